From an optimization exercise on the open Yosys and OpenROAD flow, aimed at small area; shortcuts taken in it are not production practice.
Where RTL was checked, it was by simulation tests only, not by an equivalence proof against the original.
Order is by start time. A run may have started before the one above it ended, and the first run may already hold edits.
The series may have gaps, and a smaller design here may also do less where the tests do not look.
Function not checked in runs 1, 9 and 10: the RTL went through the layout flow alone.
Power is estimated from default activity; no workload was simulated.

`run.sh`:
```
#!/bin/bash
# synth_recipe.tcl (not shown) runs the flow's synth.tcl, then flattens the netlist and writes it again
# the make line also repeats each setting of config.mk as NAME=value (left out here)
make -C /OpenROAD-flow-scripts/flow DESIGN_CONFIG=/design/flow/config.mk WORK_HOME=/design/flow/orfs CLKGATE_MAP_FILE= SYNTH_SCRIPT=/design/flow/synth_recipe.tcl finish
```
`config.mk`:
```
export PLATFORM = sky130hd
export DESIGN_NAME = hall_tracker
export DESIGN_NICKNAME = hall_tracker
export VERILOG_FILES = /design/flow/design.v
export SDC_FILE = /design/flow/constraint.sdc
export NUM_CORES = 4
export LEC_CHECK = 0
export CAP_MARGIN = 20
export CORE_MARGIN = 2
export CORE_UTILIZATION = 40
export SLEW_MARGIN = 20
```
`constraint.sdc`:
```
create_clock -name core_clock -period 20.0 [get_ports {clk}]
set_input_delay 4.0000 -clock core_clock [delete_from_list [all_inputs] [get_ports {clk}]]
set_output_delay 4.0000 -clock core_clock [all_outputs]
set_load 0.01 [all_outputs]
```
`design.v`:
```
module hall_div (
    input  wire        clk,
    input  wire        rst,
    input  wire        start,
    input  wire [63:0] num,
    input  wire [63:0] den,
    output reg         done,
    output reg  [63:0] quo
);
    reg [63:0] rem;
    reg [63:0] d;
    reg [6:0]  cnt;
    reg        run;
    wire [64:0] trial = {rem, quo[63]} - {1'b0, d};
    always @(posedge clk) begin
        if (rst) begin
            run  <= 1'b0;
            done <= 1'b0;
            cnt  <= 7'd0;
            rem  <= 64'd0;
            d    <= 64'd0;
            quo  <= 64'd0;
        end else begin
            done <= 1'b0;
            if (start) begin
                rem <= 64'd0;
                quo <= num;
                d   <= den;
                cnt <= 7'd64;
                run <= 1'b1;
            end else if (run) begin
                if (!trial[64]) begin
                    rem <= trial[63:0];
                    quo <= {quo[62:0], 1'b1};
                end else begin
                    rem <= {rem[62:0], quo[63]};
                    quo <= {quo[62:0], 1'b0};
                end
                cnt <= cnt - 7'd1;
                if (cnt == 7'd1) begin
                    run  <= 1'b0;
                    done <= 1'b1;
                end
            end
        end
    end
endmodule
module hall_tracker (
    input  wire        clk,
    input  wire        rst,
    input  wire        hdir,
    input  wire [10:0] hofs,
    input  wire [8:0]  spdto,       
    input  wire [6:0]  invmax,
    input  wire [15:0] cpmm,        
    input  wire        cmd_valid,
    output wire        cmd_ready,
    input  wire [1:0]  cmd_op,
    input  wire [31:0] cmd_tgate,   
    input  wire [2:0]  cmd_hst,     
    input  wire        cmd_ovf,
    input  wire [1:0]  cmd_ne,      
    input  wire [31:0] cmd_ts0,
    input  wire [2:0]  cmd_st0,
    input  wire [31:0] cmd_ts1,
    input  wire [2:0]  cmd_st1,
    input  wire [31:0] cmd_delta,   
    output reg  [2:0]  hstate,
    output reg  [2:0]  sector,
    output reg         still,
    output reg         dir,
    output reg  [1:0]  posq,
    output reg         hinv,
    output reg         hflt,
    output reg         hskip,
    output reg         spdsat,
    output reg         edgeovr,
    output reg         nots,
    output reg  [15:0] raw,
    output reg  [31:0] track,
    output reg  [31:0] pos,
    output reg  [15:0] spd,
    output reg  [15:0] v4,
    output reg  [31:0] edget,
    output reg  [31:0] edgei,
    output reg  [10:0] elpos,
    output reg  [7:0]  frac,
    output reg  [7:0]  invcnt,
    output reg  [7:0]  skipcnt,
    output reg  [7:0]  ovrcnt,
    output reg  [7:0]  misscnt
);
    localparam OP_FRAME   = 2'd0;
    localparam OP_MISSED  = 2'd1;
    localparam OP_REHOME  = 2'd2;
    localparam OP_REBRING = 2'd3;
    localparam [3:0] S_IDLE      = 4'd0,
                     S_REC       = 4'd1,
                     S_SPD_WAIT  = 4'd2,
                     S_POST      = 4'd3,
                     S_SYNC      = 4'd4,
                     S_FRAC      = 4'd5,
                     S_FRAC_WAIT = 4'd6,
                     S_DERIVE    = 4'd7,
                     S_POS       = 4'd8,
                     S_POS_WAIT  = 4'd9,
                     S_V4        = 4'd10,
                     S_V4_WAIT   = 4'd11,
                     S_REHOME    = 4'd12;
    localparam [36:0] SPD_NUM = 37'd100000000000;   
    localparam [23:0] V4_NUM  = 24'd10000000;       
    reg [3:0] st;
    assign cmd_ready = (st == S_IDLE);
    reg [1:0]  op_r;
    reg [31:0] tgate_r;
    reg [2:0]  hst_r;
    reg [1:0]  ne_r;
    reg [31:0] ts_r [0:1];
    reg [2:0]  est_r [0:1];
    reg [31:0] delta_r;
    reg        ref_ok;        
    reg        seen;          
    reg        lastpos;       
    reg        first;         
    reg        tlast_ok;      
    reg [31:0] tlast;         
    reg [1:0]  nival;         
    reg [31:0] ival0;         
    reg [31:0] ival1;         
    reg [15:0] rawp;
    reg [7:0]  invrun;
    reg [41:0] pi;
    reg [41:0] hist [0:3];
    reg        hist_ok;
    reg [1:0]  ri;            
    reg        inval_e;       
    reg        inval_l;       
    reg        neg_r;         
    reg [31:0] gap_r;
    reg         div_start;
    reg  [63:0] div_num;
    reg  [63:0] div_den;
    wire        div_done;
    wire [63:0] div_quo;
    hall_div u_div (
        .clk(clk), .rst(rst), .start(div_start),
        .num(div_num), .den(div_den), .done(div_done), .quo(div_quo)
    );
    function [3:0] sector_of;    
        input [2:0] s;
        case (s)
            3'b001: sector_of = {1'b1, 3'd0};
            3'b011: sector_of = {1'b1, 3'd1};
            3'b010: sector_of = {1'b1, 3'd2};
            3'b110: sector_of = {1'b1, 3'd3};
            3'b100: sector_of = {1'b1, 3'd4};
            3'b101: sector_of = {1'b1, 3'd5};
            default: sector_of = 4'd0;
        endcase
    endfunction
    wire        rec_edge  = (ri < ne_r);
    wire [2:0]  rec_state = rec_edge ? est_r[ri[0]] : hst_r;
    wire [31:0] rec_ts    = ts_r[ri[0]];
    wire [3:0]  rec_dec   = sector_of(rec_state);
    wire        rec_valid = rec_dec[3];
    wire [2:0]  rec_sec   = rec_dec[2:0];
    wire [2:0]  rec_d     = (rec_sec >= sector) ? (rec_sec - sector)
                                                : (rec_sec + 3'd6 - sector);
    wire        rec_two   = (rec_d == 3'd2) || (rec_d == 3'd4);
    wire        rec_up    = (rec_d == 3'd1) || (rec_d == 3'd2);
    wire        rec_neg   = rec_up ? hdir : ~hdir;
    wire [15:0] rec_cnt   = rec_neg ? (rec_two ? 16'hFFFE : 16'hFFFF)
                                    : (rec_two ? 16'd2 : 16'd1);
    wire [31:0] spdto_t   = spdto * 32'd100000;      
    wire [31:0] rec_gap   = rec_ts - tlast;
    wire [31:0] tick_gap  = tgate_r - tlast;
    wire [47:0] spd_den   = cpmm * rec_gap;
    wire [15:0] raw_step  = raw - rawp;
    wire [31:0] ival_max  = (nival == 2'd2 && ival1 > ival0) ? ival1 : ival0;
    wire [41:0] track_x   = {{10{track[31]}}, track};
    wire [41:0] pi_new    = lastpos ? ({track_x[33:0], 8'd0} + {34'd0, frac})
                                    : ({track_x[33:0] + 34'd1, 8'd0} - {34'd0, frac});
    wire        asc       = !seen || (lastpos != hdir);
    wire [11:0] el_sum    = asc ? ({1'b0, sector, 8'd0} + {4'd0, frac} + {1'b0, hofs})
                                : ({1'b0, sector, 8'd0} + 12'd256 - {4'd0, frac} + {1'b0, hofs});
    wire [11:0] el_mod    = (el_sum >= 12'd1536) ? (el_sum - 12'd1536) : el_sum;
    wire signed [47:0] pos_n   = $signed(track) * 48'sd2000 + $signed({32'd0, cpmm});
    wire        [47:0] pos_abs = pos_n[47] ? (48'd0 - pos_n) : pos_n;
    wire        [16:0] pos_d   = {cpmm, 1'b0};
    wire [41:0] v4_diff   = pi - (hist_ok ? hist[0] : pi);
    wire [41:0] v4_abs    = v4_diff[41] ? (42'd0 - v4_diff) : v4_diff;
    wire [28:0] v4_clip   = (v4_abs > 42'h10000000) ? 29'h10000000 : v4_abs[28:0];
    function [7:0] inc8;
        input [7:0] v;
        inc8 = (v == 8'hFF) ? v : v + 8'd1;
    endfunction
    integer k;
    always @(posedge clk) begin
        if (rst) begin
            st       <= S_IDLE;
            hstate   <= 3'd0;  sector <= 3'd0; still <= 1'b1; dir <= 1'b0;
            posq     <= 2'd0;  hinv   <= 1'b0; hflt  <= 1'b0; hskip <= 1'b0;
            spdsat   <= 1'b0;  edgeovr <= 1'b0; nots <= 1'b0;
            raw      <= 16'd0; track  <= 32'd0; pos  <= 32'd0;
            spd      <= 16'd0; v4     <= 16'd0;
            edget    <= 32'd0; edgei  <= 32'd0; elpos <= 11'd0; frac <= 8'd128;
            invcnt   <= 8'd0;  skipcnt <= 8'd0; ovrcnt <= 8'd0; misscnt <= 8'd0;
            ref_ok   <= 1'b0;  seen   <= 1'b0; lastpos <= 1'b1; first <= 1'b0;
            tlast_ok <= 1'b0;  tlast  <= 32'd0; nival <= 2'd0;
            ival0    <= 32'd0; ival1  <= 32'd0; rawp <= 16'd0; invrun <= 8'd0;
            pi       <= 42'd0; hist_ok <= 1'b0;
            for (k = 0; k < 4; k = k + 1) hist[k] <= 42'd0;
            op_r     <= 2'd0;  tgate_r <= 32'd0; hst_r <= 3'd0; ne_r <= 2'd0;
            ts_r[0]  <= 32'd0; ts_r[1] <= 32'd0; est_r[0] <= 3'd0; est_r[1] <= 3'd0;
            delta_r  <= 32'd0;
            ri       <= 2'd0;  inval_e <= 1'b0; inval_l <= 1'b0; neg_r <= 1'b0;
            gap_r    <= 32'd0;
            div_start <= 1'b0; div_num <= 64'd0; div_den <= 64'd0;
        end else begin
            div_start <= 1'b0;
            case (st)
            S_IDLE: if (cmd_valid) begin
                op_r     <= cmd_op;
                tgate_r  <= cmd_tgate;
                hst_r    <= cmd_hst;
                ne_r     <= (cmd_ne > 2'd2) ? 2'd2 : cmd_ne;
                ts_r[0]  <= cmd_ts0;
                ts_r[1]  <= cmd_ts1;
                est_r[0] <= cmd_st0;
                est_r[1] <= cmd_st1;
                delta_r  <= cmd_delta;
                ri       <= 2'd0;
                inval_e  <= 1'b0;
                inval_l  <= 1'b0;
                case (cmd_op)
                OP_FRAME: begin
                    {hinv, hflt, hskip, spdsat, edgeovr} <= 5'd0;
                    hstate <= cmd_hst;
                    if (cmd_ovf) begin
                        edgeovr <= 1'b1;
                        ovrcnt  <= inc8(ovrcnt);
                    end
                    st <= S_REC;
                end
                OP_MISSED: begin
                    {hinv, hflt, hskip, spdsat, edgeovr} <= 5'd0;
                    misscnt <= inc8(misscnt);
                    nots    <= 1'b1;
                    first   <= 1'b1;
                    st <= S_SYNC;
                end
                OP_REHOME: st <= S_REHOME;
                default: begin   
                    ref_ok  <= 1'b0;
                    seen    <= 1'b0;
                    frac    <= 8'd128;
                    lastpos <= 1'b1;
                end
                endcase
            end
            S_REC: begin
                ri <= ri + 2'd1;
                if (ri == ne_r) st <= S_POST;
                if (!rec_valid) begin
                    if (rec_edge) inval_e <= 1'b1;
                    else          inval_l <= 1'b1;
                end else if (!ref_ok) begin
                    sector <= rec_sec;
                    ref_ok <= 1'b1;
                end else if (rec_d == 3'd3) begin
                    hskip   <= 1'b1;
                    skipcnt <= inc8(skipcnt);
                    if (posq == 2'd2) posq <= 2'd1;
                    sector  <= rec_sec;
                    nots    <= 1'b1;
                    first   <= 1'b1;
                end else if (rec_d != 3'd0) begin
                    raw     <= raw + rec_cnt;
                    sector  <= rec_sec;
                    seen    <= 1'b1;
                    lastpos <= !rec_neg;
                    dir     <= rec_neg;
                    if (!rec_edge) begin
                        nots  <= 1'b1;
                        first <= 1'b1;
                    end else begin
                        if (!tlast_ok || still || rec_gap > spdto_t) begin
                            spd   <= 16'd0;
                            edgei <= 32'd0;
                            nival <= 2'd0;
                            frac  <= 8'd0;
                        end else if (first) begin
                            frac  <= 8'd0;
                            edgei <= 32'd0;
                        end else begin
                            neg_r     <= rec_neg;
                            gap_r     <= rec_gap;
                            div_num   <= (rec_two ? {SPD_NUM, 1'b0} : {1'b0, SPD_NUM});
                            div_den   <= {16'd0, spd_den};
                            div_start <= 1'b1;
                            st        <= S_SPD_WAIT;
                        end
                        still    <= 1'b0;
                        first    <= 1'b0;
                        tlast    <= rec_ts;
                        tlast_ok <= 1'b1;
                        edget    <= rec_ts;
                    end
                end
            end
            S_SPD_WAIT: if (div_done) begin
                if (div_quo > 64'd32767) begin
                    spd    <= neg_r ? 16'h8001 : 16'h7FFF;
                    spdsat <= 1'b1;
                end else begin
                    spd    <= neg_r ? (16'd0 - div_quo[15:0]) : div_quo[15:0];
                end
                edgei <= gap_r;
                ival1 <= ival0;
                ival0 <= gap_r;
                if (nival != 2'd2) nival <= nival + 2'd1;
                nots  <= 1'b0;
                st    <= S_REC;
            end
            S_POST: begin
                if (inval_e || inval_l) begin
                    hinv   <= 1'b1;
                    invcnt <= inc8(invcnt);
                end
                if (inval_l) begin
                    invrun <= inc8(invrun);
                    if (inc8(invrun) == {1'b0, invmax}) begin
                        hflt <= 1'b1;
                        if (posq == 2'd2) posq <= 2'd1;
                    end
                end else begin
                    invrun <= 8'd0;
                end
                st <= S_SYNC;
            end
            S_SYNC: begin
                track <= track + {{16{raw_step[15]}}, raw_step};
                rawp  <= raw;
                if (tlast_ok && !still && tick_gap > spdto_t) begin
                    still <= 1'b1;
                    spd   <= 16'd0;
                end
                st <= S_FRAC;
            end
            S_FRAC: begin
                st <= S_DERIVE;
                if (seen && !still && !nots) begin
                    if (nival != 2'd0) begin
                        div_num   <= {24'd0, tick_gap, 8'd0};
                        div_den   <= {32'd0, ival_max};
                        div_start <= 1'b1;
                        st        <= S_FRAC_WAIT;
                    end else begin
                        frac <= 8'd0;
                    end
                end
            end
            S_FRAC_WAIT: if (div_done) begin
                frac <= (div_quo > 64'd255) ? 8'd255 : div_quo[7:0];
                st   <= S_DERIVE;
            end
            S_DERIVE: begin
                pi    <= pi_new;
                elpos <= el_mod[10:0];
                st    <= S_POS;
            end
            S_POS: begin
                neg_r     <= pos_n[47];
                div_num   <= pos_n[47] ? {16'd0, pos_abs + {31'd0, pos_d} - 48'd1}
                                       : {16'd0, pos_abs};
                div_den   <= {47'd0, pos_d};
                div_start <= 1'b1;
                st        <= S_POS_WAIT;
            end
            S_POS_WAIT: if (div_done) begin
                pos <= neg_r ? (32'd0 - div_quo[31:0]) : div_quo[31:0];
                if (op_r == OP_REHOME) begin
                    st <= S_IDLE;
                end else begin
                    st <= S_V4;
                end
            end
            S_V4: begin
                neg_r     <= v4_diff[41];
                div_num   <= {35'd0, v4_clip} * {40'd0, V4_NUM};
                div_den   <= {40'd0, cpmm, 8'd0};
                div_start <= 1'b1;
                st        <= S_V4_WAIT;
            end
            S_V4_WAIT: if (div_done) begin
                if (still)
                    v4 <= 16'd0;
                else if (div_quo > 64'd32767)
                    v4 <= neg_r ? 16'h8001 : 16'h7FFF;
                else
                    v4 <= neg_r ? (16'd0 - div_quo[15:0]) : div_quo[15:0];
                hist[0] <= hist_ok ? hist[1] : pi;
                hist[1] <= hist_ok ? hist[2] : pi;
                hist[2] <= hist_ok ? hist[3] : pi;
                hist[3] <= pi;
                hist_ok <= 1'b1;
                st      <= S_IDLE;
            end
            S_REHOME: begin
                track <= track + delta_r;
                pi    <= pi + {{2{delta_r[31]}}, delta_r, 8'd0};
                if (hist_ok)
                    for (k = 0; k < 4; k = k + 1)
                        hist[k] <= hist[k] + {{2{delta_r[31]}}, delta_r, 8'd0};
                posq  <= 2'd2;
                st    <= S_POS;
            end
            default: st <= S_IDLE;
            endcase
        end
    end
endmodule
```
==> metrics.cfg, run 1 <==
[yosys]
synthCells = 12900
synth_area_per_cell_um2 = 8.01
synth_cell_types = 99
synth_common_cells = nand2_1, a21oi_1, inv_1, ha_1, nor2_1
netlist.area_leader.share = 0.197
synth_seq_area_share = 0.197
yosys_warnings = 5
synth.cell_area_um2 = 103000
ys_ff_latch = 1018
synth_edf_count = 0
async_reset_ff_frac = 0
synth_flop_cell = dfxtp_1
yosysMostFrequentCell = nand2_1
ys_top_cells_by_area = dfxtp_1, fa_1, ha_1, a21oi_1, nand2_1
synth_top_area_cell = dfxtp_1

[run]
drv_cap = 0

[placement]
port_buffers = 432
gp_congestion = 0.977
placed_cells = 16300
place_hpwl_um = 278000

[cells_and_area]
nets = 15000
fin_cells = 16500
final_util = 0.449
area_growth_pct = 11.7
drive_gt1_frac = 0.0420

[sta]
slew_violations = 0
period_share = 0.678
max_freq_mhz = 73.7
finalSetupTns_ps = 0
setup_violations = 0
hold_viol = 0
rsz0062_at_grt = no
period_needed_ps = 13560
skew_ps = 104
worst_pin_slew_ps = 1180
slew_headroom = 0.209

[worst_setup_path]
end_kind = flop
ff2ff_setup_slack_ps = 6440
cpPeakStageDelay_ps = 870
r2r_start = hist_ok
required_ps = 20610
cp_slowest_cell = dfxtp_4
crit_path_end = div_num[51]
reg2reg_depth = 43
path_max_fanout = 77
timing.rr.end = div_num[51]
critPathLaunch = hist_ok
crit_path_start_kind = flop
crit_type = reg2reg
arrival_ps = 14180

[floorplanning]
initial_core_util = 0.402
num_rows = 186
core-area_um2 = 257000
die_h_um = 512
die-area_um2 = 262000
die_x_um = 512
io_pins = 433

[routing]
dr_total_vias = 92300
wl_per_cell_um = 21.6
routed_via_density = 5.59
ant_nets = 0
finalWirelength_um = 357000
first_pass_iters = 6
drt_iter0_markers = 8734
drc = 0

[cts]
clock-sinks = 1018
ctsHoldBuffers = 0
post-cts-setup-buffers = 0
clockBufferDepth = 3
cts_tree = built
cts.reportedPaths.clkPinSlew_ps = 60
post_cts_resized = 0
htreeDepth = 3
clk_latency_ps = 840
root_buffer = clkbuf_16
cts_buffers = 120

[global_route]
antenna_found_initial = 40
grt_first_pass_wirelength_um = 541000
grt_start_max_net_pins = 136
grt_pass1_vias = 87100
grt_remaining_overflow = 0
grt_util_all_layers = 0.264

[worst_hold_path]
hold_class = reg2reg

[outcome]
outcome = timing/DRC/antenna clean

==> cell families (layout without fill, tap and decap cells) <==
logic type,after synthesis,in the layout,synth area share
compound gates,3194,3194,0.193
other cells,2,12,0.0000727
xor+xnor,772,772,0.0655
flops,1018,1018,0.197
fa+ha+maj,1823,1823,0.274
simple gates,3950,3950,0.172
buf+inv,1801,2016,0.0656
mux,333,333,0.0328
==> layer usage <==
metal  GRT usage  wire length [um]  up-vias
met4      0.0616              8290       22
li1            -                 -    44500
met1       0.377            164000    44500
met5           0               139        -
met3      0.0579             29800      461
met2       0.403            154000     2830
==> cells in the final DEF (no fill, tap or decap), types with 27 or more instances in the layout <==
cell type        netlist  layout
nand4_1               75      75
nor2b_1              139     139
buf_4                  0     179
dfxtp_1             1018    1013
a21oi_1             1251    1251
a31oi_1               88      88
or3_1                 98      97
a311oi_1              27      27
nand3_1              212     211
mux2i_1              294     294
clkdlybuf4s50_1        0     426
nor2_1              1092    1080
nor3_1               221     217
and2_1               174     173
o21a_1               112     111
nor4_1                40      40
inv_1               1187    1187
mux2_2                39      39
nand2b_1             109     109
a21o_1               264     264
fa_1                 723     723
xnor2_1              479     468
a22oi_1               55      55
ha_1                1100    1100
xor2_1               293     282
o31ai_1               70      70
and3_1                85      82
clkbuf_16              0     121
o21bai_1              83      82
nand2_1             1561    1558
o211ai_1              85      85
o21ai_0              546     545
a211oi_1             284     283
or2_2                 36      36
==> flip-flops by register name (all words and copies together), names as in the netlist, 32 cells and up <==
name	flops
delta_r	32
div_den	48
div_num	53
edgei	32
edget	32
gap_r	32
hist	168
ival0	32
ival1	32
pi	42
pos	32
tgate_r	32
track	32
ts_r	64
u_div.d	48
u_div.quo	64
u_div.rem	64
==> metrics by stage <==
| step | hold slack [ps] | setup slack (ps) | area (um^2) |
|---|---|---|---|
| after global placement | 427 | 6030 | 111000 |
| after floorplan | 413 | 7880 | 103000 |
| after CTS | 436 | 6670 | 115000 |
| after global routing | 456 | 5400 | 115000 |
| final | 445 | 6440 | 115000 |
| after detailed placement | 427 | 5940 | 111000 |
==> worst min path at each step <==
| stage | startpoint | end | slack [ps] | depth (start not counted) |
|---|---|---|---|---|
| floorplan | nival[0] | nival[0] | 410 | 1 |
| global placement | nival[0] | nival[0] | 430 | 1 |
| detailed placement | nival[0] | nival[0] | 430 | 1 |
| CTS | nival[0] | nival[0] | 440 | 1 |
| global route | nival[0] | nival[0] | 460 | 1 |
| finish | nival[0] | nival[0] | 440 | 1 |
==> final cells by class <==
type | instances | area (um^2)
clock buffers | 167 | 3400
repair buffers | 612 | 5670
clock inverters | 47 | 643
well taps | 3384 | 4230
diodes | 9 | 22.5
fillers | 25700 | 141000
multi-input cells | 10100 | 76500
inverters | 1190 | 4470
flip-flops and latches | 1018 | 20400
==> critical path: cells and delay by family, from the launching register on <==
family	cells	cell delay, ps
AOI/OAI and AO/OA	21	5400
xor gates and xnor gates	1	130
adders and majority gates	8	3530
buffers and inverters	4	970
DFF	1	870
and+or+nand+nor	9	2310
Power of run 1 is left out: the tool's default activity adds up to more than one toggle a clock period on the data nets, which glitch-free logic cannot reach.
==> run 2: changes to the inputs <==
==> design.v (replaced) <==
module hall_tracker (
    input  wire        clk,
    input  wire        rst,
    input  wire        hdir,
    input  wire [10:0] hofs,
    input  wire [8:0]  spdto,
    input  wire [6:0]  invmax,
    input  wire [15:0] cpmm,
    input  wire        cmd_valid,
    output wire        cmd_ready,
    input  wire [1:0]  cmd_op,
    input  wire [31:0] cmd_tgate,
    input  wire [2:0]  cmd_hst,
    input  wire        cmd_ovf,
    input  wire [1:0]  cmd_ne,
    input  wire [31:0] cmd_ts0,
    input  wire [2:0]  cmd_st0,
    input  wire [31:0] cmd_ts1,
    input  wire [2:0]  cmd_st1,
    input  wire [31:0] cmd_delta,
    output reg  [2:0]  hstate,
    output reg  [2:0]  sector,
    output reg         still,
    output reg         dir,
    output reg  [1:0]  posq,
    output reg         hinv,
    output reg         hflt,
    output reg         hskip,
    output reg         spdsat,
    output reg         edgeovr,
    output reg         nots,
    output reg  [15:0] raw,
    output reg  [31:0] track,
    output reg  [31:0] pos,
    output reg  [15:0] spd,
    output reg  [15:0] v4,
    output reg  [31:0] edget,
    output wire [31:0] edgei,
    output reg  [10:0] elpos,
    output reg  [7:0]  frac,
    output reg  [7:0]  invcnt,
    output reg  [7:0]  skipcnt,
    output reg  [7:0]  ovrcnt,
    output reg  [7:0]  misscnt
);
    localparam OP_FRAME   = 2'd0;
    localparam OP_MISSED  = 2'd1;
    localparam OP_REHOME  = 2'd2;
    localparam [5:0] S_IDLE = 6'd0,
                     S_TO   = 6'd1,
                     S_REC  = 6'd2,
                     S_E1   = 6'd3,
                     S_E2   = 6'd4,
                     S_E3   = 6'd5,
                     S_SDIV = 6'd6,
                     S_SFIN = 6'd7,
                     S_POST = 6'd8,
                     S_SY1  = 6'd9,
                     S_SY2  = 6'd10,
                     S_SY3  = 6'd11,
                     S_FR0  = 6'd12,
                     S_FR1  = 6'd13,
                     S_FR2  = 6'd14,
                     S_FR3  = 6'd15,
                     S_FRD  = 6'd16,
                     S_D1   = 6'd17,
                     S_D2   = 6'd18,
                     S_D3   = 6'd19,
                     S_V1   = 6'd20,
                     S_V2   = 6'd21,
                     S_V3   = 6'd22,
                     S_V4   = 6'd23,
                     S_V5   = 6'd24,
                     S_V6   = 6'd25,
                     S_V7   = 6'd26,
                     S_V8   = 6'd27,
                     S_V9   = 6'd28,
                     S_P1   = 6'd29,
                     S_P2   = 6'd30,
                     S_P3   = 6'd31,
                     S_P4   = 6'd32,
                     S_P5   = 6'd33,
                     S_P6   = 6'd34,
                     S_P7   = 6'd35,
                     S_P8   = 6'd36,
                     S_RH   = 6'd37;
    localparam [37:0] K1 = 38'd100000000000;    
    reg [5:0] st;
    reg [5:0] cnt;
    assign cmd_ready = (st == S_IDLE);
    reg        missed;
    reg [31:0] xr;           
    reg [31:0] yr;           
    reg [2:0]  st0r, st1r;
    reg [1:0]  ne_r;
    reg [1:0]  ri;
    reg        ref_ok, seen, lastpos, first, tlast_ok, hist_ok;
    reg [1:0]  nival;
    reg [25:0] ival0, ival1;
    reg [25:0] edgei_r;
    reg [7:0]  invrun;
    reg [3:0]  rs_cur;
    reg [1:0]  dw_cur;
    reg [3:0]  rs1, rs2, rs3;
    reg [1:0]  dw1, dw2, dw3;
    reg [8:0]  g0, g1, g2, g3;
    reg        inval_e, inval_l, neg_r, two_r, sat, q1b, dbsel, sgn, divgo;
    reg [15:0] ra;
    reg [31:0] rb;
    assign edgei = {6'd0, edgei_r};
    wire [20:0] acc = {v4, elpos[4:0]};
    function [3:0] sector_of;
        input [2:0] s;
        case (s)
            3'b001: sector_of = {1'b1, 3'd0};
            3'b011: sector_of = {1'b1, 3'd1};
            3'b010: sector_of = {1'b1, 3'd2};
            3'b110: sector_of = {1'b1, 3'd3};
            3'b100: sector_of = {1'b1, 3'd4};
            3'b101: sector_of = {1'b1, 3'd5};
            default: sector_of = 4'd0;
        endcase
    endfunction
    wire        rec_edge  = (ri < ne_r);
    wire [2:0]  rec_state = rec_edge ? (ri[0] ? st1r : st0r) : hstate;
    wire [3:0]  rec_dec   = sector_of(rec_state);
    wire        rec_valid = rec_dec[3];
    wire [2:0]  rec_sec   = rec_dec[2:0];
    wire [2:0]  rec_d     = (rec_sec >= sector) ? (rec_sec - sector)
                                                : (rec_sec + 3'd6 - sector);
    wire        rec_two   = (rec_d == 3'd2) || (rec_d == 3'd4);
    wire        rec_up    = (rec_d == 3'd1) || (rec_d == 3'd2);
    wire        rec_neg   = rec_up ? hdir : ~hdir;
    wire [3:0]  rec_cnt   = rec_neg ? (rec_two ? 4'hE : 4'hF) : (rec_two ? 4'd2 : 4'd1);
    wire        rec_count = rec_valid && ref_ok && (rec_d != 3'd0) && (rec_d != 3'd3);
    function [7:0] inc8;
        input [7:0] v;
        inc8 = (v == 8'hFF) ? v : v + 8'd1;
    endfunction
    reg         sa_bit;
    wire [16:0] sa_num  = {ra, sa_bit};
    wire [17:0] sa_diff = {1'b0, sa_num} - {2'b0, cpmm};
    wire        sa_ge   = ~sa_diff[17];
    wire [15:0] sa_rem  = sa_ge ? sa_diff[15:0] : sa_num[15:0];
    wire [5:0]  kidx = 6'd37 - cnt;
    wire [38:0] kv   = {K1, 1'b0};
    wire        kbit = two_r ? kv[kidx] : kv[kidx + 6'd1];
    localparam [3:0] A_ZERO = 4'd0, A_RB = 4'd1, A_RBSH = 4'd2, A_POS = 4'd3,
                     A_X = 4'd4, A_Y = 4'd5, A_ACC = 4'd6, A_CPMM = 4'd7,
                     A_HI = 4'd8, A_RAW = 4'd9, A_SMALL = 4'd10;
    localparam [3:0] B_ZERO = 4'd0, B_EDGET = 4'd1, B_DB = 4'd2, B_ASH2 = 4'd3,
                     B_TRACK = 4'd4, B_TOCMP = 4'd5, B_RS = 4'd6, B_G0 = 4'd7,
                     B_SPD = 4'd8, B_RA = 4'd9, B_FRAC = 4'd10, B_HOFS = 4'd11,
                     B_1536 = 4'd12, B_RBH = 4'd13, B_RB = 4'd14;
    reg  [3:0]  asel, bsel;
    reg         ginv, gcin;
    reg  [2:0]  hi3;
    reg  [3:0]  sml;
    reg         dbx;
    reg  [3:0]  rsx;
    reg  [31:0] ga, gb;
    wire        asc  = !seen || (lastpos != hdir);
    wire [25:0] dbv  = (dbsel | dbx) ? ival1 : ival0;
    always @* begin
        case (cnt[1:0])
            2'd0: rsx = rs1;
            2'd1: rsx = rs2;
            2'd2: rsx = rs3;
            default: rsx = rs_cur;
        endcase
    end
    always @* begin
        case (asel)
            A_RB:    ga = rb;
            A_RBSH:  ga = {rb[30:0], q1b};
            A_POS:   ga = pos;
            A_X:     ga = xr;
            A_Y:     ga = yr;
            A_ACC:   ga = {11'd0, acc};
            A_CPMM:  ga = {16'd0, cpmm};
            A_HI:    ga = {21'd0, hi3, 8'd0};
            A_RAW:   ga = {16'd0, raw};
            A_SMALL: ga = {{28{sml[3]}}, sml};
            default: ga = 32'd0;
        endcase
        case (bsel)
            B_EDGET: gb = edget;
            B_DB:    gb = {6'd0, dbv};
            B_ASH2:  gb = {ga[29:0], 2'b00};
            B_TRACK: gb = track;
            B_TOCMP: gb = {6'd0, acc, 5'd0};
            B_RS:    gb = {{20{rsx[3]}}, rsx, 8'd0};
            B_G0:    gb = {23'd0, g0};
            B_SPD:   gb = {16'd0, spd};
            B_RA:    gb = {16'd0, ra};
            B_FRAC:  gb = {24'd0, frac};
            B_HOFS:  gb = {21'd0, hofs};
            B_1536:  gb = 32'd1536;
            B_RBH:   gb = {1'b0, rb[31:1]};
            B_RB:    gb = rb;
            default: gb = 32'd0;
        endcase
    end
    wire [32:0] gsum = {1'b0, ga} + {1'b0, gb ^ {32{ginv}}} + {32'd0, gcin};
    wire [31:0] gout = gsum[31:0];
    wire        gco  = gsum[32];
    wire        ovf_p = !ga[31] && !gb[31] &&  gout[31];
    wire        ovf_n =  ga[31] &&  gb[31] && !gout[31];
    wire [1:0]  dW = dw1 + dw2 + dw3 + dw_cur;
    always @* begin
        asel = A_ZERO; bsel = B_ZERO; ginv = 1'b0; gcin = 1'b0;
        hi3 = 3'd0; sml = rec_cnt; dbx = 1'b0; sa_bit = 1'b0;
        case (st)
            S_TO:   begin asel = A_ACC; bsel = B_ASH2; end
            S_E1:   begin asel = ri[0] ? A_Y : A_X; bsel = B_EDGET; ginv = 1'b1; gcin = 1'b1; end
            S_E2:   begin asel = A_RB; bsel = B_TOCMP; ginv = 1'b1; end
            S_E3:   begin asel = ri[0] ? A_Y : A_X; end
            S_SDIV: begin asel = A_RBSH; bsel = B_DB; ginv = 1'b1; gcin = 1'b1; sa_bit = kbit; end
            S_SFIN: begin bsel = B_SPD; ginv = neg_r; gcin = neg_r; end
            S_SY1:  begin asel = A_POS; bsel = B_EDGET; ginv = 1'b1; gcin = 1'b1; end
            S_SY2:  begin asel = A_POS; bsel = B_TOCMP; ginv = 1'b1; end
            S_SY3:  begin asel = A_SMALL; sml = rs_cur; bsel = B_TRACK; end
            S_FR0:  begin bsel = B_DB; end
            S_FR1:  begin asel = A_RB; bsel = B_DB; dbx = 1'b1; ginv = 1'b1; gcin = 1'b1; end
            S_FR2:  begin asel = A_POS; bsel = B_DB; ginv = 1'b1; gcin = 1'b1; end
            S_FR3:  begin asel = A_POS; end
            S_FRD:  begin asel = A_RBSH; bsel = B_DB; ginv = 1'b1; gcin = 1'b1; end
            S_D1:   begin asel = A_HI; hi3 = sector + {2'd0, !asc}; bsel = B_HOFS; end
            S_D2:   begin asel = A_RB; bsel = B_FRAC; ginv = !asc; gcin = !asc; end
            S_D3:   begin asel = A_RB; bsel = B_1536; ginv = 1'b1; gcin = 1'b1; end
            S_V1:   begin asel = A_HI; hi3 = {2'd0, !lastpos}; bsel = B_FRAC; ginv = !lastpos; gcin = !lastpos; end
            S_V2:   begin asel = A_RB; bsel = B_G0; ginv = 1'b1; gcin = 1'b1; end
            S_V3:   begin asel = A_RB; bsel = B_RS; end
            S_V4:   begin bsel = B_RB; ginv = rb[31]; gcin = rb[31]; end
            S_V5:   begin asel = A_RB; bsel = B_ASH2; end
            S_V7:   begin sa_bit = rb[31]; end
            S_V8:   begin bsel = B_RB; ginv = neg_r; gcin = neg_r; end
            S_V9:   begin asel = A_HI; hi3 = {2'd0, !lastpos}; bsel = B_FRAC; ginv = !lastpos; gcin = !lastpos; end
            S_P1:   begin bsel = B_TRACK; ginv = track[31]; end
            S_P2:   begin sa_bit = pos[31]; end
            S_P3:   begin asel = sgn ? A_CPMM : A_ZERO; bsel = B_RA; ginv = sgn; end
            S_P4:   begin asel = A_RB; bsel = B_ASH2; end
            S_P5:   begin asel = A_POS; bsel = B_ASH2; end
            S_P7:   begin sa_bit = cnt[5] ? 1'b0 : rb[31]; end
            S_P8:   begin asel = A_POS; bsel = B_RBH; gcin = rb[0]; end
            S_RH:   begin asel = A_X; bsel = B_TRACK; end
            default: ;
        endcase
    end
    always @(posedge clk) begin
        if (rst) begin
            st       <= S_IDLE;  cnt <= 6'd0;
            hstate   <= 3'd0;  sector <= 3'd0; still <= 1'b1; dir <= 1'b0;
            posq     <= 2'd0;  hinv   <= 1'b0; hflt  <= 1'b0; hskip <= 1'b0;
            spdsat   <= 1'b0;  edgeovr <= 1'b0; nots <= 1'b0;
            raw      <= 16'd0; track  <= 32'd0; pos  <= 32'd0;
            spd      <= 16'd0; v4     <= 16'd0;
            edget    <= 32'd0; edgei_r <= 26'd0; elpos <= 11'd0; frac <= 8'd128;
            invcnt   <= 8'd0;  skipcnt <= 8'd0; ovrcnt <= 8'd0; misscnt <= 8'd0;
            ref_ok   <= 1'b0;  seen   <= 1'b0; lastpos <= 1'b1; first <= 1'b0;
            tlast_ok <= 1'b0;  hist_ok <= 1'b0; nival <= 2'd0;
            ival0    <= 26'd0; ival1  <= 26'd0; invrun <= 8'd0;
            rs_cur   <= 4'd0;  dw_cur <= 2'd0;
            rs1 <= 4'd0; rs2 <= 4'd0; rs3 <= 4'd0;
            dw1 <= 2'd0; dw2 <= 2'd0; dw3 <= 2'd0;
            g0 <= 9'd0; g1 <= 9'd0; g2 <= 9'd0; g3 <= 9'd0;
            missed   <= 1'b0; xr <= 32'd0; yr <= 32'd0; st0r <= 3'd0; st1r <= 3'd0;
            ne_r     <= 2'd0; ri <= 2'd0;
            inval_e  <= 1'b0; inval_l <= 1'b0; neg_r <= 1'b0; two_r <= 1'b0;
            sat      <= 1'b0; q1b <= 1'b0; dbsel <= 1'b0; sgn <= 1'b0; divgo <= 1'b0;
            ra       <= 16'd0; rb <= 32'd0;
        end else begin
            case (st)
            S_IDLE: if (cmd_valid) begin
                xr      <= (cmd_op == OP_REHOME) ? cmd_delta : cmd_ts0;
                yr      <= cmd_ts1;
                st0r    <= cmd_st0;
                st1r    <= cmd_st1;
                ne_r    <= (cmd_ne > 2'd2) ? 2'd2 : cmd_ne;
                ri      <= 2'd0;
                inval_e <= 1'b0;
                inval_l <= 1'b0;
                dbsel   <= 1'b0;
                cnt     <= 6'd0;
                missed  <= cmd_op[0];
                case (cmd_op)
                OP_FRAME, OP_MISSED: begin
                    {hinv, hflt, hskip, spdsat, edgeovr} <= 5'd0;
                    pos    <= cmd_tgate;
                    {v4, elpos[4:0]} <= {12'd0, spdto};
                    rs_cur <= 4'd0;
                    if (cmd_op == OP_FRAME) begin
                        hstate <= cmd_hst;
                        if (cmd_ovf) begin
                            edgeovr <= 1'b1;
                            ovrcnt  <= inc8(ovrcnt);
                        end
                    end else begin
                        misscnt <= inc8(misscnt);
                        nots    <= 1'b1;
                        first   <= 1'b1;
                    end
                    st <= S_TO;
                end
                OP_REHOME: st <= S_RH;
                default: begin
                    ref_ok  <= 1'b0;
                    seen    <= 1'b0;
                    frac    <= 8'd128;
                    lastpos <= 1'b1;
                end
                endcase
            end
            S_TO: begin
                {v4, elpos[4:0]} <= gout[20:0];
                cnt <= cnt + 6'd1;
                if (cnt == 6'd4) st <= missed ? S_SY1 : S_REC;
            end
            S_REC: begin
                if (rec_count && rec_edge) begin
                    st <= S_E1;
                end else begin
                    ri <= ri + 2'd1;
                    if (ri == ne_r) st <= S_POST;
                end
                if (!rec_valid) begin
                    if (rec_edge) inval_e <= 1'b1;
                    else          inval_l <= 1'b1;
                end else if (!ref_ok) begin
                    sector <= rec_sec;
                    ref_ok <= 1'b1;
                end else if (rec_d == 3'd3) begin
                    hskip   <= 1'b1;
                    skipcnt <= inc8(skipcnt);
                    if (posq == 2'd2) posq <= 2'd1;
                    sector  <= rec_sec;
                    nots    <= 1'b1;
                    first   <= 1'b1;
                end else if (rec_d != 3'd0) begin
                    raw     <= raw + {{12{rec_cnt[3]}}, rec_cnt};
                    rs_cur  <= rs_cur + rec_cnt;
                    sector  <= rec_sec;
                    seen    <= 1'b1;
                    lastpos <= !rec_neg;
                    dir     <= rec_neg;
                    neg_r   <= rec_neg;
                    two_r   <= rec_two;
                    if (!rec_edge) begin
                        nots  <= 1'b1;
                        first <= 1'b1;
                    end
                end
            end
            S_E1: begin
                rb <= gout;                  
                st <= S_E2;
            end
            S_E2: begin
                if (!tlast_ok || still || gco) begin
                    spd     <= 16'd0;
                    edgei_r <= 26'd0;
                    nival   <= 2'd0;
                    frac    <= 8'd0;
                    divgo   <= 1'b0;
                end else if (first) begin
                    frac    <= 8'd0;
                    edgei_r <= 26'd0;
                    divgo   <= 1'b0;
                end else begin
                    ival1   <= ival0;
                    ival0   <= rb[25:0];
                    divgo   <= 1'b1;
                end
                still    <= 1'b0;
                first    <= 1'b0;
                tlast_ok <= 1'b1;
                st <= S_E3;
            end
            S_E3: begin
                edget <= gout;
                ra    <= 16'd0;
                rb    <= 32'd0;
                q1b   <= 1'b0;
                sat   <= 1'b0;
                cnt   <= 6'd0;
                if (divgo) begin
                    st <= S_SDIV;
                end else begin
                    ri <= ri + 2'd1;
                    st <= S_REC;
                end
            end
            S_SDIV: begin
                if (cnt != 6'd38) begin
                    ra  <= sa_rem;
                    q1b <= sa_ge;
                end
                if (cnt != 6'd0) begin
                    rb  <= gco ? gout : {rb[30:0], q1b};
                    spd <= {spd[14:0], gco};
                    if (gco && cnt <= 6'd23) sat <= 1'b1;
                end
                cnt <= cnt + 6'd1;
                if (cnt == 6'd38) st <= S_SFIN;
            end
            S_SFIN: begin
                if (sat) begin
                    spd    <= neg_r ? 16'h8001 : 16'h7FFF;
                    spdsat <= 1'b1;
                end else begin
                    spd    <= gout[15:0];
                end
                edgei_r <= ival0;
                if (nival != 2'd2) nival <= nival + 2'd1;
                nots <= 1'b0;
                ri   <= ri + 2'd1;
                st   <= S_REC;
            end
            S_POST: begin
                if (inval_e || inval_l) begin
                    hinv   <= 1'b1;
                    invcnt <= inc8(invcnt);
                end
                if (inval_l) begin
                    invrun <= inc8(invrun);
                    if (inc8(invrun) == {1'b0, invmax}) begin
                        hflt <= 1'b1;
                        if (posq == 2'd2) posq <= 2'd1;
                    end
                end else begin
                    invrun <= 8'd0;
                end
                st <= S_SY1;
            end
            S_SY1: begin
                pos <= gout;                 
                st  <= S_SY2;
            end
            S_SY2: begin
                if (tlast_ok && !still && gco) begin
                    still <= 1'b1;
                    spd   <= 16'd0;
                end
                st <= S_SY3;
            end
            S_SY3: begin
                track <= gout;
                if (ovf_n)      dw_cur <= dw_cur + 2'd1;
                else if (ovf_p) dw_cur <= dw_cur - 2'd1;
                st <= S_FR0;
            end
            S_FR0: begin
                rb <= gout;                  
                if (seen && !still && !nots) begin
                    if (nival != 2'd0) st <= S_FR1;
                    else begin
                        frac <= 8'd0;
                        st   <= S_D1;
                    end
                end else begin
                    st <= S_D1;
                end
            end
            S_FR1: begin
                dbsel <= (nival == 2'd2) && !gco;
                st    <= S_FR2;
            end
            S_FR2: begin
                if (gco) begin
                    frac <= 8'd255;
                    st   <= S_D1;
                end else begin
                    st   <= S_FR3;
                end
            end
            S_FR3: begin
                rb  <= gout;
                q1b <= 1'b0;
                cnt <= 6'd0;
                st  <= S_FRD;
            end
            S_FRD: begin
                rb   <= gco ? gout : {rb[30:0], 1'b0};
                frac <= {frac[6:0], gco};
                cnt  <= cnt + 6'd1;
                if (cnt == 6'd7) st <= S_D1;
            end
            S_D1: begin
                rb <= gout;
                st <= S_D2;
            end
            S_D2: begin
                rb <= gout;
                st <= S_D3;
            end
            S_D3: begin
                elpos <= gco ? gout[10:0] : rb[10:0];
                st    <= S_V1;
            end
            S_V1: begin
                rb  <= gout;                 
                cnt <= 6'd0;
                if (!hist_ok) begin
                    v4 <= 16'd0;
                    st <= S_V9;
                end else begin
                    st <= S_V2;
                end
            end
            S_V2: begin
                rb <= gout;
                st <= S_V3;
            end
            S_V3: begin
                rb  <= gout;
                cnt <= cnt + 6'd1;
                if (cnt == 6'd3) st <= S_V4;
            end
            S_V4: begin
                cnt <= 6'd0;
                if (still) begin
                    v4 <= 16'd0;
                    st <= S_V9;
                end else if (dW != 2'd0) begin
                    v4 <= (dW == 2'd3 || (dW == 2'd2 && !rb[31])) ? 16'h8001 : 16'h7FFF;
                    st <= S_V9;
                end else begin
                    neg_r <= rb[31];
                    rb    <= gout;
                    st    <= S_V5;
                end
            end
            S_V5: begin
                rb  <= gout;
                cnt <= cnt + 6'd1;
                if (cnt == 6'd6) begin
                    cnt <= 6'd0;
                    st  <= S_V6;
                end
            end
            S_V6: begin
                rb  <= {rb[30:0], 1'b0};
                ra  <= 16'd0;
                cnt <= cnt + 6'd1;
                if (cnt == 6'd2) begin
                    cnt <= 6'd0;
                    st  <= S_V7;
                end
            end
            S_V7: begin
                ra  <= sa_rem;
                rb  <= {rb[30:0], sa_ge};
                cnt <= cnt + 6'd1;
                if (cnt == 6'd27) st <= S_V8;
            end
            S_V8: begin
                if (|rb[27:15])
                    v4 <= neg_r ? 16'h8001 : 16'h7FFF;
                else
                    v4 <= gout[15:0];
                st <= S_V9;
            end
            S_V9: begin
                if (hist_ok) begin
                    g0 <= g1; g1 <= g2; g2 <= g3;
                    rs1 <= rs2; rs2 <= rs3; rs3 <= rs_cur;
                    dw1 <= dw2; dw2 <= dw3; dw3 <= dw_cur;
                end else begin
                    g0 <= gout[8:0]; g1 <= gout[8:0]; g2 <= gout[8:0];
                    rs1 <= 4'd0; rs2 <= 4'd0; rs3 <= 4'd0;
                    dw1 <= 2'd0; dw2 <= 2'd0; dw3 <= 2'd0;
                end
                g3      <= gout[8:0];
                dw_cur  <= 2'd0;
                hist_ok <= 1'b1;
                st      <= S_P1;
            end
            S_P1: begin
                sgn <= track[31];
                pos <= gout;                 
                ra  <= 16'd0;
                cnt <= 6'd0;
                st  <= S_P2;
            end
            S_P2: begin
                ra  <= sa_rem;
                pos <= {pos[30:0], sa_ge ^ sgn};
                cnt <= cnt + 6'd1;
                if (cnt == 6'd31) begin
                    cnt <= 6'd0;
                    st  <= S_P3;
                end
            end
            S_P3: begin
                rb <= gout;                  
                st <= S_P4;
            end
            S_P4: begin
                rb  <= gout;
                cnt <= cnt + 6'd1;
                if (cnt == 6'd2) begin
                    cnt <= 6'd0;
                    st  <= S_P5;
                end
            end
            S_P5: begin
                pos <= gout;
                cnt <= cnt + 6'd1;
                if (cnt == 6'd2) begin
                    cnt <= 6'd0;
                    st  <= S_P6;
                end
            end
            S_P6: begin
                pos <= {pos[30:0], 1'b0};
                ra  <= 16'd0;
                cnt <= cnt + 6'd1;
                if (cnt == 6'd2) begin
                    cnt <= 6'd0;
                    st  <= S_P7;
                end
            end
            S_P7: begin
                ra  <= sa_rem;
                rb  <= {rb[30:0], sa_ge};
                cnt <= cnt + 6'd1;
                if (cnt == 6'd35) st <= S_P8;
            end
            S_P8: begin
                pos <= gout;
                st  <= S_IDLE;
            end
            S_RH: begin
                track <= gout;
                if (ovf_n)      dw_cur <= dw_cur + 2'd1;
                else if (ovf_p) dw_cur <= dw_cur - 2'd1;
                posq  <= 2'd2;
                st    <= S_P1;
            end
            default: st <= S_IDLE;
            endcase
        end
    end
endmodule
==> run 2 against run 1 <==
- non-clock buffer count is 106 lower
- sequential cell count is 509 lower
- fmax is 36% higher
- first-iteration DRC count is 47% lower
- clock-buffer cell count is 88 lower
- sequential share of layout area is 10 points higher
- die area is 71% lower
- routed wire length is 62% lower
- final area is 68% lower
- cell count is 69% lower
- area after synthesis is 72% lower
- clock skew is 73 ps lower
- critical path type is now in2reg
- critical endpoint is now edgei_r[22]
- highest routed layer unchanged
==> metrics.cfg, run 2 <==
[worst_setup_path]
r2r_start = st[2]
arrival_ps = 10540  ; -3640 ps
crit_top_cell = buf_4
end_kind = flop
path_max_fanout = 54  ; -30%
crit_path_start_kind = input pin
required_ps = 20580  ; -30 ps
cpPeakStageDelay_ps = 690  ; -180 ps
cp_cell_sequence = clkdlybuf4s50_1, xnor2_1, and2_1, a32oi_1, nand4_1, nor4b_4, buf_4, xnor2_1, fa_1, inv_1, fa_1, a211oi_2, o211a_4, o31ai_4, a41o_1, a211o_1, a31o_1, buf_4, or3_2, buf_4, a21oi_4, a22o_1
cp_slowest_cell = a21oi_4
crit_type = in2reg
critPathLaunch = hdir

[routing]
ant_nets = 0  ; unchanged
first_pass_iters = 8  ; +2
drc = 0  ; unchanged
finalWirelength_um = 135000  ; -62%
routed_via_density = 6.15  ; +10%
dr_total_vias = 31400  ; -66%
drt_iter0_markers = 4606  ; -47%
wl_per_cell_um = 26.4  ; +22%

[yosys]
synth_seq_area_share = 0.348  ; +0.151
synth_area_per_cell_um2 = 7.64  ; -4.6%
netlist.area_leader.share = 0.348  ; +0.151
synth_flop_cell = dfxtp_1
yosysMostFrequentCell = nand2_1
synthCells = 3830  ; -70%
ys_top_cells_by_area = dfxtp_1, nand2_1, a21oi_1, nor2_1, ha_1
synth.cell_area_um2 = 29300  ; -72%
ys_ff_latch = 509  ; -50%
yosys_warnings = 1  ; -4
synth_edf_count = 0  ; unchanged
async_reset_ff_frac = 0  ; unchanged
synth_common_cells = nand2_1, dfxtp_1, a21oi_1, nor2_1, clkbuf_1
synth_cell_types = 94  ; -5.1%
synth_top_area_cell = dfxtp_1

[sta]
period_share = 0.498  ; -0.180
period_needed_ps = 9960  ; -3600 ps
max_freq_mhz = 100  ; +36%
setup_violations = 0  ; unchanged
finalSetupTns_ps = 0  ; unchanged
worst_pin_slew_ps = 1200  ; +22.2 ps
skew_ps = 31.3  ; -72.6 ps
slew_headroom = 0.196  ; -0.0131
hold_viol = 0  ; unchanged
slew_violations = 0  ; unchanged
rsz0062_at_grt = no

[floorplanning]
io_pins = 433  ; unchanged
num_rows = 99  ; -47%
die_x_um = 275  ; -46%
die_h_um = 275  ; -46%
die-area_um2 = 75400  ; -71%
initial_core_util = 0.403  ; about the same
core-area_um2 = 72700  ; -72%

[cells_and_area]
nets = 4381  ; -71%
mostFrequentLayoutCells = nand2_1, dfxtp_1, a21oi_1
fin_cells = 5109  ; -69%
multi_input_area_um2 = 17700  ; -77%
layout_commonest_cell = nand2_1
drive_gt1_frac = 0.0613  ; +0.0194
fillCellCount = 7133  ; -72%
regArea_um2 = 10200  ; -50%
area_growth_pct = 24.2

[global_route]
grt_util_all_layers = 0.343  ; +0.0787
grt_start_max_net_pins = 214  ; +57%
grt_first_pass_wirelength_um = 193000  ; -64%
antenna_found_initial = 13  ; -68%
grt_pass1_vias = 28000  ; -68%
grt_remaining_overflow = 0  ; unchanged

[worst_hold_path]
hp-start = elpos[7]
hold_class = reg2reg

[cts]
clockBufferDepth = 3  ; unchanged
htreeDepth = 2  ; -1
clock-sinks = 509  ; -50%
clk_latency_ps = 640  ; -200 ps
cts_tree = built
root_buffer = clkbuf_16
post_cts_resized = 0  ; unchanged
post-cts-setup-buffers = 0  ; unchanged
ctsHoldBuffers = 0  ; unchanged
cts_buffers = 57  ; -53%
cts.reportedPaths.clkPinSlew_ps = 60  ; about the same

[placement]
gp_congestion = 0.978  ; about the same
place_hpwl_um = 98800  ; -64%
placed_cells = 4995  ; -69%
port_buffers = 426  ; -1.4%

[run]
drv_cap = 0  ; unchanged

[outcome]
outcome = timing/DRC/antenna clean

[power]
leakage_uw = 0.0131
ir_drop_mv = 0.0826
powerDensity_nw_per_um2 = 121

-- run 2: final cells by class --
type | instances | area share
multi-input cells | 2929 | 0.486
repair buffers | 506 | 0.134
clock inverters | 27 | 0.0102
clock buffers | 79 | 0.0460
diodes | 8 | 0.000551
flip-flops and latches | 509 | 0.280
well taps | 959 | 0.0330
inverters | 92 | 0.00950
-- run 2: critical path: cells and delay by family --
| family | cells | cell delay [ps] |
|---|---|---|
| buffers and inverters | 5 | 1660 |
| AND/OR/NAND/NOR | 4 | 1190 |
| AO/OA/AOI/OAI | 9 | 2520 |
| adder cells (fa/ha/maj) | 2 | 710 |
| XOR/XNOR | 2 | 380 |
-- run 2: layer usage --
metal	share of wire	wire, um	GRT usage	vias to the layer above
met5	0.00059	80	0	-
met2	0.43	58600	0.516	1872
li1	-	-	-	14400
met4	0.041	5560	0.130	14
met3	0.11	15400	0.0772	330
met1	0.41	55400	0.476	14800
-- run 2: stage by stage --
| step | setup WS, ps | power (uW) | util | hold WS (ps) | area, um^2 |
|---|---|---|---|---|---|
| floorplan | 11390 | 2360 | - | 432 | 29300 |
| global placement | 9510 | 3180 | 0.472 | 438 | 34300 |
| detailed placement | 9420 | 3190 | 0.472 | 443 | 34300 |
| CTS | 10050 | 4340 | 0.500 | 451 | 36300 |
| global route | 9690 | 4560 | 0.500 | 471 | 36300 |
| finish | 10040 | 4390 | 0.500 | 453 | 36300 |
-- run 2: power by group --
group / internal (uW) / switching, uW
Combinational: 636 / 1320
Clock: 687 / 464
Sequential: 1120 / 166
-- run 2: path summary, 6_finish.rpt --
kind | endpoint | cells after the start | slack (ps)
worst max-delay path | edgei_r[22] | 22 | 10040
worst min register to register | elpos[7] | 2 | 450
worst max register to register | edgei_r[22] | 23 | 12190
worst min-delay path | elpos[7] | 2 | 450
-- run 2: logic make-up (layout without fill, tap and decap cells) --
logic type	Yosys count	count (layout)	share of synthesized area
AO/OA/AOI/OAI	1195	1195	0.277
XOR/XNOR	149	149	0.0446
adder cells (fa/ha/maj)	97	97	0.0433
buffers and inverters	397	704	0.0549
flip-flops	509	509	0.348
multiplexers	64	64	0.0221
other	1	14	0.000128
AND/OR/NAND/NOR	1418	1418	0.210
==> run 3: changes to the inputs <==
==> design.v (replaced) <==
module hall_add #(
    parameter W = 32
) (
    input  wire [W-1:0] a,
    input  wire [W-1:0] b,
    input  wire         ci,
    output wire [W-1:0] s,
    output wire         co
);
    wire [W:0] c;
    assign c[0] = ci;
    genvar i;
    generate
        for (i = 0; i < W; i = i + 1) begin : g_bit
            assign s[i]   = a[i] ^ b[i] ^ c[i];
            assign c[i+1] = (a[i] & b[i]) | (c[i] & (a[i] ^ b[i]));
        end
    endgenerate
    assign co = c[W];
endmodule
module hall_tracker (
    input  wire        clk,
    input  wire        rst,
    input  wire        hdir,
    input  wire [10:0] hofs,
    input  wire [8:0]  spdto,
    input  wire [6:0]  invmax,
    input  wire [15:0] cpmm,
    input  wire        cmd_valid,
    output wire        cmd_ready,
    input  wire [1:0]  cmd_op,
    input  wire [31:0] cmd_tgate,
    input  wire [2:0]  cmd_hst,
    input  wire        cmd_ovf,
    input  wire [1:0]  cmd_ne,
    input  wire [31:0] cmd_ts0,
    input  wire [2:0]  cmd_st0,
    input  wire [31:0] cmd_ts1,
    input  wire [2:0]  cmd_st1,
    input  wire [31:0] cmd_delta,
    output reg  [2:0]  hstate,
    output reg  [2:0]  sector,
    output reg         still,
    output reg         dir,
    output reg  [1:0]  posq,
    output reg         hinv,
    output reg         hflt,
    output reg         hskip,
    output reg         spdsat,
    output reg         edgeovr,
    output reg         nots,
    output reg  [15:0] raw,
    output reg  [31:0] track,
    output reg  [31:0] pos,
    output reg  [15:0] spd,
    output reg  [15:0] v4,
    output reg  [31:0] edget,
    output wire [31:0] edgei,
    output reg  [10:0] elpos,
    output reg  [7:0]  frac,
    output reg  [7:0]  invcnt,
    output reg  [7:0]  skipcnt,
    output reg  [7:0]  ovrcnt,
    output reg  [7:0]  misscnt
);
    localparam OP_FRAME   = 2'd0;
    localparam OP_MISSED  = 2'd1;
    localparam OP_REHOME  = 2'd2;
    localparam [5:0] S_IDLE = 6'd0,
                     S_TO   = 6'd1,
                     S_REC  = 6'd2,
                     S_E1   = 6'd3,
                     S_E2   = 6'd4,
                     S_E3   = 6'd5,
                     S_SDIV = 6'd6,
                     S_SFIN = 6'd7,
                     S_POST = 6'd8,
                     S_SY1  = 6'd9,
                     S_SY2  = 6'd10,
                     S_SY3  = 6'd11,
                     S_FR0  = 6'd12,
                     S_FR1  = 6'd13,
                     S_FR2  = 6'd14,
                     S_FR3  = 6'd15,
                     S_FRD  = 6'd16,
                     S_D1   = 6'd17,
                     S_D2   = 6'd18,
                     S_D3   = 6'd19,
                     S_V1   = 6'd20,
                     S_V2   = 6'd21,
                     S_V3   = 6'd22,
                     S_V4   = 6'd23,
                     S_V5   = 6'd24,
                     S_V6   = 6'd25,
                     S_V7   = 6'd26,
                     S_V8   = 6'd27,
                     S_V9   = 6'd28,
                     S_P1   = 6'd29,
                     S_P2   = 6'd30,
                     S_P3   = 6'd31,
                     S_P4   = 6'd32,
                     S_P5   = 6'd33,
                     S_P6   = 6'd34,
                     S_P7   = 6'd35,
                     S_P8   = 6'd36,
                     S_RH   = 6'd37,
                     S_P9   = 6'd38,
                     S_VA   = 6'd39,
                     S_VB   = 6'd40,
                     S_CLR  = 6'd41;
    localparam [37:0] K1 = 38'd100000000000;    
    reg [5:0] st;
    reg [5:0] cnt;
    assign cmd_ready = (st == S_IDLE);
    wire   clr = (st == S_CLR);
    reg        missed;
    reg [31:0] yr;           
    reg [2:0]  st0r, st1r;
    reg [1:0]  ne_r;
    reg [1:0]  ri;
    reg        ref_ok, seen, lastpos, first, tlast_ok, hist_ok;
    reg [1:0]  nival;
    reg [25:0] ival0, ival1;
    reg        ez;           
    reg [7:0]  invrun;
    reg [3:0]  rs_cur;
    reg [1:0]  dw_cur;
    reg [3:0]  rs1, rs2, rs3;
    reg [1:0]  dw1, dw2, dw3;
    reg [8:0]  g0, g1, g2, g3;
    reg        inval_e, inval_l, neg_r, two_r, sat, q1b, dbsel, sgn, divgo, rnd;
    reg [15:0] ra;
    reg [31:0] rb;
    assign edgei = {6'd0, ival0 & {26{!ez}}};
    wire [25:0] acc = {v4, elpos[9:0]};
    function [3:0] sector_of;
        input [2:0] s;
        case (s)
            3'b001: sector_of = {1'b1, 3'd0};
            3'b011: sector_of = {1'b1, 3'd1};
            3'b010: sector_of = {1'b1, 3'd2};
            3'b110: sector_of = {1'b1, 3'd3};
            3'b100: sector_of = {1'b1, 3'd4};
            3'b101: sector_of = {1'b1, 3'd5};
            default: sector_of = 4'd0;
        endcase
    endfunction
    wire        rec_edge  = (ri < ne_r);
    wire [2:0]  rec_state = rec_edge ? (ri[0] ? st1r : st0r) : hstate;
    wire [3:0]  rec_dec   = sector_of(rec_state);
    wire        rec_valid = rec_dec[3];
    wire [2:0]  rec_sec   = rec_dec[2:0];
    wire [2:0]  rec_d     = (rec_sec >= sector) ? (rec_sec - sector)
                                                : (rec_sec + 3'd6 - sector);
    wire        rec_two   = (rec_d == 3'd2) || (rec_d == 3'd4);
    wire        rec_up    = (rec_d == 3'd1) || (rec_d == 3'd2);
    wire        rec_neg   = rec_up ? hdir : ~hdir;
    wire [3:0]  rec_cnt   = rec_neg ? (rec_two ? 4'hE : 4'hF) : (rec_two ? 4'd2 : 4'd1);
    wire        rec_count = rec_valid && ref_ok && (rec_d != 3'd0) && (rec_d != 3'd3);
    function [7:0] inc8;
        input [7:0] v;
        reg c;
        integer i;
        begin
            c = ~&v;
            for (i = 0; i < 8; i = i + 1) begin
                inc8[i] = v[i] ^ c;
                c = c & v[i];
            end
        end
    endfunction
    function [5:0] inc6;
        input [5:0] v;
        reg c;
        integer i;
        begin
            c = 1'b1;
            for (i = 0; i < 6; i = i + 1) begin
                inc6[i] = v[i] ^ c;
                c = c & v[i];
            end
        end
    endfunction
    reg         sa_bit;
    wire [16:0] sa_num  = {ra, sa_bit};
    wire [16:0] sa_diff;
    wire        sa_ge;
    hall_add #(.W(17)) u_sa (.a(sa_num), .b(~{1'b0, cpmm}), .ci(1'b1), .s(sa_diff), .co(sa_ge));
    wire [15:0] sa_rem  = sa_ge ? sa_diff[15:0] : sa_num[15:0];
    wire [38:0] kv   = {K1, 1'b0};
    reg         kbit;
    integer     kk;
    always @* begin
        kbit = 1'b0;
        for (kk = 0; kk < 38; kk = kk + 1)
            if (cnt == kk) kbit = two_r ? kv[37 - kk] : kv[38 - kk];
    end
    localparam [3:0] A_ZERO = 4'd0, A_RB = 4'd1, A_RBSH = 4'd2, A_POS = 4'd3,
                     A_Y = 4'd4, A_ACC = 4'd5, A_CPMM = 4'd6, A_HI = 4'd7,
                     A_RAW = 4'd8, A_TRACK = 4'd9;
    localparam [3:0] B_ZERO = 4'd0, B_EDGET = 4'd1, B_DB = 4'd2, B_ASH2 = 4'd3,
                     B_RS = 4'd4, B_G0 = 4'd5, B_SPD = 4'd6, B_RA = 4'd7,
                     B_FRAC = 4'd8, B_HOFS = 4'd9, B_1536 = 4'd10, B_RB = 4'd11;
    reg  [3:0]  asel, bsel;
    reg         ginv, gcin;
    reg  [2:0]  hi3;
    reg         dbx;
    reg  [2:0]  rsel;
    reg  [3:0]  rsx;
    reg  [31:0] ga, gb;
    wire        asc  = !seen || (lastpos != hdir);
    wire [25:0] dbv  = (dbsel | dbx) ? ival1 : ival0;
    always @* begin
        case (rsel)
            3'd0: rsx = rs1;
            3'd1: rsx = rs2;
            3'd2: rsx = rs3;
            3'd3: rsx = rs_cur;
            default: rsx = rec_cnt;
        endcase
    end
    always @* begin
        case (asel)
            A_RB:    ga = rb;
            A_RBSH:  ga = {rb[30:0], q1b};
            A_POS:   ga = pos;
            A_Y:     ga = yr;
            A_ACC:   ga = {6'd0, acc};
            A_CPMM:  ga = {16'd0, cpmm};
            A_HI:    ga = {21'd0, hi3, 8'd0};
            A_RAW:   ga = {16'd0, raw};
            A_TRACK: ga = track;
            default: ga = 32'd0;
        endcase
        case (bsel)
            B_EDGET: gb = edget;
            B_DB:    gb = {6'd0, dbv};
            B_ASH2:  gb = {ga[29:0], 2'b00};
            B_RS:    gb = {{28{rsx[3]}}, rsx};
            B_G0:    gb = {23'd0, g0};
            B_SPD:   gb = {16'd0, spd};
            B_RA:    gb = {16'd0, ra};
            B_FRAC:  gb = {24'd0, frac};
            B_HOFS:  gb = {21'd0, hofs};
            B_1536:  gb = 32'd1536;
            B_RB:    gb = rb;
            default: gb = 32'd0;
        endcase
    end
    wire [31:0] gout;
    wire        gco;
    hall_add #(.W(32)) u_ga (.a(ga), .b(gb ^ {32{ginv}}), .ci(gcin), .s(gout), .co(gco));
    wire        ovf_p = !ga[31] && !gb[31] &&  gout[31];
    wire        ovf_n =  ga[31] &&  gb[31] && !gout[31];
    wire [1:0]  dW = dw1 + dw2 + dw3 + dw_cur;
    wire [3:0]  rs_add;
    hall_add #(.W(4)) u_rs (.a(rs_cur), .b(rec_cnt), .ci(1'b0), .s(rs_add), .co());
    always @* begin
        asel = A_ZERO; bsel = B_ZERO; ginv = 1'b0; gcin = 1'b0;
        hi3 = 3'd0; rsel = 3'd4; dbx = 1'b0; sa_bit = 1'b0;
        case (st)
            S_TO:   begin asel = A_ACC; bsel = B_ASH2; end
            S_REC:  begin asel = A_RAW; bsel = B_RS; end
            S_E1:   begin asel = ri[0] ? A_Y : A_RB; bsel = B_EDGET; ginv = 1'b1; gcin = 1'b1; end
            S_E2:   begin asel = A_ACC; bsel = B_RB; ginv = 1'b1; gcin = 1'b1; end
            S_E3:   begin asel = A_RB; bsel = B_EDGET; end
            S_SDIV: begin
                if (cnt != 6'd0) begin
                    asel = A_RBSH; bsel = B_DB; ginv = 1'b1; gcin = 1'b1;
                end
                sa_bit = kbit;
            end
            S_SFIN: begin bsel = B_SPD; ginv = neg_r; gcin = neg_r; end
            S_SY1:  begin asel = A_POS; bsel = B_EDGET; ginv = 1'b1; gcin = 1'b1; end
            S_SY2:  begin asel = A_ACC; bsel = B_RB; ginv = 1'b1; gcin = 1'b1; end
            S_SY3:  begin asel = A_TRACK; bsel = B_RS; rsel = 3'd3; end
            S_FR0:  begin bsel = B_DB; end
            S_FR1:  begin asel = A_RB; bsel = B_DB; dbx = 1'b1; ginv = 1'b1; gcin = 1'b1; end
            S_FR2:  begin asel = A_POS; bsel = B_DB; ginv = 1'b1; gcin = 1'b1; end
            S_FR3:  begin asel = A_POS; end
            S_FRD:  begin asel = A_RBSH; bsel = B_DB; ginv = 1'b1; gcin = 1'b1; end
            S_D1:   begin asel = A_HI; hi3 = sector + {2'd0, !asc}; bsel = B_HOFS; end
            S_D2:   begin asel = A_RB; bsel = B_FRAC; ginv = !asc; gcin = !asc; end
            S_D3:   begin asel = A_RB; bsel = B_1536; ginv = 1'b1; gcin = 1'b1; end
            S_V1:   begin bsel = B_RS; rsel = 3'd0; gcin = !lastpos; end
            S_V2:   begin asel = A_RB; bsel = B_RS; rsel = {1'b0, cnt[1:0]}; end
            S_VA:   begin asel = A_RB; bsel = B_FRAC; ginv = !lastpos; gcin = !lastpos; end
            S_VB:   begin asel = A_RB; bsel = B_G0; ginv = 1'b1; gcin = 1'b1; end
            S_V4:   begin bsel = B_RB; ginv = rb[31]; gcin = rb[31]; end
            S_V5:   begin asel = A_RB; bsel = B_ASH2; end
            S_V7:   begin sa_bit = rb[31]; end
            S_V8:   begin bsel = B_RB; ginv = neg_r; gcin = neg_r; end
            S_V9:   begin asel = A_HI; hi3 = {2'd0, !lastpos}; bsel = B_FRAC; ginv = !lastpos; gcin = !lastpos; end
            S_P1:   begin asel = A_TRACK; end
            S_P2:   begin sa_bit = pos[31] ^ sgn; end
            S_P3:   begin asel = sgn ? A_CPMM : A_ZERO; bsel = B_RA; ginv = sgn; end
            S_P4:   begin asel = A_RB; bsel = B_ASH2; end
            S_P5:   begin asel = A_POS; bsel = B_ASH2; end
            S_P7:   begin sa_bit = cnt[5] ? 1'b0 : rb[31]; end
            S_P8:   begin asel = A_POS; bsel = B_RB; gcin = rnd; end
            S_RH:   begin asel = A_TRACK; bsel = B_RB; end
            default: ;
        endcase
    end
    always @(posedge clk) begin
        if (rst) st <= S_CLR;
        else case (st)
            S_CLR:  st <= S_IDLE;
            S_IDLE: if (cmd_valid) begin
                case (cmd_op)
                    OP_FRAME, OP_MISSED: st <= S_TO;
                    OP_REHOME:           st <= S_RH;
                    default:             ;
                endcase
            end
            S_TO:   if (cnt == 6'd4) st <= missed ? S_SY1 : S_REC;
            S_REC:  if (rec_count && rec_edge) st <= S_E1;
                    else if (ri == ne_r) st <= S_POST;
            S_E1:   st <= S_E2;
            S_E2:   st <= S_E3;
            S_E3:   st <= divgo ? S_SDIV : S_REC;
            S_SDIV: if (cnt == 6'd38) st <= S_SFIN;
            S_SFIN: st <= S_REC;
            S_POST: st <= S_SY1;
            S_SY1:  st <= S_SY2;
            S_SY2:  st <= S_SY3;
            S_SY3:  st <= S_FR0;
            S_FR0:  st <= (seen && !still && !nots && nival != 2'd0) ? S_FR1 : S_D1;
            S_FR1:  st <= S_FR2;
            S_FR2:  st <= gco ? S_D1 : S_FR3;
            S_FR3:  st <= S_FRD;
            S_FRD:  if (cnt == 6'd7) st <= S_D1;
            S_D1:   st <= S_D2;
            S_D2:   st <= S_D3;
            S_D3:   st <= S_V1;
            S_V1:   st <= hist_ok ? S_V2 : S_V9;
            S_V2:   if (cnt == 6'd3) st <= S_V3;
            S_V3:   if (cnt == 6'd7) st <= S_VA;
            S_VA:   st <= S_VB;
            S_VB:   st <= S_V4;
            S_V4:   st <= (still || dW != 2'd0) ? S_V9 : S_V5;
            S_V5:   if (cnt == 6'd6) st <= S_V6;
            S_V6:   if (cnt == 6'd2) st <= S_V7;
            S_V7:   if (cnt == 6'd27) st <= S_V8;
            S_V8:   st <= S_V9;
            S_V9:   st <= S_P1;
            S_P1:   st <= S_P2;
            S_P2:   if (cnt == 6'd31) st <= S_P3;
            S_P3:   st <= S_P4;
            S_P4:   if (cnt == 6'd2) st <= S_P5;
            S_P5:   if (cnt == 6'd2) st <= S_P6;
            S_P6:   if (cnt == 6'd2) st <= S_P7;
            S_P7:   if (cnt == 6'd34) st <= S_P9;
            S_P9:   st <= S_P8;
            S_P8:   st <= S_IDLE;
            S_RH:   st <= S_P1;
            default: st <= S_IDLE;
        endcase
    end
    always @(posedge clk) begin
        case (st)
            S_TO, S_SDIV, S_FRD, S_V2, S_V3, S_V5, S_V6, S_V7,
            S_P2, S_P4, S_P5, S_P6, S_P7: begin
                if ((st == S_TO   && cnt == 6'd4)  || (st == S_SDIV && cnt == 6'd38) ||
                    (st == S_FRD  && cnt == 6'd7)  || (st == S_V3  && cnt == 6'd7)  ||
                    (st == S_V2   && cnt == 6'd3)  ||
                    (st == S_V5   && cnt == 6'd6)  || (st == S_V6  && cnt == 6'd2)  ||
                    (st == S_V7   && cnt == 6'd27) || (st == S_P2  && cnt == 6'd31) ||
                    (st == S_P4   && cnt == 6'd2)  || (st == S_P5  && cnt == 6'd2)  ||
                    (st == S_P6   && cnt == 6'd2)  || (st == S_P7  && cnt == 6'd34))
                    cnt <= 6'd0;
                else
                    cnt <= inc6(cnt);
            end
            S_V1:   cnt <= 6'd1;
            default: cnt <= 6'd0;
        endcase
    end
    always @(posedge clk) begin
        case (st)
            S_IDLE: if (cmd_valid) begin
                rb      <= (cmd_op == OP_REHOME) ? cmd_delta : cmd_ts0;
                yr      <= cmd_ts1;
                st0r    <= cmd_st0;
                st1r    <= cmd_st1;
                ne_r    <= (cmd_ne > 2'd2) ? 2'd2 : cmd_ne;
                ri      <= 2'd0;
                inval_e <= 1'b0;
                inval_l <= 1'b0;
                dbsel   <= 1'b0;
                missed  <= cmd_op[0];
                rs_cur  <= 4'd0;
            end
            S_REC: begin
                if (!(rec_count && rec_edge)) ri <= ri + 2'd1;
                if (!rec_valid) begin
                    if (rec_edge) inval_e <= 1'b1;
                    else          inval_l <= 1'b1;
                end
                if (rec_count) begin
                    rs_cur <= rs_add;
                    neg_r  <= rec_neg;
                    two_r  <= rec_two;
                end
            end
            S_E1: rb <= gout;                
            S_E2: begin
                divgo <= !(!tlast_ok || still || !gco || first);
                if (!(!tlast_ok || still || !gco || first)) begin
                    ival1 <= ival0;
                    ival0 <= rb[25:0];
                end
            end
            S_E3: begin
                ra  <= 16'd0;
                q1b <= 1'b0;
                sat <= 1'b0;
                if (!divgo) ri <= ri + 2'd1;
            end
            S_SDIV: begin
                if (cnt != 6'd38) begin
                    ra  <= sa_rem;
                    q1b <= sa_ge;
                end
                if (cnt == 6'd0)
                    rb <= gout;              
                else
                    rb <= gco ? gout : {rb[30:0], q1b};
                if (cnt != 6'd0 && gco && cnt <= 6'd23) sat <= 1'b1;
            end
            S_SFIN: ri <= ri + 2'd1;
            S_SY1:  rb <= gout;              
            S_SY3: begin
                if (ovf_n)      dw_cur <= dw_cur + 2'd1;
                else if (ovf_p) dw_cur <= dw_cur - 2'd1;
            end
            S_FR0:  rb <= gout;              
            S_FR1:  dbsel <= (nival == 2'd2) && !gco;
            S_FR3: begin
                rb  <= gout;
                q1b <= 1'b0;
            end
            S_FRD:  rb <= gco ? gout : {rb[30:0], 1'b0};
            S_D1, S_D2, S_V1, S_V2, S_VA, S_VB, S_V5, S_P3, S_P4: rb <= gout;
            S_V3:   rb <= {rb[30:0], 1'b0};
            S_V4: begin
                neg_r <= rb[31];
                rb    <= gout;
            end
            S_V6: begin
                rb <= {rb[30:0], 1'b0};
                ra <= 16'd0;
            end
            S_V7, S_P7: begin
                ra <= sa_rem;
                rb <= {rb[30:0], sa_ge};
            end
            S_V9: begin
                if (hist_ok) begin
                    g0 <= g1; g1 <= g2; g2 <= g3;
                    rs1 <= rs2; rs2 <= rs3; rs3 <= rs_cur;
                    dw1 <= dw2; dw2 <= dw3; dw3 <= dw_cur;
                end else begin
                    g0 <= gout[8:0]; g1 <= gout[8:0]; g2 <= gout[8:0];
                    rs1 <= 4'd0; rs2 <= 4'd0; rs3 <= 4'd0;
                    dw1 <= 2'd0; dw2 <= 2'd0; dw3 <= 2'd0;
                end
                g3     <= gout[8:0];
                dw_cur <= 2'd0;
            end
            S_P1: begin
                sgn <= track[31];
                ra  <= 16'd0;
            end
            S_P2:   ra <= sa_rem;
            S_P6:   ra <= 16'd0;
            S_P9:   rnd <= sa_ge;            
            S_RH: begin
                if (ovf_n)      dw_cur <= dw_cur + 2'd1;
                else if (ovf_p) dw_cur <= dw_cur - 2'd1;
            end
            default: ;
        endcase
    end
    always @(posedge clk) begin
        case (st)
            S_CLR: begin
                hstate   <= 3'd0;  sector <= 3'd0; still <= 1'b1; dir <= 1'b0;
                posq     <= 2'd0;  hinv   <= 1'b0; hflt  <= 1'b0; hskip <= 1'b0;
                spdsat   <= 1'b0;  edgeovr <= 1'b0; nots <= 1'b0;
                raw      <= gout[15:0]; track <= gout; pos <= gout;
                spd      <= gout[15:0]; v4 <= gout[15:0];
                edget    <= gout;  ez <= 1'b1; elpos <= gout[10:0]; frac <= 8'd128;
                invcnt   <= 8'd0;  skipcnt <= 8'd0; ovrcnt <= 8'd0; misscnt <= 8'd0;
                ref_ok   <= 1'b0;  seen   <= 1'b0; lastpos <= 1'b1; first <= 1'b0;
                tlast_ok <= 1'b0;  hist_ok <= 1'b0; nival <= 2'd0;
                invrun   <= 8'd0;
            end
            S_IDLE: if (cmd_valid) begin
                case (cmd_op)
                OP_FRAME, OP_MISSED: begin
                    {hinv, hflt, hskip, spdsat, edgeovr} <= 5'd0;
                    pos <= cmd_tgate;
                    {v4, elpos[9:0]} <= {12'd0, spdto, 5'd0};
                    if (cmd_op == OP_FRAME) begin
                        hstate <= cmd_hst;
                        if (cmd_ovf) begin
                            edgeovr <= 1'b1;
                            ovrcnt  <= inc8(ovrcnt);
                        end
                    end else begin
                        misscnt <= inc8(misscnt);
                        nots    <= 1'b1;
                        first   <= 1'b1;
                    end
                end
                OP_REHOME: ;
                default: begin
                    ref_ok  <= 1'b0;
                    seen    <= 1'b0;
                    frac    <= 8'd128;
                    lastpos <= 1'b1;
                end
                endcase
            end
            S_TO: {v4, elpos[9:0]} <= gout[25:0];
            S_REC: begin
                if (!rec_valid) begin
                end else if (!ref_ok) begin
                    sector <= rec_sec;
                    ref_ok <= 1'b1;
                end else if (rec_d == 3'd3) begin
                    hskip   <= 1'b1;
                    skipcnt <= inc8(skipcnt);
                    if (posq == 2'd2) posq <= 2'd1;
                    sector  <= rec_sec;
                    nots    <= 1'b1;
                    first   <= 1'b1;
                end else if (rec_d != 3'd0) begin
                    raw     <= gout[15:0];
                    sector  <= rec_sec;
                    seen    <= 1'b1;
                    lastpos <= !rec_neg;
                    dir     <= rec_neg;
                    if (!rec_edge) begin
                        nots  <= 1'b1;
                        first <= 1'b1;
                    end
                end
            end
            S_E2: begin
                if (!tlast_ok || still || !gco) begin
                    spd   <= 16'd0;
                    ez    <= 1'b1;
                    nival <= 2'd0;
                    frac  <= 8'd0;
                end else if (first) begin
                    frac  <= 8'd0;
                    ez    <= 1'b1;
                end
                still    <= 1'b0;
                first    <= 1'b0;
                tlast_ok <= 1'b1;
            end
            S_E3: edget <= gout;
            S_SDIV: if (cnt != 6'd0) spd <= {spd[14:0], gco};
            S_SFIN: begin
                if (sat) begin
                    spd    <= neg_r ? 16'h8001 : 16'h7FFF;
                    spdsat <= 1'b1;
                end else begin
                    spd    <= gout[15:0];
                end
                ez    <= 1'b0;
                nival <= {nival[1] | nival[0], ~nival[1] & ~nival[0]};
                nots  <= 1'b0;
            end
            S_POST: begin
                if (inval_e || inval_l) begin
                    hinv   <= 1'b1;
                    invcnt <= inc8(invcnt);
                end
                if (inval_l) begin
                    invrun <= inc8(invrun);
                    if (inc8(invrun) == {1'b0, invmax}) begin
                        hflt <= 1'b1;
                        if (posq == 2'd2) posq <= 2'd1;
                    end
                end else begin
                    invrun <= 8'd0;
                end
            end
            S_SY1: pos <= gout;              
            S_SY2: if (tlast_ok && !still && !gco) begin
                still <= 1'b1;
                spd   <= 16'd0;
            end
            S_SY3: track <= gout;
            S_FR0: if (seen && !still && !nots && nival == 2'd0) frac <= 8'd0;
            S_FR2: if (gco) frac <= 8'd255;
            S_FRD: frac <= {frac[6:0], gco};
            S_D3:  elpos <= gco ? gout[10:0] : rb[10:0];
            S_V1:  if (!hist_ok) v4 <= 16'd0;
            S_V4:  if (still)
                       v4 <= 16'd0;
                   else if (dW != 2'd0)
                       v4 <= (dW == 2'd3 || (dW == 2'd2 && !rb[31])) ? 16'h8001 : 16'h7FFF;
            S_V8:  if (|rb[27:15])
                       v4 <= neg_r ? 16'h8001 : 16'h7FFF;
                   else
                       v4 <= gout[15:0];
            S_V9:  hist_ok <= 1'b1;
            S_P1:  pos <= gout;              
            S_P2:  pos <= {pos[30:0], sa_ge ^ sgn};
            S_P5:  pos <= gout;
            S_P6:  pos <= {pos[30:0], 1'b0};
            S_P8:  pos <= gout;
            S_RH: begin
                track <= gout;
                posq  <= 2'd2;
            end
            default: ;
        endcase
    end
endmodule
--- a/config.mk
+++ b/config.mk
@@ -5,6 +5,7 @@
 export SDC_FILE = /design/flow/constraint.sdc
 export NUM_CORES = 4
 export LEC_CHECK = 0
+export ABC_AREA = 1
 export CAP_MARGIN = 20
 export CORE_MARGIN = 2
 export CORE_UTILIZATION = 40
==> run 3 against run 2 <==
- non-clock buffer count grew 1
- sequential share of layout area grew 12 points
- cell count shrank 16%
- sequential cell count shrank 56
- routed wire length shrank 7.3%
- die area shrank 9.7%
- largest cell class is now flip-flops and latches
- synthesized cell count shrank 23%
- final area shrank 7.5%
- fmax shrank 49%
==> metrics.cfg, run 3 <==
[yosys]
synth_seq_area_share = 0.511  ; +0.163
ys_ff_latch = 453  ; -11%
synth_mux_area_frac = 0  ; -0.0221
synth_cell_types = 63  ; -33%
yosysMostFrequentCell = nand2_1
ys_top_cells_by_area = edfxtp_1, nand2_1, inv_1, nor2_1, fa_1
async_reset_ff_frac = 0  ; unchanged
synth_flop_cell = edfxtp_1
netlist.area_leader.share = 0.502  ; +0.154
synth_xor_area_frac = 0.00863  ; -0.0360
synth_top_area_cell = edfxtp_1
synth_area_per_cell_um2 = 8.99  ; +18%
synth_compound_area_frac = 0.110  ; -0.167
synthAdderAreaFrac = 0.0643  ; +0.0211
synth_common_cells = nand2_1, edfxtp_1, inv_1, nor2_1, nand3_1
yosys.area_share.simple = 0.229  ; +0.0188
synth.cell_area_um2 = 26400  ; -9.9%
yosys_warnings = 1  ; unchanged
synth_comb_area_leader = simple AND/OR/NAND/NOR gates
synth_edf_count = 441  ; +441
synthCells = 2933  ; -23%

[routing]
ant_nets = 0  ; unchanged
drt_iter0_markers = 3666  ; -20%
first_pass_iters = 6  ; -2
finalWirelength_um = 125000  ; -7.3%
dr_total_vias = 25300  ; -20%
drc = 0  ; unchanged
wl_per_cell_um = 29.2  ; +11%
routed_via_density = 5.90  ; -4.1%

[sta]
period_share = 0.974  ; +0.476
skew_ps = 32.8  ; +1.49 ps
setup_violations = 0  ; unchanged
hold_viol = 0  ; unchanged
rsz0062_at_grt = no
worst_pin_slew_ps = 1130  ; -69.1 ps
whs_ps = 443  ; -9.43 ps
period_needed_ps = 19490  ; +9530 ps
slew_violations = 0  ; unchanged
slew_headroom = 0.240  ; +0.0443
finalWorstSetupSlack_ps = 512  ; -9530 ps
max_freq_mhz = 51.3  ; -49%
finalSetupTns_ps = 0  ; unchanged

[floorplanning]
die-area_um2 = 68000  ; -9.7%
num_rows = 94  ; -5.1%
core-area_um2 = 65500  ; -9.9%
initial_core_util = 0.403  ; about the same
die_x_um = 261  ; -5.0%
die_h_um = 261  ; -5.0%
io_pins = 433  ; unchanged

[placement]
port_buffers = 426  ; unchanged
place_worst_setup_slack_ps = -961  ; -10380 ps
gp_congestion = 0.986  ; +0.85%
place_hpwl_um = 97600  ; -1.3%

[worst_setup_path]
crit_type = in2reg
reg2reg_depth = 66  ; +190%
worst-path-buf-inv = 10  ; +5
critical_path_depth = 53  ; +140%
cpPeakStageDelay_ps = 470  ; -220 ps
timing.rr.end = spd[12]
required_ps = 20340  ; -240 ps
ff2ff_setup_slack_ps = 1050  ; -11140 ps
arrival_ps = 19820  ; +9280 ps
cp_slowest_cell = fa_1
crit_family = adder cells
crit_path_start_kind = input pin
crit_path_end = spd[12]
end_kind = flop
path_max_fanout = 8  ; -85%
r2r_start = ri[0]
crit_top_cell = fa_2
critPathLaunch = hdir

[global_route]
grt_remaining_overflow = 0  ; unchanged
grt_pass1_vias = 23900  ; -14%
antenna_found_initial = 2  ; -11
grt_start_max_net_pins = 59  ; -72%
grt_first_pass_wirelength_um = 174000  ; -9.9%
grt_util_all_layers = 0.361  ; +0.0179

[cts]
htreeDepth = 2  ; unchanged
cts_buffers = 54  ; -5.3%
cts_tree = built
cts.reportedPaths.clkPinSlew_ps = 60  ; about the same
clockBufferDepth = 3  ; unchanged
root_buffer = clkbuf_16
clk_latency_ps = 630  ; about the same
clock-sinks = 453  ; -11%

[cells_and_area]
drive_gt1_frac = 0.0807  ; +0.0194
layout_commonest_cell = nand2_1
area_growth_pct = 27.5
nets = 3672  ; -16%
final_util = 0.513  ; +0.0134
mostFrequentLayoutCells = nand2_1, edfxtp_1, clkdlybuf4s50_1
n_antenna_cell = 0  ; -8

[worst_hold_path]
min_path_cells = 0  ; -2
hold_class = reg2reg

[run]
drv_cap = 0  ; unchanged

[outcome]
outcome = timing/DRC/antenna clean

run 3: worst min path at each step:
stage,slack [ps],endpoint,start
2_1_floorplan,430,ival0[10],rb[10]
3_3_place_gp,430,ival1[23],ival0[23]
3_5_place_dp,440,ival1[14],ival0[14]
4_1_cts,440,ival1[4],ival0[4]
5_1_grt,450,ival1[14],ival0[14]
6_report,440,ival1[13],ival0[13]
run 3: logic make-up after synthesis:
family                   count (synthesis)
adder cells (fa/ha/maj)                105
XOR/XNOR                                26
flip-flops                             453
AND/OR/NAND/NOR                       1406
buffers and inverters                  501
AO/OA/AOI/OAI                          441
other                                    1
run 3: worst reg2reg max path: cells and delay by family, from the launching register on:
kind | cells | cell delay (ps)
AND/OR/NAND/NOR | 15 | 1800
adder cells (fa/ha/maj) | 35 | 14030
flip-flops | 1 | 390
buffers and inverters | 11 | 1190
AO/OA/AOI/OAI | 5 | 1310
run 3: cell type report:
type                    instances  area, um^2
clock buffers                  68        1430
clock inverters                31         268
fillers                      6026       31900
inverters                     378        1420
multi-input cells            1984       11000
flip-flops and latches        453       13500
well taps                     864        1080
repair buffers                507        4940
run 3: through the flow:
stage | cells | instance area, um^2
after floorplan | 2938 | 26500
after global placement | 4183 | 31800
after detailed placement | 4183 | 31800
after CTS | 4285 | 33600
after global routing | 4285 | 33600
final | 4285 | 33600
run 3: layer usage:
metal  track usage  share of wire  wire (um)  vias up
met5             0        0.00022         27        -
li1              -              -          -    10900
met3         0.117           0.14      16900      211
met1         0.526           0.42      53000    12400
met4         0.112          0.034       4300        4
met2         0.505           0.41      51000     1771
run 3: what timing repair did:
item,CTS,global route
cloned,1,0
pin swaps,2,0
hold buffers,0,0
setup buffers,2,0
setup endpoints to repair,104,132
resized for setup,10,10
Power of run 3 is not shown: default switching activity piles up to over one toggle a cycle in this logic, so the estimate is an artifact.
==> run 4: changes to the inputs <==
--- a/config.mk
+++ b/config.mk
@@ -9,4 +9,5 @@
 export CAP_MARGIN = 20
 export CORE_MARGIN = 2
 export CORE_UTILIZATION = 40
+export CTS_BUF_LIST = sky130_fd_sc_hd__clkbuf_8
 export SLEW_MARGIN = 20
==> run 4 against run 3 <==
- core utilization is 0.28 points lower
- non-clock buffer count is 1 lower
- global-route usage is 0.26 points higher
- highest routed layer unchanged
- die area stayed put
- first-iteration DRC count is 5.4% lower
- largest cell class unchanged
- area after synthesis stayed put
==> metrics.cfg, run 4 <==
[outcome]
outcome = timing/DRC/antenna clean

[worst_setup_path]
arrival_ps = 19860  ; +40 ps
required_ps = 20400  ; +60 ps
crit_type = in2reg
cp_slowest_cell = fa_1
end_kind = flop
crit_top_cell = fa_1
crit_path_start_kind = input pin
cpPeakStageDelay_ps = 470  ; about the same
path_max_fanout = 8  ; unchanged

[routing]
first_pass_iters = 5  ; -1
routed_via_density = 5.84  ; -1.1%
dr_total_vias = 25300  ; -0.0040%
drc = 0  ; unchanged
routed-wl-met2_um = 51600  ; +1.2%
ant_nets = 0  ; unchanged
wl_met1_um = 52500  ; -0.91%
drt_iter0_markers = 3468  ; -5.4%
wl_per_cell_um = 29.0  ; -0.68%
wl_met3_um = 17600  ; +3.9%
dr.max_layer_used = met5
finalWirelength_um = 126000  ; +0.41%

[worst_hold_path]
hold_class = reg2reg

[yosys]
synth_area_per_cell_um2 = 8.99  ; unchanged
ys_top_cells_by_area = edfxtp_1, nand2_1, inv_1, nor2_1, fa_1
synth_edf_count = 441  ; unchanged
synthCells = 2933  ; unchanged
yosys_warnings = 1  ; unchanged
ys_ff_latch = 453  ; unchanged
netlist.area_leader.share = 0.502  ; unchanged
synth_seq_area_share = 0.511  ; unchanged
synth.cell_area_um2 = 26400  ; unchanged
synth_top_area_cell = edfxtp_1
synth_flop_cell = edfxtp_1
async_reset_ff_frac = 0  ; unchanged
synth_cell_types = 63  ; unchanged
synth_common_cells = nand2_1, edfxtp_1, inv_1, nor2_1, nand3_1
yosysMostFrequentCell = nand2_1

[global_route]
grt_remaining_overflow = 0  ; unchanged
grt_start_max_net_pins = 59  ; unchanged
grt_util_all_layers = 0.363  ; +0.00263
antenna_found_initial = 4  ; +2
grt_first_pass_wirelength_um = 175000  ; +0.60%
grt_pass1_vias = 24200  ; +0.90%

[cts]
root_buffer = clkbuf_8
cts.reportedPaths.clkPinSlew_ps = 60  ; about the same
cts_buffers = 82  ; +52%
clockBufferDepth = 3  ; unchanged
clk_latency_ps = 700  ; +70 ps
clock-sinks = 453  ; unchanged
cts_tree = built
htreeDepth = 3  ; +1

[cells_and_area]
final_util = 0.511  ; -0.00279
nets = 3699  ; +0.74%
drive_gt1_frac = 0.0883  ; +0.00758
mostFrequentLayoutCells = nand2_1, edfxtp_1, clkdlybuf4s50_1
layout_commonest_cell = nand2_1
area_growth_pct = 26.8

[placement]
place_hpwl_um = 97600  ; unchanged
gp_congestion = 0.986  ; unchanged
port_buffers = 426  ; unchanged

[floorplanning]
io_pins = 433  ; unchanged
initial_core_util = 0.403  ; unchanged
die_x_um = 261  ; unchanged
die_h_um = 261  ; unchanged
die-area_um2 = 68000  ; unchanged
num_rows = 94  ; unchanged
core-area_um2 = 65500  ; unchanged

[sta]
period_share = 0.973  ; -0.00142
max_freq_mhz = 51.4  ; +0.15%
setup_violations = 0  ; unchanged
skew_ps = 28.9  ; -3.90 ps
hold_viol = 0  ; unchanged
whs_ps = 439  ; -4.14 ps
period_needed_ps = 19460  ; -28.3 ps
worst_pin_slew_ps = 1150  ; +21.6 ps
rsz0062_at_grt = no
slew_headroom = 0.225  ; -0.0145
slew_violations = 0  ; unchanged

[run]
drv_cap = 0  ; unchanged

[run 4: per-stage QoR]
| step | setup WS (ps) | area [um^2] | std cells | setup TNS, ps |
|---|---|---|---|---|
| final | 541 | 33400 | 4332 | 0 |
| after global routing | 51.0 | 33400 | 4332 | 0 |
| after CTS | 28.9 | 33400 | 4330 | 0 |
| after detailed placement | -961 | 31800 | 4183 | -102180 |
| after global placement | -725 | 31800 | 4183 | -72070 |
| after floorplan | 40.5 | 26500 | 2938 | 0 |
[run 4: critical path: cells and delay by family]
family,cells,cell delay [ps]
AO/OA/AOI/OAI,2,260
adder cells (fa/ha/maj),32,13260
buffers and inverters,9,1350
AND/OR/NAND/NOR,9,980
[run 4: cell families after synthesis]
logic type / after synthesis / synth area share
buf+inv: 501 / 0.0767
fa+ha+maj: 105 / 0.0643
simple gates: 1406 / 0.229
other cells: 1 / 0.000142
flops: 453 / 0.511
xor+xnor: 26 / 0.00863
compound gates: 441 / 0.110
[run 4: what timing repair did]
item	in CTS	in global routing
pin swaps	1	0
setup buffers	1	0
endpoints found under the hold margin	0	0
resized for setup	6	10
hold buffers	0	0
endpoints found under the setup margin	100	132
gates cloned	0	0
[run 4: final timing paths]
path / startpoint / end / slack [ps] / cells past startpoint
setup / recovery: hdir / frac[0] / 540 / 52
hold / removal: ival0[16] / ival1[16] / 440 / 0
setup reg to reg: ri[0] / frac[0] / 1010 / 65
hold reg to reg: ival0[16] / ival1[16] / 440 / 0
[run 4: final cells by class]
type | instances | area, um^2
diodes | 1 | 2.50
clock buffers | 83 | 1140
clock inverters | 63 | 402
fillers | 6092 | 32100
inverters | 378 | 1420
multi-input cells | 1984 | 11000
flip-flops and latches | 453 | 13500
well taps | 864 | 1080
repair buffers | 506 | 4910
[run 4: routing by layer]
layer | vias up | global-route usage
li1 | 11000 | -
met2 | 1732 | 0.509
met4 | 2 | 0.111
met3 | 235 | 0.127
met1 | 12300 | 0.524
met5 | - | 0
Power of run 4 is left out for the same reason.
==> run 5: changes to the inputs <==
==> flow/run.sh (new file) <==
#!/bin/bash
# Standard layout, with plain buf_1 cells as the port buffers.
set -euo pipefail
export BUFFER_PORTS_ARGS="-buffer_cell sky130_fd_sc_hd__buf_1"
bash standard.sh > standard.log 2>&1
==> standard.sh (new file) <==
#!/bin/bash
# synth_recipe.tcl (not shown) runs the flow's synth.tcl, then flattens the netlist and writes it again
# the make line also repeats each setting of config.mk as NAME=value (left out here)
make -C /OpenROAD-flow-scripts/flow DESIGN_CONFIG=/design/flow/config.mk WORK_HOME=/design/flow/orfs CLKGATE_MAP_FILE= SYNTH_SCRIPT=/design/flow/synth_recipe.tcl "${@:-finish}"
--- a/config.mk
+++ b/config.mk
@@ -9,5 +9,4 @@
 export CAP_MARGIN = 20
 export CORE_MARGIN = 2
 export CORE_UTILIZATION = 40
-export CTS_BUF_LIST = sky130_fd_sc_hd__clkbuf_8
 export SLEW_MARGIN = 20
removed: run.sh
==> run 5 against run 4 <==
- still clean on timing, DRC and antenna
- setup slack better by 26 ps
- area after synthesis is the same
- sequential cell count unchanged
- cell count fell by 1.2%
- fmax grew 0.13%
- non-clock buffer count is 3 lower
- clock-buffer cell count is 17 lower
- via count fell by 1.9%
- critical endpoint is now spd[1]
- largest cell class unchanged
==> metrics.cfg, run 5 <==
[yosys]
synth.cell_area_um2 = 26400  ; unchanged
yosys_warnings = 1  ; unchanged
async_reset_ff_frac = 0  ; unchanged
netlist.area_leader.share = 0.502  ; unchanged
ys_ff_latch = 453  ; unchanged
synth_cell_types = 63  ; unchanged
yosysMostFrequentCell = nand2_1
synthCells = 2933  ; unchanged
synth_common_cells = nand2_1, edfxtp_1, inv_1, nor2_1, nand3_1
synth_top_area_cell = edfxtp_1
synth_area_per_cell_um2 = 8.99  ; unchanged
synth_edf_count = 441  ; unchanged
synth_flop_cell = edfxtp_1
synth_seq_area_share = 0.511  ; unchanged
ys_top_cells_by_area = edfxtp_1, nand2_1, inv_1, nor2_1, fa_1

[placement]
gp_congestion = 1.07  ; +8.4%
place_hpwl_um = 89000  ; -8.8%
port_buffers = 426  ; unchanged

[cells_and_area]
drive_gt1_frac = 0.0773  ; -0.0109
layout_commonest_cell = nand2_1
area_growth_pct = 17.4
mostFrequentLayoutCells = nand2_1, edfxtp_1, buf_1
nets = 3666  ; -0.89%
fillCellCount = 6478  ; +6.3%

[global_route]
grt_remaining_overflow = 0  ; unchanged
antenna_found_initial = 0  ; -4
grt_pass1_vias = 22600  ; -6.4%
grt_util_all_layers = 0.333  ; -0.0306
grt_first_pass_wirelength_um = 161000  ; -7.8%
grt_start_max_net_pins = 59  ; unchanged

[floorplanning]
initial_core_util = 0.403  ; unchanged
core-area_um2 = 65500  ; unchanged
die_h_um = 261  ; unchanged
num_rows = 94  ; unchanged
die-area_um2 = 68000  ; unchanged
io_pins = 433  ; unchanged
die_x_um = 261  ; unchanged

[routing]
dr_total_vias = 24800  ; -1.9%
drc = 0  ; unchanged
first_pass_iters = 8  ; +3
wl_per_cell_um = 27.3  ; -6.2%
finalWirelength_um = 117000  ; -7.3%
ant_nets = 0  ; unchanged
routed_via_density = 5.80  ; -0.67%
drt_iter0_markers = 3921  ; +13%

[sta]
worst_pin_slew_ps = 1160  ; +3.57 ps
period_needed_ps = 19430  ; -25.7 ps
skew_ps = 55.0  ; +26.0 ps
setup_violations = 0  ; unchanged
slew_violations = 0  ; unchanged
max_freq_mhz = 51.5  ; +0.13%
hold_viol = 0  ; unchanged
rsz0062_at_grt = no
slew_headroom = 0.223  ; -0.00240
period_share = 0.972  ; -0.00128
finalSetupTns_ps = 0  ; unchanged

[worst_setup_path]
cpPeakStageDelay_ps = 470  ; about the same
r2r_start = ri[1]
crit_top_cell = fa_1
crit_path_start_kind = input pin
arrival_ps = 19780  ; -80 ps
worst-path-buf-inv = 9  ; unchanged
required_ps = 20340  ; -60 ps
ff2ff_setup_slack_ps = 990  ; -20 ps
end_kind = flop
path_max_fanout = 8  ; unchanged
cp_slowest_cell = fa_1
reg2reg_depth = 63  ; -3.1%
crit_family = adder cells
crit_type = in2reg
timing.rr.end = spd[1]

[cts]
ctsHoldBuffers = 0  ; unchanged
cts.reportedPaths.clkPinSlew_ps = 70  ; about the same
root_buffer = clkbuf_16
htreeDepth = 2  ; -1
cts_buffers = 52  ; -37%
clk_latency_ps = 650  ; -50 ps
cts_tree = built
clock-sinks = 453  ; unchanged
post-cts-setup-buffers = 0  ; -1
clockBufferDepth = 3  ; unchanged
post_cts_resized = 0  ; -6

[run]
drv_cap = 0  ; unchanged

[worst_hold_path]
min_path_cells = 0  ; unchanged
hold_class = reg2reg
hp-start = ival0[20]
min_to = ival1[20]

[outcome]
outcome = timing/DRC/antenna clean

[run 5: cell types whose count changed in the layout (fill, tap and decap cells not counted), sizes merged]
cell / change
bufinv: +3
clkdlybuf4s50: -426
inv: -21
buf: +422
clkinv: -13
clkbuf: -16
clkinvlp: -2
[run 5: layout make-up]
type | instances | area [um^2] | share of cell area
clock buffers | 66 | 1380 | 0.0444
flip-flops and latches | 453 | 13500 | 0.435
repair buffers | 503 | 2240 | 0.0725
inverters | 378 | 1420 | 0.0459
diodes | 1 | 2.50 | 0.0000808
clock inverters | 30 | 355 | 0.0115
well taps | 864 | 1080 | 0.0349
multi-input cells | 1984 | 11000 | 0.355
[run 5: cell families (layout without fill, tap and decap cells)]
family / count (synthesis) / in the layout / share of synthesized area
DFF: 453 / 453 / 0.511
adders and majority gates: 105 / 105 / 0.0643
xor gates and xnor gates: 26 / 26 / 0.00863
other: 1 / 7 / 0.000142
and+or+nand+nor: 1406 / 1406 / 0.229
AOI/OAI and AO/OA: 441 / 441 / 0.110
buffers and inverters: 501 / 977 / 0.0767
[run 5: routing by layer]
metal	up-vias	wire length [um]	track usage
li1	10900	-	-
met1	11900	47600	0.480
met2	1843	47200	0.460
met3	219	17300	0.116
met4	0	4550	0.114
met5	-	0	0
[run 5: worst max-delay path by stage]
| stage | startpoint | cells past startpoint | slack [ps] | endpoint |
|---|---|---|---|---|
| 2_1_floorplan | hdir | 49 | 40 | spd[0] |
| 3_3_place_gp | hdir | 52 | -250 | spd[13] |
| 3_5_place_dp | hdir | 52 | -470 | spd[13] |
| 4_1_cts | hdir | 52 | 200 | spd[7] |
| 5_1_grt | hdir | 52 | 10 | spd[10] |
| 6_report | hdir | 52 | 570 | spd[1] |
[run 5: through the flow]
stage               instance area [um^2]  setup WS, ps   util  hold WS [ps]  std cells
finish                             31000           566  0.473           446       4279
global route                       31000          10.0  0.473           450       4278
CTS                                30900           195  0.472           445       4276
detailed placement                 29200          -470  0.445           432       4180
global placement                   29200          -248  0.445           428       4180
floorplan                          26500          40.5      -           426       2938
Power of run 5 is left out for the same reason.
==> run 6: changes to the inputs <==
--- a/config.mk
+++ b/config.mk
@@ -9,4 +9,5 @@
 export CAP_MARGIN = 20
 export CORE_MARGIN = 2
 export CORE_UTILIZATION = 40
+export CTS_BUF_LIST = sky130_fd_sc_hd__clkbuf_8
 export SLEW_MARGIN = 20
==> run 6 against run 5 <==
- critical endpoint is now spd[7]
- critical path depth is the same
- non-clock buffer count grew 1
- routed wire length grew 0.20%
- hold slack lost 14 ps
- still clean on timing, DRC and antenna
- global-route usage grew 0.22 points
- synthesized cell count is the same
==> metrics.cfg, run 6 <==
[worst_setup_path]
path_max_fanout = 8  ; unchanged
cp_slowest_cell = fa_1
arrival_ps = 19860  ; +80 ps
crit_family = adder cells
crit_type = in2reg
cpPeakStageDelay_ps = 470  ; about the same
crit_top_cell = fa_1
worst-path-buf-inv = 9  ; unchanged
end_kind = flop
crit_path_start_kind = input pin
required_ps = 20420  ; +80 ps

[cells_and_area]
multi_input_area_um2 = 11000  ; about the same
mostFrequentLayoutCells = nand2_1, edfxtp_1, buf_1
regArea_um2 = 13500  ; unchanged
nets = 3699  ; +0.90%
area_growth_pct = 16.5
layout_commonest_cell = nand2_1
fillCellCount = 6532  ; +0.83%
drive_gt1_frac = 0.0844  ; +0.00704
stdcell_area_um2 = 30700  ; -0.73%

[cts]
htreeDepth = 3  ; +1
clockBufferDepth = 3  ; unchanged
post-cts-setup-buffers = 0  ; unchanged
cts_tree = built
cts.reportedPaths.clkPinSlew_ps = 60  ; about the same
clock-sinks = 453  ; unchanged
root_buffer = clkbuf_8
ctsHoldBuffers = 0  ; unchanged
clk_latency_ps = 720  ; +70 ps
cts_buffers = 84  ; +62%

[yosys]
synth_edf_count = 441  ; unchanged
async_reset_ff_frac = 0  ; unchanged
synth_cell_types = 63  ; unchanged
ys_top_cells_by_area = edfxtp_1, nand2_1, inv_1, nor2_1, fa_1
synth_common_cells = nand2_1, edfxtp_1, inv_1, nor2_1, nand3_1
synthCells = 2933  ; unchanged
yosys_warnings = 1  ; unchanged
synth_area_per_cell_um2 = 8.99  ; unchanged
netlist.area_leader.share = 0.502  ; unchanged
ys_ff_latch = 453  ; unchanged
yosysMostFrequentCell = nand2_1
synth_seq_area_share = 0.511  ; unchanged
synth_flop_cell = edfxtp_1
synth_top_area_cell = edfxtp_1
synth.cell_area_um2 = 26400  ; unchanged

[floorplanning]
num_rows = 94  ; unchanged
die-area_um2 = 68000  ; unchanged
core-area_um2 = 65500  ; unchanged
die_x_um = 261  ; unchanged
io_pins = 433  ; unchanged
initial_core_util = 0.403  ; unchanged
die_h_um = 261  ; unchanged

[global_route]
grt_util_all_layers = 0.335  ; +0.00222
grt_first_pass_wirelength_um = 162000  ; +0.45%
antenna_found_initial = 5  ; +5
grt_pass1_vias = 22800  ; +0.79%
grt_start_max_net_pins = 59  ; unchanged
grt_remaining_overflow = 0  ; unchanged

[sta]
whs_ps = 432  ; -13.7 ps
skew_ps = 71.2  ; +16.2 ps
period_needed_ps = 19440  ; +5.75 ps
slew_violations = 0  ; unchanged
period_share = 0.972  ; about the same
hold_viol = 0  ; unchanged
max_freq_mhz = 51.4  ; about the same
rsz0062_at_grt = no
slew_headroom = 0.228  ; +0.00537
setup_violations = 0  ; unchanged
worst_pin_slew_ps = 1150  ; -8.00 ps

[routing]
dr_total_vias = 25000  ; +0.86%
wl_met1_um = 47300  ; -0.48%
drc = 0  ; unchanged
drt_iter0_markers = 3693  ; -5.8%
routed_via_density = 5.78  ; -0.28%
first_pass_iters = 8  ; unchanged
wl_met3_um = 17600  ; +2.0%
ant_nets = 0  ; unchanged
routed-wl-met2_um = 47400  ; +0.41%
wl_per_cell_um = 27.0  ; -0.93%
finalWirelength_um = 117000  ; +0.20%
dr.max_layer_used = met5

[placement]
place_area_um2 = 29200  ; unchanged
place_hpwl_um = 89000  ; unchanged
port_buffers = 426  ; unchanged
gp_congestion = 1.07  ; unchanged

[run]
drv_cap = 0  ; unchanged

[worst_hold_path]
hold_class = reg2reg

[outcome]
outcome = timing/DRC/antenna clean

[run 6: layout make-up]
class,count,share of cell area
repair buffers,504,0.0735
flip-flops and latches,453,0.439
diodes,3,0.000244
inverters,378,0.0462
well taps,864,0.0352
clock inverters,57,0.0101
clock buffers,85,0.0381
multi-input cells,1984,0.358
[run 6: per-stage QoR]
step            util  worst slack, ps  TNS (ps)  instances
4_1_cts        0.468              286         0       4322
3_3_place_gp   0.445             -248    -10650       4180
3_5_place_dp   0.445             -470    -39060       4180
6_report       0.469              560         0       4328
2_1_floorplan      -             40.5         0       2938
5_1_grt        0.469             33.6         0       4326
[run 6: per-layer routing]
layer | up-vias | GRT usage
li1 | 11000 | -
met1 | 12000 | 0.481
met2 | 1806 | 0.458
met3 | 224 | 0.120
met4 | 4 | 0.128
met5 | - | 0
[run 6: worst paths after layout]
| kind | endpoint | cells past startpoint | startpoint | slack, ps |
|---|---|---|---|---|
| setup / recovery | spd[7] | 52 | hdir | 560 |
| hold / removal | ival1[14] | 0 | ival0[14] | 430 |
| setup reg to reg | spd[7] | 63 | ri[1] | 980 |
| hold reg to reg | ival1[14] | 0 | ival0[14] | 430 |
[run 6: what timing repair did]
item / 4_1_cts / 5_1_grt
resized for setup: 0 / 12
endpoints found under the hold margin: 0 / 0
setup endpoints to repair: 0 / 128
[run 6: logic make-up after synthesis]
logic type	count (synthesis)	share of synthesized area
AO/OA/AOI/OAI	441	0.110
XOR/XNOR	26	0.00863
adder cells (fa/ha/maj)	105	0.0643
buffers and inverters	501	0.0767
flip-flops	453	0.511
other	1	0.000142
AND/OR/NAND/NOR	1406	0.229
Power of run 6 is left out for the same reason.
==> run 7: changes to the inputs <==
--- a/config.mk
+++ b/config.mk
@@ -9,5 +9,6 @@
 export CAP_MARGIN = 20
 export CORE_MARGIN = 2
 export CORE_UTILIZATION = 40
-export CTS_BUF_LIST = sky130_fd_sc_hd__clkbuf_8
+export CTS_BUF_LIST = sky130_fd_sc_hd__clkbuf_4
+export CTS_CLUSTER_SIZE = 20
 export SLEW_MARGIN = 20
==> run 7 against run 6 <==
- routed wire length up 0.66%
- sequential share of layout area fell by 0.50 points
- final area is 1.1% higher
- register-to-register slack got worse by 150 ps
- die area unchanged
- via count grew 1.8%
==> metrics.cfg, run 7 <==
[routing]
drc = 0  ; unchanged
dr_total_vias = 25500  ; +1.8%
drt_iter0_markers = 3585  ; -2.9%
routed_via_density = 5.75  ; -0.53%
wl_per_cell_um = 26.6  ; -1.6%
finalWirelength_um = 118000  ; +0.66%
first_pass_iters = 6  ; -2
ant_nets = 0  ; unchanged

[cts]
clk_latency_ps = 1040  ; +320 ps
cts_tree = built
cts.reportedPaths.clkPinSlew_ps = 70  ; about the same
clockBufferDepth = 3  ; unchanged
ctsHoldBuffers = 0  ; unchanged
root_buffer = clkbuf_4
htreeDepth = 4  ; +1
clock-sinks = 453  ; unchanged
cts_buffers = 134  ; +60%

[floorplanning]
die_h_um = 261  ; unchanged
initial_core_util = 0.403  ; unchanged
die-area_um2 = 68000  ; unchanged
core-area_um2 = 65500  ; unchanged
num_rows = 94  ; unchanged
die_x_um = 261  ; unchanged
io_pins = 433  ; unchanged

[yosys]
synth.cell_area_um2 = 26400  ; unchanged
synth_top_area_cell = edfxtp_1
yosys_warnings = 1  ; unchanged
synth_cell_types = 63  ; unchanged
ys_ff_latch = 453  ; unchanged
synthCells = 2933  ; unchanged
ys_top_cells_by_area = edfxtp_1, nand2_1, inv_1, nor2_1, fa_1
synth_edf_count = 441  ; unchanged
synth_common_cells = nand2_1, edfxtp_1, inv_1, nor2_1, nand3_1
synth_area_per_cell_um2 = 8.99  ; unchanged
yosysMostFrequentCell = nand2_1
synth_flop_cell = edfxtp_1
async_reset_ff_frac = 0  ; unchanged
synth_seq_area_share = 0.511  ; unchanged
netlist.area_leader.share = 0.502  ; unchanged

[worst_setup_path]
required_ps = 20690  ; +270 ps
crit_top_cell = fa_1
end_kind = flop
cp_slowest_cell = fa_1
crit_path_start_kind = input pin
arrival_ps = 20070  ; +210 ps
path_max_fanout = 16  ; +8
cpPeakStageDelay_ps = 480  ; about the same
crit_type = in2reg

[global_route]
grt_first_pass_wirelength_um = 163000  ; +0.68%
grt_remaining_overflow = 0  ; unchanged
grt_start_max_net_pins = 59  ; unchanged
antenna_found_initial = 5  ; unchanged
grt_pass1_vias = 23400  ; +2.7%
grt_util_all_layers = 0.338  ; +0.00345

[placement]
port_buffers = 426  ; unchanged
place_area_um2 = 29200  ; unchanged
place_hpwl_um = 89000  ; unchanged
placed_cells = 4180  ; unchanged
gp_congestion = 1.07  ; unchanged

[sta]
rsz0062_at_grt = no
period_share = 0.969  ; -0.00303
period_needed_ps = 19380  ; -60.7 ps
slew_violations = 0  ; unchanged
worst_pin_slew_ps = 1180  ; +29.6 ps
max_freq_mhz = 51.6  ; +0.31%
skew_ps = 86.5  ; +15.3 ps
setup_violations = 0  ; unchanged
slew_headroom = 0.208  ; -0.0199
hold_viol = 0  ; unchanged

[cells_and_area]
fin_cells = 4429  ; +2.3%
mostFrequentLayoutCells = nand2_1, edfxtp_1, buf_1
area_growth_pct = 17.9
nets = 3751  ; +1.4%
stdcell_area_um2 = 31100  ; +1.1%
drive_gt1_frac = 0.114  ; +0.0300
layout_commonest_cell = nand2_1

[worst_hold_path]
hold_class = reg2reg

[run]
drv_cap = 0  ; unchanged

[outcome]
outcome = timing/DRC/antenna clean

run 7: cell counts after synthesis:
No cell type changed its count.
run 7: what timing repair did:
item	CTS	global route
resized for setup	0	7
endpoints found under the hold margin	0	0
endpoints found under the setup margin	0	129
setup buffers	0	3
run 7: area by class of cell:
type	instances	area (um^2)
Fill cell	6522	34400
Clock inverter	40	349
Sequential cell	453	13500
Timing Repair Buffer	505	2240
Clock buffer	199	1490
Tap cell	864	1080
Antenna cell	5	12.5
Multi-Input combinational cell	1985	11000
Inverter	378	1420
run 7: cell families after synthesis:
group	share of synthesized area
xor+xnor	0.00863
simple gates	0.229
buf+inv	0.0767
flops	0.511
compound gates	0.110
other cells	0.000142
fa+ha+maj	0.0643
run 7: critical path, delay by kind of cell:
kind / cells / cell delay [ps]
buffers and inverters: 9 / 960
adder cells (fa/ha/maj): 32 / 13880
AND/OR/NAND/NOR: 8 / 740
AO/OA/AOI/OAI: 3 / 500
run 7: per-layer routing:
layer | global-route usage | vias up | share of wire
li1 | - | 11200 | -
met1 | 0.477 | 12200 | 0.40
met5 | 0.0128 | - | 0.00099
met4 | 0.139 | 2 | 0.040
met2 | 0.460 | 1877 | 0.41
met3 | 0.131 | 249 | 0.15
run 7: metrics by stage:
step	utilization	setup WS, ps	setup TNS (ps)	hold slack [ps]
after floorplan	-	40.5	0	426
after global placement	0.445	-248	-10650	428
after detailed placement	0.445	-470	-39060	432
after CTS	0.473	503	0	404
after global routing	0.475	24.5	0	412
final	0.475	621	0	420
run 7: final timing paths:
check	from	slack, ps	end	cells after the start
worst max-delay path	hdir	620	spd[1]	52
worst min-delay path	ival0[6]	420	ival1[6]	0
worst max register to register	ri[1]	830	spd[1]	62
worst min register to register	ival0[6]	420	ival1[6]	0
Power of run 7 is left out for the same reason.
==> run 8: changes to the inputs <==
--- a/design.v
+++ b/design.v
@@ -107,7 +107,9 @@
                      S_P9   = 6'd38,
                      S_VA   = 6'd39,
                      S_VB   = 6'd40,
-                     S_CLR  = 6'd41;
+                     S_CLR  = 6'd41,
+                     S_RAW  = 6'd42,
+                     S_PST2 = 6'd43;
     localparam [37:0] K1 = 38'd100000000000;    
     reg [5:0] st;
     reg [5:0] cnt;
@@ -169,6 +171,10 @@
             end
         end
     endfunction
+    wire [7:0] inc_in = (st == S_IDLE) ? (cmd_op[0] ? misscnt : ovrcnt) :
+                        (st == S_REC)  ? skipcnt :
+                        (st == S_POST) ? invcnt : invrun;
+    wire [7:0] inc_out = inc8(inc_in);
     function [5:0] inc6;
         input [5:0] v;
         reg c;
@@ -216,7 +222,7 @@
             3'd1: rsx = rs2;
             3'd2: rsx = rs3;
             3'd3: rsx = rs_cur;
-            default: rsx = rec_cnt;
+            default: rsx = neg_r ? (two_r ? 4'hE : 4'hF) : (two_r ? 4'd2 : 4'd1);
         endcase
     end
     always @* begin
@@ -260,7 +266,7 @@
         hi3 = 3'd0; rsel = 3'd4; dbx = 1'b0; sa_bit = 1'b0;
         case (st)
             S_TO:   begin asel = A_ACC; bsel = B_ASH2; end
-            S_REC:  begin asel = A_RAW; bsel = B_RS; end
+            S_RAW:  begin asel = A_RAW; bsel = B_RS; end
             S_E1:   begin asel = ri[0] ? A_Y : A_RB; bsel = B_EDGET; ginv = 1'b1; gcin = 1'b1; end
             S_E2:   begin asel = A_ACC; bsel = B_RB; ginv = 1'b1; gcin = 1'b1; end
             S_E3:   begin asel = A_RB; bsel = B_EDGET; end
@@ -314,14 +320,18 @@
                 endcase
             end
             S_TO:   if (cnt == 6'd4) st <= missed ? S_SY1 : S_REC;
-            S_REC:  if (rec_count && rec_edge) st <= S_E1;
+            S_REC:  if (rec_count) st <= S_RAW;
                     else if (ri == ne_r) st <= S_POST;
+            S_RAW:  if (rec_edge) st <= S_E1;
+                    else if (ri == ne_r) st <= S_POST;
+                    else st <= S_REC;
             S_E1:   st <= S_E2;
             S_E2:   st <= S_E3;
             S_E3:   st <= divgo ? S_SDIV : S_REC;
             S_SDIV: if (cnt == 6'd38) st <= S_SFIN;
             S_SFIN: st <= S_REC;
-            S_POST: st <= S_SY1;
+            S_POST: st <= S_PST2;
+            S_PST2: st <= S_SY1;
             S_SY1:  st <= S_SY2;
             S_SY2:  st <= S_SY3;
             S_SY3:  st <= S_FR0;
@@ -392,7 +402,7 @@
                 rs_cur  <= 4'd0;
             end
             S_REC: begin
-                if (!(rec_count && rec_edge)) ri <= ri + 2'd1;
+                if (!rec_count) ri <= ri + 2'd1;
                 if (!rec_valid) begin
                     if (rec_edge) inval_e <= 1'b1;
                     else          inval_l <= 1'b1;
@@ -403,6 +413,7 @@
                     two_r  <= rec_two;
                 end
             end
+            S_RAW: if (!rec_edge) ri <= ri + 2'd1;
             S_E1: rb <= gout;                
             S_E2: begin
                 divgo <= !(!tlast_ok || still || !gco || first);
@@ -506,10 +517,10 @@
                         hstate <= cmd_hst;
                         if (cmd_ovf) begin
                             edgeovr <= 1'b1;
-                            ovrcnt  <= inc8(ovrcnt);
+                            ovrcnt  <= inc_out;
                         end
                     end else begin
-                        misscnt <= inc8(misscnt);
+                        misscnt <= inc_out;
                         nots    <= 1'b1;
                         first   <= 1'b1;
                     end
@@ -531,13 +542,12 @@
                     ref_ok <= 1'b1;
                 end else if (rec_d == 3'd3) begin
                     hskip   <= 1'b1;
-                    skipcnt <= inc8(skipcnt);
+                    skipcnt <= inc_out;
                     if (posq == 2'd2) posq <= 2'd1;
                     sector  <= rec_sec;
                     nots    <= 1'b1;
                     first   <= 1'b1;
                 end else if (rec_d != 3'd0) begin
-                    raw     <= gout[15:0];
                     sector  <= rec_sec;
                     seen    <= 1'b1;
                     lastpos <= !rec_neg;
@@ -562,6 +572,7 @@
                 first    <= 1'b0;
                 tlast_ok <= 1'b1;
             end
+            S_RAW: raw <= gout[15:0];
             S_E3: edget <= gout;
             S_SDIV: if (cnt != 6'd0) spd <= {spd[14:0], gco};
             S_SFIN: begin
@@ -578,11 +589,13 @@
             S_POST: begin
                 if (inval_e || inval_l) begin
                     hinv   <= 1'b1;
-                    invcnt <= inc8(invcnt);
+                    invcnt <= inc_out;
                 end
+            end
+            S_PST2: begin
                 if (inval_l) begin
-                    invrun <= inc8(invrun);
-                    if (inc8(invrun) == {1'b0, invmax}) begin
+                    invrun <= inc_out;
+                    if (inc_out == {1'b0, invmax}) begin
                         hflt <= 1'b1;
                         if (posq == 2'd2) posq <= 2'd1;
                     end
--- a/config.mk
+++ b/config.mk
@@ -9,6 +9,5 @@
 export CAP_MARGIN = 20
 export CORE_MARGIN = 2
 export CORE_UTILIZATION = 40
-export CTS_BUF_LIST = sky130_fd_sc_hd__clkbuf_4
-export CTS_CLUSTER_SIZE = 20
+export CTS_BUF_LIST = sky130_fd_sc_hd__clkbuf_8
 export SLEW_MARGIN = 20
==> run 8 against run 7 <==
- via count decreased by 2.8%
- critical endpoint is now spd[0]
- hold slack better by 21 ps
- final area fell by 3.0%
- clock-buffer cell count is 115 lower
- core utilization increased by 0.28 points
- cell count is 4.4% lower
- setup slack lost 170 ps
==> metrics.cfg, run 8 <==
[run]
drv_cap = 0  ; unchanged

[floorplanning]
die-area_um2 = 66100  ; -2.7%
io_pins = 433  ; unchanged
die_h_um = 257  ; -1.4%
core-area_um2 = 63200  ; -3.5%
die_x_um = 257  ; -1.4%
num_rows = 92  ; -2.1%
initial_core_util = 0.406  ; +0.00311

[worst_setup_path]
crit_top_cell = fa_1
crit_path_start_kind = input pin
arrival_ps = 19960  ; -110 ps
crit_type = in2reg
required_ps = 20420  ; -270 ps
cp_slowest_cell = fa_1
path_max_fanout = 8  ; -8
cpPeakStageDelay_ps = 480  ; about the same
end_kind = flop

[yosys]
synth_flop_cell = edfxtp_1
async_reset_ff_frac = 0  ; unchanged
synth_common_cells = nand2_1, edfxtp_1, nor2_1, inv_1, nand3_1
ys_ff_latch = 453  ; unchanged
synth_cell_types = 64  ; +1.6%
yosysMostFrequentCell = nand2_1
yosys_warnings = 1  ; unchanged
synth.cell_area_um2 = 25600  ; -2.8%
synthCells = 2846  ; -3.0%
ys_top_cells_by_area = edfxtp_1, nand2_1, fa_1, nor2_1, inv_1
synth_edf_count = 441  ; unchanged
netlist.area_leader.share = 0.516  ; +0.0144
synth_top_area_cell = edfxtp_1
synth_area_per_cell_um2 = 9.01  ; +0.18%
synth_seq_area_share = 0.526  ; +0.0147

[cts]
root_buffer = clkbuf_8
clk_latency_ps = 710  ; -330 ps
ctsHoldBuffers = 0  ; unchanged
htreeDepth = 3  ; -1
cts_tree = built
clockBufferDepth = 3  ; unchanged
cts.reportedPaths.clkPinSlew_ps = 60  ; about the same
cts_buffers = 84  ; -37%
clock-sinks = 453  ; unchanged

[global_route]
grt_util_all_layers = 0.342  ; +0.00328
antenna_found_initial = 7  ; +2
grt_remaining_overflow = 0  ; unchanged
grt_first_pass_wirelength_um = 163000  ; +0.25%
grt_pass1_vias = 23200  ; -0.95%
grt_start_max_net_pins = 59  ; unchanged

[routing]
ant_nets = 0  ; unchanged
first_pass_iters = 8  ; +2
drt_iter0_markers = 3654  ; +1.9%
routed_via_density = 5.85  ; +1.7%
wl_per_cell_um = 27.3  ; +2.9%
finalWirelength_um = 116000  ; -1.7%
drc = 0  ; unchanged
dr_total_vias = 24800  ; -2.8%

[placement]
gp_congestion = 0.996  ; -6.8%
place_hpwl_um = 86500  ; -2.8%
port_buffers = 426  ; unchanged
placed_cells = 4081  ; -2.4%

[sta]
skew_ps = 46.1  ; -40.4 ps
rsz0062_at_grt = no
slew_headroom = 0.222  ; +0.0138
max_freq_mhz = 51.2  ; -0.84%
slew_violations = 0  ; unchanged
hold_viol = 0  ; unchanged
period_share = 0.977  ; +0.00826
period_needed_ps = 19540  ; +165 ps
setup_violations = 0  ; unchanged
worst_pin_slew_ps = 1150  ; -24.0 ps

[cells_and_area]
nets = 3589  ; -4.3%
mostFrequentLayoutCells = nand2_1, edfxtp_1, buf_1
area_growth_pct = 17.7
drive_gt1_frac = 0.0866  ; -0.0278
fin_cells = 4233  ; -4.4%
layout_commonest_cell = nand2_1

[worst_hold_path]
hold_class = reg2reg

[outcome]
outcome = timing/DRC/antenna clean

run 8: cell type report:
class	instances	area, um^2
Sequential cell	453	13500
Timing Repair Buffer	515	2340
Inverter	294	1110
Clock buffer	84	1160
Clock inverter	64	395
Antenna cell	2	5.00
Tap cell	846	1060
Multi-Input combinational cell	1975	10600
Fill cell	6212	33000
run 8: kinds of logic after synthesis:
family                   count (synthesis)  synth area share
AND/OR/NAND/NOR                       1408             0.231
AO/OA/AOI/OAI                          452             0.114
flip-flops                             453             0.526
XOR/XNOR                                27           0.00952
adder cells (fa/ha/maj)                 77            0.0525
other                                    1          0.000146
multiplexers                             5           0.00195
buffers and inverters                  423            0.0653
run 8: path summary, 6_finish.rpt:
kind | from | end | slack [ps] | cells after the start
max | hdir | spd[0] | 460 | 54
min | ival0[1] | ival1[1] | 440 | 0
max reg2reg | st[0] | spd[0] | 2030 | 58
min reg2reg | ival0[1] | ival1[1] | 440 | 0
run 8: what timing repair did:
| item | in CTS | in global routing |
|---|---|---|
| setup endpoints to repair | 0 | 129 |
| resized for setup | 0 | 9 |
| setup buffers | 0 | 1 |
run 8: metrics by stage:
stage	setup WS (ps)	hold WS, ps	cell area, um^2	TNS [ps]	util
finish	456	442	30200	0	0.477
global route	13.9	456	30200	0	0.477
CTS	105	446	30100	0	0.476
detailed placement	-563	432	28500	-42970	0.452
global placement	-409	429	28500	-27890	0.452
floorplan	18.2	426	25700	0	-
run 8: layer usage:
metal / global-route usage / wire, um / vias to the layer above
met3: 0.0906 / 14000 / 294
met2: 0.514 / 50600 / 1759
met4: 0.168 / 6010 / 6
met1: 0.457 / 45000 / 11900
met5: 0 / 36 / -
li1: - / - / 10800
run 8: worst max-delay path, delay by kind of cell:
family | cells | cell delay, ps
AO/OA/AOI/OAI | 5 | 900
AND/OR/NAND/NOR | 6 | 610
buffers and inverters | 11 | 1190
adder cells (fa/ha/maj) | 32 | 13250
Power of run 8 is left out for the same reason.
==> run 9: changes to the inputs <==
--- a/design.v
+++ b/design.v
@@ -353,7 +353,7 @@
             S_V6:   if (cnt == 6'd2) st <= S_V7;
             S_V7:   if (cnt == 6'd27) st <= S_V8;
             S_V8:   st <= S_V9;
-            S_V9:   st <= S_P1;
+            S_V9:   if (hist_ok || cnt == 6'd3) st <= S_P1;
             S_P1:   st <= S_P2;
             S_P2:   if (cnt == 6'd31) st <= S_P3;
             S_P3:   st <= S_P4;
@@ -382,7 +382,8 @@
                 else
                     cnt <= inc6(cnt);
             end
-            S_V1:   cnt <= 6'd1;
+            S_V1:   cnt <= {5'd0, hist_ok};
+            S_V9:   cnt <= inc6(cnt);
             default: cnt <= 6'd0;
         endcase
     end
@@ -452,7 +453,14 @@
                 q1b <= 1'b0;
             end
             S_FRD:  rb <= gco ? gout : {rb[30:0], 1'b0};
-            S_D1, S_D2, S_V1, S_V2, S_VA, S_VB, S_V5, S_P3, S_P4: rb <= gout;
+            S_V1: begin
+                rb <= gout;
+                if (!hist_ok) begin
+                    rs_cur <= 4'd0;
+                    dw_cur <= 2'd0;
+                end
+            end
+            S_D1, S_D2, S_V2, S_VA, S_VB, S_V5, S_P3, S_P4: rb <= gout;
             S_V3:   rb <= {rb[30:0], 1'b0};
             S_V4: begin
                 neg_r <= rb[31];
@@ -467,15 +475,9 @@
                 rb <= {rb[30:0], sa_ge};
             end
             S_V9: begin
-                if (hist_ok) begin
-                    g0 <= g1; g1 <= g2; g2 <= g3;
-                    rs1 <= rs2; rs2 <= rs3; rs3 <= rs_cur;
-                    dw1 <= dw2; dw2 <= dw3; dw3 <= dw_cur;
-                end else begin
-                    g0 <= gout[8:0]; g1 <= gout[8:0]; g2 <= gout[8:0];
-                    rs1 <= 4'd0; rs2 <= 4'd0; rs3 <= 4'd0;
-                    dw1 <= 2'd0; dw2 <= 2'd0; dw3 <= 2'd0;
-                end
+                g0 <= g1; g1 <= g2; g2 <= g3;
+                rs1 <= rs2; rs2 <= rs3; rs3 <= rs_cur;
+                dw1 <= dw2; dw2 <= dw3; dw3 <= dw_cur;
                 g3     <= gout[8:0];
                 dw_cur <= 2'd0;
             end
@@ -622,7 +624,7 @@
                        v4 <= neg_r ? 16'h8001 : 16'h7FFF;
                    else
                        v4 <= gout[15:0];
-            S_V9:  hist_ok <= 1'b1;
+            S_V9:  if (hist_ok || cnt == 6'd3) hist_ok <= 1'b1;
             S_P1:  pos <= gout;              
             S_P2:  pos <= {pos[30:0], sa_ge ^ sgn};
             S_P5:  pos <= gout;
--- a/config.mk
+++ b/config.mk
@@ -10,4 +10,6 @@
 export CORE_MARGIN = 2
 export CORE_UTILIZATION = 40
 export CTS_BUF_LIST = sky130_fd_sc_hd__clkbuf_8
+export CTS_CLUSTER_DIAMETER = 50
+export CTS_CLUSTER_SIZE = 20
 export SLEW_MARGIN = 20
==> run 9 against run 8 <==
- still clean
- die area decreased by 1.8%
- sequential share of layout area increased by 0.95 points
- first-iteration DRC count increased by 8.8%
- routed wire length increased by 5.4%
- clock-buffer cell count decreased by 22
- critical endpoint is now rb[10]
- largest cell class unchanged
==> metrics.cfg, run 9 <==
[cts]
cts.reportedPaths.clkPinSlew_ps = 90  ; +30 ps
ctsHoldBuffers = 0  ; unchanged
post_cts_resized = 0  ; unchanged
root_buffer = clkbuf_8
cts_buffers = 60  ; -29%
post-cts-setup-buffers = 0  ; unchanged
clockBufferDepth = 3  ; unchanged
htreeDepth = 2  ; -1
clk_latency_ps = 750  ; +40 ps
clock-sinks = 453  ; unchanged
cts_tree = built

[yosys]
ys_top_cells_by_area = edfxtp_1, nand2_1, nor2_1, fa_1, inv_1
yosys_warnings = 1  ; unchanged
yosysMostFrequentCell = nand2_1
synth_seq_area_share = 0.536  ; +0.00972
ys_ff_latch = 453  ; unchanged
synthAdderAreaFrac = 0.0535  ; +0.000971
synth_mux_area_frac = 0.00239  ; +0.000434
synth_flop_cell = edfxtp_1
synth_comb_area_leader = simple AND/OR/NAND/NOR gates
synth_top_area_cell = edfxtp_1
yosys.area_share.simple = 0.211  ; -0.0200
synthCells = 2720  ; -4.4%
synth_cell_types = 61  ; -4.7%
synth_area_per_cell_um2 = 9.26  ; +2.7%
synth_xor_area_frac = 0.0100  ; +0.000524
async_reset_ff_frac = 0  ; unchanged
synth.cell_area_um2 = 25200  ; -1.8%
synth_common_cells = nand2_1, edfxtp_1, nor2_1, inv_1, nand3_1
netlist.area_leader.share = 0.526  ; +0.00955
synth_compound_area_frac = 0.125  ; +0.0110
synth_edf_count = 441  ; unchanged

[routing]
drt_iter0_markers = 3976  ; +8.8%
routed_via_density = 6.07  ; +3.8%
wl_per_cell_um = 29.9  ; +9.5%
first_pass_iters = 9  ; +1
finalWirelength_um = 122000  ; +5.4%
dr_total_vias = 24800  ; -0.052%
drc = 0  ; unchanged
ant_nets = 0  ; unchanged

[sta]
setup_violations = 0  ; unchanged
worst_pin_slew_ps = 1210  ; +52.8 ps
slew_violations = 0  ; unchanged
period_share = 0.966  ; -0.0108
max_freq_mhz = 51.7  ; +1.1%
period_needed_ps = 19330  ; -216 ps
rsz0062_at_grt = no
slew_headroom = 0.195  ; -0.0270
skew_ps = 70.7  ; +24.6 ps
hold_viol = 0  ; unchanged

[worst_setup_path]
path_max_fanout = 31  ; +23
required_ps = 20560  ; +140 ps
crit_path_start_kind = input pin
crit_type = in2reg
arrival_ps = 19880  ; -80 ps
cp_slowest_cell = fa_1
cpPeakStageDelay_ps = 470  ; about the same
crit_top_cell = fa_2
end_kind = flop

[outcome]
outcome = timing/DRC/antenna clean

[cells_and_area]
layout_commonest_cell = nand2_1
drive_gt1_frac = 0.0829  ; -0.00369
regArea_um2 = 13500  ; unchanged
final_util = 0.477  ; about the same
area_growth_pct = 17.3
multi_input_area_um2 = 10200  ; -3.8%
mostFrequentLayoutCells = nand2_1, edfxtp_1, buf_1
fillCellCount = 6150  ; -1.0%
nets = 3448  ; -3.9%

[floorplanning]
die_h_um = 255  ; -0.90%
die-area_um2 = 65000  ; -1.8%
io_pins = 433  ; unchanged
die_x_um = 255  ; -0.90%
num_rows = 91  ; -1.1%
core-area_um2 = 61900  ; -2.0%
initial_core_util = 0.406  ; +0.000714

[global_route]
grt_first_pass_wirelength_um = 167000  ; +2.4%
grt_remaining_overflow = 0  ; unchanged
grt_start_max_net_pins = 58  ; -1.7%
antenna_found_initial = 4  ; -3
grt_pass1_vias = 23000  ; -0.93%
grt_util_all_layers = 0.365  ; +0.0237

[placement]
port_buffers = 426  ; unchanged
place_hpwl_um = 94300  ; +8.9%
gp_congestion = 1.04  ; +4.4%

[run]
drv_cap = 0  ; unchanged

[worst_hold_path]
hold_class = reg2reg

-- run 9: changes by cell type after synthesis, sizes merged, moves of 11 or more --
cell / change
nand4: -12
o221ai: -13
inv: -11
a221oi: +12
buf: -19
o21ai: +16
nor3: +11
o211ai: +13
nand2: -130
a22oi: +13
nor2: +16
o2111ai: -13
-- run 9: cells by family (layout without fill, tap and decap cells) --
kind of cell | Yosys count | after routing
and+or+nand+nor | 1272 | 1272
buffers and inverters | 401 | 910
other | 1 | 10
adders and majority gates | 77 | 77
muxes | 6 | 6
xor gates and xnor gates | 28 | 28
AOI/OAI and AO/OA | 482 | 482
DFF | 453 | 453
-- run 9: final timing paths --
path / startpoint / end / slack (ps) / cells after the start
max reg2reg: st[2] / rb[10] / 2020 / 55
min: g1[3] / g0[3] / 420 / 0
min reg2reg: g1[3] / g0[3] / 420 / 0
max: hdir / rb[10] / 670 / 53
-- run 9: area by class of cell --
| cell class | instances | share of cell area |
|---|---|---|
| flip-flops and latches | 453 | 0.456 |
| inverters | 283 | 0.0361 |
| well taps | 837 | 0.0354 |
| clock buffers | 62 | 0.0289 |
| repair buffers | 513 | 0.0783 |
| clock inverters | 52 | 0.0185 |
| multi-input cells | 1871 | 0.346 |
| diodes | 4 | 0.000339 |
-- run 9: metrics by stage --
| stage | instance area (um^2) | setup slack, ps | std cells | setup TNS, ps | hold slack [ps] |
|---|---|---|---|---|---|
| global route | 29500 | 21.6 | 4075 | 0 | 424 |
| CTS | 29500 | 397 | 4071 | 0 | 423 |
| finish | 29500 | 672 | 4075 | 0 | 420 |
| detailed placement | 28100 | -277 | 3957 | -23670 | 405 |
| global placement | 28100 | -129 | 3957 | -8770 | 402 |
| floorplan | 25300 | 11.8 | 2725 | 0 | 400 |
-- run 9: per-layer routing --
layer,vias up,wire [um],GRT usage
li1,10400,-,-
met1,12100,48400,0.525
met2,2006,51400,0.529
met3,273,17900,0.108
met4,0,4250,0.117
met5,-,0,0
-- run 9: critical path, delay by kind of cell --
kind	cells	cell delay (ps)
and+or+nand+nor	7	640
AOI/OAI and AO/OA	3	510
buffers and inverters	11	1360
adders and majority gates	32	13370
Power of run 9 is left out for the same reason.
==> run 10: changes to the inputs <==
--- a/config.mk
+++ b/config.mk
@@ -9,7 +9,7 @@
 export CAP_MARGIN = 20
 export CORE_MARGIN = 2
 export CORE_UTILIZATION = 40
-export CTS_BUF_LIST = sky130_fd_sc_hd__clkbuf_8
-export CTS_CLUSTER_DIAMETER = 50
-export CTS_CLUSTER_SIZE = 20
+export CTS_BUF_LIST = sky130_fd_sc_hd__clkbuf_16
+export CTS_CLUSTER_DIAMETER = 60
+export CTS_CLUSTER_SIZE = 30
 export SLEW_MARGIN = 20
==> run 10 against run 9 <==
- still clean
- sequential cell count unchanged
- register-to-register slack gained 50 ps
- core utilization increased by 0.38 points
- first-iteration DRC count down 3.1%
- clock skew is 24 ps lower
- clock-buffer cell count decreased by 17
- via count about the same
- setup slack worse by 23 ps
- non-clock buffer count stayed put
- area after synthesis did not move
- highest routed layer unchanged
==> metrics.cfg, run 10 <==
[cells_and_area]
final_util = 0.481  ; +0.00378
layout_commonest_cell = nand2_1
drive_gt1_frac = 0.0759  ; -0.00698
fillCellCount = 6080  ; -1.1%
mostFrequentLayoutCells = nand2_1, edfxtp_1, buf_1
nets = 3432  ; -0.46%
multi_input_area_um2 = 10200  ; about the same
area_growth_pct = 18.3
regArea_um2 = 13500  ; unchanged

[worst_setup_path]
crit_family = adder cells
r2r_start = st[2]
cpPeakStageDelay_ps = 470  ; about the same
end_kind = flop
crit_path_start_kind = input pin
path_max_fanout = 31  ; unchanged
timing.rr.end = spd[9]
required_ps = 20310  ; -250 ps
arrival_ps = 19660  ; -220 ps
reg2reg_depth = 54  ; -1.8%
cp_slowest_cell = fa_1
crit_type = in2reg
worst-path-buf-inv = 10  ; -1
ff2ff_setup_slack_ps = 2070  ; +50 ps
crit_top_cell = fa_2

[sta]
period_needed_ps = 19350  ; +23.0 ps
max_freq_mhz = 51.7  ; -0.12%
worst_pin_slew_ps = 1150  ; -60.6 ps
period_share = 0.968  ; +0.00115
finalWorstSetupSlack_ps = 649  ; -23.0 ps
slew_violations = 0  ; unchanged
skew_ps = 46.6  ; -24.1 ps
setup_violations = 0  ; unchanged
hold_viol = 0  ; unchanged
rsz0062_at_grt = no
slew_headroom = 0.236  ; +0.0404

[yosys]
ys_top_cells_by_area = edfxtp_1, nand2_1, nor2_1, fa_1, inv_1
synth_flop_cell = edfxtp_1
synthCells = 2720  ; unchanged
ys_ff_latch = 453  ; unchanged
async_reset_ff_frac = 0  ; unchanged
synth_seq_area_share = 0.536  ; unchanged
synth_common_cells = nand2_1, edfxtp_1, nor2_1, inv_1, nand3_1
netlist.area_leader.share = 0.526  ; unchanged
synth_top_area_cell = edfxtp_1
synth_area_per_cell_um2 = 9.26  ; unchanged
synth.cell_area_um2 = 25200  ; unchanged
yosysMostFrequentCell = nand2_1
yosys_warnings = 1  ; unchanged
synth_edf_count = 441  ; unchanged
synth_cell_types = 61  ; unchanged

[cts]
cts.reportedPaths.clkPinSlew_ps = 70  ; -20 ps
cts_buffers = 44  ; -27%
clock-sinks = 453  ; unchanged
ctsHoldBuffers = 0  ; unchanged
clk_latency_ps = 620  ; -130 ps
htreeDepth = 2  ; unchanged
post-cts-setup-buffers = 0  ; unchanged
cts_tree = built
clockBufferDepth = 3  ; unchanged
root_buffer = clkbuf_16

[global_route]
grt_remaining_overflow = 0  ; unchanged
grt_start_max_net_pins = 58  ; unchanged
grt_util_all_layers = 0.365  ; -0.000680
grt_pass1_vias = 22900  ; -0.44%
antenna_found_initial = 4  ; unchanged
grt_first_pass_wirelength_um = 167000  ; -0.32%

[run]
drv_cap = 0  ; unchanged

[placement]
place_hpwl_um = 94300  ; unchanged
gp_congestion = 1.04  ; unchanged
place_worst_setup_slack_ps = -277  ; unchanged
port_buffers = 426  ; unchanged

[floorplanning]
die_h_um = 255  ; unchanged
io_pins = 433  ; unchanged
die_x_um = 255  ; unchanged
die-area_um2 = 65000  ; unchanged
num_rows = 91  ; unchanged
initial_core_util = 0.406  ; unchanged
core-area_um2 = 61900  ; unchanged

[routing]
dr_total_vias = 24700  ; -0.032%
wl_per_cell_um = 30.0  ; +0.37%
finalWirelength_um = 121000  ; -0.34%
drt_iter0_markers = 3852  ; -3.1%
drc = 0  ; unchanged
routed_via_density = 6.12  ; +0.68%
ant_nets = 0  ; unchanged
first_pass_iters = 8  ; -1

[outcome]
outcome = timing/DRC/antenna clean

[worst_hold_path]
min_to = g0[0]
min_path_cells = 0  ; unchanged
hp-start = g1[0]
hold_class = reg2reg

==> run 10: cell counts after synthesis <==
No cell type changed its count.
==> run 10: how the worst max path moves through the flow <==
stage          startpoint      end  depth (start not counted)
6_report             hdir   spd[9]                         52
2_1_floorplan        hdir       ez                         53
4_1_cts              hdir    rb[4]                         52
3_5_place_dp         hdir  frac[5]                         54
5_1_grt              hdir    rb[6]                         53
3_3_place_gp         hdir  spd[12]                         52
==> run 10: through the flow <==
step | setup TNS [ps] | std cells | cell area [um^2] | hold slack, ps
floorplan | 0 | 2725 | 25300 | 400
global placement | -8770 | 3957 | 28100 | 402
detailed placement | -23670 | 3957 | 28100 | 405
CTS | 0 | 4039 | 29700 | 421
global route | 0 | 4039 | 29800 | 426
finish | 0 | 4046 | 29800 | 420
==> run 10: final cells by class <==
| class | count | area share |
|---|---|---|
| Sequential cell | 453 | 0.453 |
| Multi-Input combinational cell | 1871 | 0.344 |
| Timing Repair Buffer | 513 | 0.0778 |
| Clock buffer | 45 | 0.0378 |
| Inverter | 283 | 0.0358 |
| Tap cell | 837 | 0.0352 |
| Clock inverter | 37 | 0.0165 |
| Antenna cell | 7 | 0.000588 |
==> run 10: timing repair <==
action | CTS | global route
gates resized for setup | 0 | 12
setup endpoints to repair | 0 | 128
hold endpoints to repair | 0 | 0
==> run 10: worst register-to-register path, delay by kind of cell, from the launching register on <==
family / cells / cell delay, ps
and+or+nand+nor: 13 / 2440
adders and majority gates: 32 / 13280
AOI/OAI and AO/OA: 1 / 340
buffers and inverters: 8 / 1240
DFF: 1 / 400
==> run 10: cells by family (layout without fill, tap and decap cells) <==
logic type,Yosys count,after routing,share of synthesized area
fa+ha+maj,77,77,0.0535
buf+inv,401,878,0.0627
simple gates,1272,1272,0.211
flops,453,453,0.536
other cells,1,13,0.000149
xor+xnor,28,28,0.0100
mux,6,6,0.00239
compound gates,482,482,0.125
==> run 10: metal layers <==
metal	wire length [um]	global-route usage
met5	0	0
met4	4160	0.116
met3	17600	0.113
met2	51400	0.523
met1	48300	0.525
Power of run 10 is left out for the same reason.
==> run 11: changes to the inputs <==
--- a/design.v
+++ b/design.v
@@ -134,7 +134,7 @@
     reg [15:0] ra;
     reg [31:0] rb;
     assign edgei = {6'd0, ival0 & {26{!ez}}};
-    wire [25:0] acc = {v4, elpos[9:0]};
+    wire [25:0] acc = {elpos[9:0], v4};
     function [3:0] sector_of;
         input [2:0] s;
         case (s)
@@ -514,7 +514,7 @@
                 OP_FRAME, OP_MISSED: begin
                     {hinv, hflt, hskip, spdsat, edgeovr} <= 5'd0;
                     pos <= cmd_tgate;
-                    {v4, elpos[9:0]} <= {12'd0, spdto, 5'd0};
+                    {elpos[9:0], v4} <= {12'd0, spdto, 5'd0};
                     if (cmd_op == OP_FRAME) begin
                         hstate <= cmd_hst;
                         if (cmd_ovf) begin
@@ -536,7 +536,7 @@
                 end
                 endcase
             end
-            S_TO: {v4, elpos[9:0]} <= gout[25:0];
+            S_TO: {elpos[9:0], v4} <= gout[25:0];
             S_REC: begin
                 if (!rec_valid) begin
                 end else if (!ref_ok) begin
--- a/config.mk
+++ b/config.mk
@@ -9,7 +9,7 @@
 export CAP_MARGIN = 20
 export CORE_MARGIN = 2
 export CORE_UTILIZATION = 40
-export CTS_BUF_LIST = sky130_fd_sc_hd__clkbuf_16
-export CTS_CLUSTER_DIAMETER = 60
-export CTS_CLUSTER_SIZE = 30
+export CTS_BUF_LIST = sky130_fd_sc_hd__clkbuf_8
+export CTS_CLUSTER_DIAMETER = 50
+export CTS_CLUSTER_SIZE = 20
 export SLEW_MARGIN = 20
==> run 11 against run 10 <==
- clock-buffer cell count rose by 14
- final area fell by 0.87%
- still clean
- synthesized cell count fell by 2.2%
- first-iteration DRC count fell by 10%
- setup slack improved by 24 ps
- critical path type unchanged
- area after synthesis fell by 0.15%
==> metrics.cfg, run 11 <==
[yosys]
synth_flop_cell = edfxtp_1
yosysMostFrequentCell = nand2_1
yosys_warnings = 1  ; unchanged
synthCells = 2661  ; -2.2%
ys_ff_latch = 453  ; unchanged
netlist.area_leader.share = 0.527  ; +0.000812
synth_cell_types = 64  ; +4.9%
synth_seq_area_share = 0.536  ; +0.000826
synth_area_per_cell_um2 = 9.45  ; +2.1%
synth_edf_count = 441  ; unchanged
synth_common_cells = nand2_1, edfxtp_1, inv_1, nor2_1, nand3_1
async_reset_ff_frac = 0  ; unchanged
ys_top_cells_by_area = edfxtp_1, nand2_1, fa_1, inv_1, nor2_1
synth.cell_area_um2 = 25100  ; -0.15%
synth_top_area_cell = edfxtp_1

[sta]
hold_viol = 0  ; unchanged
period_needed_ps = 19330  ; -23.6 ps
skew_ps = 42.8  ; -3.79 ps
period_share = 0.966  ; -0.00118
slew_headroom = 0.203  ; -0.0330
rsz0062_at_grt = no
setup_violations = 0  ; unchanged
max_freq_mhz = 51.7  ; +0.12%
slew_violations = 0  ; unchanged
worst_pin_slew_ps = 1190  ; +38.6 ps
finalSetupTns_ps = 0  ; unchanged
whs_ps = 410  ; -10.6 ps

[cts]
cts_buffers = 58  ; +32%
clockBufferDepth = 3  ; unchanged
cts_tree = built
clk_latency_ps = 730  ; +110 ps
clock-sinks = 453  ; unchanged
htreeDepth = 2  ; unchanged
cts.reportedPaths.clkPinSlew_ps = 100  ; +30 ps
root_buffer = clkbuf_8

[outcome]
outcome = timing/DRC/antenna clean

[worst_setup_path]
crit_path_start_kind = input pin
cpPeakStageDelay_ps = 470  ; about the same
arrival_ps = 19770  ; +110 ps
path_max_fanout = 8  ; -74%
reg2reg_depth = 52  ; -3.7%
r2r_start = st[4]
crit_type = in2reg
end_kind = flop
crit_top_cell = fa_1
required_ps = 20440  ; +130 ps
cp_slowest_cell = fa_1
timing.rr.end = spd[0]
ff2ff_setup_slack_ps = 2130  ; +60 ps

[routing]
ant_nets = 0  ; unchanged
dr_total_vias = 23900  ; -3.6%
drc = 0  ; unchanged
wl_per_cell_um = 29.3  ; -2.5%
first_pass_iters = 6  ; -2
drt_iter0_markers = 3457  ; -10%
finalWirelength_um = 117000  ; -3.5%
routed_via_density = 5.96  ; -2.6%

[floorplanning]
die_h_um = 255  ; about the same
die_x_um = 255  ; about the same
num_rows = 91  ; unchanged
die-area_um2 = 64900  ; -0.15%
io_pins = 433  ; unchanged
initial_core_util = 0.406  ; -0.000626
core-area_um2 = 61900  ; unchanged

[global_route]
grt_pass1_vias = 22700  ; -0.90%
antenna_found_initial = 6  ; +2
grt_util_all_layers = 0.354  ; -0.0109
grt_first_pass_wirelength_um = 163000  ; -2.2%
grt_start_max_net_pins = 52  ; -10%
grt_remaining_overflow = 0  ; unchanged

[cells_and_area]
layout_commonest_cell = nand2_1
area_growth_pct = 17.4
fin_cells = 4006  ; -0.99%
fillCellCount = 6085  ; +0.082%
multi_input_area_um2 = 10200  ; -0.67%
nets = 3385  ; -1.4%
drive_gt1_frac = 0.0837  ; +0.00779
mostFrequentLayoutCells = nand2_1, edfxtp_1, buf_1
regArea_um2 = 13500  ; unchanged

[placement]
placed_cells = 3893  ; -1.6%
gp_congestion = 0.997  ; -4.1%
port_buffers = 426  ; unchanged
place_hpwl_um = 90700  ; -3.8%

[worst_hold_path]
hold_class = reg2reg
min_to = g1[1]
min_path_cells = 0  ; unchanged
hp-start = g2[1]

[run]
drv_cap = 0  ; unchanged

run 11: cell type report:
cell class,count,share of cell area
tap,837,0.0355
timing repair buffer,511,0.0786
antenna,2,0.000170
sequential,453,0.457
clock inverter,49,0.0211
multi-input combinational,1811,0.344
inverter,284,0.0362
clock buffer,59,0.0275
run 11: metal layers:
metal / global-route usage / share of wire
met1: 0.509 / 0.41
met3: 0.107 / 0.13
met2: 0.510 / 0.42
met4: 0.110 / 0.034
met5: 0 / 0.00028
run 11: what timing repair did:
item	CTS	global route
gates resized for setup	0	8
hold buffers	0	0
setup buffers	0	2
endpoints found under the setup margin	0	120
run 11: worst max path at each step:
stage / startpoint / endpoint / cells past startpoint
3_3_place_gp: hdir / spd[10] / 52
3_5_place_dp: hdir / rb[28] / 50
2_1_floorplan: hdir / spd[0] / 47
6_report: hdir / spd[0] / 53
4_1_cts: hdir / rb[28] / 50
5_1_grt: hdir / spd[0] / 53
run 11: worst max-delay path, delay by kind of cell:
kind	cells	cell delay [ps]
compound gates	3	460
fa+ha+maj	32	13300
xor+xnor	1	200
simple gates	6	550
buf+inv	11	1240
run 11: stage by stage:
step           utilization  setup WS, ps  area, um^2
2_1_floorplan            -          3.02       25200
3_3_place_gp         0.452          -240       28000
3_5_place_dp         0.452          -313       28000
4_1_cts              0.476           387       29500
5_1_grt              0.477          20.0       29500
6_report             0.477           672       29500
run 11: cells by family after synthesis:
| family | Yosys count | share of synthesized area |
|---|---|---|
| compound gates | 467 | 0.123 |
| xor+xnor | 38 | 0.0132 |
| fa+ha+maj | 77 | 0.0536 |
| buf+inv | 402 | 0.0634 |
| flops | 453 | 0.536 |
| mux | 6 | 0.00239 |
| other cells | 1 | 0.000149 |
| simple gates | 1217 | 0.208 |
Power of run 11 is left out for the same reason.
==> run 12: changes to the inputs <==
--- a/design.v
+++ b/design.v
@@ -202,7 +202,7 @@
             if (cnt == kk) kbit = two_r ? kv[37 - kk] : kv[38 - kk];
     end
     localparam [3:0] A_ZERO = 4'd0, A_RB = 4'd1, A_RBSH = 4'd2, A_POS = 4'd3,
-                     A_Y = 4'd4, A_ACC = 4'd5, A_CPMM = 4'd6, A_HI = 4'd7,
+                     A_Y = 4'd4, A_ACC = 4'd5, A_CPMM = 4'd6, A_HI = 4'd7, A_LP = 4'd11,
                      A_RAW = 4'd8, A_TRACK = 4'd9;
     localparam [3:0] B_ZERO = 4'd0, B_EDGET = 4'd1, B_DB = 4'd2, B_ASH2 = 4'd3,
                      B_RS = 4'd4, B_G0 = 4'd5, B_SPD = 4'd6, B_RA = 4'd7,
@@ -213,6 +213,8 @@
     reg         dbx;
     reg  [2:0]  rsel;
     reg  [3:0]  rsx;
+    wire [2:0]  rsa = rsx[3] ? (3'd0 - rsx[2:0]) : rsx[2:0];
+    wire        rsn = rsx[3];
     reg  [31:0] ga, gb;
     wire        asc  = !seen || (lastpos != hdir);
     wire [25:0] dbv  = (dbsel | dbx) ? ival1 : ival0;
@@ -234,6 +236,7 @@
             A_ACC:   ga = {6'd0, acc};
             A_CPMM:  ga = {16'd0, cpmm};
             A_HI:    ga = {21'd0, hi3, 8'd0};
+            A_LP:    ga = {31'd0, !lastpos};
             A_RAW:   ga = {16'd0, raw};
             A_TRACK: ga = track;
             default: ga = 32'd0;
@@ -242,7 +245,7 @@
             B_EDGET: gb = edget;
             B_DB:    gb = {6'd0, dbv};
             B_ASH2:  gb = {ga[29:0], 2'b00};
-            B_RS:    gb = {{28{rsx[3]}}, rsx};
+            B_RS:    gb = {29'd0, rsa};          
             B_G0:    gb = {23'd0, g0};
             B_SPD:   gb = {16'd0, spd};
             B_RA:    gb = {16'd0, ra};
@@ -256,8 +259,8 @@
     wire [31:0] gout;
     wire        gco;
     hall_add #(.W(32)) u_ga (.a(ga), .b(gb ^ {32{ginv}}), .ci(gcin), .s(gout), .co(gco));
-    wire        ovf_p = !ga[31] && !gb[31] &&  gout[31];
-    wire        ovf_n =  ga[31] &&  gb[31] && !gout[31];
+    wire        ovf_p = !ga[31] && !(gb[31] ^ ginv) &&  gout[31];
+    wire        ovf_n =  ga[31] &&  (gb[31] ^ ginv) && !gout[31];
     wire [1:0]  dW = dw1 + dw2 + dw3 + dw_cur;
     wire [3:0]  rs_add;
     hall_add #(.W(4)) u_rs (.a(rs_cur), .b(rec_cnt), .ci(1'b0), .s(rs_add), .co());
@@ -266,7 +269,7 @@
         hi3 = 3'd0; rsel = 3'd4; dbx = 1'b0; sa_bit = 1'b0;
         case (st)
             S_TO:   begin asel = A_ACC; bsel = B_ASH2; end
-            S_RAW:  begin asel = A_RAW; bsel = B_RS; end
+            S_RAW:  begin asel = A_RAW; bsel = B_RS; ginv = rsn; gcin = rsn; end
             S_E1:   begin asel = ri[0] ? A_Y : A_RB; bsel = B_EDGET; ginv = 1'b1; gcin = 1'b1; end
             S_E2:   begin asel = A_ACC; bsel = B_RB; ginv = 1'b1; gcin = 1'b1; end
             S_E3:   begin asel = A_RB; bsel = B_EDGET; end
@@ -279,7 +282,7 @@
             S_SFIN: begin bsel = B_SPD; ginv = neg_r; gcin = neg_r; end
             S_SY1:  begin asel = A_POS; bsel = B_EDGET; ginv = 1'b1; gcin = 1'b1; end
             S_SY2:  begin asel = A_ACC; bsel = B_RB; ginv = 1'b1; gcin = 1'b1; end
-            S_SY3:  begin asel = A_TRACK; bsel = B_RS; rsel = 3'd3; end
+            S_SY3:  begin asel = A_TRACK; bsel = B_RS; rsel = 3'd3; ginv = rsn; gcin = rsn; end
             S_FR0:  begin bsel = B_DB; end
             S_FR1:  begin asel = A_RB; bsel = B_DB; dbx = 1'b1; ginv = 1'b1; gcin = 1'b1; end
             S_FR2:  begin asel = A_POS; bsel = B_DB; ginv = 1'b1; gcin = 1'b1; end
@@ -288,8 +291,8 @@
             S_D1:   begin asel = A_HI; hi3 = sector + {2'd0, !asc}; bsel = B_HOFS; end
             S_D2:   begin asel = A_RB; bsel = B_FRAC; ginv = !asc; gcin = !asc; end
             S_D3:   begin asel = A_RB; bsel = B_1536; ginv = 1'b1; gcin = 1'b1; end
-            S_V1:   begin bsel = B_RS; rsel = 3'd0; gcin = !lastpos; end
-            S_V2:   begin asel = A_RB; bsel = B_RS; rsel = {1'b0, cnt[1:0]}; end
+            S_V1:   begin asel = A_LP; bsel = B_RS; rsel = 3'd0; ginv = rsn; gcin = rsn; end
+            S_V2:   begin asel = A_RB; bsel = B_RS; rsel = {1'b0, cnt[1:0]}; ginv = rsn; gcin = rsn; end
             S_VA:   begin asel = A_RB; bsel = B_FRAC; ginv = !lastpos; gcin = !lastpos; end
             S_VB:   begin asel = A_RB; bsel = B_G0; ginv = 1'b1; gcin = 1'b1; end
             S_V4:   begin bsel = B_RB; ginv = rb[31]; gcin = rb[31]; end
==> run 12 against run 11 <==
- fmax shrank 0.93%
- synthesized cell count increased by 0.75%
- global-route usage is 0.37 points lower
- final area is 1.1% lower
- clock-buffer cell count shrank 2
- via count down 0.53%
- routed wire length is 1.1% lower
- critical path depth down 5
- clock skew rose by 31 ps
- largest cell class unchanged
- highest routed layer unchanged
==> metrics.cfg, run 12 <==
[yosys]
synth_mux_area_frac = 0.00200  ; -0.000391
synth.cell_area_um2 = 25000  ; -0.36%
ys_ff_latch = 453  ; unchanged
synthAdderAreaFrac = 0.0553  ; +0.00169
yosys.area_share.simple = 0.210  ; +0.00236
synth_top_area_cell = edfxtp_1
synth_cell_types = 60  ; -6.3%
yosys_warnings = 1  ; unchanged
synth_seq_area_share = 0.538  ; +0.00196
synth_edf_count = 441  ; unchanged
yosysMostFrequentCell = nand2_1
synth_comb_area_leader = simple AND/OR/NAND/NOR gates
synth_compound_area_frac = 0.118  ; -0.00520
synth_common_cells = nand2_1, edfxtp_1, inv_1, nor2_1, nand3_1
synthCells = 2681  ; +0.75%
ys_top_cells_by_area = edfxtp_1, nand2_1, inv_1, fa_1, nor2_1
netlist.area_leader.share = 0.529  ; +0.00192
synth_xor_area_frac = 0.0119  ; -0.00135
synth_flop_cell = edfxtp_1
synth_area_per_cell_um2 = 9.34  ; -1.1%
async_reset_ff_frac = 0  ; unchanged

[worst_setup_path]
cpPeakStageDelay_ps = 470  ; about the same
crit_path_start_kind = input pin
cp_slowest_cell = fa_1
r2r_start = st[4]
end_kind = flop
path_max_fanout = 10  ; +2
ff2ff_setup_slack_ps = 2010  ; -120 ps
crit_top_cell = fa_1
required_ps = 20480  ; +40 ps
timing.rr.end = spd[12]
crit_type = in2reg
worst-path-buf-inv = 9  ; -2
arrival_ps = 19990  ; +220 ps
crit_family = adder cells
reg2reg_depth = 50  ; -3.8%

[sta]
skew_ps = 73.8  ; +31.0 ps
rsz0062_at_grt = no
period_needed_ps = 19510  ; +181 ps
slew_headroom = 0.305  ; +0.102
finalSetupTns_ps = 0  ; unchanged
slew_violations = 0  ; unchanged
setup_violations = 0  ; unchanged
max_freq_mhz = 51.3  ; -0.93%
whs_ps = 411  ; +0.773 ps
worst_pin_slew_ps = 1040  ; -147 ps
period_share = 0.975  ; +0.00905
hold_viol = 0  ; unchanged

[floorplanning]
io_pins = 433  ; unchanged
core-area_um2 = 61800  ; -0.18%
initial_core_util = 0.405  ; -0.000730
num_rows = 91  ; unchanged
die-area_um2 = 64600  ; -0.36%
die_h_um = 254  ; -0.18%
die_x_um = 254  ; -0.18%

[routing]
dr_total_vias = 23700  ; -0.53%
drc = 0  ; unchanged
first_pass_iters = 6  ; unchanged
routed_via_density = 5.91  ; -0.71%
wl_per_cell_um = 28.9  ; -1.3%
finalWirelength_um = 116000  ; -1.1%
drt_iter0_markers = 3427  ; -0.87%
ant_nets = 0  ; unchanged

[placement]
port_buffers = 426  ; unchanged
gp_congestion = 1.04  ; +4.3%
place_hpwl_um = 89700  ; -1.1%

[cells_and_area]
regArea_um2 = 13500  ; unchanged
area_growth_pct = 16.6
layout_commonest_cell = nand2_1
drive_gt1_frac = 0.0816  ; -0.00210
nets = 3395  ; +0.30%
fillCellCount = 6087  ; +0.033%
mostFrequentLayoutCells = nand2_1, edfxtp_1, buf_1
multi_input_area_um2 = 10100  ; -0.87%

[cts]
clock-sinks = 453  ; unchanged
root_buffer = clkbuf_8
cts_tree = built
clk_latency_ps = 760  ; +30 ps
cts.reportedPaths.clkPinSlew_ps = 100  ; about the same
cts_buffers = 57  ; -1.7%
htreeDepth = 2  ; unchanged
clockBufferDepth = 3  ; unchanged

[outcome]
outcome = timing/DRC/antenna clean

[worst_hold_path]
hp-start = g1[3]
min_path_cells = 0  ; unchanged
min_to = g0[3]
hold_class = reg2reg

[global_route]
antenna_found_initial = 6  ; unchanged
grt_util_all_layers = 0.350  ; -0.00373
grt_pass1_vias = 22200  ; -1.8%
grt_first_pass_wirelength_um = 160000  ; -1.5%
grt_remaining_overflow = 0  ; unchanged
grt_start_max_net_pins = 59  ; +13%

[run]
drv_cap = 0  ; unchanged

run 12: cell count changes in the layout (fill, tap and decap cells not counted), sizes merged, moves of 10 or more:
cell / before / now
o221ai: 16 / 28
inv: 303 / 328
a31oi: 7 / 33
or2: 5 / 15
a41oi: 32 / 2
o211ai: 67 / 28
a211oi: 4 / 16
a21oi: 106 / 93
buf: 510 / 491
nand2: 653 / 696
run 12: cell families (layout without fill, tap and decap cells):
kind of cell / count (synthesis) / after routing
buffers and inverters: 413 / 902
AOI/OAI and AO/OA: 452 / 452
DFF: 453 / 453
other: 1 / 7
and+or+nand+nor: 1243 / 1243
adders and majority gates: 80 / 80
muxes: 5 / 5
xor gates and xnor gates: 34 / 34
run 12: cell type report:
cell class                 instances  area share
sequential                       453       0.462
multi-input combinational       1820       0.345
timing repair buffer             493      0.0745
inverter                         301      0.0387
tap                              837      0.0359
clock buffer                      57      0.0269
clock inverter                    51      0.0172
antenna                            1   0.0000857
run 12: worst max path at each step:
stage / from / to / slack [ps] / depth (start not counted)
2_1_floorplan: hdir / spd[0] / 3 / 48
3_3_place_gp: hdir / spd[13] / -370 / 51
3_5_place_dp: hdir / spd[6] / -460 / 51
4_1_cts: hdir / elpos[6] / 280 / 48
5_1_grt: hdir / spd[10] / 30 / 51
6_report: hdir / spd[12] / 490 / 48
run 12: timing repair:
action                     4_1_cts  5_1_grt
hold buffers                     0        0
resized for setup                0        8
setup endpoints to repair        0      123
setup buffers                    0        0
run 12: through the flow:
step                cells  worst slack (ps)  utilization  area, um^2
floorplan            2686              3.09            -       25100
global placement     3902              -374        0.450       27800
detailed placement   3902              -460        0.450       27800
CTS                  4010               279        0.471       29100
global route         4013              34.9        0.472       29200
finish               4013               491        0.472       29200
run 12: metal layers:
metal	wire length (um)	up-vias	GRT usage	part of all wire
met2	49000	1715	0.502	0.42
met1	47300	11600	0.506	0.41
li1	-	10200	-	-
met3	15800	225	0.106	0.14
met5	72	-	0	0.00062
met4	3770	4	0.108	0.033
Power of run 12 is left out for the same reason.
==> run 13: changes to the inputs <==
--- a/config.mk
+++ b/config.mk
@@ -12,4 +12,5 @@
 export CTS_BUF_LIST = sky130_fd_sc_hd__clkbuf_8
 export CTS_CLUSTER_DIAMETER = 50
 export CTS_CLUSTER_SIZE = 20
+export GPL_TIMING_DRIVEN = 0
 export SLEW_MARGIN = 20
==> run 13 against run 12 <==
- die area stayed put
- setup slack worse by 31 ps
- fmax is 0.16% lower
- critical path type unchanged
- sequential share of layout area is 0.50 points lower
- critical path depth is 3 higher
- critical endpoint is now spd[14]
- hold slack better by 9.2 ps
- global-route usage is 0.66 points higher
- routed wire length is 1.5% higher
- non-clock buffer count is 65 higher
- core utilization is 0.51 points higher
- cell count is 1.5% higher
- synthesized cell count stayed put
==> metrics.cfg, run 13 <==
[worst_setup_path]
cpPeakStageDelay_ps = 470  ; about the same
timing.rr.end = spd[14]
required_ps = 20460  ; -20 ps
crit_top_cell = fa_2
crit_path_start_kind = input pin
cp_slowest_cell = fa_1
path_max_fanout = 7  ; -3
crit_type = in2reg
arrival_ps = 20000  ; about the same
end_kind = flop
reg2reg_depth = 54  ; +8.0%
r2r_start = st[4]
ff2ff_setup_slack_ps = 1400  ; -610 ps

[routing]
first_pass_iters = 9  ; +3
drt_iter0_markers = 3396  ; -0.90%
finalWirelength_um = 118000  ; +1.5%
dr_total_vias = 24000  ; +0.96%
wl_per_cell_um = 28.9  ; about the same
routed_via_density = 5.88  ; -0.53%
drc = 0  ; unchanged
ant_nets = 0  ; unchanged

[yosys]
async_reset_ff_frac = 0  ; unchanged
yosys_warnings = 1  ; unchanged
ys_ff_latch = 453  ; unchanged
netlist.area_leader.share = 0.529  ; unchanged
ys_top_cells_by_area = edfxtp_1, nand2_1, inv_1, fa_1, nor2_1
synth_seq_area_share = 0.538  ; unchanged
synth_common_cells = nand2_1, edfxtp_1, inv_1, nor2_1, nand3_1
synth_edf_count = 441  ; unchanged
synth_area_per_cell_um2 = 9.34  ; unchanged
synth_cell_types = 60  ; unchanged
synth.cell_area_um2 = 25000  ; unchanged
yosysMostFrequentCell = nand2_1
synthCells = 2681  ; unchanged
synth_top_area_cell = edfxtp_1
synth_flop_cell = edfxtp_1

[sta]
slew_violations = 0  ; unchanged
rsz0062_at_grt = no
max_freq_mhz = 51.2  ; -0.16%
skew_ps = 59.6  ; -14.2 ps
period_needed_ps = 19540  ; +30.8 ps
setup_violations = 0  ; unchanged
hold_viol = 0  ; unchanged
period_share = 0.977  ; +0.00154
slew_headroom = 0.239  ; -0.0661
finalSetupTns_ps = 0  ; unchanged
worst_pin_slew_ps = 1140  ; +98.7 ps

[cts]
clockBufferDepth = 3  ; unchanged
cts_buffers = 55  ; -3.5%
clk_latency_ps = 740  ; -20 ps
root_buffer = clkbuf_8
htreeDepth = 2  ; unchanged
cts_tree = built
clock-sinks = 453  ; unchanged
cts.reportedPaths.clkPinSlew_ps = 90  ; about the same

[global_route]
grt_remaining_overflow = 0  ; unchanged
antenna_found_initial = 7  ; +1
grt_first_pass_wirelength_um = 163000  ; +1.3%
grt_start_max_net_pins = 53  ; -10%
grt_util_all_layers = 0.357  ; +0.00661
grt_pass1_vias = 22600  ; +1.5%

[cells_and_area]
layout_commonest_cell = nand2_1
area_growth_pct = 17.8
mostFrequentLayoutCells = nand2_1, edfxtp_1, buf_1
nets = 3458  ; +1.9%
regArea_um2 = 13500  ; unchanged
fillCellCount = 6017  ; -1.1%
final_util = 0.477  ; +0.00514
multi_input_area_um2 = 10100  ; +0.41%
drive_gt1_frac = 0.0751  ; -0.00646

[floorplanning]
io_pins = 433  ; unchanged
die-area_um2 = 64600  ; unchanged
num_rows = 91  ; unchanged
initial_core_util = 0.405  ; unchanged
die_x_um = 254  ; unchanged
die_h_um = 254  ; unchanged
core-area_um2 = 61800  ; unchanged

[outcome]
outcome = timing/DRC/antenna clean

[worst_hold_path]
hp-start = g3[1]
min_to = g2[1]
min_path_cells = 0  ; unchanged
hold_class = reg2reg

[placement]
gp_congestion = 1.03  ; -1.1%
port_buffers = 426  ; unchanged
place_hpwl_um = 94000  ; +4.7%

[run]
drv_cap = 0  ; unchanged

## run 13: area by class of cell
| type | instances | area share |
|---|---|---|
| Clock buffer | 55 | 0.0256 |
| Antenna cell | 1 | 0.0000848 |
| Tap cell | 837 | 0.0355 |
| Timing Repair Buffer | 446 | 0.0642 |
| Sequential cell | 453 | 0.457 |
| Buffer | 112 | 0.0172 |
| Clock inverter | 48 | 0.0195 |
| Inverter | 301 | 0.0385 |
| Multi-Input combinational cell | 1820 | 0.343 |
## run 13: how the worst max path moves through the flow
stage	start	to	slack [ps]	depth (start not counted)
6_report	hdir	spd[14]	460	51
5_1_grt	hdir	spd[10]	20	51
4_1_cts	hdir	rb[21]	20	50
3_5_place_dp	hdir	spd[12]	-1870	49
3_3_place_gp	hdir	spd[12]	-1870	49
2_1_floorplan	hdir	spd[0]	3	48
## run 13: logic make-up (layout without fill, tap and decap cells)
kind of cell	Yosys count	after routing	share of synthesized area
AOI/OAI and AO/OA	452	452	0.118
xor gates and xnor gates	34	34	0.0119
adders and majority gates	80	80	0.0553
buffers and inverters	413	962	0.0643
DFF	453	453	0.538
muxes	5	5	0.00200
other	1	7	0.000150
and+or+nand+nor	1243	1243	0.210
## run 13: repair_timing
| action | 4_1_cts | 5_1_grt |
|---|---|---|
| cloned | 0 | 1 |
| setup buffers | 7 | 1 |
| pin swaps | 5 | 2 |
| hold buffers | 0 | 0 |
| endpoints found under the setup margin | 138 | 129 |
| gates resized for setup | 13 | 12 |
## run 13: routing by layer
layer	global-route usage	wire length (um)	vias up
met4	0.110	3870	8
met1	0.496	46700	11700
met5	0	49	-
met3	0.123	16700	237
li1	-	-	10300
met2	0.524	50300	1690
## run 13: metrics by stage
stage,hold WS (ps),setup slack [ps],area (um^2),instances
floorplan,400,3.09,25100,2686
global placement,401,-1870,27800,3949
detailed placement,405,-1870,28000,3960
CTS,412,15.1,29400,4070
global route,415,24.9,29500,4073
finish,420,460,29500,4073
## run 13: critical path, delay by kind of cell
kind	cells	cell delay, ps
fa+ha+maj	32	13350
compound gates	3	700
buf+inv	10	1210
simple gates	5	670
xor+xnor	1	80
Power of run 13 is left out for the same reason.
==> run 14: changes to the inputs <==
--- a/config.mk
+++ b/config.mk
@@ -5,12 +5,11 @@
 export SDC_FILE = /design/flow/constraint.sdc
 export NUM_CORES = 4
 export LEC_CHECK = 0
-export ABC_AREA = 1
+export ABC_AREA = 0
 export CAP_MARGIN = 20
 export CORE_MARGIN = 2
 export CORE_UTILIZATION = 40
 export CTS_BUF_LIST = sky130_fd_sc_hd__clkbuf_8
 export CTS_CLUSTER_DIAMETER = 50
 export CTS_CLUSTER_SIZE = 20
-export GPL_TIMING_DRIVEN = 0
 export SLEW_MARGIN = 20
==> run 14 against run 13 <==
- hold slack lost 6.1 ps
- register-to-register slack gained 510 ps
- global-route usage shrank 3.8 points
- final area shrank 0.55%
- critical path type unchanged
- highest routed layer unchanged
==> metrics.cfg, run 14 <==
[yosys]
synthCells = 2200  ; -18%
synth_flop_cell = edfxtp_1
ys_ff_latch = 453  ; unchanged
yosysMostFrequentCell = edfxtp_1
ys_top_cells_by_area = edfxtp_1, nand2_1, fa_1, a221oi_1, a22oi_1
synth_area_per_cell_um2 = 11.3  ; +21%
synth.cell_area_um2 = 25000  ; -0.34%
synth_edf_count = 441  ; unchanged
synth_top_area_cell = edfxtp_1
synth_common_cells = edfxtp_1, nand2_1, nor2_1, clkbuf_1, a22oi_1
synth_seq_area_share = 0.540  ; +0.00184
async_reset_ff_frac = 0  ; unchanged
netlist.area_leader.share = 0.531  ; +0.00180
yosys_warnings = 1  ; unchanged
synth_cell_types = 92  ; +53%

[global_route]
grt_pass1_vias = 21300  ; -5.7%
grt_remaining_overflow = 0  ; unchanged
antenna_found_initial = 5  ; -2
use_met3 = 0.0844  ; -0.0389
busiest_layer = met2
grt_start_max_net_pins = 66  ; +25%
grt_util_all_layers = 0.319  ; -0.0376
grtUsageMet1 = 0.423  ; -0.0731
use_met2 = 0.484  ; -0.0400
grt_first_pass_wirelength_um = 149000  ; -8.5%

[routing]
finalWirelength_um = 106000  ; -9.5%
ant_nets = 0  ; unchanged
wl_per_cell_um = 30.4  ; +5.3%
first_pass_iters = 12  ; +3
dr_total_vias = 22100  ; -7.7%
drc = 0  ; unchanged
drt_iter0_markers = 3317  ; -2.3%
routed_via_density = 6.32  ; +7.4%

[sta]
skew_ps = 87.4  ; +27.8 ps
rsz0062_at_grt = no
worst_pin_slew_ps = 1120  ; -16.7 ps
slew_violations = 0  ; unchanged
hold_viol = 0  ; unchanged
max_freq_mhz = 51.2  ; about the same
setup_violations = 0  ; unchanged
period_needed_ps = 19530  ; -11.3 ps
slew_headroom = 0.250  ; +0.0112
period_share = 0.976  ; about the same
whs_ps = 414  ; -6.12 ps

[cells_and_area]
drive_gt1_frac = 0.109  ; +0.0339
nets = 2881  ; -17%
mostFrequentLayoutCells = edfxtp_1, buf_1, nand2_1
area_growth_pct = 17.6
layout_commonest_cell = edfxtp_1

[floorplanning]
num_rows = 91  ; unchanged
core-area_um2 = 61700  ; -0.18%
initial_core_util = 0.404  ; -0.000631
die_x_um = 254  ; -0.17%
io_pins = 433  ; unchanged
die_h_um = 254  ; -0.17%
die-area_um2 = 64400  ; -0.33%

[run]
drv_cap = 0  ; unchanged

[cts]
cts.reportedPaths.clkPinSlew_ps = 90  ; about the same
root_buffer = clkbuf_8
cts_buffers = 57  ; +3.6%
clk_latency_ps = 740  ; about the same
post-cts-setup-buffers = 0  ; -7
htreeDepth = 2  ; unchanged
cts_tree = built
clock-sinks = 453  ; unchanged
clockBufferDepth = 3  ; unchanged

[worst_setup_path]
cp_slowest_cell = fa_1
arrival_ps = 19920  ; -80 ps
cpPeakStageDelay_ps = 480  ; about the same
crit_type = in2reg
path_max_fanout = 7  ; unchanged
crit_path_start_kind = input pin
required_ps = 20390  ; -70 ps
end_kind = flop
crit_top_cell = fa_2

[placement]
port_buffers = 426  ; unchanged
place_hpwl_um = 78100  ; -17%
gp_congestion = 0.994  ; -3.4%

[worst_hold_path]
hold_class = reg2reg

[outcome]
outcome = timing/DRC/antenna clean

==> run 14: cell types whose count changed in the layout (fill, tap and decap cells not counted), moves of 63 or more <==
cell	before	now
nor2_1	257	114
nand3_1	148	39
nand2_1	686	299
buf_4	17	80
clkbuf_1	80	0
inv_1	276	64
==> run 14: worst max-delay path: cells and delay by family <==
family / cells / cell delay, ps
adders and majority gates: 32 / 13090
AOI/OAI and AO/OA: 5 / 1120
buffers and inverters: 6 / 730
and+or+nand+nor: 4 / 690
xor gates and xnor gates: 2 / 240
==> run 14: metrics by stage <==
stage | std cells | TNS [ps] | setup WS [ps] | cell area [um^2] | utilization
finish | 3500 | 0 | 472 | 29400 | 0.476
global route | 3498 | 0 | 33.9 | 29300 | 0.476
CTS | 3493 | 0 | 267 | 29100 | 0.472
detailed placement | 3386 | -24130 | -370 | 27700 | 0.449
global placement | 3386 | -15800 | -292 | 27700 | 0.449
floorplan | 2205 | 0 | 7.88 | 25100 | -
==> run 14: area by class of cell <==
| cell class | count | area (um^2) |
|---|---|---|
| fill | 5807 | 32400 |
| tap | 837 | 1050 |
| inverter | 68 | 258 |
| multi-input combinational | 1518 | 10800 |
| clock buffer | 58 | 798 |
| timing repair buffer | 514 | 2350 |
| clock inverter | 49 | 616 |
| sequential | 453 | 13500 |
| antenna | 3 | 7.51 |
==> run 14: layer usage <==
layer | share of wire | routed length (um) | vias to the layer above
met5 | 0.00012 | 13 | -
met4 | 0.053 | 5600 | 2
met3 | 0.12 | 13000 | 267
met2 | 0.45 | 47800 | 1675
met1 | 0.38 | 40100 | 10900
li1 | - | - | 9276
==> run 14: timing repair <==
action | CTS | global route
setup endpoints to repair | 0 | 68
resized for setup | 0 | 28
hold buffers | 0 | 0
==> run 14: kinds of logic after synthesis <==
family / synth area share
adder cells (fa/ha/maj): 0.0554
AO/OA/AOI/OAI: 0.185
other: 0.000150
buffers and inverters: 0.0410
XOR/XNOR: 0.0248
AND/OR/NAND/NOR: 0.132
flip-flops: 0.540
multiplexers: 0.0212
==> run 14: path summary, 6_finish.rpt <==
path,start,end,slack [ps],depth (start not counted)
max,hdir,rb[24],470,49
min,g1[4],g0[4],410,0
max reg2reg,st[3],rb[24],1910,52
min reg2reg,g1[4],g0[4],410,0
Power of run 14 is left out for the same reason.
==> run 15: changes to the inputs <==
==> config.mk (replaced) <==
export PLATFORM = sky130hd
export DESIGN_NAME = hall_tracker
export DESIGN_NICKNAME = hall_tracker
export VERILOG_FILES = /design/flow/design.v
export SDC_FILE = /design/flow/constraint.sdc
export NUM_CORES = 4
export LEC_CHECK = 0
export ABC_AREA = 1
export CAP_MARGIN = 20
export CORE_MARGIN = 2
export CORE_UTILIZATION = 60
export CTS_BUF_LIST = sky130_fd_sc_hd__clkbuf_8
export CTS_CLUSTER_DIAMETER = 40
export CTS_CLUSTER_SIZE = 16
export SLEW_MARGIN = 20
==> run 15 against run 14 <==
- register-to-register slack worse by 310 ps
- critical path depth stayed put
- fmax increased by 0.15%
- final area is 1.1% lower
- via count grew 12%
- sequential share of layout area grew 0.51 points
- non-clock buffer count decreased by 25
- sequential cell count did not move
- clock skew fell by 44 ps
- setup slack improved by 29 ps
- hold slack worse by 6.1 ps
- clock-buffer cell count rose by 1
- critical path type unchanged
- critical endpoint is now spd[10]
==> metrics.cfg, run 15 <==
[cts]
cts.reportedPaths.clkPinSlew_ps = 100  ; about the same
clk_latency_ps = 720  ; -20 ps
clock-sinks = 453  ; unchanged
root_buffer = clkbuf_8
htreeDepth = 2  ; unchanged
cts_buffers = 58  ; +1.8%
cts_tree = built
clockBufferDepth = 3  ; unchanged

[routing]
drt_iter0_markers = 4973  ; +50%
drc = 0  ; unchanged
ant_nets = 0  ; unchanged
wl_per_cell_um = 29.4  ; -3.4%
dr_total_vias = 24800  ; +12%
finalWirelength_um = 109000  ; +2.4%
routed_via_density = 6.69  ; +5.9%
first_pass_iters = 7  ; -5

[yosys]
synth_cell_types = 60  ; -35%
ys_top_cells_by_area = edfxtp_1, nand2_1, inv_1, fa_1, nor2_1
synthCells = 2681  ; +22%
synth_flop_cell = edfxtp_1
async_reset_ff_frac = 0  ; unchanged
ys_ff_latch = 453  ; unchanged
synth_seq_area_share = 0.538  ; -0.00184
synth_common_cells = nand2_1, edfxtp_1, inv_1, nor2_1, nand3_1
yosys_warnings = 1  ; unchanged
netlist.area_leader.share = 0.529  ; -0.00180
synth_area_per_cell_um2 = 9.34  ; -18%
yosysMostFrequentCell = nand2_1
synth.cell_area_um2 = 25000  ; +0.34%
synth_top_area_cell = edfxtp_1
synth_edf_count = 441  ; unchanged

[global_route]
use_met3 = 0.215  ; +0.131
grt_pass1_vias = 23400  ; +9.9%
grt_start_max_net_pins = 59  ; -11%
use_met2 = 0.704  ; +0.220
grtUsageMet1 = 0.641  ; +0.218
grt_remaining_overflow = 0  ; unchanged
antenna_found_initial = 7  ; +2
grt_util_all_layers = 0.491  ; +0.172
busiest_layer = met2
grt_first_pass_wirelength_um = 154000  ; +3.4%

[cells_and_area]
fillCellCount = 2990  ; -49%
drive_gt1_frac = 0.0817  ; -0.0273
stdcell_area_um2 = 29000  ; -1.1%
mostFrequentLayoutCells = nand2_1, edfxtp_1, buf_1
fin_cells = 3710  ; +6.0%
layout_commonest_cell = nand2_1
nets = 3392  ; +18%
area_growth_pct = 15.9

[floorplanning]
io_pins = 433  ; unchanged
die_h_um = 208  ; -18%
num_rows = 74  ; -19%
core-area_um2 = 41000  ; -34%
initial_core_util = 0.611  ; +0.206
die-area_um2 = 43400  ; -33%
die_x_um = 208  ; -18%

[placement]
gp_congestion = 1.09  ; +9.4%
placed_cells = 3591  ; +6.1%
port_buffers = 426  ; unchanged
place_area_um2 = 27400  ; -1.1%
place_hpwl_um = 82700  ; +5.9%

[worst_hold_path]
hold_class = reg2reg

[worst_setup_path]
cp_slowest_cell = fa_1
required_ps = 20440  ; +50 ps
cpPeakStageDelay_ps = 480  ; about the same
crit_top_cell = fa_1
arrival_ps = 19940  ; +20 ps
path_max_fanout = 20  ; +13
end_kind = flop
crit_path_start_kind = input pin
crit_type = in2reg
ff2ff_setup_slack_ps = 1600  ; -310 ps

[outcome]
outcome = timing/DRC/antenna clean

[sta]
skew_ps = 42.9  ; -44.5 ps
rsz0062_at_grt = yes
hold_viol = 0  ; unchanged
period_needed_ps = 19500  ; -28.8 ps
max_freq_mhz = 51.3  ; +0.15%
finalSetupTns_ps = 0  ; unchanged
worst_pin_slew_ps = 1170  ; +45.8 ps
slew_headroom = 0.221  ; -0.0297
setup_violations = 0  ; unchanged
period_share = 0.975  ; -0.00144
slew_violations = 0  ; unchanged

[run]
drv_cap = 0  ; unchanged

[run 15: cell types whose count changed in the layout (fill, tap and decap cells not counted), moves of 44 or more]
cell      change
nand2_1     +390
a21o_1       -45
a221oi_1     -44
nor2b_1      -51
nor2_1      +140
nand3_1     +109
a222oi_1     -44
inv_1       +213
[run 15: cell families after synthesis]
| logic type | share of synthesized area |
|---|---|
| other cells | 0.000150 |
| fa+ha+maj | 0.0553 |
| flops | 0.538 |
| compound gates | 0.118 |
| mux | 0.00200 |
| buf+inv | 0.0643 |
| simple gates | 0.210 |
| xor+xnor | 0.0119 |
[run 15: per-layer routing]
metal	wire length (um)	vias up
li1	-	10200
met1	36800	11600
met2	45500	2567
met3	20200	422
met4	6320	10
met5	129	-
[run 15: area by class of cell]
cell class | instances | area, um^2 | area share
Sequential cell | 453 | 13500 | 0.465
Antenna cell | 7 | 17.5 | 0.000604
Tap cell | 532 | 666 | 0.0229
Timing Repair Buffer | 489 | 2140 | 0.0738
Clock buffer | 59 | 812 | 0.0280
Multi-Input combinational cell | 1820 | 10100 | 0.347
Clock inverter | 49 | 701 | 0.0241
Inverter | 301 | 1130 | 0.0389
[run 15: final timing paths]
path	startpoint	to	depth (start not counted)
min reg2reg	g1[4]	g0[4]	0
min	g1[4]	g0[4]	0
max	hdir	spd[10]	49
max reg2reg	st[1]	spd[10]	54
[run 15: stage by stage]
| stage | hold WS (ps) | utilization | worst slack [ps] |
|---|---|---|---|
| after floorplan | 400 | - | 3.09 |
| after CTS | 416 | 0.705 | 224 |
| final | 408 | 0.708 | 501 |
| after global routing | 421 | 0.707 | -12.0 |
| after global placement | 401 | 0.668 | -233 |
| after detailed placement | 405 | 0.668 | -480 |
[run 15: critical path, delay by kind of cell]
kind / cells / cell delay, ps
xor gates and xnor gates: 1 / 100
and+or+nand+nor: 2 / 380
AOI/OAI and AO/OA: 4 / 650
adders and majority gates: 32 / 13490
buffers and inverters: 10 / 1290
[run 15: repair_timing]
item	in CTS	in global routing
hold buffers	0	0
setup endpoints to repair	0	129
gates resized for setup	0	13
setup buffers	0	2
Power of run 15 is left out for the same reason.
==> run 16: changes to the inputs <==
--- a/design.v
+++ b/design.v
@@ -216,7 +216,7 @@
     wire [2:0]  rsa = rsx[3] ? (3'd0 - rsx[2:0]) : rsx[2:0];
     wire        rsn = rsx[3];
     reg  [31:0] ga, gb;
-    wire        asc  = !seen || (lastpos != hdir);
+    reg         asc;     
     wire [25:0] dbv  = (dbsel | dbx) ? ival1 : ival0;
     always @* begin
         case (rsel)
@@ -446,6 +446,7 @@
             S_SFIN: ri <= ri + 2'd1;
             S_SY1:  rb <= gout;              
             S_SY3: begin
+                asc <= !seen || (lastpos != hdir);
                 if (ovf_n)      dw_cur <= dw_cur + 2'd1;
                 else if (ovf_p) dw_cur <= dw_cur - 2'd1;
             end
--- a/config.mk
+++ b/config.mk
@@ -11,5 +11,5 @@
 export CORE_UTILIZATION = 60
 export CTS_BUF_LIST = sky130_fd_sc_hd__clkbuf_8
 export CTS_CLUSTER_DIAMETER = 40
-export CTS_CLUSTER_SIZE = 16
+export CTS_CLUSTER_SIZE = 20
 export SLEW_MARGIN = 20
==> run 16 against run 15 <==
- register-to-register slack worse by 110 ps
- first-iteration DRC count shrank 0.36%
- die area increased by 0.95%
- largest cell class unchanged
- highest routed layer unchanged
- setup slack gained 110 ps
==> metrics.cfg, run 16 <==
[cts]
cts_buffers = 66  ; +14%
clock-sinks = 454  ; +0.22%
post-cts-setup-buffers = 0  ; unchanged
htreeDepth = 3  ; +1
cts.reportedPaths.clkPinSlew_ps = 80  ; -20 ps
clk_latency_ps = 700  ; -20 ps
post_cts_resized = 0  ; unchanged
cts_tree = built
root_buffer = clkbuf_8
clockBufferDepth = 3  ; unchanged
ctsHoldBuffers = 0  ; unchanged

[sta]
hold_viol = 0  ; unchanged
skew_ps = 48.3  ; +5.38 ps
setup_violations = 0  ; unchanged
period_share = 0.970  ; -0.00535
max_freq_mhz = 51.6  ; +0.55%
worst_pin_slew_ps = 1080  ; -82.9 ps
finalSetupTns_ps = 0  ; unchanged
whs_ps = 419  ; +11.3 ps
slew_violations = 0  ; unchanged
slew_headroom = 0.278  ; +0.0571
rsz0062_at_grt = no
finalWorstSetupSlack_ps = 608  ; +107 ps
period_needed_ps = 19390  ; -107 ps

[floorplanning]
num_rows = 75  ; +1.4%
die-area_um2 = 43800  ; +0.95%
die_x_um = 209  ; +0.48%
core-area_um2 = 41800  ; +1.8%
die_h_um = 209  ; +0.48%
io_pins = 433  ; unchanged
initial_core_util = 0.606  ; -0.00501

[worst_setup_path]
crit_type = in2reg
required_ps = 20370  ; -70 ps
cpPeakStageDelay_ps = 480  ; about the same
r2r_start = st[2]
cp_slowest_cell = fa_1
path_max_fanout = 16  ; -20%
crit_path_start_kind = input pin
crit_top_cell = fa_1
arrival_ps = 19760  ; -180 ps
critPathLaunch = cpmm[0]
end_kind = flop

[yosys]
yosys_warnings = 1  ; unchanged
synth_area_per_cell_um2 = 9.34  ; about the same
synth_common_cells = nand2_1, edfxtp_1, nor2_1, inv_1, nand3_1
async_reset_ff_frac = 0  ; unchanged
synth_top_area_cell = edfxtp_1
synth_cell_types = 61  ; +1.7%
ys_top_cells_by_area = edfxtp_1, nand2_1, nor2_1, inv_1, fa_1
synthCells = 2707  ; +0.97%
synth_edf_count = 442  ; +0.23%
netlist.area_leader.share = 0.525  ; -0.00391
synth_seq_area_share = 0.534  ; -0.00401
synth_flop_cell = edfxtp_1
yosysMostFrequentCell = nand2_1
synth.cell_area_um2 = 25300  ; +0.97%
ys_ff_latch = 454  ; +0.22%

[global_route]
grt_pass1_vias = 23200  ; -1.1%
antenna_found_initial = 8  ; +1
grt_first_pass_wirelength_um = 154000  ; about the same
grt_remaining_overflow = 0  ; unchanged
grt_start_max_net_pins = 61  ; +3.4%
grt_util_all_layers = 0.491  ; about the same

[cells_and_area]
mostFrequentLayoutCells = nand2_1, edfxtp_1, buf_1
fillCellCount = 3161  ; +5.7%
drive_gt1_frac = 0.0832  ; +0.00155
area_growth_pct = 14.6
layout_commonest_cell = nand2_1
nets = 3402  ; +0.29%
stdcell_area_um2 = 29000  ; -0.13%

[routing]
first_pass_iters = 10  ; +3
routed_via_density = 6.69  ; about the same
ant_nets = 0  ; unchanged
finalWirelength_um = 109000  ; +0.36%
routed-wl-met2_um = 43400  ; -4.6%
drt_iter0_markers = 4955  ; -0.36%
dr_total_vias = 25000  ; +0.54%
wl_per_cell_um = 29.3  ; -0.23%
wl_met1_um = 37400  ; +1.5%
drc = 0  ; unchanged
dr.max_layer_used = met5
wl_met3_um = 21300  ; +5.3%

[outcome]
outcome = timing/DRC/antenna clean

[placement]
port_buffers = 426  ; unchanged
place_hpwl_um = 82200  ; -0.58%
place_area_um2 = 27500  ; +0.31%
place_worst_setup_slack_ps = 56.2  ; +536 ps
gp_congestion = 1.06  ; -3.0%

[worst_hold_path]
hp-start = g3[8]
hold_class = reg2reg

[run]
drv_cap = 0  ; unchanged

## run 16: logic make-up (layout without fill, tap and decap cells)
| kind of cell | Yosys count | after routing | synth area share |
|---|---|---|---|
| and+or+nand+nor | 1211 | 1211 | 0.201 |
| AOI/OAI and AO/OA | 464 | 464 | 0.119 |
| DFF | 454 | 454 | 0.534 |
| buffers and inverters | 445 | 917 | 0.0700 |
| adders and majority gates | 80 | 80 | 0.0547 |
| muxes | 27 | 27 | 0.0117 |
| xor gates and xnor gates | 25 | 25 | 0.00896 |
| other | 1 | 15 | 0.000148 |
## run 16: worst paths after layout
path | to | slack [ps] | cells past startpoint
setup / recovery | spd[14] | 610 | 47
hold reg to reg | g2[8] | 420 | 0
hold / removal | g2[8] | 420 | 0
setup reg to reg | spd[14] | 1490 | 54
## run 16: per-stage QoR
step,utilization,std cells
2_1_floorplan,-,2712
4_1_cts,0.694,3723
3_3_place_gp,0.658,3604
5_1_grt,0.694,3727
6_report,0.694,3732
3_5_place_dp,0.658,3604
## run 16: area by class of cell
cell class	instances	area, um^2	area share
Antenna cell	9	22.5	0.000777
Clock buffer	68	936	0.0323
Clock inverter	51	533	0.0184
Inverter	321	1210	0.0417
Multi-Input combinational cell	1813	10100	0.349
Sequential cell	454	13500	0.466
Tap cell	539	674	0.0233
Timing Repair Buffer	477	1990	0.0688
## run 16: layer usage
layer  GRT usage  vias to the layer above
met3       0.227                      484
met5      0.0189                        -
met2       0.668                     2722
met1       0.657                    11500
li1            -                    10200
met4       0.252                        6
## run 16: worst max-delay path, delay by kind of cell
family	cells	cell delay [ps]
AO/OA/AOI/OAI	1	280
adder cells (fa/ha/maj)	32	13740
buffers and inverters	8	860
AND/OR/NAND/NOR	6	860
Power of run 16 is left out for the same reason.
==> run 17: changes to the inputs <==
--- a/design.v
+++ b/design.v
@@ -216,7 +216,7 @@
     wire [2:0]  rsa = rsx[3] ? (3'd0 - rsx[2:0]) : rsx[2:0];
     wire        rsn = rsx[3];
     reg  [31:0] ga, gb;
-    reg         asc;     
+    wire        asc  = !seen || (lastpos != hdir);
     wire [25:0] dbv  = (dbsel | dbx) ? ival1 : ival0;
     always @* begin
         case (rsel)
@@ -446,7 +446,6 @@
             S_SFIN: ri <= ri + 2'd1;
             S_SY1:  rb <= gout;              
             S_SY3: begin
-                asc <= !seen || (lastpos != hdir);
                 if (ovf_n)      dw_cur <= dw_cur + 2'd1;
                 else if (ovf_p) dw_cur <= dw_cur - 2'd1;
             end
--- a/config.mk
+++ b/config.mk
@@ -10,6 +10,6 @@
 export CORE_MARGIN = 2
 export CORE_UTILIZATION = 60
 export CTS_BUF_LIST = sky130_fd_sc_hd__clkbuf_8
-export CTS_CLUSTER_DIAMETER = 40
+export CTS_CLUSTER_DIAMETER = 50
 export CTS_CLUSTER_SIZE = 20
 export SLEW_MARGIN = 20
==> run 17 against run 16 <==
- still clean
- routed wire length is 0.96% lower
- clock skew is 16 ps lower
- hold slack better by 8.8 ps
- clock-buffer cell count is 21 lower
- area after synthesis is 0.96% lower
- critical endpoint is now spd[11]
- fmax is 0.55% lower
- sequential cell count is 1 lower
==> metrics.cfg, run 17 <==
[routing]
routed_via_density = 6.67  ; -0.22%
first_pass_iters = 8  ; -2
finalWirelength_um = 108000  ; -0.96%
ant_nets = 0  ; unchanged
wl_per_cell_um = 29.4  ; +0.41%
dr_total_vias = 24600  ; -1.6%
drc = 0  ; unchanged
drt_iter0_markers = 4736  ; -4.4%

[global_route]
grt_pass1_vias = 23400  ; +1.1%
grt_remaining_overflow = 0  ; unchanged
grt_first_pass_wirelength_um = 153000  ; -0.12%
grt_start_max_net_pins = 59  ; -3.3%
grt_util_all_layers = 0.490  ; -0.000590
antenna_found_initial = 7  ; -1

[floorplanning]
initial_core_util = 0.611  ; +0.00501
core-area_um2 = 41000  ; -1.8%
die_h_um = 208  ; -0.47%
die_x_um = 208  ; -0.47%
die-area_um2 = 43400  ; -0.94%
num_rows = 74  ; -1.3%
io_pins = 433  ; unchanged

[yosys]
ys_top_cells_by_area = edfxtp_1, nand2_1, inv_1, fa_1, nor2_1
synthCells = 2681  ; -0.96%
synth_flop_cell = edfxtp_1
async_reset_ff_frac = 0  ; unchanged
ys_ff_latch = 453  ; -0.22%
netlist.area_leader.share = 0.529  ; +0.00391
yosys_warnings = 1  ; unchanged
synth_cell_types = 60  ; -1.6%
synth_edf_count = 441  ; -0.23%
yosysMostFrequentCell = nand2_1
synth_top_area_cell = edfxtp_1
synth_area_per_cell_um2 = 9.34  ; about the same
synth.cell_area_um2 = 25000  ; -0.96%
synth_seq_area_share = 0.538  ; +0.00401
synth_common_cells = nand2_1, edfxtp_1, inv_1, nor2_1, nand3_1

[cells_and_area]
area_growth_pct = 14.2
layout_commonest_cell = nand2_1
fin_cells = 3681  ; -1.4%
drive_gt1_frac = 0.0734  ; -0.00978
final_util = 0.697  ; +0.00307
nets = 3378  ; -0.71%
mostFrequentLayoutCells = nand2_1, edfxtp_1, buf_1

[worst_hold_path]
hold_class = reg2reg
hp-start = g2[0]
min_path_cells = 0  ; unchanged
min_to = g1[0]

[sta]
period_needed_ps = 19500  ; +108 ps
slew_headroom = 0.195  ; -0.0828
skew_ps = 32.3  ; -16.0 ps
hold_viol = 0  ; unchanged
slew_violations = 0  ; unchanged
whs_ps = 428  ; +8.83 ps
finalWorstSetupSlack_ps = 500  ; -108 ps
max_freq_mhz = 51.3  ; -0.55%
worst_pin_slew_ps = 1200  ; +115 ps
setup_violations = 0  ; unchanged
period_share = 0.975  ; +0.00540

[cts]
clk_latency_ps = 710  ; about the same
clock-sinks = 453  ; -0.22%
cts_buffers = 45  ; -32%
clockBufferDepth = 3  ; unchanged
htreeDepth = 2  ; -1
cts_tree = built
cts.reportedPaths.clkPinSlew_ps = 100  ; +20 ps
ctsHoldBuffers = 0  ; unchanged
root_buffer = clkbuf_8

[worst_setup_path]
crit_family = adder cells
crit_path_start_kind = input pin
worst-path-buf-inv = 10  ; +2
reg2reg_depth = 55  ; +1.9%
r2r_start = st[2]
cp_slowest_cell = fa_1
crit_top_cell = fa_1
ff2ff_setup_slack_ps = 1670  ; +180 ps
end_kind = flop
crit_type = in2reg
cpPeakStageDelay_ps = 480  ; about the same
timing.rr.end = spd[11]
required_ps = 20430  ; +60 ps
path_max_fanout = 20  ; +4
arrival_ps = 19930  ; +170 ps

[placement]
place_worst_setup_slack_ps = -480  ; -536 ps
place_hpwl_um = 82700  ; +0.58%
port_buffers = 426  ; unchanged
gp_congestion = 1.09  ; +3.1%
placed_cells = 3591  ; -0.36%

[run]
drv_cap = 0  ; unchanged

[outcome]
outcome = timing/DRC/antenna clean

## run 17: changes by cell type in the layout (fill, tap and decap cells not counted), moves of 12 or more
cell | before | now
nand2_1 | 605 | 689
nand3_1 | 191 | 148
mux2_2 | 21 | 0
clkbuf_8 | 68 | 47
inv_1 | 290 | 278
nand4_1 | 26 | 47
inv_2 | 32 | 20
a221oi_1 | 26 | 11
nor2_1 | 303 | 254
o21ai_0 | 138 | 106
a31oi_1 | 9 | 32
## run 17: metrics by stage
step	TNS (ps)	cell area, um^2
6_report	0	28600
3_5_place_dp	-40860	27400
2_1_floorplan	0	25100
3_3_place_gp	-14000	27400
4_1_cts	0	28500
5_1_grt	-47.5	28600
## run 17: routing by layer
metal,global-route usage,part of all wire,vias to the layer above
li1,-,-,10200
met1,0.639,0.34,11500
met2,0.697,0.41,2465
met3,0.209,0.18,440
met4,0.258,0.063,4
met5,0,0.00037,-
## run 17: cell families after synthesis
| kind of cell | count (synthesis) | share of synthesized area |
|---|---|---|
| AO/OA/AOI/OAI | 452 | 0.118 |
| XOR/XNOR | 34 | 0.0119 |
| adder cells (fa/ha/maj) | 80 | 0.0553 |
| buffers and inverters | 413 | 0.0643 |
| flip-flops | 453 | 0.538 |
| multiplexers | 5 | 0.00200 |
| other | 1 | 0.000150 |
| AND/OR/NAND/NOR | 1243 | 0.210 |
## run 17: worst max-delay path by stage
stage | from | to | slack (ps) | depth (start not counted)
4_1_cts | hdir | rb[13] | 250 | 50
5_1_grt | hdir | rb[7] | -8 | 52
3_5_place_dp | hdir | rb[13] | -480 | 50
6_report | hdir | spd[11] | 500 | 49
2_1_floorplan | hdir | spd[0] | 3 | 48
3_3_place_gp | hdir | spd[12] | -230 | 51
## run 17: what timing repair did
action,CTS,global route
setup endpoints to repair,0,129
setup buffers,0,2
resized for setup,0,13
## run 17: area by class of cell
type | instances | area (um^2)
sequential | 453 | 13500
clock inverter | 36 | 462
inverter | 301 | 1130
clock buffer | 47 | 647
timing repair buffer | 488 | 2130
multi-input combinational | 1820 | 10100
antenna | 4 | 10.0
tap | 532 | 666
fill | 3073 | 12400
Power of run 17 is left out for the same reason.
==> run 18: changes to the inputs <==
--- a/config.mk
+++ b/config.mk
@@ -8,7 +8,7 @@
 export ABC_AREA = 1
 export CAP_MARGIN = 20
 export CORE_MARGIN = 2
-export CORE_UTILIZATION = 60
+export CORE_UTILIZATION = 50
 export CTS_BUF_LIST = sky130_fd_sc_hd__clkbuf_8
 export CTS_CLUSTER_DIAMETER = 50
 export CTS_CLUSTER_SIZE = 20
==> run 18 against run 17 <==
- routed wire length up 0.98%
- critical path depth rose by 2
- cell count increased by 4.1%
- synthesized cell count unchanged
- final area increased by 1.1%
- sequential share of layout area down 0.50 points
- clock-buffer cell count increased by 6
- area after synthesis did not move
- largest cell class unchanged
==> metrics.cfg, run 18 <==
[cts]
root_buffer = clkbuf_8
cts_tree = built
clk_latency_ps = 720  ; about the same
clock-sinks = 453  ; unchanged
cts.reportedPaths.clkPinSlew_ps = 100  ; about the same
cts_buffers = 53  ; +18%
clockBufferDepth = 3  ; unchanged
htreeDepth = 2  ; unchanged

[yosys]
synth_common_cells = nand2_1, edfxtp_1, inv_1, nor2_1, nand3_1
ys_ff_latch = 453  ; unchanged
netlist.area_leader.share = 0.529  ; unchanged
yosysMostFrequentCell = nand2_1
synth_cell_types = 60  ; unchanged
synthCells = 2681  ; unchanged
synth_seq_area_share = 0.538  ; unchanged
synth_top_area_cell = edfxtp_1
yosys_warnings = 1  ; unchanged
synth_flop_cell = edfxtp_1
synth_edf_count = 441  ; unchanged
synth_area_per_cell_um2 = 9.34  ; unchanged
synth.cell_area_um2 = 25000  ; unchanged
ys_top_cells_by_area = edfxtp_1, nand2_1, inv_1, fa_1, nor2_1
async_reset_ff_frac = 0  ; unchanged

[cells_and_area]
layout_commonest_cell = nand2_1
fillCellCount = 4554  ; +48%
n_antenna_cell = 0  ; -4
stdcell_area_um2 = 28900  ; +1.1%
regArea_um2 = 13500  ; unchanged
drive_gt1_frac = 0.0769  ; +0.00342
multi_input_area_um2 = 10100  ; about the same
area_growth_pct = 15.4
mostFrequentLayoutCells = nand2_1, edfxtp_1, buf_1
nets = 3386  ; +0.24%

[global_route]
grt_pass1_vias = 22200  ; -5.0%
grt_util_all_layers = 0.412  ; -0.0780
antenna_found_initial = 2  ; -5
grt_remaining_overflow = 0  ; unchanged
grt_start_max_net_pins = 59  ; unchanged
grt_first_pass_wirelength_um = 155000  ; +0.89%

[worst_setup_path]
crit_path_start_kind = input pin
end_kind = flop
timing.rr.end = spd[1]
crit_top_cell = fa_1
r2r_start = st[3]
crit_type = in2reg
arrival_ps = 19860  ; -70 ps
cpPeakStageDelay_ps = 470  ; about the same
ff2ff_setup_slack_ps = 1670  ; about the same
path_max_fanout = 8  ; -60%
reg2reg_depth = 57  ; +3.6%
required_ps = 20440  ; about the same
cp_slowest_cell = fa_1

[floorplanning]
die_x_um = 228  ; +9.4%
die-area_um2 = 51900  ; +20%
io_pins = 433  ; unchanged
die_h_um = 228  ; +9.4%
initial_core_util = 0.503  ; -0.107
num_rows = 82  ; +11%
core-area_um2 = 49800  ; +21%

[placement]
place_area_um2 = 27600  ; +0.64%
place_worst_setup_slack_ps = -388  ; +92.1 ps
gp_congestion = 1.06  ; -2.2%
port_buffers = 426  ; unchanged
place_hpwl_um = 84100  ; +1.7%

[sta]
worst_pin_slew_ps = 1070  ; -126 ps
hold_viol = 0  ; unchanged
slew_violations = 0  ; unchanged
max_freq_mhz = 51.5  ; +0.39%
finalWorstSetupSlack_ps = 575  ; +75.2 ps
period_share = 0.971  ; -0.00376
slew_headroom = 0.282  ; +0.0875
rsz0062_at_grt = no
whs_ps = 420  ; -7.50 ps
period_needed_ps = 19430  ; -75.2 ps
skew_ps = 45.7  ; +13.5 ps
setup_violations = 0  ; unchanged

[routing]
drc = 0  ; unchanged
routed_via_density = 6.20  ; -7.0%
first_pass_iters = 7  ; -1
dr_total_vias = 23800  ; -3.2%
drt_iter0_markers = 3556  ; -25%
finalWirelength_um = 109000  ; +0.98%
ant_nets = 0  ; unchanged
wl_per_cell_um = 28.5  ; -3.0%

[worst_hold_path]
min_path_cells = 0  ; unchanged
min_to = g1[3]
hold_class = reg2reg
hp-start = g2[3]

[run]
drv_cap = 0  ; unchanged

[outcome]
outcome = timing/DRC/antenna clean

## run 18: cell types whose count changed in the layout (fill, tap and decap cells not counted), moves of 3 or more
cell	before	now
inv_1	278	281
clkbuf_8	47	53
diode_2	4	0
inv_12	2	5
clkinv_8	8	13
bufinv_16	3	0
## run 18: logic make-up (layout without fill, tap and decap cells)
family                     after synthesis  after routing  share of synthesized area
and+or+nand+nor                       1243           1243                      0.210
DFF                                    453            453                      0.538
AOI/OAI and AO/OA                      452            452                      0.118
buffers and inverters                  413            888                     0.0643
adders and majority gates               80             80                     0.0553
xor gates and xnor gates                34             34                     0.0119
muxes                                    5              5                    0.00200
other                                    1              6                   0.000150
## run 18: cell type report
class | count | area share
clock inverters | 46 | 0.0180
well taps | 672 | 0.0291
flip-flops and latches | 453 | 0.466
multi-input cells | 1820 | 0.348
clock buffers | 53 | 0.0252
inverters | 301 | 0.0391
repair buffers | 488 | 0.0737
## run 18: timing repair
action,in CTS,in global routing
endpoints found under the setup margin,0,112
setup buffers,0,1
gates resized for setup,0,11
hold buffers,0,0
## run 18: layer usage
| layer | vias to the layer above | GRT usage | routed length, um |
|---|---|---|---|
| li1 | 10200 | - | - |
| met1 | 11400 | 0.588 | 42600 |
| met2 | 1916 | 0.583 | 45300 |
| met3 | 247 | 0.142 | 17100 |
| met4 | 4 | 0.148 | 4410 |
| met5 | - | 0 | 23 |
## run 18: critical path: cells and delay by family
| family | cells | cell delay (ps) |
|---|---|---|
| buffers and inverters | 10 | 1110 |
| adders and majority gates | 32 | 13440 |
| xor gates and xnor gates | 1 | 90 |
| and+or+nand+nor | 5 | 650 |
| AOI/OAI and AO/OA | 3 | 550 |
## run 18: per-stage QoR
stage                util  setup TNS (ps)  cells
floorplan               -               0   2686
detailed placement  0.554          -30720   3731
global route        0.581               0   3833
finish              0.581               0   3833
global placement    0.554          -21390   3731
CTS                 0.579               0   3830
## run 18: how the worst max path moves through the flow
stage / start / end / cells after the start
floorplan: hdir / spd[0] / 48
global placement: hdir / spd[13] / 51
detailed placement: hdir / frac[6] / 50
CTS: hdir / frac[7] / 50
global route: hdir / spd[1] / 51
finish: hdir / spd[1] / 51
Power of run 18 is left out for the same reason.
==> run 19: changes to the inputs <==
--- a/config.mk
+++ b/config.mk
@@ -8,8 +8,8 @@
 export ABC_AREA = 1
 export CAP_MARGIN = 20
 export CORE_MARGIN = 2
-export CORE_UTILIZATION = 50
+export CORE_UTILIZATION = 60
 export CTS_BUF_LIST = sky130_fd_sc_hd__clkbuf_8
 export CTS_CLUSTER_DIAMETER = 50
-export CTS_CLUSTER_SIZE = 20
+export CTS_CLUSTER_SIZE = 18
 export SLEW_MARGIN = 20
==> run 19 against run 18 <==
- clock-buffer cell count fell by 8
- core utilization grew 11 points
- fmax down 0.28%
- via count up 2.9%
- critical path depth down 3
- sequential share of layout area rose by 0.65 points
- routed wire length shrank 1.0%
- die area is 16% lower
- final area decreased by 1.4%
- clock skew fell by 8.4 ps
- synthesized cell count did not move
- sequential cell count unchanged
==> metrics.cfg, run 19 <==
[routing]
drc = 0  ; unchanged
dr_total_vias = 24500  ; +2.9%
wl_per_cell_um = 29.5  ; +3.3%
routed_via_density = 6.66  ; +7.4%
drt_iter0_markers = 4657  ; +31%
first_pass_iters = 11  ; +4
ant_nets = 0  ; unchanged
finalWirelength_um = 108000  ; -1.0%

[yosys]
yosys_warnings = 1  ; unchanged
yosysMostFrequentCell = nand2_1
synthCells = 2681  ; unchanged
synth_top_area_cell = edfxtp_1
synth_seq_area_share = 0.538  ; unchanged
synth_area_per_cell_um2 = 9.34  ; unchanged
synth_cell_types = 60  ; unchanged
netlist.area_leader.share = 0.529  ; unchanged
async_reset_ff_frac = 0  ; unchanged
ys_ff_latch = 453  ; unchanged
synth.cell_area_um2 = 25000  ; unchanged
synth_edf_count = 441  ; unchanged
synth_common_cells = nand2_1, edfxtp_1, inv_1, nor2_1, nand3_1
synth_flop_cell = edfxtp_1
ys_top_cells_by_area = edfxtp_1, nand2_1, inv_1, fa_1, nor2_1

[cells_and_area]
area_growth_pct = 13.8
layout_commonest_cell = nand2_1
regArea_um2 = 13500  ; unchanged
multi_input_area_um2 = 10100  ; about the same
fillCellCount = 3098  ; -32%
nets = 3377  ; -0.27%
stdcell_area_um2 = 28500  ; -1.4%
drive_gt1_frac = 0.0726  ; -0.00424
mostFrequentLayoutCells = nand2_1, edfxtp_1, buf_1

[floorplanning]
die_h_um = 208  ; -8.6%
die_x_um = 208  ; -8.6%
io_pins = 433  ; unchanged
initial_core_util = 0.611  ; +0.107
die-area_um2 = 43400  ; -16%
core-area_um2 = 41000  ; -18%
num_rows = 74  ; -9.8%

[placement]
place_hpwl_um = 82700  ; -1.6%
place_area_um2 = 27400  ; -0.64%
port_buffers = 426  ; unchanged
gp_congestion = 1.09  ; +2.2%

[cts]
clock-sinks = 453  ; unchanged
htreeDepth = 2  ; unchanged
cts.reportedPaths.clkPinSlew_ps = 100  ; about the same
cts_buffers = 45  ; -15%
clockBufferDepth = 3  ; unchanged
clk_latency_ps = 680  ; -40 ps
cts_tree = built
root_buffer = clkbuf_8
ctsHoldBuffers = 0  ; unchanged

[sta]
whs_ps = 427  ; +7.25 ps
period_share = 0.974  ; +0.00272
setup_violations = 0  ; unchanged
rsz0062_at_grt = no
worst_pin_slew_ps = 1170  ; +92.9 ps
hold_viol = 0  ; unchanged
slew_violations = 0  ; unchanged
period_needed_ps = 19480  ; +54.3 ps
max_freq_mhz = 51.3  ; -0.28%
skew_ps = 37.3  ; -8.40 ps
slew_headroom = 0.221  ; -0.0612

[global_route]
grt_pass1_vias = 23300  ; +4.8%
grt_util_all_layers = 0.489  ; +0.0765
grt_start_max_net_pins = 59  ; unchanged
antenna_found_initial = 7  ; +5
grt_first_pass_wirelength_um = 153000  ; -1.1%
grt_remaining_overflow = 0  ; unchanged

[worst_setup_path]
cpPeakStageDelay_ps = 480  ; about the same
crit_type = in2reg
required_ps = 20400  ; -40 ps
path_max_fanout = 20  ; +12
arrival_ps = 19880  ; +20 ps
crit_top_cell = fa_2
end_kind = flop
crit_path_start_kind = input pin
cp_slowest_cell = fa_1

[outcome]
outcome = timing/DRC/antenna clean

[run]
drv_cap = 0  ; unchanged

[worst_hold_path]
hold_class = reg2reg

[run 19: cell counts after synthesis]
Identical to the previous run, type by type.
[run 19: cells by family (layout without fill, tap and decap cells)]
kind of cell / Yosys count / after routing / synth area share
AO/OA/AOI/OAI: 452 / 452 / 0.118
AND/OR/NAND/NOR: 1243 / 1243 / 0.210
flip-flops: 453 / 453 / 0.538
other: 1 / 9 / 0.000150
XOR/XNOR: 34 / 34 / 0.0119
adder cells (fa/ha/maj): 80 / 80 / 0.0553
buffers and inverters: 413 / 866 / 0.0643
multiplexers: 5 / 5 / 0.00200
[run 19: worst max-delay path: cells and delay by family]
kind | cells | cell delay, ps
AO/OA/AOI/OAI | 4 | 770
XOR/XNOR | 1 | 110
adder cells (fa/ha/maj) | 32 | 13420
buffers and inverters | 9 | 1170
AND/OR/NAND/NOR | 2 | 380
[run 19: area by class of cell]
class | instances | area share
Clock inverter | 33 | 0.0141
Clock buffer | 45 | 0.0217
Inverter | 301 | 0.0396
Sequential cell | 453 | 0.473
Tap cell | 532 | 0.0233
Timing Repair Buffer | 487 | 0.0744
Antenna cell | 3 | 0.000263
Multi-Input combinational cell | 1820 | 0.354
[run 19: path summary, 6_finish.rpt]
check | endpoint | startpoint | cells past startpoint | slack, ps
min | g2[2] | g3[2] | 0 | 430
max reg2reg | spd[4] | st[1] | 53 | 1700
max | spd[4] | hdir | 48 | 520
min reg2reg | g2[2] | g3[2] | 0 | 430
[run 19: metrics by stage]
stage          setup TNS [ps]  utilization  std cells  worst slack (ps)
2_1_floorplan               0            -       2686              3.09
3_3_place_gp           -14000        0.668       3591              -233
3_5_place_dp           -40860        0.668       3591              -480
4_1_cts                     0        0.693       3669               220
5_1_grt                     0        0.695       3674              9.95
6_report                    0        0.695       3674               521
[run 19: metal layers]
layer | vias up | global-route usage | wire length, um
met3 | 421 | 0.206 | 20500
met1 | 11400 | 0.641 | 36200
li1 | 10100 | - | -
met2 | 2488 | 0.699 | 45200
met5 | - | 0 | 30
met4 | 4 | 0.244 | 6450
[run 19: what timing repair did]
| action | CTS | global route |
|---|---|---|
| endpoints found under the setup margin | 0 | 129 |
| resized for setup | 0 | 15 |
| setup buffers | 0 | 1 |
| hold endpoints to repair | 0 | 0 |
Power of run 19 is left out for the same reason.
==> run 20: changes to the inputs <==
--- a/design.v
+++ b/design.v
@@ -216,7 +216,7 @@
     wire [2:0]  rsa = rsx[3] ? (3'd0 - rsx[2:0]) : rsx[2:0];
     wire        rsn = rsx[3];
     reg  [31:0] ga, gb;
-    wire        asc  = !seen || (lastpos != hdir);
+    reg         asc;     
     wire [25:0] dbv  = (dbsel | dbx) ? ival1 : ival0;
     always @* begin
         case (rsel)
@@ -446,6 +446,7 @@
             S_SFIN: ri <= ri + 2'd1;
             S_SY1:  rb <= gout;              
             S_SY3: begin
+                asc <= !seen || (lastpos != hdir);
                 if (ovf_n)      dw_cur <= dw_cur + 2'd1;
                 else if (ovf_p) dw_cur <= dw_cur - 2'd1;
             end
==> run 20 against run 19 <==
- largest cell class unchanged
- critical path type unchanged
- first-iteration DRC count up 0.26%
- via count up 0.47%
- final area down 0.28%
- sequential share of layout area up 0.24 points
- non-clock buffer count down 10
- sequential cell count up 1
- setup slack better by 68 ps
- hold slack worse by 12 ps
- fmax up 0.35%
- routed wire length down 0.76%
- critical endpoint is now spd[15]
- area after synthesis up 0.97%
- cell count up 0.44%
==> metrics.cfg, run 20 <==
[cts]
ctsHoldBuffers = 0  ; unchanged
htreeDepth = 2  ; unchanged
cts.reportedPaths.clkPinSlew_ps = 100  ; about the same
clk_latency_ps = 710  ; +30 ps
post_cts_resized = 0  ; unchanged
cts_tree = built
clock-sinks = 454  ; +0.22%
post-cts-setup-buffers = 0  ; unchanged
clockBufferDepth = 3  ; unchanged
cts_buffers = 44  ; -2.2%
root_buffer = clkbuf_8

[yosys]
ys_top_cells_by_area = edfxtp_1, nand2_1, nor2_1, inv_1, fa_1
async_reset_ff_frac = 0  ; unchanged
yosys.area_share.simple = 0.201  ; -0.00920
synth_compound_area_frac = 0.119  ; +0.00123
synth_comb_area_leader = simple AND/OR/NAND/NOR gates
synth_mux_area_frac = 0.0117  ; +0.00973
synth_xor_area_frac = 0.00896  ; -0.00293
ys_ff_latch = 454  ; +0.22%
synth_common_cells = nand2_1, edfxtp_1, nor2_1, inv_1, nand3_1
yosys_warnings = 1  ; unchanged
synthCells = 2707  ; +0.97%
synth_cell_types = 61  ; +1.7%
synth.cell_area_um2 = 25300  ; +0.97%
synthAdderAreaFrac = 0.0547  ; -0.000533
synth_flop_cell = edfxtp_1
synth_edf_count = 442  ; +0.23%
netlist.area_leader.share = 0.525  ; -0.00391
synth_top_area_cell = edfxtp_1
synth_seq_area_share = 0.534  ; -0.00401
synth_area_per_cell_um2 = 9.34  ; about the same
yosysMostFrequentCell = nand2_1

[floorplanning]
io_pins = 433  ; unchanged
die_x_um = 209  ; +0.48%
die-area_um2 = 43800  ; +0.95%
initial_core_util = 0.606  ; -0.00501
die_h_um = 209  ; +0.48%
num_rows = 75  ; +1.4%
core-area_um2 = 41800  ; +1.8%

[sta]
skew_ps = 73.1  ; +35.7 ps
max_freq_mhz = 51.5  ; +0.35%
period_needed_ps = 19410  ; -68.1 ps
worst_pin_slew_ps = 1180  ; +14.6 ps
slew_violations = 0  ; unchanged
rsz0062_at_grt = no
whs_ps = 415  ; -12.4 ps
slew_headroom = 0.213  ; -0.00786
period_share = 0.971  ; -0.00340
hold_viol = 0  ; unchanged
finalSetupTns_ps = 0  ; unchanged
setup_violations = 0  ; unchanged

[cells_and_area]
drive_gt1_frac = 0.0709  ; -0.00171
mostFrequentLayoutCells = nand2_1, edfxtp_1, buf_1
fillCellCount = 3267  ; +5.5%
layout_commonest_cell = nand2_1
nets = 3380  ; +0.089%
final_util = 0.681  ; -0.0143
area_growth_pct = 12.4

[routing]
routed_via_density = 6.67  ; about the same
drc = 0  ; unchanged
drt_iter0_markers = 4669  ; +0.26%
dr_total_vias = 24600  ; +0.47%
finalWirelength_um = 108000  ; -0.76%
ant_nets = 0  ; unchanged
first_pass_iters = 12  ; +1
wl_per_cell_um = 29.1  ; -1.2%

[global_route]
antenna_found_initial = 7  ; unchanged
grt_start_max_net_pins = 61  ; +3.4%
grt_first_pass_wirelength_um = 150000  ; -2.0%
grt_util_all_layers = 0.479  ; -0.0103
grt_remaining_overflow = 0  ; unchanged
grt_pass1_vias = 22600  ; -2.9%

[worst_setup_path]
cpPeakStageDelay_ps = 480  ; about the same
path_max_fanout = 16  ; -20%
arrival_ps = 19780  ; -100 ps
crit_top_cell = fa_1
crit_path_start_kind = input pin
cp_slowest_cell = fa_1
required_ps = 20370  ; -30 ps
crit_type = in2reg
end_kind = flop

[outcome]
outcome = timing/DRC/antenna clean

[placement]
port_buffers = 426  ; unchanged
gp_congestion = 1.06  ; -3.0%
place_hpwl_um = 82200  ; -0.58%

[run]
drv_cap = 0  ; unchanged

[worst_hold_path]
hold_class = reg2reg

==> run 20: cell type report <==
| class | instances | area (um^2) | share of cell area |
|---|---|---|---|
| clock inverter | 34 | 294 | 0.0103 |
| antenna | 7 | 17.5 | 0.000616 |
| sequential | 454 | 13500 | 0.475 |
| timing repair buffer | 477 | 1990 | 0.0702 |
| inverter | 321 | 1210 | 0.0425 |
| tap | 539 | 674 | 0.0237 |
| multi-input combinational | 1813 | 10100 | 0.356 |
| clock buffer | 45 | 619 | 0.0218 |
==> run 20: logic make-up (layout without fill, tap and decap cells) <==
logic type,Yosys count,after routing
compound gates,464,464
xor+xnor,25,25
fa+ha+maj,80,80
buf+inv,445,877
flops,454,454
mux,27,27
other cells,1,13
simple gates,1211,1211
==> run 20: final timing paths <==
kind                start      end  slack (ps)  cells past startpoint
hold / removal      g1[8]    g0[8]         420                      0
setup reg to reg    st[2]  spd[15]        1510                     54
hold reg to reg     g1[8]    g0[8]         420                      0
setup / recovery  cpmm[0]  spd[15]         590                     47
==> run 20: worst max-delay path, delay by kind of cell <==
family,cells,cell delay [ps]
adders and majority gates,32,13750
AOI/OAI and AO/OA,1,280
and+or+nand+nor,6,870
buffers and inverters,8,860
==> run 20: per-layer routing <==
layer,global-route usage,vias to the layer above,wire (um)
li1,-,10200,-
met1,0.652,11500,37400
met2,0.644,2506,42300
met3,0.212,453,20700
met4,0.252,4,7140
met5,0,-,24
==> run 20: through the flow <==
stage	area, um^2	worst slack, ps	instances
floorplan	25400	5.56	2712
global placement	27500	186	3604
detailed placement	27500	56.2	3604
CTS	28400	712	3683
global route	28400	102	3687
finish	28400	589	3690
Power of run 20 is left out for the same reason.

[static timing again, ports no longer ideal]
The results above use ideal ports. As a check the final layouts listed here were re-extracted and re-timed, cells and wires unchanged.
Step 1 (the two cells are an assumption about what drives the block):
set clk [get_ports {clk}]
set_driving_cell -lib_cell sky130_fd_sc_hd__clkbuf_16 $clk
set_driving_cell -lib_cell sky130_fd_sc_hd__buf_2 [delete_from_list [all_inputs] $clk]
Step 2 moves the port delays by t, midway between the first and last clock arrival at a register: inputs arrive t later, outputs are due t later. That takes back most of the time a late clock gives input paths.
Three values: no drivers, after step 1, after step 2; two values: the first two.
| run | t, ns | slack for setup (ns) | worst hold slack (ns) | worst setup path at the end | pins driven straight from the clock port |
|---|---|---|---|---|---|
| run 1 | 0.874 | 6.436 / 6.436 / 5.642 | 0.445 / 0.445 / 0.445 | input to register | 1 |
| run 2 | 0.698 | 10.039 / 10.088 / 9.390 | 0.453 / 0.453 / 0.453 | input to register | 1 |
| run 3 | 0.682 | 0.512 / 0.526 / -0.157 | 0.443 / 0.443 / 0.443 | input to register | 1 |
| run 4 | 0.744 | 0.541 / 0.532 / -0.213 | 0.439 / 0.439 / 0.439 | input to register | 1 |
| run 5 | 0.685 | 0.566 / 0.567 / -0.118 | 0.446 / 0.446 / 0.446 | input to register | 1 |
| run 6 | 0.746 | 0.560 / 0.559 / -0.187 | 0.432 / 0.432 / 0.432 | input to register | 1 |
| run 7 | 1.058 | 0.621 / 0.616 / -0.442 | 0.420 / 0.420 / 0.420 | input to register | 1 |
| run 8 | 0.753 | 0.456 / 0.497 / -0.256 | 0.442 / 0.442 / 0.442 | input to register | 1 |
| run 9 | 0.780 | 0.672 / 0.676 / -0.105 | 0.420 / 0.420 / 0.420 | input to register | 1 |
| run 10 | 0.666 | 0.649 / 0.648 / -0.018 | 0.420 / 0.420 / 0.420 | input to register | 1 |
| run 11 | 0.762 | 0.672 / 0.701 / -0.062 | 0.410 / 0.410 / 0.410 | input to register | 1 |
| run 12 | 0.790 | 0.491 / 0.532 / -0.259 | 0.411 / 0.411 / 0.411 | input to register | 1 |
| run 13 | 0.772 | 0.460 / 0.494 / -0.279 | 0.420 / 0.420 / 0.420 | input to register | 1 |
| run 14 | 0.756 | 0.472 / 0.505 / -0.251 | 0.414 / 0.414 / 0.414 | input to register | 1 |
| run 15 | 0.760 | 0.501 / 0.497 / -0.263 | 0.408 / 0.408 / 0.408 | input to register | 1 |
| run 16 | 0.728 | 0.608 / 0.599 / -0.129 | 0.419 / 0.419 / 0.419 | input to register | 1 |
| run 17 | 0.750 | 0.500 / 0.493 / -0.258 | 0.428 / 0.428 / 0.428 | input to register | 1 |
| run 18 | 0.755 | 0.575 / 0.564 / -0.191 | 0.420 / 0.420 / 0.420 | input to register | 1 |
| run 19 | 0.718 | 0.521 / 0.516 / -0.202 | 0.427 / 0.427 / 0.427 | input to register | 1 |
| run 20 | 0.726 | 0.589 / 0.583 / -0.142 | 0.415 / 0.415 / 0.415 | input to register | 1 |
With both steps, setup timing fails in 18 of these runs, where it was met with ideal ports. For run 7, which loses most, drivers alone change the setup slack by -0.005 ns; drivers and shift together by -1.063 ns.
